Context: an optimization exercise on an open-source flow, tuned for small area. The choices shown serve that exercise and are no tape-out recipe.
RTL that was checked went through simulation tests only; none was proved equivalent to the original.
The runs stand in the order in which they began. Some may have run side by side, so a run need not build on the results above it, and the first need not be the original design.
Not every run is shown, and edits may drop behaviour that the tests do not exercise.
Function not checked in runs 11 and 18: the RTL went through the layout flow alone.
Power is estimated from default activity; no workload was simulated.

--- flow/config.mk ---
export PLATFORM = sky130hd
export DESIGN_NAME = lane_cur
export DESIGN_NICKNAME = lane_cur
export VERILOG_FILES = /design/flow/design.v
export SDC_FILE = /design/flow/constraint.sdc
export NUM_CORES = 4
export LEC_CHECK = 0
export CAP_MARGIN = 20
export CORE_MARGIN = 2
export CORE_UTILIZATION = 40
export SLEW_MARGIN = 20
--- flow/constraint.sdc ---
create_clock -name core_clock -period 12.0 [get_ports {clk}]
set_input_delay 2.4000 -clock core_clock [delete_from_list [all_inputs] [get_ports {clk}]]
set_output_delay 2.4000 -clock core_clock [all_outputs]
set_load 0.01 [all_outputs]
--- flow/design.v ---
module lane_cur (
    input                    clk,
    input                    rst,
    input                    start,
    input                    run,
    input                    three,
    input                    svm,
    input                    inv_a,
    input                    inv_b,
    input             [11:0] code_a,
    input             [11:0] code_b,
    input             [11:0] offs_a,
    input             [11:0] offs_b,
    input  signed     [17:0] iref_a,
    input  signed     [17:0] iref_b,
    input             [15:0] kpc,
    input             [15:0] kic,
    input             [14:0] vlim,
    input             [16:0] period,
    input             [11:0] minon,
    input             [11:0] minoff,
    output reg               done,
    output reg signed [15:0] v_a,
    output reg signed [15:0] v_b,
    output reg signed [15:0] v_c,
    output reg        [16:0] w_a,
    output reg        [16:0] w_b,
    output reg        [16:0] w_c
);
    wire signed [13:0] i_a_raw = $signed({2'b00, code_a}) - $signed({2'b00, offs_a});
    wire signed [13:0] i_b_raw = $signed({2'b00, code_b}) - $signed({2'b00, offs_b});
    wire signed [13:0] i_a     = inv_a ? -i_a_raw : i_a_raw;
    wire signed [13:0] i_b     = inv_b ? -i_b_raw : i_b_raw;
    reg                e_valid;
    reg  signed [18:0] e_a;
    reg  signed [18:0] e_b;
    always @(posedge clk) begin
        if (rst) begin
            e_valid <= 1'b0;
        end else begin
            e_valid <= start;
            if (start) begin
                e_a <= iref_a - i_a;
                e_b <= iref_b - i_b;
            end
        end
    end
    wire signed [35:0] kic_s = $signed({20'd0, kic});
    wire signed [35:0] kpc_s = $signed({20'd0, kpc});
    reg                m_valid;
    reg  signed [35:0] pi_a;     
    reg  signed [35:0] pi_b;     
    reg  signed [35:0] pp_a;     
    reg  signed [35:0] pp_b;     
    always @(posedge clk) begin
        if (rst) begin
            m_valid <= 1'b0;
        end else begin
            m_valid <= e_valid;
            if (e_valid) begin
                pi_a <= kic_s * e_a;
                pi_b <= kic_s * e_b;
                pp_a <= kpc_s * e_a;
                pp_b <= kpc_s * e_b;
            end
        end
    end
    reg  signed [23:0] ii_a;
    reg  signed [23:0] ii_b;
    wire signed [23:0] ilim = $signed({1'b0, vlim, 8'd0});
    wire signed [15:0] vlm  = $signed({1'b0, vlim});
    wire signed [35:0] isum_a = ii_a + pi_a;
    wire signed [35:0] isum_b = ii_b + pi_b;
    wire signed [23:0] ii_a_new = (isum_a > ilim) ? ilim :
                                  (isum_a < -ilim) ? -ilim : isum_a[23:0];
    wire signed [23:0] ii_b_new = (isum_b > ilim) ? ilim :
                                  (isum_b < -ilim) ? -ilim : isum_b[23:0];
    wire signed [35:0] vsum_a = (pp_a + ii_a_new) >>> 8;
    wire signed [35:0] vsum_b = (pp_b + ii_b_new) >>> 8;
    wire signed [15:0] vpi_a = (vsum_a > vlm) ? vlm :
                               (vsum_a < -vlm) ? -vlm : vsum_a[15:0];
    wire signed [15:0] vpi_b = (vsum_b > vlm) ? vlm :
                               (vsum_b < -vlm) ? -vlm : vsum_b[15:0];
    reg                s1_valid;
    reg  signed [15:0] s1_va;
    reg  signed [15:0] s1_vb;
    always @(posedge clk) begin
        if (rst) begin
            ii_a     <= 24'sd0;
            ii_b     <= 24'sd0;
            s1_valid <= 1'b0;
        end else begin
            s1_valid <= m_valid;
            if (m_valid) begin
                if (run) begin
                    ii_a  <= ii_a_new;
                    ii_b  <= ii_b_new;
                    s1_va <= vpi_a;
                    s1_vb <= vpi_b;
                end else begin
                    ii_a  <= 24'sd0;
                    ii_b  <= 24'sd0;
                    s1_va <= 16'sd0;
                    s1_vb <= 16'sd0;
                end
            end
        end
    end
    wire signed [17:0] x_a = s1_va;
    wire signed [17:0] x_b = s1_vb;
    wire signed [17:0] x_c = -(x_a + x_b);
    wire signed [17:0] mx_ab = (x_a > x_b) ? x_a : x_b;
    wire signed [17:0] mn_ab = (x_a < x_b) ? x_a : x_b;
    wire signed [17:0] mx    = (x_c > mx_ab) ? x_c : mx_ab;
    wire signed [17:0] mn    = (x_c < mn_ab) ? x_c : mn_ab;
    wire signed [17:0] cm    = (mx + mn) >>> 1;
    wire signed [17:0] y_a = svm ? x_a - cm : x_a;
    wire signed [17:0] y_b = svm ? x_b - cm : x_b;
    wire signed [17:0] y_c = svm ? x_c - cm : x_c;
    function automatic signed [15:0] clamp15(input signed [17:0] x);
        if (x > 18'sd32767)
            clamp15 = 16'sd32767;
        else if (x < -18'sd32767)
            clamp15 = -16'sd32767;
        else
            clamp15 = x[15:0];
    endfunction
    reg                s2_valid;
    reg  signed [15:0] s2_va;
    reg  signed [15:0] s2_vb;
    reg  signed [15:0] s2_vc;
    always @(posedge clk) begin
        if (rst) begin
            s2_valid <= 1'b0;
        end else begin
            s2_valid <= s1_valid;
            if (s1_valid) begin
                if (three && run) begin
                    s2_va <= clamp15(y_a);
                    s2_vb <= clamp15(y_b);
                    s2_vc <= clamp15(y_c);
                end else begin
                    s2_va <= s1_va;
                    s2_vb <= s1_vb;
                    s2_vc <= 16'sd0;
                end
            end
        end
    end
    function automatic [16:0] magnitude(input signed [15:0] v);
        if (three)
            magnitude = 17'd32768 + {v[15], v};
        else
            magnitude = v[15] ? -{v[15], v} : {1'b0, v};
    endfunction
    reg                p_valid;
    reg  signed [15:0] p_va;
    reg  signed [15:0] p_vb;
    reg  signed [15:0] p_vc;
    reg         [33:0] wp_a;
    reg         [33:0] wp_b;
    reg         [33:0] wp_c;
    always @(posedge clk) begin
        if (rst) begin
            p_valid <= 1'b0;
        end else begin
            p_valid <= s2_valid;
            if (s2_valid) begin
                p_va <= s2_va;
                p_vb <= s2_vb;
                p_vc <= s2_vc;
                wp_a <= magnitude(s2_va) * period;
                wp_b <= magnitude(s2_vb) * period;
                wp_c <= magnitude(s2_vc) * period;
            end
        end
    end
    wire [16:0] wmax = period - {5'd0, minoff};
    function automatic [16:0] limit(input [33:0] prod);
        reg [16:0] w;
        begin
            w = three ? prod[32:16] : prod[31:15];
            if (w < {5'd0, minon})
                w = 17'd0;
            if (w > wmax)
                w = wmax;
            limit = w;
        end
    endfunction
    always @(posedge clk) begin
        if (rst) begin
            done <= 1'b0;
        end else begin
            done <= p_valid;
            if (p_valid) begin
                v_a <= p_va;
                v_b <= p_vb;
                v_c <= p_vc;
                w_a <= limit(wp_a);
                w_b <= limit(wp_b);
                w_c <= limit(wp_c);
            end
        end
    end
endmodule
--- flow/run.sh ---
#!/bin/bash
# synth_recipe.tcl (not shown) runs the flow's synth.tcl, then flattens the netlist and writes it again
# the make line also repeats each setting of config.mk as NAME=value (left out here)
make -C /OpenROAD-flow-scripts/flow DESIGN_CONFIG=/design/flow/config.mk WORK_HOME=/design/flow/orfs CLKGATE_MAP_FILE= SYNTH_SCRIPT=/design/flow/synth_recipe.tcl finish
==> results by group, run 1 <==
Floorplan
  • Initial Util: 40.2%
  • Die area: 0.290 mm2
  • Row cnt: 196
  • I/O Pins: 280
  • Die Span X: 539 um
  • Die Y: 539 um
  • Core area: 0.285 mm2

STA
  • Worst Max-Slew Pin Slew: 1.21 ns
  • Fin. Hold Viols: 0
  • Fin. max-slew vios: 0
  • Final min period: 11.38 ns
  • Final cycle utilization of the critical path: 94.8%
  • Fin Clk Skew: 0.0366 ns
  • Final Setup Violations: 0
  • Relative slew slack: 19.3%
  • Fmax: 87.9 MHz

Yosys
  • #FFs+latches synth: 517
  • EDFF count, synth: 463
  • Mean area per synthesized cell: 9.06 um2
  • Synth Warn #: 1
  • Post-synthesis async set-or-reset flop share: 0%
  • Synth Flop Type: edfxtp_1
  • Synth Instances: 12600
  • Post-synth design cell area: 0.114 mm2
  • Seq/Total Area, Yosys: 13.1%
  • Unique masters post-synth: 102

Hold path
  • Hold Path End: v_c[7]
  • Hold Crit Class: flip-flop to flip-flop
  • Hold Path Cell Cnt: 0
  • Hold_sp: p_vc[7]

Detailed routing
  • Remaining DRCs: 0
  • DR vias: 87500
  • WL met2: 161 mm
  • Vias/cell: 5.21
  • Avg WL per Cell: 20.6 um
  • Top sig layer: met5
  • Met3 Wirelength: 21.9 mm
  • Initial DRT Pass Iterations: 5
  • Final WL: 346 mm
  • WL met1: 148 mm
  • Antenna Nets Post-Route: 0
  • DR iter-0 viols: 5967

Setup path
  • Crit path largest cell delay: 0.50 ns
  • Reg-to-Reg End: s2_vb[2]
  • Kind of critical path: input port to flip-flop
  • Most frequent cell on the critical path: a21o_1
  • Critical Path AT: 11.81 ns
  • Reg2reg start: s1_va[2]
  • Worst endpoint required time: 12.43 ns
  • Worst setup EP type: flip-flop
  • Setup slack, reg-to-reg: 0.65 ns
  • R2r worst-path depth: 48
  • Slowest CP cell: clkdlybuf4s50_1
  • CP Max Fanout: 21
  • Startpoint types: input port

Status
  • Status: no timing/DRC/antenna violations

Global routing
  • GRT Overall Usage: 23.9%
  • Initial antenna violation count: 23
  • Global-route wire length before repair: 537 mm
  • Pin count of the biggest net entering global routing: 145
  • Vias in the first global route: 89600
  • Grt ovf: 0

Clock tree
  • Worst-path clk slew: 0.06 ns
  • CTS Hold Bufs: 0
  • Clock Tree Buf Depth: 3
  • CTS Buf Count: 67
  • Num Clock Sinks: 517
  • Clk Latency, worst-skew pair: 0.70 ns
  • H-tree depth: 3
  • CTS tree: built
  • Root buf cell: clkbuf_16

Job
  • Max_cap viols: 0

Layout
  • Finished Core Util: 44.3%
  • Nets: 16400
  • Area delta synth->final: 10.3%
  • Fraction of layout cells with a size suffix above 1: 5.87%

Placed design
  • Placer Congestion: 0.976
  • Input/output buffers: 279
  • Hpwl dp: 279 mm
-- worst max-delay path, delay by kind of cell --
| kind | cells | cell delay [ns] |
|---|---|---|
| buf+inv | 8 | 1.74 |
| fa+ha+maj | 3 | 0.99 |
| xor+xnor | 2 | 0.35 |
| simple gates | 13 | 1.87 |
| mux | 2 | 0.53 |
| compound gates | 19 | 3.87 |
-- cell usage in the layout (no fill, tap or decap), types with 39 or more instances in the layout --
master / count
fa_1: 1903
o21bai_1: 53
mux2i_1: 140
and2_1: 858
or3_1: 46
clkbuf_16: 68
o31ai_1: 43
mux2_2: 55
clkdlybuf4s50_1: 253
buf_4: 446
o21ai_0: 331
nand2_1: 1610
nor3_1: 103
nor2b_1: 156
o21a_1: 87
a21boi_0: 48
xnor2_1: 296
nand3_1: 107
nor2_1: 460
nand2b_1: 94
nand4_1: 68
edfxtp_1: 463
nor4_1: 43
ha_1: 1292
conb_1: 48
a21oi_1: 472
inv_1: 2487
a21o_1: 169
and3_1: 39
dfxtp_1: 53
xor2_1: 146
-- worst max-delay path by stage --
stage	start	to	slack, ns	cells after the start
global route	s1_vb[2]	s2_vb[2]	-0.03	48
CTS	vlim[1]	s1_vb[10]	0.35	45
floorplan	vlim[3]	s1_va[0]	-0.03	38
detailed placement	vlim[1]	s1_vb[10]	-0.34	45
global placement	vlim[1]	s1_va[0]	-0.07	50
finish	vlim[1]	s1_va[2]	0.62	47
-- synthesized netlist by cell type, types with 28 or more instances --
cell type | count | area share (%)
a21o_1 | 169 | 1.1
a211oi_1 | 39 | 0.26
o21a_1 | 88 | 0.58
o21bai_1 | 53 | 0.35
and3_1 | 40 | 0.22
inv_1 | 2488 | 8.2
nand3_1 | 107 | 0.47
o21ai_0 | 337 | 1.5
mux2i_1 | 140 | 1.2
nor4_1 | 48 | 0.26
clkbuf_1 | 473 | 1.6
mux2_2 | 55 | 0.54
fa_1 | 1903 | 33
o31ai_1 | 43 | 0.28
a31oi_1 | 36 | 0.20
or3_1 | 46 | 0.25
nand2_1 | 1610 | 5.3
nor2b_1 | 162 | 0.89
nor2_1 | 460 | 1.5
xor2_1 | 148 | 1.1
xnor2_1 | 308 | 2.4
dfxtp_1 | 54 | 0.94
a21boi_0 | 48 | 0.31
edfxtp_1 | 463 | 12
o211ai_1 | 28 | 0.18
a21oi_1 | 476 | 2.1
ha_1 | 1292 | 14
and2_1 | 860 | 4.7
nor3_1 | 108 | 0.47
nand2b_1 | 94 | 0.51
nand4_1 | 68 | 0.37
-- kinds of logic after synthesis --
family                   synth area share (%)
XOR/XNOR                                 3.49
buffers and inverters                    9.83
adder cells (fa/ha/maj)                  47.4
AND/OR/NAND/NOR                          15.6
other                                 0.00656
multiplexers                             1.77
AO/OA/AOI/OAI                            8.79
flip-flops                               13.1
-- what timing repair did --
action	in CTS	in global routing
setup buffers	0	6
hold endpoints to repair	0	0
resized for setup	0	49
setup endpoints to repair	0	78
-- stage by stage --
| step | setup WS (ns) | cell area, um2 | hold WS (ns) | instances | TNS [ns] |
|---|---|---|---|---|---|
| floorplan | -0.0266 | 115000 | 0.400 | 12700 | -0.0448 |
| global placement | -0.0716 | 124000 | 0.401 | 16700 | -0.362 |
| detailed placement | -0.342 | 124000 | 0.405 | 16700 | -4.66 |
| CTS | 0.347 | 126000 | 0.385 | 16800 | 0 |
| global route | -0.0274 | 126000 | 0.413 | 16800 | -0.101 |
| finish | 0.620 | 126000 | 0.393 | 16800 | 0 |
-- state kept, by name, summed over array words and instances, names as in the netlist, 19 cells and up --
register	flops
pi_a	36
e_a	19
ii_a	24
e_b	19
pp_a	36
ii_b	24
pi_b	36
pp_b	36
-- metal layers --
layer | up-vias | track usage (%)
li1 | 40500 | -
met1 | 43500 | 31.7
met2 | 2790 | 39.4
met3 | 636 | 3.52
met4 | 20 | 9.00
met5 | - | 0
-- final cells by class --
cell class / instances / area, um2
antenna: 11 / 27.5
clock inverter: 41 / 439
multi-input combinational: 9171 / 88800
sequential: 517 / 15000
timing repair buffer: 733 / 6150
tap: 3762 / 4710
fill: 28000 / 159000
inverter: 2495 / 9370
clock buffer: 82 / 1790
Power of run 1 is not shown: default switching activity piles up to over one toggle a cycle in this logic, so the estimate is an artifact.
==> inputs of run 2 (changes only) <==
==> flow/design.v (replaced) <==
module lane_cur (
    input                    clk,
    input                    rst,
    input                    start,
    input                    run,
    input                    three,
    input                    svm,
    input                    inv_a,
    input                    inv_b,
    input             [11:0] code_a,
    input             [11:0] code_b,
    input             [11:0] offs_a,
    input             [11:0] offs_b,
    input  signed     [17:0] iref_a,
    input  signed     [17:0] iref_b,
    input             [15:0] kpc,
    input             [15:0] kic,
    input             [14:0] vlim,
    input             [16:0] period,
    input             [11:0] minon,
    input             [11:0] minoff,
    output                   done,
    output signed     [15:0] v_a,
    output signed     [15:0] v_b,
    output signed     [15:0] v_c,
    output            [16:0] w_a,
    output            [16:0] w_b,
    output            [16:0] w_c
);
    reg  [5:0] cyc;
    wire       act  = start | (cyc != 6'd0);
    wire       kph  = act & (cyc[5:4] == 2'b00);           
    wire       pph  = (cyc[5:4] == 2'b01);                 
    wire       c0   = (cyc == 6'd0);
    wire       p0   = (cyc == 6'd16);
    wire       vcl  = (cyc == 6'd32);
    wire       w0   = (cyc == 6'd33);
    wire       w1   = (cyc == 6'd34);
    wire       w16  = (cyc == 6'd49);
    wire       wph  = (cyc >= 6'd33) & (cyc <= 6'd49);
    wire [3:0] j    = cyc[3:0];
    assign done = three ? (cyc == 6'd50) : (cyc == 6'd49);
    always @(posedge clk) begin
        if (rst | done)
            cyc <= 6'd0;
        else if (act)
            cyc <= cyc + 6'd1;
    end
    reg zf;
    always @(posedge clk) begin
        if (rst)
            zf <= 1'b1;
        else if (p0)
            zf <= 1'b0;
    end
    wire kbit = kph ? kic[j] : kpc[j];
    wire [15:0] vl16  = {1'b0, vlim};
    wire [15:0] nvl16 = -vl16;
    wire        z_a, z_b, r_a, r_b, d_a, d_b, sp_a, sp_b, sn_a, sn_b;
    wire [15:0] v_ra, v_rb;
    wire [16:0] h_a, h_b;
    wire        mid, mid_d;
    lane_cur_ph ua (
        .clk(clk), .run(run), .three(three), .svm(svm), .zf(zf),
        .code(code_a), .offs(offs_a), .iref(iref_a), .inv(inv_a),
        .period(period), .vlim(vlim), .vl16(vl16), .nvl16(nvl16),
        .kbit(kbit),
        .kph(kph), .pph(pph), .c0(c0), .p0(p0), .vcl(vcl), .w0(w0),
        .w1(w1), .w16(w16), .wph(wph),
        .mid(mid), .mid_d(mid_d),
        .r(r_a), .d(d_a), .v(v_ra), .h(h_a), .sp(sp_a), .sn(sn_a)
    );
    lane_cur_ph ub (
        .clk(clk), .run(run), .three(three), .svm(svm), .zf(zf),
        .code(code_b), .offs(offs_b), .iref(iref_b), .inv(inv_b),
        .period(period), .vlim(vlim), .vl16(vl16), .nvl16(nvl16),
        .kbit(kbit),
        .kph(kph), .pph(pph), .c0(c0), .p0(p0), .vcl(vcl), .w0(w0),
        .w1(w1), .w16(w16), .wph(wph),
        .mid(mid), .mid_d(mid_d),
        .r(r_b), .d(d_b), .v(v_rb), .h(h_b), .sp(sp_b), .sn(sn_b)
    );
    wire signed [15:0] pa = v_ra;
    wire signed [15:0] pb = v_rb;
    wire signed [16:0] ssum = pa + pb;
    wire signed [17:0] t1s  = pa + 2 * pb;
    wire signed [17:0] t2s  = 2 * pa + pb;
    wire               t1   = t1s <= 18'sd0;
    wire               t2   = t2s <= 18'sd0;
    wire               sge  = ~ssum[16];
    reg  [1:0]         selc;    
    always @(*) begin
        if (pa[15] == pb[15])
            selc = (pa[15] ? (pa >= pb) : (pa <= pb)) ? 2'd0 : 2'd1;
        else if (!pa[15])
            selc = sge ? (t1 ? 2'd2 : 2'd1) : (t2 ? 2'd0 : 2'd2);
        else
            selc = sge ? (t2 ? 2'd2 : 2'd0) : (t1 ? 2'd1 : 2'd2);
    end
    reg [1:0] sel;
    always @(posedge clk)
        if (w0) sel <= selc;
    reg  ccy, cseen, d_c, cy_c, lz_c, sp_c, sn_c;
    wire ccy_i   = ~w0 & ccy;
    wire cseen_i = ~w0 & cseen;
    wire csum    = r_a ^ r_b ^ ccy_i;
    wire c_k     = csum ^ cseen_i;
    assign mid   = (sel == 2'd0) ? r_a : (sel == 2'd1) ? r_b : c_k;
    assign mid_d = (sel == 2'd0) ? d_a : (sel == 2'd1) ? d_b : d_c;
    wire mm_c   = ~svm | mid;
    wire cyi_c  = w1 ? (~svm | mid_d) : cy_c;
    wire z_c    = d_c ^ mm_c ^ cyi_c;
    wire cy17_c = (d_c & mm_c) | (d_c & cyi_c) | (mm_c & cyi_c);
    wire y16_c  = c_k ^ mm_c ^ cy17_c;
    wire cy18_c = (c_k & mm_c) | (c_k & cy17_c) | (mm_c & cy17_c);
    wire y17_c  = c_k ^ mm_c ^ cy18_c;
    wire bm_c   = three & wph & ~w0 & (z_c ^ w16);
    always @(posedge clk) begin
        ccy   <= (r_a & r_b) | (r_a & ccy_i) | (r_b & ccy_i);
        cseen <= cseen_i | csum;
        d_c   <= c_k;
        cy_c  <= cy17_c;
        lz_c  <= w0 | (lz_c & ~z_c);
        sp_c  <= w16 & three & ~y17_c & (y16_c | z_c);
        sn_c  <= w16 & three & y17_c & ~(y16_c & z_c & ~lz_c);
    end
    reg  [16:0] h_c;
    reg  [15:0] v_rc;
    wire [16:0] hc_in = w0 ? 17'd0 : h_c;
    wire [17:0] tc    = hc_in + (bm_c ? period : 17'd0);
    always @(posedge clk) begin
        h_c  <= tc[17:1];
        v_rc <= {three & z_c, v_rc[15:1]};
    end
    wire [16:0] pm    = period - {5'd0, minoff};
    wire        dlt   = period > 17'd65536;
    wire [16:0] psp   = ({5'd0, minoff} > {16'd0, dlt}) ? pm
                                                       : period - 17'd1 - {16'd0, dlt};
    wire        snb   = period[16] & (minon[11:1] == 11'd0);
    function automatic [16:0] lim(input [16:0] w, input sp, input sn);
        if (sp)
            lim = psp;
        else if (sn)
            lim = {16'd0, snb};
        else if (w < {5'd0, minon})
            lim = 17'd0;
        else if (w > pm)
            lim = pm;
        else
            lim = w;
    endfunction
    function automatic [15:0] vsat(input [15:0] v, input sp, input sn);
        vsat = sp ? 16'h7FFF : sn ? 16'h8001 : v;
    endfunction
    assign v_a = vsat(v_ra, sp_a, sn_a);
    assign v_b = vsat(v_rb, sp_b, sn_b);
    assign v_c = vsat(v_rc, sp_c, sn_c);
    assign w_a = lim(h_a, sp_a, sn_a);
    assign w_b = lim(h_b, sp_b, sn_b);
    assign w_c = lim(h_c, sp_c, sn_c);
endmodule
module lane_cur_ph (
    input                clk,
    input                run,
    input                three,
    input                svm,
    input                zf,
    input         [11:0] code,
    input         [11:0] offs,
    input  signed [17:0] iref,
    input                inv,
    input         [16:0] period,
    input         [14:0] vlim,
    input         [15:0] vl16,
    input         [15:0] nvl16,
    input                kbit,
    input                kph,
    input                pph,
    input                c0,
    input                p0,
    input                vcl,
    input                w0,
    input                w1,
    input                w16,
    input                wph,
    input                mid,
    input                mid_d,
    output               r,
    output reg           d,
    output reg    [15:0] v,
    output        [16:0] h,
    output reg           sp,
    output reg           sn
);
    wire signed [12:0] di = $signed({1'b0, code}) - $signed({1'b0, offs});
    wire signed [18:0] e  = inv ? iref + di : iref - di;
    reg  signed [23:0] hr;      
    reg         [23:0] ii;      
    assign h = hr[16:0];
    wire signed [26:0] zv  = {hr[18:0], v[15:8]};
    wire signed [26:0] vlz = {12'd0, vlim};
    wire        zgt  = zv > vlz;
    wire        zeq  = zv == vlz;
    wire        zlt  = zv < -vlz;
    wire        sh   = zgt | (p0 & zeq & (v[7:0] != 8'd0));
    wire        sl   = zlt;
    wire [23:0] inew = ~run ? 24'd0 : sh ? {vl16, 8'd0} : sl ? {nvl16, 8'd0}
                                         : {hr[7:0], v[15:0]};
    wire        inj  = c0 | p0 | w0;
    wire [23:0] x24  = c0 ? (zf ? 24'd0 : ii) : p0 ? inew : 24'd0;
    wire signed [24:0] hin = inj ? {x24[23], x24} : {hr[23], hr};
    wire pi  = kph | pph;
    reg  s, cy, lz;
    assign r = w16 ? d : v[0];
    wire xx   = three ? d : d ^ s;
    wire mm   = three ? (~svm | mid) : ~s;
    wire cyi  = w1 ? (~three | ~svm | mid_d) : cy;
    wire z    = xx ^ mm ^ cyi;
    wire cy17 = (xx & mm) | (xx & cyi) | (mm & cyi);
    wire y16  = r ^ mm ^ cy17;
    wire cy18 = (r & mm) | (r & cy17) | (mm & cy17);
    wire y17  = r ^ mm ^ cy18;
    wire bm   = wph & ~w0 & (z ^ w16);
    wire signed [24:0] op2 = pi ? (kbit ? {{6{e[18]}}, e} : 25'sd0)
                                : (bm ? {8'd0, period} : 25'sd0);
    wire signed [24:0] t   = hin + op2;
    always @(posedge clk) begin
        hr <= t[24:1];
        if (vcl)
            v <= ~run ? 16'd0 : sh ? vl16 : sl ? nvl16 : zv[15:0];
        else
            v <= {wph ? (three ? z : v[0]) : t[0], v[15:1]};
        if (p0)
            ii <= inew;
        if (w0) s <= v[15];
        d  <= r;
        cy <= cy17;
        lz <= w0 | (lz & ~z);
        sp <= w16 & three & ~y17 & (y16 | z);
        sn <= w16 & three & y17 & ~(y16 & z & ~lz);
    end
endmodule
==> results by group, run 2 <==
Yosys
  • Top area cells in the synthesized netlist: ha_1 (20%), dfxtp_1 (12%), edfxtp_1 (6.7%), a21oi_1 (4.5%), o21ai_0 (4.4%)
  • Top cells by count, synth: ha_1 (377), nor2_1 (259), inv_1 (234), a21oi_1 (211), o21ai_0 (207)
  • Post-synthesis async set-or-reset flop share: 0%
  • Synth Flop Type: dfxtp_1
  • Unique masters post-synth: 83
  • Seq/Total Area, Yosys: 18.5%
  • Post-synth design cell area: 0.0233 mm2
  • Synth Warn #: 2
  • Mean area per synthesized cell: 7.95 um2
  • #FFs+latches synth: 189
  • Yosys top cell by area: ha_1
  • EDFF count, synth: 52
  • Synth top area share: 20.2%
  • Synth Instances: 2933
  • Top-count cell post-synth: ha_1

STA
  • Worst Max-Slew Pin Slew: 1.21 ns
  • Final Setup Violations: 0
  • Unrepaired setup endpoints after global routing: false
  • Relative slew slack: 19.4%
  • Total negative slack: 0 ns
  • Fin. max-slew vios: 0
  • Final WS setup: 1.25 ns
  • Final cycle utilization of the critical path: 89.6%
  • Fin. Hold Viols: 0
  • Fin Clk Skew: 0.0181 ns
  • Hold slack: 0.350 ns
  • Fmax: 93.0 MHz
  • Final min period: 10.75 ns

Placed design
  • Post-Place Worst Slack: 1.39 ns
  • Hpwl dp: 75.0 mm
  • Input/output buffers: 279
  • Placer Congestion: 0.986
  • DP Area: 0.0271 mm2

Clock tree
  • CTS tree: built
  • Clk Latency, worst-skew pair: 0.47 ns
  • Worst-path clk slew: 0.06 ns
  • H-tree depth: 4
  • Post-CTS Setup Bufs: 0
  • Post_cts resized: 0
  • Clock Tree Buf Depth: 2
  • CTS Buf Count: 17
  • CTS Hold Bufs: 0
  • Root buf cell: clkbuf_16
  • Num Clock Sinks: 189

Floorplan
  • Initial Util: 40.4%
  • Die Span X: 245 um
  • Die Y: 245 um
  • Row cnt: 88
  • Die area: 0.0602 mm2
  • Core area: 0.0577 mm2
  • I/O Pins: 280

Setup path
  • CP startpoint: period[0]
  • Critical Path AT: 8.35 ns
  • Startpoint types: input port
  • Kind of critical path: input port to output port
  • Worst endpoint required time: 9.60 ns
  • Worst setup EP type: output port
  • Reg2reg start: cyc[0]
  • CP Max Fanout: 29

Layout
  • Nets: 3771
  • Commonest non-fill, non-tap cell in the layout: ha_1
  • Fraction of layout cells with a size suffix above 1: 4.27%
  • Most frequent cells in the layout: ha_1 (377), clkdlybuf4s50_1 (279), nor2_1 (258)
  • Design area: 0.0277 mm2
  • Area delta synth->final: 18.9%

Job
  • Max_cap viols: 0

Hold path
  • Hold_sp: v_rc[12]
  • Hold Crit Class: flip-flop to flip-flop

Detailed routing
  • Initial DRT Pass Iterations: 7
  • Vias/cell: 6.07
  • Antenna Nets Post-Route: 0
  • Final WL: 94.6 mm
  • DR vias: 24100
  • Avg WL per Cell: 23.8 um
  • Remaining DRCs: 0
  • DR iter-0 viols: 2505

Global routing
  • Global-route wire length before repair: 141 mm
  • Vias in the first global route: 23200
  • Grt ovf: 0
  • Pin count of the biggest net entering global routing: 54
  • GRT Overall Usage: 30.7%
  • Initial antenna violation count: 4

Power
  • Leakage: 13.0 nW
  • Max rail drop VDD: 0.000120 V
  • Power Total: 5.56 mW
  • PwrDens: 201 mW/mm2

Status
  • Status: no timing/DRC/antenna violations
run 2: changes by cell type in the layout (fill, tap and decap cells not counted), moves of 387 or more:
cell	change
and2_1	-794
buf_4	-387
edfxtp_1	-411
fa_1	-1886
ha_1	-915
inv_1	-2254
nand2_1	-1419
run 2: cell families (layout without fill, tap and decap cells):
logic type               Yosys count  count (layout)  share of synthesized area (%)
other                              0               1                              0
multiplexers                      70              70                           3.62
buffers and inverters            328             605                           5.45
adder cells (fa/ha/maj)          394             394                           21.7
flip-flops                       189             189                           18.5
XOR/XNOR                         170             170                           6.45
AO/OA/AOI/OAI                    921             921                           26.2
AND/OR/NAND/NOR                  861             861                           18.1
run 2: metrics by stage:
stage / instances / util, %
floorplan: 2933 / -
finish: 3976 / 48.0
global route: 3975 / 48.0
global placement: 3943 / 47.0
detailed placement: 3943 / 47.0
CTS: 3975 / 48.0
run 2: area by class of cell:
class	instances	area, um2
diodes	1	2.50
clock buffers	20	447
clock inverters	12	113
fillers	5688	30000
inverters	235	882
multi-input cells	2416	17800
flip-flops and latches	189	4300
well taps	765	957
repair buffers	338	3240
run 2: per-layer routing:
metal / vias up / share of wire [%] / GRT usage [%]
met5: - / 0.016 / 0
met4: 2 / 4.7 / 13.5
met3: 221 / 7.8 / 4.49
met2: 1096 / 44 / 49.0
met1: 11500 / 43 / 41.0
li1: 11300 / - / -
run 2: final timing paths:
check                            endpoint  slack, ns  cells after the start
worst max-delay path              w_b[12]       1.25                     22
worst min-delay path             v_rc[11]       0.35                      0
worst max register to register  ua.hr[23]       3.72                     28
worst min register to register   v_rc[11]       0.35                      0
run 2: where the power goes:
part / leakage, nW / internal [mW] / total (mW) / switching, mW
clock: 0.272 / 0.294 / 0.559 / 0.265
sequential: 1.61 / 0.826 / 1.21 / 0.383
combinational: 11.1 / 1.63 / 3.79 / 2.17
run 2: worst max-delay path: stages:
cell and delay (ns):
clkdlybuf4s50_1 0.61, inv_1 0.19, ha_1 0.19, inv_1 0.06, fa_1 0.40, a21o_1 0.18
a21oi_1 0.22, nor2b_1 0.11, o211ai_1 0.19, nor2b_1 0.18, xnor2_1 0.20, inv_1 0.26
ha_1 0.27, or4_1 0.53, a21oi_1 0.13, a2111oi_0 0.10, a2111oi_0 0.46, a41o_1 0.15
buf_4 0.32, mux2i_1 0.14, o21ai_0 0.43, clkdlybuf4s50_1 0.63
==> inputs of run 3 (changes only) <==
--- a/flow/design.v
+++ b/flow/design.v
@@ -55,7 +55,9 @@
     end
     wire kbit = kph ? kic[j] : kpc[j];
     wire [15:0] vl16  = {1'b0, vlim};
-    wire [15:0] nvl16 = -vl16;
+    wire [15:0] nvl16;
+    wire        nvl_co;
+    lane_cur_add #(16) u_nvl (.a(~vl16), .b(16'd0), .ci(1'b1), .s(nvl16), .co(nvl_co));
     wire        z_a, z_b, r_a, r_b, d_a, d_b, sp_a, sp_b, sn_a, sn_b;
     wire [15:0] v_ra, v_rb;
     wire [16:0] h_a, h_b;
@@ -82,16 +84,20 @@
     );
     wire signed [15:0] pa = v_ra;
     wire signed [15:0] pb = v_rb;
-    wire signed [16:0] ssum = pa + pb;
-    wire signed [17:0] t1s  = pa + 2 * pb;
-    wire signed [17:0] t2s  = 2 * pa + pb;
-    wire               t1   = t1s <= 18'sd0;
-    wire               t2   = t2s <= 18'sd0;
-    wire               sge  = ~ssum[16];
-    reg  [1:0]         selc;    
+    wire        s_co, ab_co, t1_co, t2_co;
+    wire [17:0] t1s, t2s;
+    lane_cur_cry #(15) u_ss (.a(pa[14:0]), .b(pb[14:0]), .ci(1'b0), .co(s_co));
+    wire        sge = ~(pa[15] ^ pb[15] ^ s_co);
+    lane_cur_cry #(15) u_ab (.a(pa[14:0]), .b(~pb[14:0]), .ci(pa[15]), .co(ab_co));
+    wire        asel = ~(ab_co ^ pa[15]);
+    lane_cur_add #(18) u_t1 (.a({{2{pa[15]}}, pa}), .b({pb[15], pb, 1'b0}), .ci(1'b0), .s(t1s), .co(t1_co));
+    lane_cur_add #(18) u_t2 (.a({pa[15], pa, 1'b0}), .b({{2{pb[15]}}, pb}), .ci(1'b0), .s(t2s), .co(t2_co));
+    wire        t1 = t1s[17] | (t1s == 18'd0);
+    wire        t2 = t2s[17] | (t2s == 18'd0);
+    reg  [1:0]  selc;    
     always @(*) begin
         if (pa[15] == pb[15])
-            selc = (pa[15] ? (pa >= pb) : (pa <= pb)) ? 2'd0 : 2'd1;
+            selc = asel ? 2'd0 : 2'd1;
         else if (!pa[15])
             selc = sge ? (t1 ? 2'd2 : 2'd1) : (t2 ? 2'd0 : 2'd2);
         else
@@ -127,24 +133,36 @@
     reg  [16:0] h_c;
     reg  [15:0] v_rc;
     wire [16:0] hc_in = w0 ? 17'd0 : h_c;
-    wire [17:0] tc    = hc_in + (bm_c ? period : 17'd0);
+    wire [17:0] tc;
+    lane_cur_add #(17) u_tc (.a(hc_in), .b(bm_c ? period : 17'd0), .ci(1'b0), .s(tc[16:0]), .co(tc[17]));
     always @(posedge clk) begin
         h_c  <= tc[17:1];
         v_rc <= {three & z_c, v_rc[15:1]};
     end
-    wire [16:0] pm    = period - {5'd0, minoff};
-    wire        dlt   = period > 17'd65536;
-    wire [16:0] psp   = ({5'd0, minoff} > {16'd0, dlt}) ? pm
-                                                       : period - 17'd1 - {16'd0, dlt};
+    wire [16:0] pm, pdec;
+    wire        pm_co, pdec_co;
+    lane_cur_add #(17) u_pm (.a(period), .b(~{5'd0, minoff}), .ci(1'b1), .s(pm), .co(pm_co));
+    wire        dlt   = period[16] & (period[15:0] != 16'd0);
+    lane_cur_add #(17) u_pd (.a(period), .b({16'h ffff, ~dlt}), .ci(1'b0), .s(pdec), .co(pdec_co));
+    wire        mo_gt = (minoff[11:1] != 11'd0) | (minoff[0] & ~dlt);
+    wire [16:0] psp   = mo_gt ? pm : pdec;
     wire        snb   = period[16] & (minon[11:1] == 11'd0);
-    function automatic [16:0] lim(input [16:0] w, input sp, input sn);
+    wire        lo_a, lo_b, lo_c, hi_a, hi_b, hi_c;
+    lane_cur_cry #(12) u_loa (.a(h_a[11:0]), .b(~minon), .ci(1'b1), .co(lo_a));
+    lane_cur_cry #(12) u_lob (.a(h_b[11:0]), .b(~minon), .ci(1'b1), .co(lo_b));
+    lane_cur_cry #(12) u_loc (.a(h_c[11:0]), .b(~minon), .ci(1'b1), .co(lo_c));
+    lane_cur_cry #(17) u_hia (.a(h_a), .b(~pm), .ci(1'b0), .co(hi_a));
+    lane_cur_cry #(17) u_hib (.a(h_b), .b(~pm), .ci(1'b0), .co(hi_b));
+    lane_cur_cry #(17) u_hic (.a(h_c), .b(~pm), .ci(1'b0), .co(hi_c));
+    function automatic [16:0] lim(input [16:0] w, input lo, input hi,
+                                  input sp, input sn);
         if (sp)
             lim = psp;
         else if (sn)
             lim = {16'd0, snb};
-        else if (w < {5'd0, minon})
+        else if (~lo & (w[16:12] == 5'd0))
             lim = 17'd0;
-        else if (w > pm)
+        else if (hi)
             lim = pm;
         else
             lim = w;
@@ -155,9 +173,9 @@
     assign v_a = vsat(v_ra, sp_a, sn_a);
     assign v_b = vsat(v_rb, sp_b, sn_b);
     assign v_c = vsat(v_rc, sp_c, sn_c);
-    assign w_a = lim(h_a, sp_a, sn_a);
-    assign w_b = lim(h_b, sp_b, sn_b);
-    assign w_c = lim(h_c, sp_c, sn_c);
+    assign w_a = lim(h_a, lo_a, hi_a, sp_a, sn_a);
+    assign w_b = lim(h_b, lo_b, hi_b, sp_b, sn_b);
+    assign w_c = lim(h_c, lo_c, hi_c, sp_c, sn_c);
 endmodule
 module lane_cur_ph (
     input                clk,
@@ -192,18 +210,25 @@
     output reg           sp,
     output reg           sn
 );
-    wire signed [12:0] di = $signed({1'b0, code}) - $signed({1'b0, offs});
-    wire signed [18:0] e  = inv ? iref + di : iref - di;
+    wire [11:0] dis;
+    wire        dco;
+    lane_cur_add #(12) u_di (.a(code), .b(~offs), .ci(1'b1), .s(dis), .co(dco));
+    wire [12:0] di = {~dco, dis};
+    wire [12:0] dx = di ^ {13{~inv}};
+    wire [18:0] e;
+    wire        eco;
+    lane_cur_add #(19) u_e (.a({iref[17], iref}), .b({{6{dx[12]}}, dx}), .ci(~inv), .s(e), .co(eco));
     reg  signed [23:0] hr;      
     reg         [23:0] ii;      
     assign h = hr[16:0];
-    wire signed [26:0] zv  = {hr[18:0], v[15:8]};
-    wire signed [26:0] vlz = {12'd0, vlim};
-    wire        zgt  = zv > vlz;
-    wire        zeq  = zv == vlz;
-    wire        zlt  = zv < -vlz;
-    wire        sh   = zgt | (p0 & zeq & (v[7:0] != 8'd0));
-    wire        sl   = zlt;
+    wire [26:0] zv   = {hr[18:0], v[15:8]};
+    wire        zhz  = (zv[25:15] == 11'd0);
+    wire        zho  = (zv[25:15] == 11'h7ff);
+    wire        gco, lco;
+    lane_cur_cry #(15) u_gt (.a(zv[14:0]), .b(~vlim), .ci(p0 & (v[7:0] != 8'd0)), .co(gco));
+    lane_cur_cry #(15) u_lt (.a(zv[14:0]), .b(vlim), .ci(1'b0), .co(lco));
+    wire        sh   = ~zv[26] & (~zhz | gco);
+    wire        sl   = zv[26] & (~zho | ~lco);
     wire [23:0] inew = ~run ? 24'd0 : sh ? {vl16, 8'd0} : sl ? {nvl16, 8'd0}
                                          : {hr[7:0], v[15:0]};
     wire        inj  = c0 | p0 | w0;
@@ -223,7 +248,9 @@
     wire bm   = wph & ~w0 & (z ^ w16);
     wire signed [24:0] op2 = pi ? (kbit ? {{6{e[18]}}, e} : 25'sd0)
                                 : (bm ? {8'd0, period} : 25'sd0);
-    wire signed [24:0] t   = hin + op2;
+    wire [24:0] t;
+    wire        tco;
+    lane_cur_add #(25) u_t (.a(hin), .b(op2), .ci(1'b0), .s(t), .co(tco));
     always @(posedge clk) begin
         hr <= t[24:1];
         if (vcl)
@@ -240,3 +267,38 @@
         sn <= w16 & three & y17 & ~(y16 & z & ~lz);
     end
 endmodule
+module lane_cur_add #(parameter W = 8) (
+    input  [W-1:0] a,
+    input  [W-1:0] b,
+    input          ci,
+    output [W-1:0] s,
+    output         co
+);
+    wire [W:0] c;
+    assign c[0] = ci;
+    genvar i;
+    generate
+        for (i = 0; i < W; i = i + 1) begin : g
+            wire p = a[i] ^ b[i];
+            assign s[i]   = p ^ c[i];
+            assign c[i+1] = (a[i] & b[i]) | (p & c[i]);
+        end
+    endgenerate
+    assign co = c[W];
+endmodule
+module lane_cur_cry #(parameter W = 8) (
+    input  [W-1:0] a,
+    input  [W-1:0] b,
+    input          ci,
+    output         co
+);
+    wire [W:0] c;
+    assign c[0] = ci;
+    genvar i;
+    generate
+        for (i = 0; i < W; i = i + 1) begin : g
+            assign c[i+1] = (a[i] & b[i]) | ((a[i] | b[i]) & c[i]);
+        end
+    endgenerate
+    assign co = c[W];
+endmodule
==> results by group, run 3 <==
Status
  • Status: finished with violations
  • Layout violations: setup timing

Global routing
  • Grt ovf: 0
  • Pin count of the biggest net entering global routing: 65
  • Met3 GRT Util: 4.91%
  • Met2 usage: 49.3%
  • Busiest grt layer: met2
  • Grt met1 use: 40.9%
  • Vias in the first global route: 16200
  • Global-route wire length before repair: 100 mm
  • GRT Overall Usage: 30.1%
  • Initial antenna violation count: 1

Placed design
  • Input/output buffers: 279
  • DP Area: 0.0217 mm2
  • Placed cell count: 2762
  • Hpwl dp: 53.7 mm
  • Post-Place Worst Slack: -1.17 ns
  • Placer Congestion: 0.983

Clock tree
  • Root buf cell: clkbuf_16
  • CTS Hold Bufs: 0
  • Num Clock Sinks: 189
  • CTS Buf Count: 17
  • CTS tree: built
  • Worst-path clk slew: 0.07 ns
  • Clk Latency, worst-skew pair: 0.48 ns
  • Clock Tree Buf Depth: 2
  • H-tree depth: 4

Yosys
  • Seq/Total Area, Yosys: 25.0%
  • Synth top area share: 19.5%
  • Yosys top cell by area: fa_1
  • Mean area per synthesized cell: 9.03 um2
  • Synth Warn #: 2
  • Unique masters post-synth: 77
  • EDFF count, synth: 52
  • Post-synth design cell area: 0.0172 mm2
  • Synth Instances: 1906
  • Top-count cell post-synth: inv_1
  • Post-synthesis async set-or-reset flop share: 0%
  • Top cells by count, synth: inv_1 (219), nand2_1 (180), fa_1 (168), dfxtp_1 (137), nor2_1 (120)
  • #FFs+latches synth: 189
  • Top area cells in the synthesized netlist: fa_1 (20%), dfxtp_1 (16%), edfxtp_1 (9.1%), inv_1 (4.8%), mux2i_1 (4.5%)
  • Synth Flop Type: dfxtp_1

Floorplan
  • Die Span X: 211 um
  • Die Y: 211 um
  • Die area: 0.0447 mm2
  • Row cnt: 76
  • Initial Util: 40.2%
  • Core area: 0.0428 mm2
  • I/O Pins: 280

Power
  • Leakage: 9.99 nW
  • PwrDens: 198 mW/mm2
  • Max rail drop VDD: 0.000148 V

Setup path
  • CP Max Fanout: 1
  • Worst endpoint required time: 12.42 ns
  • Worst path bufs/invs: 3
  • Worst setup EP type: flip-flop
  • Startpoint types: input port
  • Crit path largest cell delay: 0.60 ns
  • Kind of critical path: input port to flip-flop
  • Most frequent cell on the critical path: fa_2
  • Worst path top cell family by delay: adder cells
  • Slowest CP cell: fa_2
  • Critical Path AT: 12.54 ns
  • WP depth: 30
  • R2r worst-path depth: 42

Layout
  • Most frequent cells in the layout: clkdlybuf4s50_1 (210), inv_1 (199), nand2_1 (180)
  • Fin cells: 2812
  • Nets: 2648
  • Area delta synth->final: 33.5%
  • Design area: 0.0230 mm2
  • Fraction of layout cells with a size suffix above 1: 23.2%
  • FILL cells: 3916
  • Commonest non-fill, non-tap cell in the layout: clkdlybuf4s50_1

STA
  • Fmax: 82.5 MHz
  • Unrepaired setup endpoints after global routing: true
  • Fin. max-slew vios: 0
  • Final WS setup: -0.118 ns
  • Final min period: 12.12 ns
  • Final Setup Violations: 2
  • Worst Max-Slew Pin Slew: 1.05 ns
  • Fin Clk Skew: 0.0159 ns
  • Fin. Hold Viols: 0
  • Total negative slack: -0.233 ns
  • Relative slew slack: 30.2%
  • Final cycle utilization of the critical path: 101%

Detailed routing
  • DR vias: 16500
  • Avg WL per Cell: 24.0 um
  • Remaining DRCs: 0
  • DR iter-0 viols: 1833
  • Initial DRT Pass Iterations: 7
  • Antenna Nets Post-Route: 0
  • Vias/cell: 5.87
  • Final WL: 67.6 mm

Job
  • Max_cap viols: 0

Hold path
  • Hold Path Cell Cnt: 0
  • Hold Crit Class: flip-flop to flip-flop
[run 3: per-stage QoR]
step / hold slack, ns / power [mW] / util (%)
after floorplan: 0.331 / 2.64 / -
after global placement: 0.339 / 3.79 / 50.8
after detailed placement: 0.338 / 3.84 / 50.8
after CTS: 0.354 / 4.46 / 52.9
after global routing: 0.363 / 4.84 / 53.7
final: 0.351 / 4.54 / 53.7
[run 3: what timing repair did]
item,CTS,global route
cloned,1,2
endpoints found under the setup margin,54,54
setup buffers,9,5
pin swaps,35,42
gates resized for setup,215,104
[run 3: routing by layer]
layer / share of wire [%] / vias to the layer above / wire length (um)
li1: - / 7399 / -
met1: 42 / 8191 / 28600
met4: 3.1 / 0 / 2110
met2: 47 / 780 / 31900
met5: 0 / - / 0
met3: 7.4 / 131 / 4990
[run 3: path summary, 6_finish.rpt]
check,from,to,slack (ns)
setup / recovery,code_a[1],ua.hr[22],-0.12
hold / removal,v_rc[12],v_rc[11],0.35
hold reg to reg,v_rc[12],v_rc[11],0.35
setup reg to reg,cyc[5],ub.hr[22],0.01
[run 3: cell families after synthesis]
logic type / after synthesis / share of synthesized area, %
adder cells (fa/ha/maj): 258 / 25.6
AND/OR/NAND/NOR: 459 / 12.1
XOR/XNOR: 35 / 1.78
multiplexers: 105 / 6.96
buffers and inverters: 368 / 8.28
flip-flops: 189 / 25.0
AO/OA/AOI/OAI: 492 / 20.3
[run 3: final cells by class]
cell class                      instances  area (um2)  share of cell area, %
Sequential cell                       189        4300                   18.7
Multi-Input combinational cell       1349       12300                   53.5
Timing Repair Buffer                  471        4260                   18.5
Antenna cell                            1        2.50                 0.0109
Tap cell                              546         683                   2.97
Clock inverter                         10         104                  0.452
Inverter                              224         841                   3.66
Clock buffer                           22         484                   2.11
[run 3: worst reg2reg max path: cells and delay by family, from the launching register on]
| family | cells | cell delay, ns |
|---|---|---|
| fa+ha+maj | 27 | 9.25 |
| compound gates | 5 | 0.87 |
| flops | 1 | 0.52 |
| simple gates | 5 | 1.08 |
| buf+inv | 5 | 0.24 |
[run 3: power by group]
part	switching, mW	leakage [nW]	internal [mW]
logic	1.54	8.09	1.27
clock network	0.276	0.290	0.312
registers	0.320	1.61	0.826
==> inputs of run 4 (changes only) <==
==> flow/flow/run.sh (new file) <==
#!/bin/bash
# Standard layout flow, with the port buffers made from the smallest buffer.
cp standard.sh standard_copy.sh.txt
export BUFFER_PORTS_ARGS="-buffer_cell sky130_fd_sc_hd__buf_1"
bash standard.sh > standard.log 2>&1
==> flow/standard.sh (new file) <==
#!/bin/bash
# synth_recipe.tcl (not shown) runs the flow's synth.tcl, then flattens the netlist and writes it again
# the make line also repeats each setting of config.mk as NAME=value (left out here)
make -C /OpenROAD-flow-scripts/flow DESIGN_CONFIG=/design/flow/config.mk WORK_HOME=/design/flow/orfs CLKGATE_MAP_FILE= SYNTH_SCRIPT=/design/flow/synth_recipe.tcl "${@:-finish}"
removed: flow/run.sh
==> results by group, run 4 <==
Yosys
  • Post-synth design cell area: 0.0172 mm2
  • Largest family of logic cells by synthesized area: adder cells
  • Compound-gate portion of the synthesized area: 20.3%
  • Seq/Total Area, Yosys: 25.0%
  • Mean area per synthesized cell: 9.03 um2
  • Post-synthesis mux area share: 6.96%
  • Synth top area share: 19.5%
  • Simple-gate share of the synthesized area: 12.1%
  • Top cells by count, synth: inv_1 (219), nand2_1 (180), fa_1 (168), dfxtp_1 (137), nor2_1 (120)
  • EDFF count, synth: 52
  • XOR/XNOR Fraction of Synth Area: 1.78%
  • Post-synthesis async set-or-reset flop share: 0%
  • Top area cells in the synthesized netlist: fa_1 (20%), dfxtp_1 (16%), edfxtp_1 (9.1%), inv_1 (4.8%), mux2i_1 (4.5%)
  • Synth Warn #: 2
  • Unique masters post-synth: 77
  • #FFs+latches synth: 189
  • Top-count cell post-synth: inv_1
  • Yosys top cell by area: fa_1
  • Synth Flop Type: dfxtp_1
  • Synth Instances: 1906
  • Adder and majority gate portion of the synthesized area: 25.6%

Detailed routing
  • Vias/cell: 5.84
  • DR vias: 16200
  • Final WL: 65.7 mm
  • DR iter-0 viols: 1799
  • Antenna Nets Post-Route: 0
  • Avg WL per Cell: 23.7 um
  • Remaining DRCs: 0
  • Initial DRT Pass Iterations: 8

STA
  • Hold slack: 0.357 ns
  • Fin. max-slew vios: 0
  • Fmax: 82.6 MHz
  • Relative slew slack: 17.1%
  • Final min period: 12.10 ns
  • Final Setup Violations: 1
  • Unrepaired setup endpoints after global routing: true
  • Worst Max-Slew Pin Slew: 1.24 ns
  • Final WS setup: -0.105 ns
  • Total negative slack: -0.105 ns
  • Fin Clk Skew: 0.0144 ns
  • Final cycle utilization of the critical path: 101%
  • Fin. Hold Viols: 0

Setup path
  • Most frequent cell on the critical path: fa_2
  • Worst endpoint required time: 12.42 ns
  • Worst setup EP type: flip-flop
  • Worst path bufs/invs: 5
  • Slowest CP cell: fa_2
  • Crit path largest cell delay: 0.52 ns
  • Worst path top cell family by delay: adder cells
  • CP Max Fanout: 4
  • Critical Path AT: 12.53 ns
  • Startpoint types: input port
  • Kind of critical path: input port to flip-flop

Layout
  • Nets: 2614
  • # diodes: 0
  • Most frequent cells in the layout: buf_1 (271), inv_1 (212), nand2_1 (180)
  • Fraction of layout cells with a size suffix above 1: 17.5%
  • Design area: 0.0207 mm2
  • Area delta synth->final: 20.3%
  • Commonest non-fill, non-tap cell in the layout: buf_1

Clock tree
  • Clock Tree Buf Depth: 2
  • Worst-path clk slew: 0.08 ns
  • H-tree depth: 4
  • CTS Buf Count: 17
  • Num Clock Sinks: 189
  • Root buf cell: clkbuf_16
  • Clk Latency, worst-skew pair: 0.48 ns
  • CTS tree: built

Placed design
  • Input/output buffers: 279
  • DP Area: 0.0198 mm2
  • Hpwl dp: 52.3 mm
  • Placer Congestion: 0.996
  • Post-Place Worst Slack: -0.859 ns

Status
  • Status: finished with violations
  • Layout violations: setup timing

Hold path
  • Hold Crit Class: flip-flop to flip-flop

Global routing
  • Vias in the first global route: 16100
  • Pin count of the biggest net entering global routing: 65
  • Global-route wire length before repair: 97.7 mm
  • Grt ovf: 0
  • Initial antenna violation count: 0
  • GRT Overall Usage: 29.2%

Floorplan
  • Die area: 0.0447 mm2
  • Die Span X: 211 um
  • Core area: 0.0428 mm2
  • Row cnt: 76
  • Die Y: 211 um
  • Initial Util: 40.2%
  • I/O Pins: 280

Power
  • Leakage: 8.87 nW
  • PwrDens: 206 mW/mm2
  • Power Total: 4.27 mW
  • Max rail drop VDD: 0.000113 V

Job
  • Max_cap viols: 0
-- run 4: cell counts after synthesis --
No cell type changed its count.
-- run 4: timing repair --
action / CTS / global route
setup buffers: 1 / 4
hold endpoints to repair: 0 / 0
resized for setup: 35 / 32
pin swaps: 13 / 13
cloned: 0 / 1
setup endpoints to repair: 50 / 51
hold buffers: 0 / 0
-- run 4: power by group --
part	total, mW	internal, mW	switching [mW]	leakage (nW)
Clock	0.602	0.285	0.317	0.299
Sequential	1.13	0.826	0.308	1.61
Combinational	2.53	1.03	1.50	6.96
Total	4.27	2.15	2.12	8.87
-- run 4: layout make-up --
cell class              instances  area [um2]
clock inverters                15         190
fillers                      4177       22100
well taps                     546         683
multi-input cells            1349       11900
repair buffers                437        2310
flip-flops and latches        189        4300
clock buffers                  17         425
inverters                     224         841
-- run 4: per-layer routing --
layer / part of all wire [%] / wire length, um / GRT usage (%) / up-vias
li1: - / - / - / 7318
met1: 43 / 27900 / 39.3 / 8002
met2: 47 / 30900 / 47.4 / 764
met3: 6.6 / 4330 / 4.35 / 120
met4: 3.9 / 2560 / 11.7 / 0
met5: 0 / 0 / 0 / -
-- run 4: final timing paths --
| check | from | to | slack, ns | cells after the start |
|---|---|---|---|---|
| worst min register to register | v_rc[10] | v_rc[9] | 0.36 | 0 |
| worst max register to register | cyc[1] | ub.hr[22] | 0.23 | 44 |
| worst min-delay path | v_rc[10] | v_rc[9] | 0.36 | 0 |
| worst max-delay path | vlim[0] | ub.hr[22] | -0.10 | 41 |
-- run 4: logic make-up after synthesis --
logic type	Yosys count
flip-flops	189
multiplexers	105
buffers and inverters	368
XOR/XNOR	35
AND/OR/NAND/NOR	459
AO/OA/AOI/OAI	492
adder cells (fa/ha/maj)	258
-- run 4: stage by stage --
step,cells,util (%)
3_5_place_dp,2739,46.3
2_1_floorplan,1906,-
4_1_cts,2772,48.0
5_1_grt,2777,48.4
6_report,2777,48.4
3_3_place_gp,2739,46.3
==> inputs of run 5 (changes only) <==
--- a/flow/design.v
+++ b/flow/design.v
@@ -30,16 +30,17 @@
     reg  [5:0] cyc;
     wire       act  = start | (cyc != 6'd0);
     wire       kph  = act & (cyc[5:4] == 2'b00);           
-    wire       pph  = (cyc[5:4] == 2'b01);                 
+    wire       icl  = (cyc == 6'd16);                      
+    wire       pph  = (cyc >= 6'd17) & (cyc <= 6'd32);     
     wire       c0   = (cyc == 6'd0);
-    wire       p0   = (cyc == 6'd16);
-    wire       vcl  = (cyc == 6'd32);
-    wire       w0   = (cyc == 6'd33);
-    wire       w1   = (cyc == 6'd34);
-    wire       w16  = (cyc == 6'd49);
-    wire       wph  = (cyc >= 6'd33) & (cyc <= 6'd49);
-    wire [3:0] j    = cyc[3:0];
-    assign done = three ? (cyc == 6'd50) : (cyc == 6'd49);
+    wire       p0   = (cyc == 6'd17);
+    wire       vcl  = (cyc == 6'd33);
+    wire       w0   = (cyc == 6'd34);
+    wire       w1   = (cyc == 6'd35);
+    wire       w16  = (cyc == 6'd50);
+    wire       wph  = (cyc >= 6'd34) & (cyc <= 6'd50);
+    wire [3:0] j    = kph ? cyc[3:0] : cyc[3:0] - 4'd1;
+    assign done = three ? (cyc == 6'd51) : (cyc == 6'd50);
     always @(posedge clk) begin
         if (rst | done)
             cyc <= 6'd0;
@@ -50,14 +51,20 @@
     always @(posedge clk) begin
         if (rst)
             zf <= 1'b1;
-        else if (p0)
+        else if (icl)
             zf <= 1'b0;
     end
     wire kbit = kph ? kic[j] : kpc[j];
     wire [15:0] vl16  = {1'b0, vlim};
-    wire [15:0] nvl16;
-    wire        nvl_co;
-    lane_cur_add #(16) u_nvl (.a(~vl16), .b(16'd0), .ci(1'b1), .s(nvl16), .co(nvl_co));
+    wire [15:0] vlor;
+    wire [15:0] nvl16 = vl16 ^ vlor;
+    assign vlor[0] = 1'b0;
+    genvar gi;
+    generate
+        for (gi = 1; gi < 16; gi = gi + 1) begin : g_nvl
+            assign vlor[gi] = vlor[gi-1] | vl16[gi-1];
+        end
+    endgenerate
     wire        z_a, z_b, r_a, r_b, d_a, d_b, sp_a, sp_b, sn_a, sn_b;
     wire [15:0] v_ra, v_rb;
     wire [16:0] h_a, h_b;
@@ -67,7 +74,7 @@
         .code(code_a), .offs(offs_a), .iref(iref_a), .inv(inv_a),
         .period(period), .vlim(vlim), .vl16(vl16), .nvl16(nvl16),
         .kbit(kbit),
-        .kph(kph), .pph(pph), .c0(c0), .p0(p0), .vcl(vcl), .w0(w0),
+        .kph(kph), .pph(pph), .c0(c0), .p0(p0), .icl(icl), .vcl(vcl), .w0(w0),
         .w1(w1), .w16(w16), .wph(wph),
         .mid(mid), .mid_d(mid_d),
         .r(r_a), .d(d_a), .v(v_ra), .h(h_a), .sp(sp_a), .sn(sn_a)
@@ -77,7 +84,7 @@
         .code(code_b), .offs(offs_b), .iref(iref_b), .inv(inv_b),
         .period(period), .vlim(vlim), .vl16(vl16), .nvl16(nvl16),
         .kbit(kbit),
-        .kph(kph), .pph(pph), .c0(c0), .p0(p0), .vcl(vcl), .w0(w0),
+        .kph(kph), .pph(pph), .c0(c0), .p0(p0), .icl(icl), .vcl(vcl), .w0(w0),
         .w1(w1), .w16(w16), .wph(wph),
         .mid(mid), .mid_d(mid_d),
         .r(r_b), .d(d_b), .v(v_rb), .h(h_b), .sp(sp_b), .sn(sn_b)
@@ -85,15 +92,14 @@
     wire signed [15:0] pa = v_ra;
     wire signed [15:0] pb = v_rb;
     wire        s_co, ab_co, t1_co, t2_co;
-    wire [17:0] t1s, t2s;
     lane_cur_cry #(15) u_ss (.a(pa[14:0]), .b(pb[14:0]), .ci(1'b0), .co(s_co));
     wire        sge = ~(pa[15] ^ pb[15] ^ s_co);
     lane_cur_cry #(15) u_ab (.a(pa[14:0]), .b(~pb[14:0]), .ci(pa[15]), .co(ab_co));
     wire        asel = ~(ab_co ^ pa[15]);
-    lane_cur_add #(18) u_t1 (.a({{2{pa[15]}}, pa}), .b({pb[15], pb, 1'b0}), .ci(1'b0), .s(t1s), .co(t1_co));
-    lane_cur_add #(18) u_t2 (.a({pa[15], pa, 1'b0}), .b({{2{pb[15]}}, pb}), .ci(1'b0), .s(t2s), .co(t2_co));
-    wire        t1 = t1s[17] | (t1s == 18'd0);
-    wire        t2 = t2s[17] | (t2s == 18'd0);
+    lane_cur_cry #(16) u_t1 (.a({pa[15], pa[15:1]}), .b(pb), .ci(1'b0), .co(t1_co));
+    lane_cur_cry #(16) u_t2 (.a({pb[15], pb[15:1]}), .b(pa), .ci(1'b0), .co(t2_co));
+    wire        t1 = pa[15] ^ pb[15] ^ t1_co;
+    wire        t2 = pa[15] ^ pb[15] ^ t2_co;
     reg  [1:0]  selc;    
     always @(*) begin
         if (pa[15] == pb[15])
@@ -139,11 +145,22 @@
         h_c  <= tc[17:1];
         v_rc <= {three & z_c, v_rc[15:1]};
     end
-    wire [16:0] pm, pdec;
-    wire        pm_co, pdec_co;
+    wire [16:0] pm;
+    wire        pm_co;
     lane_cur_add #(17) u_pm (.a(period), .b(~{5'd0, minoff}), .ci(1'b1), .s(pm), .co(pm_co));
     wire        dlt   = period[16] & (period[15:0] != 16'd0);
-    lane_cur_add #(17) u_pd (.a(period), .b({16'h ffff, ~dlt}), .ci(1'b0), .s(pdec), .co(pdec_co));
+    wire [16:0] pbw;
+    wire [16:0] pdec;
+    assign pdec[0] = period[0] ^ ~dlt;
+    assign pbw[0]  = ~period[0] & ~dlt;
+    assign pdec[1] = period[1] ^ dlt ^ pbw[0];
+    assign pbw[1]  = ~period[1] & (dlt | pbw[0]);
+    generate
+        for (gi = 2; gi < 17; gi = gi + 1) begin : g_pd
+            assign pdec[gi] = period[gi] ^ pbw[gi-1];
+            assign pbw[gi]  = ~period[gi] & pbw[gi-1];
+        end
+    endgenerate
     wire        mo_gt = (minoff[11:1] != 11'd0) | (minoff[0] & ~dlt);
     wire [16:0] psp   = mo_gt ? pm : pdec;
     wire        snb   = period[16] & (minon[11:1] == 11'd0);
@@ -196,6 +213,7 @@
     input                pph,
     input                c0,
     input                p0,
+    input                icl,
     input                vcl,
     input                w0,
     input                w1,
@@ -216,8 +234,9 @@
     wire [12:0] di = {~dco, dis};
     wire [12:0] dx = di ^ {13{~inv}};
     wire [18:0] e;
-    wire        eco;
-    lane_cur_add #(19) u_e (.a({iref[17], iref}), .b({{6{dx[12]}}, dx}), .ci(~inv), .s(e), .co(eco));
+    wire        ec13, eco;
+    lane_cur_add #(13) u_e (.a(iref[12:0]), .b(dx), .ci(~inv), .s(e[12:0]), .co(ec13));
+    lane_cur_sxt #(6) u_ex (.a({iref[17], iref[17:13]}), .b(dx[12]), .ci(ec13), .s(e[18:13]));
     reg  signed [23:0] hr;      
     reg         [23:0] ii;      
     assign h = hr[16:0];
@@ -225,15 +244,15 @@
     wire        zhz  = (zv[25:15] == 11'd0);
     wire        zho  = (zv[25:15] == 11'h7ff);
     wire        gco, lco;
-    lane_cur_cry #(15) u_gt (.a(zv[14:0]), .b(~vlim), .ci(p0 & (v[7:0] != 8'd0)), .co(gco));
+    lane_cur_cry #(15) u_gt (.a(zv[14:0]), .b(~vlim), .ci(icl & (v[7:0] != 8'd0)), .co(gco));
     lane_cur_cry #(15) u_lt (.a(zv[14:0]), .b(vlim), .ci(1'b0), .co(lco));
     wire        sh   = ~zv[26] & (~zhz | gco);
     wire        sl   = zv[26] & (~zho | ~lco);
     wire [23:0] inew = ~run ? 24'd0 : sh ? {vl16, 8'd0} : sl ? {nvl16, 8'd0}
                                          : {hr[7:0], v[15:0]};
     wire        inj  = c0 | p0 | w0;
-    wire [23:0] x24  = c0 ? (zf ? 24'd0 : ii) : p0 ? inew : 24'd0;
-    wire signed [24:0] hin = inj ? {x24[23], x24} : {hr[23], hr};
+    wire [23:0] x24  = ii & {24{(c0 | p0) & ~zf}};
+    wire [24:0] hin  = inj ? {x24[23], x24} : {hr[23], hr};
     wire pi  = kph | pph;
     reg  s, cy, lz;
     assign r = w16 ? d : v[0];
@@ -249,15 +268,16 @@
     wire signed [24:0] op2 = pi ? (kbit ? {{6{e[18]}}, e} : 25'sd0)
                                 : (bm ? {8'd0, period} : 25'sd0);
     wire [24:0] t;
-    wire        tco;
-    lane_cur_add #(25) u_t (.a(hin), .b(op2), .ci(1'b0), .s(t), .co(tco));
+    wire        tc19;
+    lane_cur_add #(19) u_t (.a(hin[18:0]), .b(op2[18:0]), .ci(1'b0), .s(t[18:0]), .co(tc19));
+    lane_cur_sxt #(6) u_tx (.a(hin[24:19]), .b(op2[18]), .ci(tc19), .s(t[24:19]));
     always @(posedge clk) begin
         hr <= t[24:1];
         if (vcl)
             v <= ~run ? 16'd0 : sh ? vl16 : sl ? nvl16 : zv[15:0];
         else
             v <= {wph ? (three ? z : v[0]) : t[0], v[15:1]};
-        if (p0)
+        if (icl)
             ii <= inew;
         if (w0) s <= v[15];
         d  <= r;
@@ -302,3 +322,22 @@
     endgenerate
     assign co = c[W];
 endmodule
+module lane_cur_sxt #(parameter W = 6) (
+    input  [W-1:0] a,
+    input          b,
+    input          ci,
+    output [W-1:0] s
+);
+    wire [W:0] po, pa;
+    assign po[0] = 1'b0;
+    assign pa[0] = 1'b1;
+    genvar i;
+    generate
+        for (i = 0; i < W; i = i + 1) begin : g
+            assign po[i+1] = po[i] | a[i];
+            assign pa[i+1] = pa[i] & a[i];
+            wire c = b ? (ci | po[i]) : (ci & pa[i]);
+            assign s[i] = a[i] ^ b ^ c;
+        end
+    endgenerate
+endmodule
==> flow/run.sh (new file) <==
#!/bin/bash
# synth_recipe.tcl (not shown) runs the flow's synth.tcl, then flattens the netlist and writes it again
# the make line also repeats each setting of config.mk as NAME=value (left out here)
make -C /OpenROAD-flow-scripts/flow DESIGN_CONFIG=/design/flow/config.mk WORK_HOME=/design/flow/orfs CLKGATE_MAP_FILE= SYNTH_SCRIPT=/design/flow/synth_recipe.tcl finish
removed: flow/flow/run.sh
removed: flow/standard.sh
==> results by group, run 5 <==
Status
  • Status: no timing/DRC/antenna violations

Yosys
  • Top-count cell post-synth: inv_1
  • Post-synth design cell area: 0.0172 mm2
  • Seq/Total Area, Yosys: 25.1%
  • Simple-gate share of the synthesized area: 14.6%
  • Synth Warn #: 2
  • Mean area per synthesized cell: 8.49 um2
  • Adder and majority gate portion of the synthesized area: 19.6%
  • Post-synthesis async set-or-reset flop share: 0%
  • Top cells by count, synth: inv_1 (210), nor2_1 (165), nand2_1 (144), dfxtp_1 (137), clkbuf_1 (127)
  • Top area cells in the synthesized netlist: dfxtp_1 (16%), fa_1 (14%), edfxtp_1 (9.1%), mux2i_1 (4.7%), inv_1 (4.6%)
  • Unique masters post-synth: 77
  • XOR/XNOR Fraction of Synth Area: 3.06%
  • Largest family of logic cells by synthesized area: compound AO/OA/AOI/OAI gates
  • #FFs+latches synth: 189
  • Compound-gate portion of the synthesized area: 23.3%
  • Synth top area share: 16.0%
  • EDFF count, synth: 52
  • Yosys top cell by area: dfxtp_1
  • Post-synthesis mux area share: 6.17%
  • Synth Flop Type: dfxtp_1
  • Synth Instances: 2023

Setup path
  • Startpoint types: input port
  • Kind of critical path: input port to output port
  • Most frequent cell on the critical path: fa_2
  • Slowest CP cell: clkdlybuf4s50_1
  • Worst endpoint required time: 9.60 ns
  • Critical Path AT: 9.41 ns
  • Worst setup EP type: output port
  • Worst path bufs/invs: 6
  • Crit path largest cell delay: 0.50 ns
  • CP Max Fanout: 5
  • Worst path top cell family by delay: adder cells

Layout
  • Design area: 0.0215 mm2
  • Finished Core Util: 51.0%
  • # diodes: 0
  • Area delta synth->final: 25.2%
  • Nets: 2599
  • Fraction of layout cells with a size suffix above 1: 10.4%
  • Commonest non-fill, non-tap cell in the layout: clkdlybuf4s50_1
  • Most frequent cells in the layout: clkdlybuf4s50_1 (230), inv_1 (209), nor2_1 (162)
  • Fin cells: 2809

Placed design
  • DP Area: 0.0207 mm2
  • Placed cell count: 2768
  • Placer Congestion: 0.927
  • Input/output buffers: 279
  • Hpwl dp: 51.0 mm
  • Post-Place Worst Slack: -0.716 ns

Global routing
  • GRT Overall Usage: 29.0%
  • Pin count of the biggest net entering global routing: 52
  • Vias in the first global route: 16300
  • Grt ovf: 0
  • Initial antenna violation count: 1
  • Global-route wire length before repair: 98.6 mm

Clock tree
  • CTS Hold Bufs: 0
  • Clk Latency, worst-skew pair: 0.47 ns
  • CTS Buf Count: 17
  • CTS tree: built
  • Root buf cell: clkbuf_16
  • Worst-path clk slew: 0.07 ns
  • H-tree depth: 4
  • Clock Tree Buf Depth: 2
  • Num Clock Sinks: 189

STA
  • Total negative slack: 0 ns
  • Hold slack: 0.351 ns
  • Final Setup Violations: 0
  • Relative slew slack: 34.5%
  • Final min period: 11.81 ns
  • Fin. max-slew vios: 0
  • Fin. Hold Viols: 0
  • Final cycle utilization of the critical path: 98.4%
  • Final WS setup: 0.192 ns
  • Fmax: 84.7 MHz
  • Worst Max-Slew Pin Slew: 0.977 ns
  • Fin Clk Skew: 0.0174 ns
  • Unrepaired setup endpoints after global routing: true

Floorplan
  • Row cnt: 75
  • Die area: 0.0446 mm2
  • Die Span X: 211 um
  • I/O Pins: 280
  • Initial Util: 40.7%
  • Core area: 0.0421 mm2
  • Die Y: 211 um

Detailed routing
  • Avg WL per Cell: 23.2 um
  • Initial DRT Pass Iterations: 8
  • Top sig layer: met5
  • Met3 Wirelength: 5.10 mm
  • WL met2: 30.4 mm
  • DR iter-0 viols: 1956
  • WL met1: 27.6 mm
  • Final WL: 65.1 mm
  • Remaining DRCs: 0
  • DR vias: 16800
  • Vias/cell: 5.97
  • Antenna Nets Post-Route: 0

Power
  • Leakage: 8.84 nW
  • Max rail drop VDD: 0.0000988 V
  • PwrDens: 204 mW/mm2
  • Power Total: 4.39 mW

Job
  • Max_cap viols: 0

Hold path
  • Hold Crit Class: flip-flop to flip-flop
==> run 5: layout make-up <==
| class | count | area, um2 |
|---|---|---|
| Tap cell | 539 | 674 |
| Fill cell | 3987 | 20600 |
| Inverter | 213 | 800 |
| Multi-Input combinational cell | 1467 | 11700 |
| Sequential cell | 189 | 4310 |
| Timing Repair Buffer | 370 | 3470 |
| Clock inverter | 14 | 144 |
| Clock buffer | 17 | 425 |
==> run 5: path summary, 6_finish.rpt <==
kind / from / endpoint / slack (ns) / depth (start not counted)
setup / recovery: period[1] / w_c[10] / 0.19 / 26
hold / removal: v_rc[15] / v_rc[14] / 0.35 / 0
setup reg to reg: cyc[2] / ub.hr[22] / 0.55 / 42
hold reg to reg: v_rc[15] / v_rc[14] / 0.35 / 0
==> run 5: cells by family after synthesis <==
group	Yosys count
flops	189
simple gates	525
fa+ha+maj	209
xor+xnor	60
buf+inv	367
mux	93
compound gates	580
==> run 5: per-layer routing <==
layer | up-vias | track usage (%)
met3 | 106 | 5.03
met5 | - | 0
met2 | 764 | 47.0
li1 | 7658 | -
met1 | 8249 | 39.3
met4 | 2 | 9.49
==> run 5: repair_timing <==
item,4_1_cts,5_1_grt
setup buffers,8,0
resized for setup,117,47
cloned,2,0
setup endpoints to repair,48,53
pin swaps,2,8
==> run 5: power by group <==
group          total, mW  leakage, nW  switching (mW)  internal [mW]
Clock              0.576        0.282           0.269          0.307
Combinational       2.62         6.96            1.45           1.17
Sequential          1.20         1.60           0.368          0.828
Total               4.39         8.84            2.09           2.31
==> inputs of run 6 (changes only) <==
==> flow/flow/run.sh (new file) <==
#!/bin/bash
# The standard layout flow, with the port buffers made from the smallest
# buffer cell instead of the one buffer_ports picks by default.
export BUFFER_PORTS_ARGS="-buffer_cell sky130_fd_sc_hd__buf_1"
bash standard.sh > standard.log 2>&1
==> flow/standard.sh (new file) <==
#!/bin/bash
# synth_recipe.tcl (not shown) runs the flow's synth.tcl, then flattens the netlist and writes it again
# the make line also repeats each setting of config.mk as NAME=value (left out here)
make -C /OpenROAD-flow-scripts/flow DESIGN_CONFIG=/design/flow/config.mk WORK_HOME=/design/flow/orfs CLKGATE_MAP_FILE= SYNTH_SCRIPT=/design/flow/synth_recipe.tcl "${@:-finish}"
removed: flow/run.sh
==> results by group, run 6 <==
Placed design
  • Placed cell count: 2745
  • Placer Congestion: 0.965
  • Input/output buffers: 279
  • Post-Place Worst Slack: -0.154 ns
  • Hpwl dp: 48.6 mm

Floorplan
  • Core area: 0.0421 mm2
  • Initial Util: 40.7%
  • I/O Pins: 280
  • Die Y: 211 um
  • Die Span X: 211 um
  • Row cnt: 75
  • Die area: 0.0446 mm2

Yosys
  • Yosys top cell by area: dfxtp_1
  • Post-synth design cell area: 0.0172 mm2
  • Post-synthesis async set-or-reset flop share: 0%
  • #FFs+latches synth: 189
  • Synth Instances: 2023
  • Top-count cell post-synth: inv_1
  • Top area cells in the synthesized netlist: dfxtp_1 (16%), fa_1 (14%), edfxtp_1 (9.1%), mux2i_1 (4.7%), inv_1 (4.6%)
  • XOR/XNOR Fraction of Synth Area: 3.06%
  • EDFF count, synth: 52
  • Top cells by count, synth: inv_1 (210), nor2_1 (165), nand2_1 (144), dfxtp_1 (137), clkbuf_1 (127)
  • Largest family of logic cells by synthesized area: compound AO/OA/AOI/OAI gates
  • Synth Warn #: 2
  • Unique masters post-synth: 77
  • Compound-gate portion of the synthesized area: 23.3%
  • Simple-gate share of the synthesized area: 14.6%
  • Mean area per synthesized cell: 8.49 um2
  • Synth Flop Type: dfxtp_1
  • Adder and majority gate portion of the synthesized area: 19.6%
  • Seq/Total Area, Yosys: 25.1%
  • Synth top area share: 16.0%
  • Post-synthesis mux area share: 6.17%

STA
  • Unrepaired setup endpoints after global routing: false
  • Relative slew slack: 30.3%
  • Fin Clk Skew: 0.0143 ns
  • Fin. max-slew vios: 0
  • Hold slack: 0.354 ns
  • Final Setup Violations: 0
  • Fmax: 85.4 MHz
  • Total negative slack: 0 ns
  • Final WS setup: 0.297 ns
  • Final min period: 11.70 ns
  • Fin. Hold Viols: 0
  • Worst Max-Slew Pin Slew: 1.04 ns
  • Final cycle utilization of the critical path: 97.5%

Power
  • Max rail drop VDD: 0.000126 V
  • Gate power share: 58.1%
  • Power Total: 4.14 mW
  • Internal power: 2.08 mW
  • Sequential Power Share: 28.6%
  • Switching share of power: 49.8%
  • PwrDens: 212 mW/mm2
  • Clock share of power: 13.3%
  • Switch Pwr: 2.06 mW
  • Leakage: 7.86 nW

Clock tree
  • CTS Buf Count: 17
  • Clock Tree Buf Depth: 2
  • CTS Hold Bufs: 0
  • Num Clock Sinks: 189
  • Worst-path clk slew: 0.06 ns
  • CTS tree: built
  • Root buf cell: clkbuf_16
  • H-tree depth: 4
  • Clk Latency, worst-skew pair: 0.46 ns

Setup path
  • Startpoint types: input port
  • Worst endpoint required time: 9.60 ns
  • Slowest CP cell: fa_1
  • Crit path largest cell delay: 0.40 ns
  • Kind of critical path: input port to output port
  • CP Max Fanout: 9
  • Worst setup EP type: output port
  • Most frequent cell on the critical path: fa_1
  • Worst path bufs/invs: 7
  • Reg2reg start: cyc[2]
  • CP startpoint: period[0]
  • Worst path top cell family by delay: adder cells
  • Critical Path AT: 9.30 ns

Detailed routing
  • Met3 Wirelength: 4.65 mm
  • DR iter-0 viols: 1990
  • WL met2: 28.9 mm
  • Final WL: 61.7 mm
  • Antenna Nets Post-Route: 0
  • DR vias: 16600
  • Initial DRT Pass Iterations: 6
  • WL met1: 26.1 mm
  • Remaining DRCs: 0
  • Avg WL per Cell: 22.2 um
  • Top sig layer: met5
  • Vias/cell: 5.95

Layout
  • Nets: 2571
  • Area delta synth->final: 13.7%
  • # diodes: 0
  • Fraction of layout cells with a size suffix above 1: 7.76%
  • Fin cells: 2782
  • FILL cells: 4145
  • Most frequent cells in the layout: buf_1 (277), inv_1 (210), nor2_1 (162)
  • Commonest non-fill, non-tap cell in the layout: buf_1

Hold path
  • Hold_sp: v_rc[13]
  • Hold Crit Class: flip-flop to flip-flop

Global routing
  • Initial antenna violation count: 2
  • Grt ovf: 0
  • Vias in the first global route: 16000
  • Global-route wire length before repair: 93.8 mm
  • GRT Overall Usage: 27.4%
  • Pin count of the biggest net entering global routing: 52

Status
  • Status: no timing/DRC/antenna violations

Job
  • Max_cap viols: 0
[run 6: cell count changes in the layout (fill, tap and decap cells not counted), moves of 3 or more]
cell	before	now
fa_1	88	106
buf_2	9	1
buf_1	0	277
clkinv_2	4	1
buf_4	86	58
fa_2	28	10
dlygate4sd2_1	24	0
o21ai_1	21	12
o21ai_0	93	102
inv_6	1	5
clkbuf_1	0	3
clkdlybuf4s50_1	230	0
clkdlybuf4s15_1	10	0
[run 6: layer usage]
layer	vias up	global-route usage [%]
met5	-	0
met4	2	10.3
met3	106	3.85
met2	783	44.3
met1	8075	37.3
li1	7600	-
[run 6: cells by family after synthesis]
family	after synthesis
AO/OA/AOI/OAI	580
AND/OR/NAND/NOR	525
buffers and inverters	367
adder cells (fa/ha/maj)	209
flip-flops	189
multiplexers	93
XOR/XNOR	60
[run 6: power groups by stage]
stage          logic [mW]  registers (mW)  clock network (mW)
4_1_cts              2.34            1.17               0.556
6_report             2.41            1.19               0.550
5_1_grt              2.66            1.20               0.583
2_1_floorplan        1.80           0.921                   0
3_5_place_dp         2.33            1.18                   0
3_3_place_gp         2.29            1.18                   0
[run 6: worst reg2reg max path: cells and delay by family (launching register included)]
kind            cells  cell delay, ns
buf+inv             4            0.32
compound gates      3            0.47
fa+ha+maj          22            8.24
xor+xnor            1            0.15
simple gates       11            1.58
flops               1            0.32
mux                 2            0.39
[run 6: final timing paths]
check / end / slack (ns) / depth (start not counted)
worst max-delay path: w_a[1] / 0.30 / 31
worst min-delay path: v_rc[12] / 0.35 / 0
worst max register to register: ua.hr[22] / 0.50 / 43
worst min register to register: v_rc[12] / 0.35 / 0
[run 6: metrics by stage]
step	area [um2]	util, %
after floorplan	17200	-
after global placement	18800	44.6
after detailed placement	18800	44.6
after CTS	19300	45.9
after global routing	19500	46.3
final	19500	46.3
[run 6: cell type report]
cell class,count,area (um2),area share (%)
inverter,213,800,4.09
clock buffer,20,437,2.24
sequential,189,4300,22.0
multi-input combinational,1467,11600,59.6
clock inverter,12,101,0.519
timing repair buffer,342,1580,8.10
tap,539,674,3.45
[run 6: what timing repair did]
action	CTS	global route
cloned	0	1
endpoints found under the setup margin	3	54
setup buffers	1	3
resized for setup	3	36
pin swaps	1	6
==> inputs of run 7 (changes only) <==
--- a/flow/config.mk
+++ b/flow/config.mk
@@ -7,5 +7,6 @@
 export LEC_CHECK = 0
 export CAP_MARGIN = 20
 export CORE_MARGIN = 2
-export CORE_UTILIZATION = 40
+export CORE_UTILIZATION = 65
+export PLACE_DENSITY = 0.75
 export SLEW_MARGIN = 20
==> results by group, run 7 <==
Setup path
  • Reg2reg start: cyc[3]
  • R2r worst-path depth: 43
  • Startpoint types: input port
  • Critical Path End: w_b[13]
  • Worst setup EP type: output port
  • Crit path largest cell delay: 0.40 ns
  • CP Max Fanout: 9
  • Kind of critical path: input port to output port
  • Reg-to-Reg End: ua.hr[22]
  • Worst endpoint required time: 9.60 ns
  • Critical Path AT: 9.30 ns
  • Setup slack, reg-to-reg: 0.34 ns
  • Most frequent cell on the critical path: fa_1
  • Slowest CP cell: fa_1
  • CP startpoint: period[0]

Layout
  • # diodes: 0
  • Nets: 2572
  • Design area: 0.0193 mm2
  • Commonest non-fill, non-tap cell in the layout: buf_1
  • Area delta synth->final: 12.6%
  • FILL cells: 2016
  • Fin cells: 2579
  • Finished Core Util: 74.4%
  • Fraction of layout cells with a size suffix above 1: 8.11%
  • Most frequent cells in the layout: buf_1 (277), inv_1 (209), nor2_1 (162)

Yosys
  • Mean area per synthesized cell: 8.49 um2
  • Post-synthesis async set-or-reset flop share: 0%
  • Seq/Total Area, Yosys: 25.1%
  • Yosys top cell by area: dfxtp_1
  • EDFF count, synth: 52
  • #FFs+latches synth: 189
  • Synth Warn #: 2
  • Top-count cell post-synth: inv_1
  • Top cells by count, synth: inv_1 (210), nor2_1 (165), nand2_1 (144), dfxtp_1 (137), clkbuf_1 (127)
  • Synth Instances: 2023
  • Synth top area share: 16.0%
  • Unique masters post-synth: 77
  • Post-synth design cell area: 0.0172 mm2
  • Top area cells in the synthesized netlist: dfxtp_1 (16%), fa_1 (14%), edfxtp_1 (9.1%), mux2i_1 (4.7%), inv_1 (4.6%)
  • Synth Flop Type: dfxtp_1

Detailed routing
  • Initial DRT Pass Iterations: 6
  • Remaining DRCs: 0
  • DR iter-0 viols: 2084
  • DR vias: 16900
  • Vias/cell: 6.54
  • Avg WL per Cell: 22.1 um
  • Final WL: 57.0 mm
  • Antenna Nets Post-Route: 0

Floorplan
  • I/O Pins: 280
  • Die area: 0.0277 mm2
  • Row cnt: 59
  • Core area: 0.0260 mm2
  • Die Span X: 167 um
  • Initial Util: 66.1%
  • Die Y: 167 um

STA
  • Fin. Hold Viols: 0
  • Final cycle utilization of the critical path: 97.5%
  • Final min period: 11.70 ns
  • Fin Clk Skew: 0.0224 ns
  • Fmax: 85.5 MHz
  • Total negative slack: 0 ns
  • Relative slew slack: 31.4%
  • Final WS setup: 0.299 ns
  • Final Setup Violations: 0
  • Worst Max-Slew Pin Slew: 1.02 ns
  • Hold slack: 0.356 ns
  • Fin. max-slew vios: 0

Job
  • Max_cap viols: 0

Clock tree
  • Root buf cell: clkbuf_16
  • Clock Tree Buf Depth: 2
  • CTS tree: built
  • CTS Buf Count: 17
  • Worst-path clk slew: 0.08 ns
  • Num Clock Sinks: 189
  • H-tree depth: 4
  • Clk Latency, worst-skew pair: 0.45 ns
  • CTS Hold Bufs: 0

Placed design
  • Placed cell count: 2539
  • Hpwl dp: 44.0 mm
  • Placer Congestion: 0.990
  • Post-Place Worst Slack: -0.234 ns
  • DP Area: 0.0185 mm2
  • Input/output buffers: 279

Global routing
  • Vias in the first global route: 16000
  • GRT Overall Usage: 39.7%
  • Grt ovf: 0
  • Global-route wire length before repair: 86.9 mm
  • Initial antenna violation count: 0
  • Pin count of the biggest net entering global routing: 52

Power
  • Leakage: 7.89 nW
  • Power Total: 4.20 mW
  • PwrDens: 217 mW/mm2
  • Max rail drop VDD: 0.000160 V

Status
  • Status: no timing/DRC/antenna violations

Hold path
  • Hold Crit Class: flip-flop to flip-flop
-- run 7: cell counts after synthesis --
Identical to the previous run, type by type.
-- run 7: cell families (layout without fill, tap and decap cells) --
kind of cell / after synthesis / in the layout / share of synthesized area, %
AND/OR/NAND/NOR: 525 / 525 / 14.6
flip-flops: 189 / 189 / 25.1
AO/OA/AOI/OAI: 580 / 580 / 23.3
multiplexers: 93 / 93 / 6.17
XOR/XNOR: 60 / 60 / 3.06
adder cells (fa/ha/maj): 209 / 209 / 19.6
buffers and inverters: 367 / 588 / 8.21
-- run 7: how the worst min path moves through the flow --
stage	start	end	slack, ns	cells past startpoint
after global routing	v_rc[15]	v_rc[14]	0.36	0
final	v_rc[13]	v_rc[12]	0.36	0
after detailed placement	v_rc[2]	v_rc[1]	0.34	0
after floorplan	v_rc[1]	v_rc[0]	0.33	0
after global placement	v_rc[3]	v_rc[2]	0.34	0
after CTS	v_rc[2]	v_rc[1]	0.36	0
-- run 7: critical path, delay by kind of cell --
family	cells	cell delay, ns
buffers and inverters	6	0.69
AO/OA/AOI/OAI	4	0.86
adder cells (fa/ha/maj)	16	5.02
AND/OR/NAND/NOR	2	0.18
multiplexers	1	0.14
-- run 7: what timing repair did --
action                                  CTS  global route
setup buffers                             0             7
cloned                                    0             1
resized for setup                         2            42
endpoints found under the setup margin    1            58
pin swaps                                 0             9
-- run 7: routing by layer --
metal | vias up | wire, um | GRT usage (%) | share of wire (%)
li1 | 7608 | - | - | -
met1 | 7993 | 21800 | 53.3 | 38
met2 | 1111 | 25900 | 62.5 | 45
met3 | 165 | 6830 | 9.01 | 12
met4 | 0 | 2500 | 16.3 | 4.4
met5 | - | 0 | 0 | 0
-- run 7: final cells by class --
| type | count | area [um2] | area share (%) |
|---|---|---|---|
| sequential | 189 | 4310 | 22.3 |
| clock inverter | 15 | 183 | 0.945 |
| tap | 335 | 419 | 2.17 |
| timing repair buffer | 343 | 1580 | 8.18 |
| clock buffer | 17 | 425 | 2.20 |
| inverter | 213 | 800 | 4.14 |
| multi-input combinational | 1467 | 11600 | 60.1 |
-- run 7: report_power, final --
part           internal [mW]  total (mW)  switching [mW]  leakage, nW
registers              0.828        1.18           0.351         1.60
clock network          0.286       0.587           0.301        0.299
logic                  0.992        2.44            1.44         5.99
==> inputs of run 8 (changes only) <==
--- a/flow/config.mk
+++ b/flow/config.mk
@@ -7,6 +7,6 @@
 export LEC_CHECK = 0
 export CAP_MARGIN = 20
 export CORE_MARGIN = 2
-export CORE_UTILIZATION = 65
-export PLACE_DENSITY = 0.75
+export CORE_UTILIZATION = 40
+export GPL_TIMING_DRIVEN = 0
 export SLEW_MARGIN = 20
==> results by group, run 8 <==
Detailed routing
  • Remaining DRCs: 0
  • WL met2: 31.5 mm
  • Met3 Wirelength: 5.21 mm
  • Top sig layer: met4
  • Vias/cell: 5.97
  • Antenna Nets Post-Route: 0
  • WL met1: 28.9 mm
  • DR vias: 17300
  • Avg WL per Cell: 23.6 um
  • Final WL: 68.4 mm
  • Initial DRT Pass Iterations: 6
  • DR iter-0 viols: 1894

Power
  • Max rail drop VDD: 0.000131 V
  • Switch Pwr: 2.23 mW
  • Leakage: 8.02 nW
  • Internal power: 2.13 mW
  • PwrDens: 217 mW/mm2
  • Clock share of power: 13.4%
  • Sequential Power Share: 22.8%
  • Gate power share: 63.8%
  • Switching share of power: 51.1%

STA
  • Final cycle utilization of the critical path: 97.9%
  • Fin. Hold Viols: 0
  • Fin. max-slew vios: 0
  • Hold slack: 0.353 ns
  • Final min period: 11.74 ns
  • Worst Max-Slew Pin Slew: 1.05 ns
  • Fmax: 85.2 MHz
  • Final Setup Violations: 0
  • Fin Clk Skew: 0.00960 ns
  • Relative slew slack: 29.8%

Clock tree
  • Root buf cell: clkbuf_16
  • Clock Tree Buf Depth: 2
  • H-tree depth: 4
  • CTS Buf Count: 17
  • CTS tree: built
  • Clk Latency, worst-skew pair: 0.50 ns
  • CTS Hold Bufs: 0
  • Worst-path clk slew: 0.08 ns
  • Num Clock Sinks: 189

Layout
  • Multi-input gate area: 0.0118 mm2
  • Area delta synth->final: 17.0%
  • Nets: 2681
  • FF+latch area: 0.00431 mm2
  • FILL cells: 4205
  • Fin cells: 2893
  • Fraction of layout cells with a size suffix above 1: 8.63%
  • Commonest non-fill, non-tap cell in the layout: buf_1
  • Most frequent cells in the layout: buf_1 (276), inv_1 (208), nor2_1 (163)

Setup path
  • Kind of critical path: input port to output port
  • CP Max Fanout: 8
  • Crit path largest cell delay: 0.54 ns
  • Startpoint types: input port
  • Worst setup EP type: output port
  • Worst endpoint required time: 9.60 ns
  • Critical Path AT: 9.34 ns
  • Worst path top cell family by delay: adder cells
  • Slowest CP cell: fa_1
  • Worst path bufs/invs: 6
  • Most frequent cell on the critical path: fa_2

Placed design
  • Placed cell count: 2833
  • Input/output buffers: 269
  • Placer Congestion: 0.966
  • Hpwl dp: 55.3 mm

Global routing
  • GRT Overall Usage: 30.1%
  • Initial antenna violation count: 1
  • Global-route wire length before repair: 99.5 mm
  • Grt ovf: 0
  • Pin count of the biggest net entering global routing: 52
  • Vias in the first global route: 16500

Yosys
  • Unique masters post-synth: 77
  • Post-synth design cell area: 0.0172 mm2
  • Synth top area share: 16.0%
  • Synth Flop Type: dfxtp_1
  • Top-count cell post-synth: inv_1
  • Mean area per synthesized cell: 8.49 um2
  • Synth Instances: 2023
  • Post-synthesis async set-or-reset flop share: 0%
  • #FFs+latches synth: 189
  • Synth Warn #: 2
  • Seq/Total Area, Yosys: 25.1%
  • EDFF count, synth: 52
  • Yosys top cell by area: dfxtp_1
  • Top area cells in the synthesized netlist: dfxtp_1 (16%), fa_1 (14%), edfxtp_1 (9.1%), mux2i_1 (4.7%), inv_1 (4.6%)
  • Top cells by count, synth: inv_1 (210), nor2_1 (165), nand2_1 (144), dfxtp_1 (137), clkbuf_1 (127)

Status
  • Status: no timing/DRC/antenna violations

Floorplan
  • Die Span X: 211 um
  • Die Y: 211 um
  • Initial Util: 40.7%
  • Die area: 0.0446 mm2
  • Core area: 0.0421 mm2
  • I/O Pins: 280
  • Row cnt: 75

Job
  • Max_cap viols: 0

Hold path
  • Hold Crit Class: flip-flop to flip-flop
run 8: cell counts after synthesis:
Identical to the previous run, type by type.
run 8: final cells by class:
| class | count | share of cell area (%) |
|---|---|---|
| Sequential cell | 189 | 21.4 |
| Multi-Input combinational cell | 1467 | 58.5 |
| Timing Repair Buffer | 305 | 6.62 |
| Antenna cell | 1 | 0.0125 |
| Inverter | 213 | 3.98 |
| Clock buffer | 17 | 2.12 |
| Tap cell | 539 | 3.36 |
| Buffer | 147 | 3.13 |
| Clock inverter | 15 | 0.828 |
run 8: path summary, 6_finish.rpt:
| kind | start | to | slack, ns | cells past startpoint |
|---|---|---|---|---|
| max reg2reg | cyc[2] | ub.hr[22] | 0.44 | 44 |
| min | v_rc[15] | v_rc[14] | 0.35 | 0 |
| min reg2reg | v_rc[15] | v_rc[14] | 0.35 | 0 |
| max | period[1] | w_c[10] | 0.26 | 26 |
run 8: layer usage:
layer  vias up  track usage, %
met5         -               0
met4         0            13.1
met3       134            4.76
met2       845            48.1
met1      8488            40.5
li1       7811               -
run 8: through the flow:
stage	util [%]	worst slack [ns]	setup TNS (ns)	power (mW)	area, um2
finish	47.7	0.257	0	4.36	20100
global route	47.7	-0.0444	-0.0555	4.64	20100
CTS	47.2	0.00409	0	4.28	19900
detailed placement	44.8	-1.30	-45.65	3.61	18900
global placement	44.7	-1.71	-50.49	3.56	18900
floorplan	-	0.0319	0	2.72	17200
run 8: power groups by stage:
stage	clock, mW	combinational, mW	sequential [mW]
finish	0.584	2.78	0.993
global route	0.623	3.02	1.00
CTS	0.597	2.70	0.980
detailed placement	0	2.62	0.992
global placement	0	2.57	0.989
floorplan	0	1.80	0.921
run 8: what timing repair did:
item / in CTS / in global routing
gates resized for setup: 67 / 49
endpoints found under the setup margin: 61 / 55
gates cloned: 1 / 0
pin swaps: 6 / 7
setup buffers: 26 / 7
run 8: cells by family (layout without fill, tap and decap cells):
family	Yosys count	after routing	share of synthesized area, %
AOI/OAI and AO/OA	580	580	23.3
adders and majority gates	209	209	19.6
muxes	93	93	6.17
xor gates and xnor gates	60	60	3.06
buffers and inverters	367	697	8.21
DFF	189	189	25.1
and+or+nand+nor	525	525	14.6
other	0	1	0
==> inputs of run 9 (changes only) <==
--- a/flow/config.mk
+++ b/flow/config.mk
@@ -5,8 +5,8 @@
 export SDC_FILE = /design/flow/constraint.sdc
 export NUM_CORES = 4
 export LEC_CHECK = 0
+export ABC_AREA = 1
 export CAP_MARGIN = 20
 export CORE_MARGIN = 2
 export CORE_UTILIZATION = 40
-export GPL_TIMING_DRIVEN = 0
 export SLEW_MARGIN = 20
==> results by group, run 9 <==
Detailed routing
  • Final WL: 67.8 mm
  • Remaining DRCs: 0
  • DR iter-0 viols: 2093
  • Avg WL per Cell: 19.5 um
  • DR vias: 19000
  • Initial DRT Pass Iterations: 6
  • Antenna Nets Post-Route: 0
  • Vias/cell: 5.47

Layout
  • Fraction of layout cells with a size suffix above 1: 5.62%
  • Nets: 3211
  • Multi-input gate area: 0.0110 mm2
  • Area delta synth->final: 14.1%
  • FILL cells: 4566
  • FF+latch area: 0.00431 mm2
  • Commonest non-fill, non-tap cell in the layout: nand2_1
  • Fin cells: 3471
  • Most frequent cells in the layout: nand2_1 (742), inv_1 (479), buf_1 (275)

Yosys
  • Mean area per synthesized cell: 6.72 um2
  • Synth top area share: 15.9%
  • Adder and majority gate portion of the synthesized area: 16.4%
  • Top area cells in the synthesized netlist: nand2_1 (16%), dfxtp_1 (16%), fa_1 (13%), inv_1 (10%), edfxtp_1 (8.9%)
  • Largest family of logic cells by synthesized area: simple AND/OR/NAND/NOR gates
  • #FFs+latches synth: 189
  • Top cells by count, synth: nand2_1 (748), inv_1 (485), nand3_1 (169), o22ai_1 (165), dfxtp_1 (137)
  • Compound-gate portion of the synthesized area: 15.2%
  • Seq/Total Area, Yosys: 24.4%
  • Unique masters post-synth: 54
  • Yosys top cell by area: nand2_1
  • Post-synthesis async set-or-reset flop share: 0%
  • EDFF count, synth: 52
  • Top-count cell post-synth: nand2_1
  • Synth Instances: 2620
  • Synth Flop Type: dfxtp_1
  • Post-synth design cell area: 0.0176 mm2
  • Simple-gate share of the synthesized area: 28.0%
  • Post-synthesis mux area share: 0%
  • Synth Warn #: 2
  • XOR/XNOR Fraction of Synth Area: 2.59%

Global routing
  • Initial antenna violation count: 3
  • Global-route wire length before repair: 102 mm
  • GRT Overall Usage: 29.5%
  • Pin count of the biggest net entering global routing: 50
  • Vias in the first global route: 18000
  • Grt ovf: 0

Power
  • Max rail drop VDD: 0.000112 V
  • Internal power: 1.95 mW
  • Gate power share: 60.8%
  • PwrDens: 205 mW/mm2
  • Switching share of power: 52.7%
  • Switch Pwr: 2.17 mW
  • Sequential Power Share: 24.8%
  • Clock share of power: 14.5%
  • Leakage: 9.75 nW
  • Power Total: 4.11 mW

STA
  • Total negative slack: 0 ns
  • Fin. max-slew vios: 0
  • Relative slew slack: 25.7%
  • Fin Clk Skew: 0.0157 ns
  • Fin. Hold Viols: 0
  • Final min period: 11.65 ns
  • Fmax: 85.9 MHz
  • Final cycle utilization of the critical path: 97.0%
  • Worst Max-Slew Pin Slew: 1.10 ns
  • Final Setup Violations: 0

Floorplan
  • Initial Util: 40.7%
  • I/O Pins: 280
  • Die Y: 214 um
  • Die area: 0.0457 mm2
  • Row cnt: 76
  • Die Span X: 214 um
  • Core area: 0.0433 mm2

Setup path
  • Kind of critical path: input port to output port
  • Worst endpoint required time: 9.60 ns
  • Slowest CP cell: fa_1
  • Worst setup EP type: output port
  • Critical Path AT: 9.25 ns
  • CP Max Fanout: 16
  • Startpoint types: input port
  • Setup slack, reg-to-reg: 0.58 ns
  • Crit path largest cell delay: 0.43 ns
  • Most frequent cell on the critical path: fa_1

Placed design
  • Hpwl dp: 54.7 mm
  • Placed cell count: 3431
  • Input/output buffers: 279
  • Placer Congestion: 0.981

Clock tree
  • CTS Buf Count: 17
  • CTS tree: built
  • CTS Hold Bufs: 0
  • H-tree depth: 4
  • Worst-path clk slew: 0.07 ns
  • Num Clock Sinks: 189
  • Root buf cell: clkbuf_16
  • Clock Tree Buf Depth: 2
  • Clk Latency, worst-skew pair: 0.47 ns

Job
  • Max_cap viols: 0

Status
  • Status: no timing/DRC/antenna violations

Hold path
  • Hold Crit Class: flip-flop to flip-flop
[run 9: layer usage]
| metal | vias up | track usage, % | routed length, um |
|---|---|---|---|
| met3 | 131 | 4.32 | 5350 |
| met5 | - | 0 | 0 |
| met2 | 892 | 47.5 | 31000 |
| met4 | 0 | 11.9 | 2700 |
| met1 | 8996 | 40.0 | 28800 |
| li1 | 8984 | - | - |
[run 9: cells by family after synthesis]
logic type / Yosys count
DFF: 189
AOI/OAI and AO/OA: 432
adders and majority gates: 161
xor gates and xnor gates: 52
buffers and inverters: 617
and+or+nand+nor: 1169
[run 9: worst paths after layout]
| check | depth (start not counted) | to | startpoint |
|---|---|---|---|
| max | 30 | w_b[2] | period[0] |
| max reg2reg | 50 | ub.hr[22] | cyc[3] |
| min | 0 | v_rc[10] | v_rc[11] |
| min reg2reg | 0 | v_rc[10] | v_rc[11] |
[run 9: cell type report]
class | instances | share of cell area (%)
multi-input combinational | 1814 | 54.9
sequential | 189 | 21.4
inverter | 515 | 9.63
timing repair buffer | 333 | 7.31
tap | 585 | 3.64
clock buffer | 17 | 2.12
clock inverter | 15 | 0.890
antenna | 3 | 0.0373
[run 9: what timing repair did]
item | 4_1_cts | 5_1_grt
setup endpoints to repair | 1 | 62
setup buffers | 0 | 5
hold endpoints to repair | 0 | 0
pin swaps | 0 | 8
resized for setup | 1 | 40
[run 9: critical path, delay by kind of cell]
| kind | cells | cell delay, ns |
|---|---|---|
| AOI/OAI and AO/OA | 1 | 0.11 |
| adders and majority gates | 16 | 5.23 |
| buffers and inverters | 8 | 1.00 |
| and+or+nand+nor | 5 | 0.49 |
[run 9: power groups by stage]
stage | clock network, mW | registers [mW] | logic [mW]
global route | 0.625 | 1.03 | 2.78
finish | 0.595 | 1.02 | 2.50
CTS | 0.603 | 1.01 | 2.44
detailed placement | 0 | 1.02 | 2.43
global placement | 0 | 1.02 | 2.40
floorplan | 0 | 0.926 | 1.68
[run 9: per-stage QoR]
stage	setup slack (ns)	utilization, %	cell area [um2]	hold WS, ns
after floorplan	0.295	-	17600	0.331
after global placement	0.124	44.7	19300	0.337
after detailed placement	-0.140	44.7	19300	0.337
after CTS	0.0170	46.1	20000	0.353
after global routing	-0.0179	46.5	20100	0.362
final	0.355	46.5	20100	0.353
==> inputs of run 10 (changes only) <==
--- a/flow/config.mk
+++ b/flow/config.mk
@@ -5,8 +5,9 @@
 export SDC_FILE = /design/flow/constraint.sdc
 export NUM_CORES = 4
 export LEC_CHECK = 0
-export ABC_AREA = 1
 export CAP_MARGIN = 20
 export CORE_MARGIN = 2
 export CORE_UTILIZATION = 40
+export CTS_BUF_LIST = sky130_fd_sc_hd__clkbuf_8 sky130_fd_sc_hd__clkbuf_16
+export CTS_CLUSTER_SIZE = 12
 export SLEW_MARGIN = 20
==> results by group, run 10 <==
STA
  • Hold slack: 0.353 ns
  • Fin. max-slew vios: 0
  • Unrepaired setup endpoints after global routing: false
  • Worst Max-Slew Pin Slew: 1.04 ns
  • Fin. Hold Viols: 0
  • Final min period: 11.70 ns
  • Fmax: 85.4 MHz
  • Final Setup Violations: 0
  • Final cycle utilization of the critical path: 97.5%
  • Fin Clk Skew: 0.0149 ns
  • Relative slew slack: 30.4%

Power
  • Leakage: 7.87 nW
  • PwrDens: 212 mW/mm2
  • Max rail drop VDD: 0.000126 V

Floorplan
  • Die area: 0.0446 mm2
  • Core area: 0.0421 mm2
  • I/O Pins: 280
  • Die Y: 211 um
  • Initial Util: 40.7%
  • Die Span X: 211 um
  • Row cnt: 75

Layout
  • Multi-input gate area: 0.0116 mm2
  • Most frequent cells in the layout: buf_1 (277), inv_1 (213), nor2_1 (162)
  • Area delta synth->final: 13.7%
  • FILL cells: 4144
  • Nets: 2571
  • Fin cells: 2783
  • Fraction of layout cells with a size suffix above 1: 7.76%
  • Commonest non-fill, non-tap cell in the layout: buf_1
  • FF+latch area: 0.00430 mm2

Yosys
  • Mean area per synthesized cell: 8.49 um2
  • Synth Instances: 2023
  • Unique masters post-synth: 77
  • EDFF count, synth: 52
  • Top cells by count, synth: inv_1 (210), nor2_1 (165), nand2_1 (144), dfxtp_1 (137), clkbuf_1 (127)
  • Synth Warn #: 2
  • Post-synthesis async set-or-reset flop share: 0%
  • Post-synth design cell area: 0.0172 mm2
  • Top area cells in the synthesized netlist: dfxtp_1 (16%), fa_1 (14%), edfxtp_1 (9.1%), mux2i_1 (4.7%), inv_1 (4.6%)
  • Top-count cell post-synth: inv_1
  • Seq/Total Area, Yosys: 25.1%
  • Yosys top cell by area: dfxtp_1
  • Synth top area share: 16.0%
  • #FFs+latches synth: 189
  • Synth Flop Type: dfxtp_1

Setup path
  • Crit path largest cell delay: 0.40 ns
  • Startpoint types: input port
  • Kind of critical path: input port to output port
  • Setup slack, reg-to-reg: 0.50 ns
  • Critical Path AT: 9.30 ns
  • Slowest CP cell: fa_1
  • CP startpoint: period[0]
  • CP Max Fanout: 9
  • Worst path bufs/invs: 7
  • Most frequent cell on the critical path: fa_1
  • Worst path top cell family by delay: adder cells
  • Worst endpoint required time: 9.60 ns
  • Reg2reg start: cyc[2]
  • Worst setup EP type: output port

Clock tree
  • H-tree depth: 4
  • Clk Latency, worst-skew pair: 0.46 ns
  • CTS Buf Count: 17
  • Worst-path clk slew: 0.07 ns
  • Clock Tree Buf Depth: 2
  • Num Clock Sinks: 189
  • CTS Hold Bufs: 0
  • CTS tree: built
  • Root buf cell: clkbuf_16

Global routing
  • GRT Overall Usage: 27.4%
  • Global-route wire length before repair: 93.8 mm
  • Pin count of the biggest net entering global routing: 52
  • Initial antenna violation count: 2
  • Vias in the first global route: 16000
  • Grt ovf: 0

Placed design
  • Input/output buffers: 279
  • Placed cell count: 2745
  • Placer Congestion: 0.965
  • Hpwl dp: 48.6 mm

Detailed routing
  • Remaining DRCs: 0
  • Vias/cell: 5.95
  • DR vias: 16600
  • Antenna Nets Post-Route: 0
  • DR iter-0 viols: 1995
  • Initial DRT Pass Iterations: 6
  • Final WL: 61.7 mm
  • Avg WL per Cell: 22.2 um

Job
  • Max_cap viols: 0

Status
  • Status: no timing/DRC/antenna violations

Hold path
  • Hold_sp: v_rc[2]
  • Hold Crit Class: flip-flop to flip-flop
run 10: cell count changes in the layout (fill, tap and decap cells not counted), sizes merged, moves of 29 or more:
| cell | previous run | this run |
|---|---|---|
| nand3 | 171 | 22 |
| a22oi | 32 | 73 |
| and2 | 0 | 50 |
| inv | 495 | 222 |
| mux2i | 0 | 80 |
| a22o | 2 | 31 |
| nor2 | 129 | 165 |
| nand2 | 762 | 144 |
| o22ai | 165 | 24 |
| nand4 | 46 | 12 |
| a21oi | 31 | 103 |
| maj3 | 0 | 48 |
run 10: report_power, final:
| part | internal [mW] | switching [mW] |
|---|---|---|
| clock network | 0.269 | 0.278 |
| logic | 0.983 | 1.43 |
| registers | 0.828 | 0.358 |
| total | 2.08 | 2.06 |
run 10: kinds of logic (layout without fill, tap and decap cells):
logic type	after synthesis	count (layout)	share of synthesized area, %
flops	189	189	25.1
simple gates	525	525	14.6
xor+xnor	60	60	3.06
buf+inv	367	587	8.21
other cells	0	1	0
mux	93	93	6.17
compound gates	580	580	23.3
fa+ha+maj	209	209	19.6
run 10: final cells by class:
type,instances,area share (%)
Antenna cell,1,0.0128
Clock buffer,17,2.18
Clock inverter,15,0.577
Inverter,213,4.09
Multi-Input combinational cell,1467,59.5
Sequential cell,189,22.0
Tap cell,539,3.45
Timing Repair Buffer,342,8.10
run 10: path summary, 6_finish.rpt:
| path | end | depth (start not counted) |
|---|---|---|
| min | v_rc[1] | 0 |
| max | w_a[1] | 31 |
| min reg2reg | v_rc[1] | 0 |
| max reg2reg | ua.hr[22] | 43 |
run 10: stage by stage:
step	power (mW)	setup TNS, ns	util [%]	area, um2	setup slack, ns
2_1_floorplan	2.72	0	-	17200	0.0319
3_3_place_gp	3.46	-0.0524	44.6	18800	-0.0524
3_5_place_dp	3.51	-0.455	44.6	18800	-0.154
4_1_cts	4.06	0	45.9	19300	0.00623
5_1_grt	4.44	0	46.3	19500	0.00157
6_report	4.14	0	46.3	19500	0.296
run 10: per-layer routing:
layer  vias up  track usage [%]  wire [um]
met5         -                0         16
met1      8053             37.3      26100
met2       794             44.3      28900
li1       7600                -          -
met3       112             3.85       4700
met4         2             10.3       2020
run 10: repair_timing:
item,CTS,global route
gates cloned,0,1
resized for setup,3,36
endpoints found under the hold margin,0,0
endpoints found under the setup margin,3,54
setup buffers,1,3
pin swaps,1,6
==> inputs of run 11 (changes only) <==
--- a/flow/design.v
+++ b/flow/design.v
@@ -39,7 +39,7 @@
     wire       w1   = (cyc == 6'd35);
     wire       w16  = (cyc == 6'd50);
     wire       wph  = (cyc >= 6'd34) & (cyc <= 6'd50);
-    wire [3:0] j    = kph ? cyc[3:0] : cyc[3:0] - 4'd1;
+    wire [3:0] j    = cyc[3:0];
     assign done = three ? (cyc == 6'd51) : (cyc == 6'd50);
     always @(posedge clk) begin
         if (rst | done)
@@ -54,7 +54,8 @@
         else if (icl)
             zf <= 1'b0;
     end
-    wire kbit = kph ? kic[j] : kpc[j];
+    wire [15:0] kpr  = {kpc[14:0], kpc[15]};
+    wire kbit = kph ? kic[j] : kpr[j];
     wire [15:0] vl16  = {1'b0, vlim};
     wire [15:0] vlor;
     wire [15:0] nvl16 = vl16 ^ vlor;
--- a/flow/config.mk
+++ b/flow/config.mk
@@ -8,6 +8,4 @@
 export CAP_MARGIN = 20
 export CORE_MARGIN = 2
 export CORE_UTILIZATION = 40
-export CTS_BUF_LIST = sky130_fd_sc_hd__clkbuf_8 sky130_fd_sc_hd__clkbuf_16
-export CTS_CLUSTER_SIZE = 12
 export SLEW_MARGIN = 20
==> results by group, run 11 <==
Detailed routing
  • Initial DRT Pass Iterations: 7
  • Antenna Nets Post-Route: 0
  • Remaining DRCs: 0
  • DR iter-0 viols: 2176
  • DR vias: 17300
  • Vias/cell: 6.03
  • Final WL: 67.1 mm
  • Avg WL per Cell: 23.3 um

Floorplan
  • Core area: 0.0429 mm2
  • Initial Util: 40.4%
  • I/O Pins: 280
  • Die Span X: 212 um
  • Die Y: 212 um
  • Row cnt: 76
  • Die area: 0.0449 mm2

Setup path
  • Startpoint types: input port
  • CP Max Fanout: 11
  • Setup slack, reg-to-reg: 0.49 ns
  • Critical Path End: w_a[1]
  • CP startpoint: period[0]
  • Kind of critical path: input port to output port
  • Worst endpoint required time: 9.60 ns
  • R2r worst-path depth: 44
  • Worst setup EP type: output port
  • Critical Path AT: 9.44 ns
  • Reg2reg start: cyc[2]
  • Reg-to-Reg End: ua.hr[23]

Global routing
  • Initial antenna violation count: 3
  • Vias in the first global route: 16500
  • Pin count of the biggest net entering global routing: 49
  • Grt ovf: 0
  • Global-route wire length before repair: 100 mm
  • GRT Overall Usage: 29.4%

Yosys
  • Synth Instances: 2051
  • Synth Warn #: 2
  • Top cells by count, synth: inv_1 (214), nand2_1 (183), nor2_1 (159), dfxtp_1 (137), fa_1 (116)
  • Unique masters post-synth: 81
  • Yosys top cell by area: dfxtp_1
  • Post-synthesis async set-or-reset flop share: 0%
  • Post-synth design cell area: 0.0173 mm2
  • Synth Flop Type: dfxtp_1
  • Top area cells in the synthesized netlist: dfxtp_1 (16%), fa_1 (13%), edfxtp_1 (9.0%), inv_1 (4.6%), nand2_1 (4.0%)
  • Mean area per synthesized cell: 8.44 um2
  • Seq/Total Area, Yosys: 24.9%
  • Synth top area share: 15.8%
  • EDFF count, synth: 52
  • #FFs+latches synth: 189
  • Top-count cell post-synth: inv_1

STA
  • Final min period: 11.84 ns
  • Fmax: 84.5 MHz
  • Fin Clk Skew: 0.0183 ns
  • Fin. max-slew vios: 0
  • Total negative slack: 0 ns
  • Final cycle utilization of the critical path: 98.6%
  • Hold slack: 0.353 ns
  • Relative slew slack: 28.8%
  • Worst Max-Slew Pin Slew: 1.07 ns
  • Final Setup Violations: 0
  • Fin. Hold Viols: 0
  • Final WS setup: 0.164 ns

Clock tree
  • Num Clock Sinks: 189
  • CTS Buf Count: 17
  • Clock Tree Buf Depth: 2
  • CTS tree: built
  • Worst-path clk slew: 0.08 ns
  • Clk Latency, worst-skew pair: 0.47 ns
  • H-tree depth: 4
  • Root buf cell: clkbuf_16
  • CTS Hold Bufs: 0

Power
  • Leakage: 7.86 nW
  • Max rail drop VDD: 0.000103 V
  • Power Total: 4.22 mW
  • PwrDens: 212 mW/mm2

Layout
  • Area delta synth->final: 15.1%
  • Multi-input gate area: 0.0117 mm2
  • Fraction of layout cells with a size suffix above 1: 9.21%
  • Design area: 0.0199 mm2
  • Commonest non-fill, non-tap cell in the layout: buf_1
  • Nets: 2618
  • FILL cells: 4223
  • Most frequent cells in the layout: buf_1 (275), inv_1 (212), nand2_1 (180)
  • FF+latch area: 0.00430 mm2

Placed design
  • Hpwl dp: 53.3 mm
  • Placer Congestion: 0.966
  • DP Area: 0.0190 mm2
  • Input/output buffers: 279
  • Post-Place Worst Slack: -0.246 ns

Job
  • Max_cap viols: 0

Hold path
  • Hold Path Cell Cnt: 0
  • Hold Crit Class: flip-flop to flip-flop

Status
  • Status: no timing/DRC/antenna violations
-- run 11: changes by cell type after synthesis, moves of 14 or more --
cell,before,now
clkbuf_1,127,106
o21ai_0,104,75
nand2_1,144,183
and2_1,50,36
mux2i_1,80,31
o311ai_0,3,24
a21o_1,24,49
a211o_1,18,1
o211ai_1,17,48
-- run 11: final cells by class --
class	count	area share, %
Multi-Input combinational cell	1488	59.0
Tap cell	585	3.67
Inverter	217	4.09
Timing Repair Buffer	364	8.48
Clock inverter	14	0.923
Antenna cell	1	0.0126
Clock buffer	18	2.26
Sequential cell	189	21.6
-- run 11: worst max-delay path, cell delays in order --
cell      delay, ns
buf_1          0.08
inv_1          0.07
ha_1           0.14
inv_1          0.05
fa_1           0.38
fa_2           0.36
fa_2           0.35
fa_2           0.35
fa_1           0.38
fa_1           0.39
fa_2           0.36
fa_2           0.40
fa_1           0.39
fa_2           0.36
fa_1           0.39
inv_1          0.08
ha_1           0.20
ha_4           0.14
ha_1           0.34
o41ai_1        0.51
a222oi_1       0.23
or2_2          0.48
o211ai_1       0.38
buf_1          0.20
-- run 11: worst min-delay path by stage --
stage | from | to | slack (ns)
after floorplan | v_rc[1] | v_rc[0] | 0.33
after global placement | v_rc[6] | v_rc[5] | 0.34
after detailed placement | v_rc[11] | v_rc[10] | 0.34
after CTS | v_rc[11] | v_rc[10] | 0.35
after global routing | v_rc[12] | v_rc[11] | 0.37
final | v_rc[12] | v_rc[11] | 0.35
-- run 11: logic make-up (layout without fill, tap and decap cells) --
| logic type | count (synthesis) | in the layout | share of synthesized area, % |
|---|---|---|---|
| AOI/OAI and AO/OA | 595 | 595 | 24.9 |
| and+or+nand+nor | 580 | 580 | 15.8 |
| buffers and inverters | 374 | 613 | 8.59 |
| adders and majority gates | 208 | 208 | 19.4 |
| DFF | 189 | 189 | 24.9 |
| xor gates and xnor gates | 59 | 59 | 2.99 |
| muxes | 46 | 46 | 3.42 |
| other | 0 | 1 | 0 |
-- run 11: layer usage --
| metal | track usage [%] | part of all wire, % |
|---|---|---|
| met1 | 40.4 | 42 |
| met2 | 46.7 | 46 |
| met3 | 4.68 | 8.4 |
| met4 | 11.0 | 3.7 |
| met5 | 0 | 0 |
-- run 11: stage by stage --
step	instances	utilization [%]
CTS	2870	46.0
floorplan	2051	-
finish	2876	46.5
global route	2875	46.5
global placement	2835	44.4
detailed placement	2835	44.4
-- run 11: power by group --
part | leakage (nW) | internal, mW | switching (mW)
registers | 1.61 | 0.825 | 0.341
logic | 5.94 | 0.928 | 1.51
clock network | 0.311 | 0.315 | 0.303
-- run 11: repair_timing --
item | in CTS | in global routing
endpoints found under the setup margin | 20 | 54
resized for setup | 6 | 53
pin swaps | 2 | 9
setup buffers | 3 | 5
==> inputs of run 12 (changes only) <==
--- a/flow/design.v
+++ b/flow/design.v
@@ -39,8 +39,9 @@
     wire       w1   = (cyc == 6'd35);
     wire       w16  = (cyc == 6'd50);
     wire       wph  = (cyc >= 6'd34) & (cyc <= 6'd50);
+    wire       wsh  = (cyc >= 6'd34);
     wire [3:0] j    = cyc[3:0];
-    assign done = three ? (cyc == 6'd51) : (cyc == 6'd50);
+    assign done = three ? (cyc == 6'd52) : (cyc == 6'd51);
     always @(posedge clk) begin
         if (rst | done)
             cyc <= 6'd0;
@@ -68,7 +69,7 @@
     endgenerate
     wire        z_a, z_b, r_a, r_b, d_a, d_b, sp_a, sp_b, sn_a, sn_b;
     wire [15:0] v_ra, v_rb;
-    wire [16:0] h_a, h_b;
+    wire [17:0] h_a, h_b;
     wire        mid, mid_d;
     lane_cur_ph ua (
         .clk(clk), .run(run), .three(three), .svm(svm), .zf(zf),
@@ -76,7 +77,7 @@
         .period(period), .vlim(vlim), .vl16(vl16), .nvl16(nvl16),
         .kbit(kbit),
         .kph(kph), .pph(pph), .c0(c0), .p0(p0), .icl(icl), .vcl(vcl), .w0(w0),
-        .w1(w1), .w16(w16), .wph(wph),
+        .w1(w1), .w16(w16), .wph(wph), .wsh(wsh),
         .mid(mid), .mid_d(mid_d),
         .r(r_a), .d(d_a), .v(v_ra), .h(h_a), .sp(sp_a), .sn(sn_a)
     );
@@ -86,7 +87,7 @@
         .period(period), .vlim(vlim), .vl16(vl16), .nvl16(nvl16),
         .kbit(kbit),
         .kph(kph), .pph(pph), .c0(c0), .p0(p0), .icl(icl), .vcl(vcl), .w0(w0),
-        .w1(w1), .w16(w16), .wph(wph),
+        .w1(w1), .w16(w16), .wph(wph), .wsh(wsh),
         .mid(mid), .mid_d(mid_d),
         .r(r_b), .d(d_b), .v(v_rb), .h(h_b), .sp(sp_b), .sn(sn_b)
     );
@@ -113,7 +114,7 @@
     reg [1:0] sel;
     always @(posedge clk)
         if (w0) sel <= selc;
-    reg  ccy, cseen, d_c, cy_c, lz_c, sp_c, sn_c;
+    reg  ccy, cseen, d_c, cy_c, lz_c, sp_c, sn_c, zd_c;
     wire ccy_i   = ~w0 & ccy;
     wire cseen_i = ~w0 & cseen;
     wire csum    = r_a ^ r_b ^ ccy_i;
@@ -134,17 +135,20 @@
         d_c   <= c_k;
         cy_c  <= cy17_c;
         lz_c  <= w0 | (lz_c & ~z_c);
-        sp_c  <= w16 & three & ~y17_c & (y16_c | z_c);
-        sn_c  <= w16 & three & y17_c & ~(y16_c & z_c & ~lz_c);
+        zd_c  <= z_c;
+        if (w16) begin
+            sp_c <= three & ~y17_c & (y16_c | z_c);
+            sn_c <= three & y17_c & ~(y16_c & z_c & ~lz_c);
+        end
     end
-    reg  [16:0] h_c;
+    reg  [17:0] h_c;
     reg  [15:0] v_rc;
-    wire [16:0] hc_in = w0 ? 17'd0 : h_c;
-    wire [17:0] tc;
-    lane_cur_add #(17) u_tc (.a(hc_in), .b(bm_c ? period : 17'd0), .ci(1'b0), .s(tc[16:0]), .co(tc[17]));
+    wire [17:0] hc_in = w0 ? 18'd0 : h_c;
+    wire [18:0] tc;
+    lane_cur_add #(18) u_tc (.a(hc_in), .b(bm_c ? {period, 1'b0} : 18'd0), .ci(1'b0), .s(tc[17:0]), .co(tc[18]));
     always @(posedge clk) begin
-        h_c  <= tc[17:1];
-        v_rc <= {three & z_c, v_rc[15:1]};
+        h_c  <= tc[18:1];
+        v_rc <= {three & zd_c, v_rc[15:1]};
     end
     wire [16:0] pm;
     wire        pm_co;
@@ -166,19 +170,28 @@
     wire [16:0] psp   = mo_gt ? pm : pdec;
     wire        snb   = period[16] & (minon[11:1] == 11'd0);
     wire        lo_a, lo_b, lo_c, hi_a, hi_b, hi_c;
-    lane_cur_cry #(12) u_loa (.a(h_a[11:0]), .b(~minon), .ci(1'b1), .co(lo_a));
-    lane_cur_cry #(12) u_lob (.a(h_b[11:0]), .b(~minon), .ci(1'b1), .co(lo_b));
-    lane_cur_cry #(12) u_loc (.a(h_c[11:0]), .b(~minon), .ci(1'b1), .co(lo_c));
-    lane_cur_cry #(17) u_hia (.a(h_a), .b(~pm), .ci(1'b0), .co(hi_a));
-    lane_cur_cry #(17) u_hib (.a(h_b), .b(~pm), .ci(1'b0), .co(hi_b));
-    lane_cur_cry #(17) u_hic (.a(h_c), .b(~pm), .ci(1'b0), .co(hi_c));
-    function automatic [16:0] lim(input [16:0] w, input lo, input hi,
+    lane_cur_cry #(12) u_loa (.a(h_a[12:1]), .b(~minon), .ci(1'b1), .co(lo_a));
+    lane_cur_cry #(12) u_lob (.a(h_b[12:1]), .b(~minon), .ci(1'b1), .co(lo_b));
+    lane_cur_cry #(12) u_loc (.a(h_c[12:1]), .b(~minon), .ci(1'b1), .co(lo_c));
+    lane_cur_cry #(17) u_hia (.a(h_a[17:1]), .b(~pm), .ci(1'b0), .co(hi_a));
+    lane_cur_cry #(17) u_hib (.a(h_b[17:1]), .b(~pm), .ci(1'b0), .co(hi_b));
+    lane_cur_cry #(17) u_hic (.a(h_c[17:1]), .b(~pm), .ci(1'b0), .co(hi_c));
+    reg         zr_a, zr_b, zr_c, hr_a, hr_b, hr_c;
+    always @(posedge clk) begin
+        zr_a <= ~lo_a & (h_a[17:13] == 5'd0);
+        zr_b <= ~lo_b & (h_b[17:13] == 5'd0);
+        zr_c <= ~lo_c & (h_c[17:13] == 5'd0);
+        hr_a <= hi_a;
+        hr_b <= hi_b;
+        hr_c <= hi_c;
+    end
+    function automatic [16:0] lim(input [16:0] w, input zr, input hi,
                                   input sp, input sn);
         if (sp)
             lim = psp;
         else if (sn)
             lim = {16'd0, snb};
-        else if (~lo & (w[16:12] == 5'd0))
+        else if (zr)
             lim = 17'd0;
         else if (hi)
             lim = pm;
@@ -191,9 +204,9 @@
     assign v_a = vsat(v_ra, sp_a, sn_a);
     assign v_b = vsat(v_rb, sp_b, sn_b);
     assign v_c = vsat(v_rc, sp_c, sn_c);
-    assign w_a = lim(h_a, lo_a, hi_a, sp_a, sn_a);
-    assign w_b = lim(h_b, lo_b, hi_b, sp_b, sn_b);
-    assign w_c = lim(h_c, lo_c, hi_c, sp_c, sn_c);
+    assign w_a = lim(h_a[16:0], zr_a, hr_a, sp_a, sn_a);
+    assign w_b = lim(h_b[16:0], zr_b, hr_b, sp_b, sn_b);
+    assign w_c = lim(h_c[16:0], zr_c, hr_c, sp_c, sn_c);
 endmodule
 module lane_cur_ph (
     input                clk,
@@ -220,12 +233,13 @@
     input                w1,
     input                w16,
     input                wph,
+    input                wsh,
     input                mid,
     input                mid_d,
     output               r,
     output reg           d,
     output reg    [15:0] v,
-    output        [16:0] h,
+    output        [17:0] h,
     output reg           sp,
     output reg           sn
 );
@@ -240,7 +254,7 @@
     lane_cur_sxt #(6) u_ex (.a({iref[17], iref[17:13]}), .b(dx[12]), .ci(ec13), .s(e[18:13]));
     reg  signed [23:0] hr;      
     reg         [23:0] ii;      
-    assign h = hr[16:0];
+    assign h = hr[17:0];
     wire [26:0] zv   = {hr[18:0], v[15:8]};
     wire        zhz  = (zv[25:15] == 11'd0);
     wire        zho  = (zv[25:15] == 11'h7ff);
@@ -255,7 +269,7 @@
     wire [23:0] x24  = ii & {24{(c0 | p0) & ~zf}};
     wire [24:0] hin  = inj ? {x24[23], x24} : {hr[23], hr};
     wire pi  = kph | pph;
-    reg  s, cy, lz;
+    reg  s, cy, lz, zd;
     assign r = w16 ? d : v[0];
     wire xx   = three ? d : d ^ s;
     wire mm   = three ? (~svm | mid) : ~s;
@@ -265,9 +279,9 @@
     wire y16  = r ^ mm ^ cy17;
     wire cy18 = (r & mm) | (r & cy17) | (mm & cy17);
     wire y17  = r ^ mm ^ cy18;
-    wire bm   = wph & ~w0 & (z ^ w16);
+    wire bm   = wph & ~w0 & (w16 ? three & ~z : z);
     wire signed [24:0] op2 = pi ? (kbit ? {{6{e[18]}}, e} : 25'sd0)
-                                : (bm ? {8'd0, period} : 25'sd0);
+                                : (bm ? {7'd0, period, 1'b0} : 25'sd0);
     wire [24:0] t;
     wire        tc19;
     lane_cur_add #(19) u_t (.a(hin[18:0]), .b(op2[18:0]), .ci(1'b0), .s(t[18:0]), .co(tc19));
@@ -277,15 +291,18 @@
         if (vcl)
             v <= ~run ? 16'd0 : sh ? vl16 : sl ? nvl16 : zv[15:0];
         else
-            v <= {wph ? (three ? z : v[0]) : t[0], v[15:1]};
+            v <= {wsh ? (three ? zd : d) : t[0], v[15:1]};
         if (icl)
             ii <= inew;
         if (w0) s <= v[15];
         d  <= r;
         cy <= cy17;
         lz <= w0 | (lz & ~z);
-        sp <= w16 & three & ~y17 & (y16 | z);
-        sn <= w16 & three & y17 & ~(y16 & z & ~lz);
+        zd <= z;
+        if (w16) begin
+            sp <= three & ~y17 & (y16 | z);
+            sn <= three & y17 & ~(y16 & z & ~lz);
+        end
     end
 endmodule
 module lane_cur_add #(parameter W = 8) (
==> results by group, run 12 <==
Detailed routing
  • Final WL: 63.2 mm
  • Vias/cell: 5.99
  • Antenna Nets Post-Route: 0
  • Remaining DRCs: 0
  • DR vias: 16500
  • Initial DRT Pass Iterations: 7
  • Avg WL per Cell: 23.0 um
  • DR iter-0 viols: 1912

Layout
  • Nets: 2535
  • Finished Core Util: 45.3%
  • Area delta synth->final: 12.4%
  • Fin cells: 2752
  • Fraction of layout cells with a size suffix above 1: 6.57%
  • Commonest non-fill, non-tap cell in the layout: buf_1
  • # diodes: 0
  • Most frequent cells in the layout: buf_1 (279), inv_1 (213), nand2_1 (161)
  • FILL cells: 4257

STA
  • Fmax: 86.4 MHz
  • Final Setup Violations: 0
  • Fin. Hold Viols: 0
  • Relative slew slack: 33.6%
  • Unrepaired setup endpoints after global routing: true
  • Total negative slack: 0 ns
  • Fin. max-slew vios: 0
  • Final min period: 11.58 ns
  • Final cycle utilization of the critical path: 96.5%
  • Fin Clk Skew: 0.0137 ns
  • Worst Max-Slew Pin Slew: 0.993 ns

Yosys
  • Synth Warn #: 2
  • Compound-gate portion of the synthesized area: 21.7%
  • Post-synth design cell area: 0.0173 mm2
  • Top-count cell post-synth: inv_1
  • Largest family of logic cells by synthesized area: compound AO/OA/AOI/OAI gates
  • Post-synthesis async set-or-reset flop share: 0%
  • Adder and majority gate portion of the synthesized area: 19.7%
  • Mean area per synthesized cell: 8.61 um2
  • Post-synthesis mux area share: 6.42%
  • Unique masters post-synth: 77
  • Synth top area share: 16.4%
  • Synth Instances: 2003
  • Simple-gate share of the synthesized area: 14.3%
  • #FFs+latches synth: 199
  • Seq/Total Area, Yosys: 26.5%
  • EDFF count, synth: 58
  • Top cells by count, synth: inv_1 (215), nand2_1 (161), dfxtp_1 (141), nor2_1 (126), o21ai_0 (121)
  • XOR/XNOR Fraction of Synth Area: 3.15%
  • Synth Flop Type: dfxtp_1
  • Top area cells in the synthesized netlist: dfxtp_1 (16%), fa_1 (13%), edfxtp_1 (10%), inv_1 (4.7%), mux2i_1 (4.0%)
  • Yosys top cell by area: dfxtp_1

Job
  • Max_cap viols: 0

Clock tree
  • Clock Tree Buf Depth: 2
  • H-tree depth: 4
  • Clk Latency, worst-skew pair: 0.46 ns
  • Worst-path clk slew: 0.08 ns
  • Root buf cell: clkbuf_16
  • Num Clock Sinks: 199
  • CTS tree: built
  • CTS Buf Count: 17
  • CTS Hold Bufs: 0

Power
  • Clock share of power: 15.3%
  • Power Total: 4.04 mW
  • Max rail drop VDD: 0.000128 V
  • Leakage: 7.60 nW
  • Switching share of power: 48.8%
  • Sequential Power Share: 30.4%
  • Switch Pwr: 1.97 mW
  • Gate power share: 54.3%
  • PwrDens: 208 mW/mm2
  • Internal power: 2.07 mW

Global routing
  • Vias in the first global route: 15800
  • Grt ovf: 0
  • Global-route wire length before repair: 93.5 mm
  • Initial antenna violation count: 0
  • GRT Overall Usage: 27.7%
  • Pin count of the biggest net entering global routing: 50

Setup path
  • Crit path largest cell delay: 0.41 ns
  • Startpoint types: input port
  • Slowest CP cell: fa_1
  • Worst path top cell family by delay: adder cells
  • Worst endpoint required time: 9.60 ns
  • Kind of critical path: input port to output port
  • Most frequent cell on the critical path: fa_1
  • Worst setup EP type: output port
  • Worst path bufs/invs: 5
  • Critical Path AT: 9.18 ns
  • CP Max Fanout: 7

Status
  • Status: no timing/DRC/antenna violations

Placed design
  • Input/output buffers: 279
  • Hpwl dp: 49.8 mm
  • Placer Congestion: 0.948
  • Placed cell count: 2717

Floorplan
  • Die Y: 212 um
  • I/O Pins: 280
  • Die Span X: 212 um
  • Core area: 0.0428 mm2
  • Die area: 0.0448 mm2
  • Row cnt: 76
  • Initial Util: 40.3%

Hold path
  • Hold Crit Class: flip-flop to flip-flop
-- run 12: layout make-up --
class / count / area (um2) / area share (%)
Timing Repair Buffer: 322 / 1370 / 7.06
Inverter: 219 / 822 / 4.24
Clock inverter: 15 / 184 / 0.948
Tap cell: 546 / 683 / 3.52
Multi-Input combinational cell: 1434 / 11300 / 58.5
Sequential cell: 199 / 4560 / 23.5
Clock buffer: 17 / 425 / 2.19
-- run 12: repair_timing --
action	in CTS	in global routing
resized for setup	0	19
setup buffers	0	4
setup endpoints to repair	0	8
-- run 12: path summary, 6_finish.rpt --
kind,startpoint,end,slack [ns],cells after the start
worst min register to register,v_rc[15],v_rc[14],0.35,0
worst min-delay path,v_rc[15],v_rc[14],0.35,0
worst max register to register,cyc[2],ub.hr[22],0.48,40
worst max-delay path,period[0],w_b[16],0.42,25
-- run 12: power groups by stage --
stage / clock [mW] / sequential, mW / combinational, mW
6_report: 0.617 / 1.23 / 2.19
5_1_grt: 0.651 / 1.24 / 2.41
4_1_cts: 0.626 / 1.21 / 2.15
3_5_place_dp: 0 / 1.22 / 2.14
3_3_place_gp: 0 / 1.22 / 2.11
2_1_floorplan: 0 / 0.973 / 1.67
-- run 12: cells by family after synthesis --
logic type	after synthesis
adder cells (fa/ha/maj)	211
buffers and inverters	370
flip-flops	199
AO/OA/AOI/OAI	544
XOR/XNOR	62
AND/OR/NAND/NOR	520
multiplexers	97
-- run 12: through the flow --
step	instance area (um2)	setup slack, ns	hold WS, ns
2_1_floorplan	17300	0.00926	0.331
3_3_place_gp	18700	0.0991	0.334
3_5_place_dp	18700	-0.114	0.337
4_1_cts	19300	0.0527	0.353
5_1_grt	19400	-0.0221	0.356
6_report	19400	0.425	0.352
-- run 12: metal layers --
metal	part of all wire [%]	global-route usage (%)
met1	42	37.2
met2	47	45.8
met3	7.4	3.66
met4	3.2	9.93
met5	0	0
==> inputs of run 13 (changes only) <==
==> flow/flow/run.sh (replaced) <==
#!/bin/bash
# Layout flow: the standard flow (standard.sh) with two changes.
#  1. Port buffers use the smallest buffer cell (buffer_ports -buffer_cell).
#  2. After the standard synthesis, the combinational logic is re-mapped for
#     area (flow/reopt.sh); registers keep their names and cell types, and the
#     new netlist is proven equal to the standard one before it is used.
set -u
export BUFFER_PORTS_ARGS="-buffer_cell sky130_fd_sc_hd__buf_1"
bash standard.sh synth > standard_synth.log 2>&1 || exit 1
R=orfs/results/sky130hd/lane_cur/base
LIB=$FLOW_HOME/platforms/sky130hd/lib/sky130_fd_sc_hd__tt_025C_1v80.lib
cp $R/1_2_yosys.v 1_2_yosys_standard.v
if bash flow/reopt.sh "$PWD/1_2_yosys_standard.v" "$PWD/1_2_yosys_reopt.v" "$LIB" flow/dontuse.txt "$PWD" > reopt.log 2>&1; then
  cp 1_2_yosys_reopt.v $R/1_2_yosys.v
  rm -f $R/1_synth.odb $R/1_synth.sdc
  echo "reopt: using the re-mapped netlist" >> reopt.log
else
  echo "reopt: failed, keeping the standard netlist" >> reopt.log
fi
bash standard.sh finish > standard.log 2>&1
==> flow/flow/dontuse.txt (new file) <==
sky130_fd_sc_hd__probe_p_8
sky130_fd_sc_hd__probec_p_8
sky130_fd_sc_hd__lpflow_bleeder_1
sky130_fd_sc_hd__lpflow_clkbufkapwr_1
sky130_fd_sc_hd__lpflow_clkbufkapwr_16
sky130_fd_sc_hd__lpflow_clkbufkapwr_2
sky130_fd_sc_hd__lpflow_clkbufkapwr_4
sky130_fd_sc_hd__lpflow_clkbufkapwr_8
sky130_fd_sc_hd__lpflow_clkinvkapwr_1
sky130_fd_sc_hd__lpflow_clkinvkapwr_16
sky130_fd_sc_hd__lpflow_clkinvkapwr_2
sky130_fd_sc_hd__lpflow_clkinvkapwr_4
sky130_fd_sc_hd__lpflow_clkinvkapwr_8
sky130_fd_sc_hd__lpflow_decapkapwr_12
sky130_fd_sc_hd__lpflow_decapkapwr_3
sky130_fd_sc_hd__lpflow_decapkapwr_4
sky130_fd_sc_hd__lpflow_decapkapwr_6
sky130_fd_sc_hd__lpflow_decapkapwr_8
sky130_fd_sc_hd__lpflow_inputiso0n_1
sky130_fd_sc_hd__lpflow_inputiso0p_1
sky130_fd_sc_hd__lpflow_inputiso1n_1
sky130_fd_sc_hd__lpflow_inputiso1p_1
sky130_fd_sc_hd__lpflow_inputisolatch_1
sky130_fd_sc_hd__lpflow_isobufsrc_1
sky130_fd_sc_hd__lpflow_isobufsrc_16
sky130_fd_sc_hd__lpflow_isobufsrc_2
sky130_fd_sc_hd__lpflow_isobufsrc_4
sky130_fd_sc_hd__lpflow_isobufsrc_8
sky130_fd_sc_hd__lpflow_isobufsrckapwr_16
sky130_fd_sc_hd__lpflow_lsbuf_lh_hl_isowell_tap_1
sky130_fd_sc_hd__lpflow_lsbuf_lh_hl_isowell_tap_2
sky130_fd_sc_hd__lpflow_lsbuf_lh_hl_isowell_tap_4
sky130_fd_sc_hd__lpflow_lsbuf_lh_isowell_4
sky130_fd_sc_hd__lpflow_lsbuf_lh_isowell_tap_1
sky130_fd_sc_hd__lpflow_lsbuf_lh_isowell_tap_2
sky130_fd_sc_hd__lpflow_lsbuf_lh_isowell_tap_4
sky130_fd_sc_hd__fill_1
sky130_fd_sc_hd__fill_2
sky130_fd_sc_hd__fill_4
sky130_fd_sc_hd__fill_8
==> flow/flow/reopt.sh (new file) <==
#!/bin/bash
# Re-map the combinational logic of the standard synthesis netlist for area.
# Registers, full and half adders and tie cells are kept as they are (same
# instances, names and cell types); everything else is flattened to its
# library function and mapped again by ABC with an area script.
# usage: reopt.sh IN.v OUT.v LIB DONT_USE_LIST WORKDIR
set -e
IN=$1; OUT=$2; LIB=$3; DU=$4; W=$5
KEEP=$(grep -o "sky130_fd_sc_hd__[a-z0-9_]*" $IN | sort -u | grep -E "__(dfxtp|edfxtp|dfxbp|edfxbp|dfrtp|dfstp|dfbbp|sdf|sedf|dl|fa|ha|conb)" | tr '\n' ' ')
DUARGS=""
for c in $(cat $DU); do DUARGS="$DUARGS -dont_use $c"; done
cat > $W/reopt_abc.script <<EOS
strash
dch -f
map -a
mfs2
strash
dch -f
map -a
topo
dnsize
EOS
cat > $W/reopt.ys <<EOS
read_liberty -ignore_miss_func $LIB
read_verilog $IN
hierarchy -top lane_cur
setattr -mod -set keep_hierarchy 1 $KEEP
flatten
opt_clean -purge
abc -liberty $LIB -script $W/reopt_abc.script $DUARGS
opt_clean -purge
hilomap -singleton -hicell sky130_fd_sc_hd__conb_1 HI -locell sky130_fd_sc_hd__conb_1 LO
insbuf -buf sky130_fd_sc_hd__buf_4 A X
splitnets
opt_clean -purge
select -module lane_cur
write_verilog -noattr -nohex -nodec -selected $OUT
EOS
yosys -p "script $W/reopt.ys" > $W/reopt_yosys.log 2>&1
# Prove the new netlist equal to the standard one (registers paired by name).
cat > $W/reopt_eq.ys <<EOS
read_liberty -ignore_miss_func $LIB
read_verilog $IN
rename lane_cur gold
read_verilog $OUT
rename lane_cur gate
setattr -mod -unset top gold gate
flatten
opt_clean
equiv_make gold gate equiv
hierarchy -top equiv
equiv_simple -seq 2
equiv_induct
equiv_status -assert
EOS
yosys -p "script $W/reopt_eq.ys" > $W/reopt_eq.log 2>&1
==> results by group, run 13 <==
Clock tree
  • Post-CTS Setup Bufs: 0
  • CTS Buf Count: 17
  • Root buf cell: clkbuf_16
  • CTS Hold Bufs: 0
  • Worst-path clk slew: 0.10 ns
  • H-tree depth: 4
  • CTS tree: built
  • Clk Latency, worst-skew pair: 0.48 ns
  • Clock Tree Buf Depth: 2
  • Post_cts resized: 0
  • Num Clock Sinks: 199

Setup path
  • Reg-to-Reg End: ua.hr[22]
  • Worst setup EP type: flip-flop
  • Setup slack, reg-to-reg: 0.63 ns
  • Slowest CP cell: fa_2
  • Reg2reg start: cyc[5]
  • Startpoint types: input port
  • Worst path top cell family by delay: adder cells
  • Crit path largest cell delay: 0.51 ns
  • CP Max Fanout: 5
  • Worst path bufs/invs: 5
  • Kind of critical path: input port to flip-flop
  • Critical Path AT: 12.02 ns
  • Worst endpoint required time: 12.43 ns
  • Most frequent cell on the critical path: fa_1
  • R2r worst-path depth: 45

STA
  • Fin Clk Skew: 0.0251 ns
  • Worst Max-Slew Pin Slew: 1.15 ns
  • Final Setup Violations: 0
  • Final cycle utilization of the critical path: 96.6%
  • Fin. Hold Viols: 0
  • Fin. max-slew vios: 0
  • Final min period: 11.59 ns
  • Fmax: 86.3 MHz
  • Relative slew slack: 23.1%

Placed design
  • Hpwl dp: 49.4 mm
  • Input/output buffers: 279
  • Placer Congestion: 0.991

Detailed routing
  • Remaining DRCs: 0
  • Avg WL per Cell: 22.1 um
  • Vias/cell: 5.97
  • Antenna Nets Post-Route: 0
  • Initial DRT Pass Iterations: 6
  • DR iter-0 viols: 1933
  • DR vias: 16600
  • Final WL: 61.2 mm

Global routing
  • Initial antenna violation count: 0
  • Vias in the first global route: 15000
  • Global-route wire length before repair: 89.2 mm
  • Pin count of the biggest net entering global routing: 52
  • Grt ovf: 0
  • GRT Overall Usage: 30.0%

Power
  • Max rail drop VDD: 0.000105 V
  • Power Total: 3.49 mW
  • Leakage: 6.13 nW
  • PwrDens: 191 mW/mm2

Floorplan
  • Row cnt: 71
  • Die area: 0.0400 mm2
  • Die Span X: 200 um
  • Die Y: 200 um
  • I/O Pins: 280
  • Initial Util: 40.7%
  • Core area: 0.0378 mm2

Hold path
  • Hold Crit Class: flip-flop to flip-flop
  • Hold Path Cell Cnt: 0
  • Hold Path End: v_rc[11]
  • Hold_sp: v_rc[12]

Layout
  • Nets: 2588
  • Area delta synth->final: 18.7%
  • FF+latch area: 0.00456 mm2
  • Finished Core Util: 48.2%
  • FILL cells: 3770
  • Multi-input gate area: 0.00976 mm2
  • Fraction of layout cells with a size suffix above 1: 5.14%
  • Commonest non-fill, non-tap cell in the layout: clkinv_1
  • Most frequent cells in the layout: clkinv_1 (308), buf_1 (279), nand2_1 (225)

Job
  • Max_cap viols: 0

Yosys
  • Synth Warn #: 2
  • Mean area per synthesized cell: 8.10 um2
  • Post-synth design cell area: 0.0153 mm2
  • Synth Instances: 1895

Status
  • Status: no timing/DRC/antenna violations
## run 13: worst max path at each step
stage,from,endpoint,cells past startpoint
floorplan,cyc[1],ub.hr[22],42
global placement,start,ub.hr[22],39
detailed placement,start,ub.hr[23],40
CTS,cyc[3],ua.hr[22],45
global route,start,ua.hr[22],41
finish,three,ua.hr[22],35
## run 13: per-layer routing
metal	GRT usage, %	part of all wire [%]
met1	42.0	43
met3	5.09	9.0
met4	10.5	3.2
met2	46.8	45
met5	0	0
## run 13: worst register-to-register path, delay by kind of cell, from the launching register on
family                     cells  cell delay, ns
DFF                            1            0.35
AOI/OAI and AO/OA              4            0.58
buffers and inverters          8            0.81
and+or+nand+nor               12            1.31
adders and majority gates     21            8.27
## run 13: report_power, final
group / switching, mW / internal, mW / total (mW)
Sequential: 0.251 / 0.861 / 1.11
Clock: 0.317 / 0.304 / 0.621
Combinational: 1.15 / 0.598 / 1.75
## run 13: cell type report
cell class	count	share of cell area, %
tap	511	3.51
timing repair buffer	332	7.95
antenna	1	0.0137
sequential	199	25.1
multi-input combinational	1383	53.6
clock inverter	14	1.09
clock buffer	18	2.36
inverter	313	6.45
## run 13: through the flow
step / setup slack (ns) / setup TNS, ns / area (um2) / std cells / hold WS (ns)
floorplan: 0.0103 / 0 / 15400 / 1895 / 0.331
global placement: 0.0286 / 0 / 17500 / 2738 / 0.335
detailed placement: -0.164 / -0.734 / 17500 / 2738 / 0.338
CTS: 0.0949 / 0 / 18100 / 2770 / 0.354
global route: -0.0239 / -0.0317 / 18200 / 2770 / 0.354
finish: 0.413 / 0 / 18200 / 2771 / 0.353
==> inputs of run 14 (changes only) <==
==> flow/design.v: back to that of run 5 <==
--- a/flow/flow/reopt.sh
+++ b/flow/flow/reopt.sh
@@ -10,6 +10,10 @@
 DUARGS=""
 for c in $(cat $DU); do DUARGS="$DUARGS -dont_use $c"; done
 cat > $W/reopt_abc.script <<EOS
+strash
+dch -f
+map -a
+mfs2
 strash
 dch -f
 map -a
==> results by group, run 14 <==
Floorplan
  • Core area: 0.0368 mm2
  • Row cnt: 70
  • Initial Util: 40.8%
  • I/O Pins: 280
  • Die Y: 198 um
  • Die Span X: 198 um
  • Die area: 0.0391 mm2

Yosys
  • Post-synth design cell area: 0.0150 mm2
  • Synth Warn #: 2
  • Mean area per synthesized cell: 8.00 um2
  • Synth Instances: 1879

Detailed routing
  • Vias/cell: 5.98
  • Remaining DRCs: 0
  • Initial DRT Pass Iterations: 7
  • DR vias: 16500
  • DR iter-0 viols: 1812
  • Antenna Nets Post-Route: 0
  • Avg WL per Cell: 22.8 um
  • Final WL: 63.0 mm

STA
  • Fin. max-slew vios: 0
  • Worst Max-Slew Pin Slew: 1.19 ns
  • Final min period: 11.72 ns
  • Final Setup Violations: 0
  • Fin. Hold Viols: 0
  • Fin Clk Skew: 0.0139 ns
  • Relative slew slack: 20.1%
  • Final cycle utilization of the critical path: 97.7%
  • Fmax: 85.3 MHz
  • Total negative slack: 0 ns

Power
  • Leakage: 6.60 nW
  • Switch Pwr: 2.00 mW
  • Sequential Power Share: 28.1%
  • Switching share of power: 50.5%
  • Internal power: 1.96 mW
  • Gate power share: 56.6%
  • Clock share of power: 15.3%
  • PwrDens: 216 mW/mm2
  • Max rail drop VDD: 0.000119 V

Setup path
  • Most frequent cell on the critical path: fa_2
  • Crit path largest cell delay: 0.48 ns
  • Worst path bufs/invs: 9
  • Startpoint types: input port
  • Slowest CP cell: a221oi_1
  • Worst path top cell family by delay: adder cells
  • Worst endpoint required time: 9.60 ns
  • Worst setup EP type: output port
  • Kind of critical path: input port to output port
  • CP Max Fanout: 6
  • Critical Path AT: 9.32 ns

Clock tree
  • Root buf cell: clkbuf_16
  • Worst-path clk slew: 0.08 ns
  • Num Clock Sinks: 189
  • CTS Hold Bufs: 0
  • Clk Latency, worst-skew pair: 0.47 ns
  • CTS Buf Count: 17
  • CTS tree: built
  • H-tree depth: 4
  • Clock Tree Buf Depth: 2

Layout
  • Area delta synth->final: 22.2%
  • Finished Core Util: 49.9%
  • Commonest non-fill, non-tap cell in the layout: clkinv_1
  • Most frequent cells in the layout: clkinv_1 (296), buf_1 (274), nor2_1 (244)
  • Nets: 2628
  • # diodes: 0
  • Fraction of layout cells with a size suffix above 1: 9.39%

Placed design
  • Placer Congestion: 0.991
  • Input/output buffers: 279
  • Hpwl dp: 50.5 mm

Global routing
  • Initial antenna violation count: 1
  • GRT Overall Usage: 32.0%
  • Grt ovf: 0
  • Pin count of the biggest net entering global routing: 52
  • Global-route wire length before repair: 93.7 mm
  • Vias in the first global route: 15600

Status
  • Status: no timing/DRC/antenna violations

Job
  • Max_cap viols: 0

Hold path
  • Hold Crit Class: flip-flop to flip-flop
[run 14: worst register-to-register path, delay by kind of cell (launching register included)]
kind	cells	cell delay [ns]
adder cells (fa/ha/maj)	22	8.07
AO/OA/AOI/OAI	6	0.71
buffers and inverters	11	0.92
AND/OR/NAND/NOR	13	1.35
flip-flops	1	0.32
[run 14: final cells by class]
cell class	count	area, um2
Inverter	307	1160
Fill cell	3731	18400
Tap cell	468	586
Sequential cell	189	4300
Clock inverter	13	173
Multi-Input combinational cell	1383	9820
Clock buffer	19	443
Timing Repair Buffer	389	1880
[run 14: power groups by stage]
| stage | Combinational [mW] | Clock, mW | Sequential, mW |
|---|---|---|---|
| 4_1_cts | 2.15 | 0.615 | 1.10 |
| 6_report | 2.24 | 0.607 | 1.11 |
| 2_1_floorplan | 1.35 | 0 | 0.988 |
| 3_3_place_gp | 2.10 | 0 | 1.11 |
| 3_5_place_dp | 2.13 | 0 | 1.11 |
| 5_1_grt | 2.46 | 0.637 | 1.13 |
[run 14: timing repair]
action,CTS,global route
setup buffers,3,1
gates resized for setup,26,62
endpoints found under the setup margin,36,29
pin swaps,8,15
[run 14: path summary, 6_finish.rpt]
kind,to,startpoint,cells past startpoint,slack (ns)
hold reg to reg,v_rc[2],v_rc[3],0,0.35
setup / recovery,w_b[11],period[0],32,0.28
hold / removal,v_rc[2],v_rc[3],0,0.35
setup reg to reg,ua.hr[23],cyc[3],52,0.54
[run 14: metrics by stage]
step                      area, um2  hold slack [ns]  setup WS (ns)  total power, mW  cells
after global routing          18400            0.355        -0.0304             4.22   2768
after floorplan               15000            0.331        0.00707             2.34   1879
after CTS                     18200            0.347       -0.00195             3.87   2767
final                         18400            0.348          0.280             3.96   2768
after global placement        17500            0.341         -0.277             3.21   2732
after detailed placement      17500            0.340         -0.474             3.24   2732
[run 14: metal layers]
layer / vias up / GRT usage, % / share of wire [%] / wire (um)
li1: 7571 / - / - / -
met1: 7908 / 43.9 / 42 / 26700
met2: 916 / 50.2 / 45 / 28200
met3: 145 / 4.79 / 8.4 / 5270
met4: 2 / 14.1 / 4.5 / 2840
met5: - / 0 / 0.021 / 13
==> inputs of run 15 (changes only) <==
==> flow/design.v: back to that of run 12 <==
--- a/flow/flow/reopt.sh
+++ b/flow/flow/reopt.sh
@@ -1,12 +1,12 @@
 #!/bin/bash
 # Re-map the combinational logic of the standard synthesis netlist for area.
-# Registers, full and half adders and tie cells are kept as they are (same
+# Registers, full adders and tie cells are kept as they are (same
 # instances, names and cell types); everything else is flattened to its
 # library function and mapped again by ABC with an area script.
 # usage: reopt.sh IN.v OUT.v LIB DONT_USE_LIST WORKDIR
 set -e
 IN=$1; OUT=$2; LIB=$3; DU=$4; W=$5
-KEEP=$(grep -o "sky130_fd_sc_hd__[a-z0-9_]*" $IN | sort -u | grep -E "__(dfxtp|edfxtp|dfxbp|edfxbp|dfrtp|dfstp|dfbbp|sdf|sedf|dl|fa|ha|conb)" | tr '\n' ' ')
+KEEP=$(grep -o "sky130_fd_sc_hd__[a-z0-9_]*" $IN | sort -u | grep -E "__(dfxtp|edfxtp|dfxbp|edfxbp|dfrtp|dfstp|dfbbp|sdf|sedf|dl|fa|conb)" | tr '\n' ' ')
 DUARGS=""
 for c in $(cat $DU); do DUARGS="$DUARGS -dont_use $c"; done
 cat > $W/reopt_abc.script <<EOS
--- a/flow/config.mk
+++ b/flow/config.mk
@@ -8,4 +8,6 @@
 export CAP_MARGIN = 20
 export CORE_MARGIN = 2
 export CORE_UTILIZATION = 40
+export CTS_CLUSTER_DIAMETER = 120
+export CTS_CLUSTER_SIZE = 30
 export SLEW_MARGIN = 20
==> results by group, run 15 <==
Status
  • Status: no timing/DRC/antenna violations

Power
  • Max rail drop VDD: 0.000115 V
  • Power Total: 3.56 mW
  • PwrDens: 200 mW/mm2
  • Leakage: 5.92 nW

Setup path
  • Critical Path End: w_a[14]
  • Setup slack, reg-to-reg: 0.58 ns
  • Worst endpoint required time: 9.60 ns
  • Worst setup EP type: output port
  • Startpoint types: input port
  • Critical Path AT: 9.19 ns
  • CP Max Fanout: 6
  • CP startpoint: minoff[0]
  • Kind of critical path: input port to output port
  • Reg2reg start: cyc[3]
  • Reg-to-Reg End: ua.hr[22]
  • R2r worst-path depth: 43

STA
  • Final cycle utilization of the critical path: 96.6%
  • Unrepaired setup endpoints after global routing: false
  • Fin. Hold Viols: 0
  • Final Setup Violations: 0
  • Relative slew slack: 9.61%
  • Fin Clk Skew: 0.0188 ns
  • Hold slack: 0.354 ns
  • Final WS setup: 0.410 ns
  • Fmax: 86.3 MHz
  • Fin. max-slew vios: 0
  • Worst Max-Slew Pin Slew: 1.34 ns
  • Final min period: 11.59 ns

Detailed routing
  • Antenna Nets Post-Route: 0
  • Vias/cell: 5.87
  • Avg WL per Cell: 21.4 um
  • WL met2: 27.2 mm
  • WL met1: 25.1 mm
  • Top sig layer: met5
  • DR vias: 16500
  • Met3 Wirelength: 5.37 mm
  • Final WL: 60.1 mm
  • Initial DRT Pass Iterations: 6
  • DR iter-0 viols: 1917
  • Remaining DRCs: 0

Placed design
  • Post-Place Worst Slack: -0.142 ns
  • Input/output buffers: 279
  • Placer Congestion: 0.968
  • DP Area: 0.0172 mm2
  • Hpwl dp: 48.2 mm

Layout
  • Area delta synth->final: 17.3%
  • Nets: 2585
  • Fraction of layout cells with a size suffix above 1: 3.91%
  • Design area: 0.0178 mm2
  • Commonest non-fill, non-tap cell in the layout: clkinv_1
  • Most frequent cells in the layout: clkinv_1 (319), buf_1 (279), nand2_1 (248)

Clock tree
  • CTS Buf Count: 17
  • CTS Hold Bufs: 0
  • CTS tree: built
  • Num Clock Sinks: 199
  • Root buf cell: clkbuf_16
  • Post_cts resized: 0
  • Clock Tree Buf Depth: 2
  • Clk Latency, worst-skew pair: 0.47 ns
  • Worst-path clk slew: 0.07 ns
  • Post-CTS Setup Bufs: 0
  • H-tree depth: 4

Yosys
  • Post-synth design cell area: 0.0152 mm2
  • Synth Warn #: 2
  • Mean area per synthesized cell: 7.77 um2
  • Synth Instances: 1956

Floorplan
  • Die Y: 199 um
  • Die Span X: 199 um
  • I/O Pins: 280
  • Initial Util: 40.4%
  • Row cnt: 71
  • Die area: 0.0396 mm2
  • Core area: 0.0376 mm2

Global routing
  • Pin count of the biggest net entering global routing: 52
  • Global-route wire length before repair: 89.2 mm
  • Initial antenna violation count: 3
  • Grt ovf: 0
  • GRT Overall Usage: 30.1%
  • Vias in the first global route: 15200

Job
  • Max_cap viols: 0

Hold path
  • Hold Crit Class: flip-flop to flip-flop
==> run 15: layer usage <==
layer	vias up	global-route usage [%]
met5	-	0
met1	7920	41.3
met3	113	5.15
li1	7625	-
met2	852	47.0
met4	2	12.7
==> run 15: worst min path at each step <==
stage                        start        to  cells after the start
after global routing       v_rc[2]   v_rc[1]                      0
after floorplan            v_rc[1]   v_rc[0]                      0
final                      v_rc[7]   v_rc[6]                      0
after CTS                 v_rc[13]  v_rc[12]                      0
after detailed placement  v_rc[13]  v_rc[12]                      0
after global placement    v_rc[11]  v_rc[10]                      0
==> run 15: cell type report <==
class,instances,area [um2]
antenna,2,5.00
clock buffer,17,425
clock inverter,15,190
fill,3875,19800
inverter,322,1210
multi-input combinational,1435,9480
sequential,199,4570
tap,511,639
timing repair buffer,314,1310
==> run 15: stage by stage <==
stage / TNS [ns] / instances / util (%)
floorplan: 0 / 1956 / -
CTS: 0 / 2813 / 47.3
global route: 0 / 2815 / 47.4
finish: 0 / 2815 / 47.4
global placement: 0 / 2781 / 45.7
detailed placement: -0.390 / 2781 / 45.7
==> run 15: power by group <==
part	switching [mW]	internal [mW]	leakage, nW
clock	0.323	0.287	0.296
sequential	0.254	0.879	1.70
combinational	1.19	0.625	3.92
total	1.77	1.79	5.92
==> run 15: critical path, cell delays in order <==
cell	delay (ns)
buf_1	0.18
nand2_1	0.10
fa_1	0.39
fa_1	0.40
fa_1	0.40
fa_1	0.40
fa_1	0.40
fa_1	0.40
fa_1	0.40
fa_1	0.39
fa_1	0.40
fa_1	0.41
fa_1	0.41
nor2_1	0.17
clkinv_1	0.13
nor2_2	0.15
nor2_1	0.06
nor2_1	0.41
clkinv_1	0.34
o21ai_0	0.51
o32ai_1	0.17
buf_1	0.17
==> inputs of run 16 (changes only) <==
--- a/flow/config.mk
+++ b/flow/config.mk
@@ -8,6 +8,4 @@
 export CAP_MARGIN = 20
 export CORE_MARGIN = 2
 export CORE_UTILIZATION = 40
-export CTS_CLUSTER_DIAMETER = 120
-export CTS_CLUSTER_SIZE = 30
 export SLEW_MARGIN = 20
==> results by group, run 16 <==
Layout
  • Multi-input gate area: 0.00948 mm2
  • Fin cells: 2815
  • Fraction of layout cells with a size suffix above 1: 3.91%
  • Finished Core Util: 47.4%
  • FF+latch area: 0.00457 mm2
  • Commonest non-fill, non-tap cell in the layout: clkinv_1
  • Area delta synth->final: 17.3%
  • Most frequent cells in the layout: clkinv_1 (319), buf_1 (279), nand2_1 (248)
  • FILL cells: 3875
  • Design area: 0.0178 mm2
  • Nets: 2585

Setup path
  • Startpoint types: input port
  • Worst endpoint required time: 9.60 ns
  • Kind of critical path: input port to output port
  • Setup slack, reg-to-reg: 0.58 ns
  • Worst setup EP type: output port
  • Crit-path cells: buf_1 > nand2_1 > fa_1 > fa_1 > fa_1 > fa_1 > fa_1 > fa_1 > fa_1 > fa_1 > fa_1 > fa_1 > fa_1 > nor2_1 > clkinv_1 > nor2_2 > nor2_1 > nor2_1 > clkinv_1 > o21ai_0 > o32ai_1 > buf_1
  • Critical Path AT: 9.19 ns
  • CP Max Fanout: 6
  • Slowest CP cell: o21ai_0
  • Reg-to-Reg End: ua.hr[22]
  • Reg2reg start: cyc[3]
  • Crit path largest cell delay: 0.51 ns
  • R2r worst-path depth: 43
  • Most frequent cell on the critical path: fa_1

STA
  • Fmax: 86.3 MHz
  • Total negative slack: 0 ns
  • Unrepaired setup endpoints after global routing: false
  • Worst Max-Slew Pin Slew: 1.34 ns
  • Relative slew slack: 9.61%
  • Final min period: 11.59 ns
  • Final cycle utilization of the critical path: 96.6%
  • Final WS setup: 0.410 ns
  • Hold slack: 0.354 ns
  • Final Setup Violations: 0
  • Fin Clk Skew: 0.0188 ns
  • Fin. max-slew vios: 0
  • Fin. Hold Viols: 0

Floorplan
  • Initial Util: 40.4%
  • Core area: 0.0376 mm2
  • Die Span X: 199 um
  • I/O Pins: 280
  • Die area: 0.0396 mm2
  • Row cnt: 71
  • Die Y: 199 um

Detailed routing
  • Remaining DRCs: 0
  • Final WL: 60.1 mm
  • Avg WL per Cell: 21.4 um
  • DR iter-0 viols: 1917
  • Antenna Nets Post-Route: 0
  • DR vias: 16500
  • Vias/cell: 5.87
  • Initial DRT Pass Iterations: 6

Placed design
  • Post-Place Worst Slack: -0.142 ns
  • Input/output buffers: 279
  • DP Area: 0.0172 mm2
  • Hpwl dp: 48.2 mm
  • Placed cell count: 2781
  • Placer Congestion: 0.968

Clock tree
  • CTS tree: built
  • CTS Hold Bufs: 0
  • Num Clock Sinks: 199
  • CTS Buf Count: 17
  • Clk Latency, worst-skew pair: 0.47 ns
  • Clock Tree Buf Depth: 2
  • Post-CTS Setup Bufs: 0
  • H-tree depth: 4
  • Post_cts resized: 0
  • Root buf cell: clkbuf_16
  • Worst-path clk slew: 0.07 ns

Hold path
  • Hold Path Cell Cnt: 0
  • Hold Path End: v_rc[6]
  • Hold_sp: v_rc[7]
  • Hold Crit Class: flip-flop to flip-flop

Global routing
  • Grt ovf: 0
  • Initial antenna violation count: 3
  • Pin count of the biggest net entering global routing: 52
  • GRT Overall Usage: 30.1%
  • Vias in the first global route: 15200
  • Global-route wire length before repair: 89.2 mm

Power
  • Power Total: 3.56 mW
  • PwrDens: 200 mW/mm2
  • Leakage: 5.92 nW
  • Max rail drop VDD: 0.000115 V

Yosys
  • Mean area per synthesized cell: 7.77 um2
  • Synth Instances: 1956
  • Synth Warn #: 2
  • Post-synth design cell area: 0.0152 mm2

Status
  • Status: no timing/DRC/antenna violations

Job
  • Max_cap viols: 0
-- run 16: cell counts in the layout (fill, tap and decap cells not counted) --
Identical to the previous run, type by type.
-- run 16: per-layer routing --
layer / global-route usage [%] / wire, um / up-vias
met2: 47.0 / 27200 / 852
met5: 0 / 16 / -
met4: 12.7 / 2460 / 2
met3: 5.15 / 5370 / 113
met1: 41.3 / 25100 / 7920
li1: - / - / 7625
-- run 16: area by class of cell --
type,instances,area share (%)
Antenna cell,2,0.0281
Clock inverter,15,1.07
Inverter,322,6.81
Multi-Input combinational cell,1435,53.2
Tap cell,511,3.59
Timing Repair Buffer,314,7.35
Clock buffer,17,2.39
Sequential cell,199,25.6
-- run 16: how the worst max path moves through the flow --
stage / slack (ns) / depth (start not counted) / to / from
final: 0.41 / 22 / w_a[14] / minoff[0]
after global routing: 0.02 / 44 / ub.hr[22] / cyc[3]
after CTS: 0.26 / 24 / w_a[15] / minoff[0]
after detailed placement: -0.14 / 40 / ub.hr[22] / start
after global placement: 0.09 / 40 / ua.hr[23] / start
after floorplan: 0.11 / 39 / ub.hr[22] / start
-- run 16: worst max-delay path, delay by kind of cell --
kind / cells / cell delay [ns]
AOI/OAI and AO/OA: 2 / 0.68
buffers and inverters: 4 / 0.82
and+or+nand+nor: 5 / 0.89
adders and majority gates: 11 / 4.40
-- run 16: where the power goes --
group	switching [mW]	internal [mW]
Clock	0.323	0.287
Sequential	0.254	0.879
Combinational	1.19	0.625
Total	1.77	1.79
==> inputs of run 17 (changes only) <==
--- a/flow/flow/reopt.sh
+++ b/flow/flow/reopt.sh
@@ -10,6 +10,26 @@
 DUARGS=""
 for c in $(cat $DU); do DUARGS="$DUARGS -dont_use $c"; done
 cat > $W/reopt_abc.script <<EOS
+strash
+dch -f
+map -a
+mfs2
+strash
+dch -f
+map -a
+mfs2
+strash
+dch -f
+map -a
+mfs2
+strash
+dch -f
+map -a
+mfs2
+strash
+dch -f
+map -a
+mfs2
 strash
 dch -f
 map -a
==> results by group, run 17 <==
Status
  • Status: no timing/DRC/antenna violations

Global routing
  • GRT Overall Usage: 30.0%
  • Grt ovf: 0
  • Vias in the first global route: 15000
  • Global-route wire length before repair: 87.8 mm
  • Initial antenna violation count: 1
  • Pin count of the biggest net entering global routing: 52

Layout
  • Most frequent cells in the layout: clkinv_1 (325), buf_1 (279), nor2_1 (222)
  • Area delta synth->final: 18.9%
  • Commonest non-fill, non-tap cell in the layout: clkinv_1
  • Fin cells: 2742
  • Fraction of layout cells with a size suffix above 1: 5.59%
  • Multi-input gate area: 0.00922 mm2
  • FF+latch area: 0.00457 mm2
  • FILL cells: 3741
  • Nets: 2555

Floorplan
  • Die Span X: 197 um
  • Row cnt: 70
  • Die Y: 197 um
  • Core area: 0.0367 mm2
  • I/O Pins: 280
  • Initial Util: 40.7%
  • Die area: 0.0389 mm2

Detailed routing
  • Remaining DRCs: 0
  • Avg WL per Cell: 21.4 um
  • DR iter-0 viols: 1629
  • Top sig layer: met4
  • Initial DRT Pass Iterations: 6
  • Met3 Wirelength: 5.53 mm
  • Antenna Nets Post-Route: 0
  • Final WL: 58.8 mm
  • WL met1: 25.0 mm
  • DR vias: 16100
  • WL met2: 26.1 mm
  • Vias/cell: 5.88

Job
  • Max_cap viols: 0

STA
  • Fmax: 86.4 MHz
  • Fin. max-slew vios: 0
  • Relative slew slack: 21.7%
  • Final cycle utilization of the critical path: 96.4%
  • Fin. Hold Viols: 0
  • Fin Clk Skew: 0.0193 ns
  • Final WS setup: 0.430 ns
  • Final Setup Violations: 0
  • Worst Max-Slew Pin Slew: 1.16 ns
  • Final min period: 11.57 ns

Clock tree
  • Root buf cell: clkbuf_16
  • CTS Hold Bufs: 0
  • Clock Tree Buf Depth: 2
  • CTS tree: built
  • Worst-path clk slew: 0.09 ns
  • CTS Buf Count: 17
  • H-tree depth: 4
  • Clk Latency, worst-skew pair: 0.47 ns
  • Num Clock Sinks: 199

Placed design
  • Placed cell count: 2707
  • Post-Place Worst Slack: -0.353 ns
  • Placer Congestion: 0.961
  • Input/output buffers: 279
  • Hpwl dp: 47.3 mm

Yosys
  • Mean area per synthesized cell: 7.84 um2
  • Synth Warn #: 2
  • Synth Instances: 1903
  • Post-synth design cell area: 0.0149 mm2

Setup path
  • Worst setup EP type: flip-flop
  • Crit path largest cell delay: 0.41 ns
  • Most frequent cell on the critical path: fa_1
  • Critical Path AT: 11.93 ns
  • Kind of critical path: input port to flip-flop
  • Startpoint types: input port
  • Slowest CP cell: fa_1
  • CP Max Fanout: 7
  • Worst path top cell family by delay: adder cells
  • Worst path bufs/invs: 6
  • Worst endpoint required time: 12.36 ns

Power
  • PwrDens: 191 mW/mm2
  • Leakage: 6.00 nW
  • Max rail drop VDD: 0.000136 V

Hold path
  • Hold Crit Class: flip-flop to flip-flop
-- run 17: final timing paths --
check	from	depth (start not counted)	slack [ns]	endpoint
min	v_rc[4]	0	0.35	v_rc[3]
max reg2reg	cyc[1]	47	0.59	ua.hr[22]
min reg2reg	v_rc[4]	0	0.35	v_rc[3]
max	start	39	0.43	ub.hr[22]
-- run 17: report_power, final --
group	leakage (nW)	internal, mW	switching [mW]	total, mW
sequential	1.70	0.870	0.238	1.11
clock	0.301	0.304	0.317	0.621
combinational	4.00	0.577	1.08	1.66
total	6.00	1.75	1.64	3.39
-- run 17: metrics by stage --
step                utilization [%]  hold WS (ns)  power (mW)  TNS, ns  area, um2
floorplan                         -         0.331        2.05        0      14900
global placement               46.4         0.337        2.71   -0.467      17000
detailed placement             46.4         0.337        2.72    -1.77      17000
CTS                            48.1         0.354        3.34        0      17600
global route                   48.3         0.358        3.60   -0.147      17700
finish                         48.4         0.352        3.39        0      17700
-- run 17: layer usage --
layer,up-vias,global-route usage [%]
li1,7474,-
met2,855,46.0
met1,7677,41.9
met5,-,0
met3,112,5.74
met4,0,11.4
-- run 17: final cells by class --
class	count	area share, %
Tap cell	468	3.30
Antenna cell	2	0.0282
Timing Repair Buffer	337	8.43
Clock buffer	17	2.40
Sequential cell	199	25.7
Multi-Input combinational cell	1374	51.9
Clock inverter	15	1.16
Inverter	330	7.01
-- run 17: worst reg2reg max path: cells and delay by family, from the launching register on --
kind / cells / cell delay [ns]
XOR/XNOR: 2 / 0.35
flip-flops: 1 / 0.35
AND/OR/NAND/NOR: 12 / 1.41
AO/OA/AOI/OAI: 5 / 0.68
buffers and inverters: 8 / 0.63
adder cells (fa/ha/maj): 20 / 7.86
-- run 17: repair_timing --
item                                    4_1_cts  5_1_grt
gates resized for setup                       0       36
setup buffers                                 0        1
endpoints found under the setup margin        0       13
hold endpoints to repair                      0        0
==> inputs of run 18 (changes only) <==
--- a/flow/design.v
+++ b/flow/design.v
@@ -40,6 +40,7 @@
     wire       w16  = (cyc == 6'd50);
     wire       wph  = (cyc >= 6'd34) & (cyc <= 6'd50);
     wire       wsh  = (cyc >= 6'd34);
+    wire       fc   = (cyc == 6'd51);                      
     wire [3:0] j    = cyc[3:0];
     assign done = three ? (cyc == 6'd52) : (cyc == 6'd51);
     always @(posedge clk) begin
@@ -57,6 +58,7 @@
     end
     wire [15:0] kpr  = {kpc[14:0], kpc[15]};
     wire kbit = kph ? kic[j] : kpr[j];
+    wire        dlt   = period[16] & (period[15:0] != 16'd0);    
     wire [15:0] vl16  = {1'b0, vlim};
     wire [15:0] vlor;
     wire [15:0] nvl16 = vl16 ^ vlor;
@@ -77,7 +79,7 @@
         .period(period), .vlim(vlim), .vl16(vl16), .nvl16(nvl16),
         .kbit(kbit),
         .kph(kph), .pph(pph), .c0(c0), .p0(p0), .icl(icl), .vcl(vcl), .w0(w0),
-        .w1(w1), .w16(w16), .wph(wph), .wsh(wsh),
+        .w1(w1), .w16(w16), .wph(wph), .wsh(wsh), .fc(fc), .dlt(dlt),
         .mid(mid), .mid_d(mid_d),
         .r(r_a), .d(d_a), .v(v_ra), .h(h_a), .sp(sp_a), .sn(sn_a)
     );
@@ -87,7 +89,7 @@
         .period(period), .vlim(vlim), .vl16(vl16), .nvl16(nvl16),
         .kbit(kbit),
         .kph(kph), .pph(pph), .c0(c0), .p0(p0), .icl(icl), .vcl(vcl), .w0(w0),
-        .w1(w1), .w16(w16), .wph(wph), .wsh(wsh),
+        .w1(w1), .w16(w16), .wph(wph), .wsh(wsh), .fc(fc), .dlt(dlt),
         .mid(mid), .mid_d(mid_d),
         .r(r_b), .d(d_b), .v(v_rb), .h(h_b), .sp(sp_b), .sn(sn_b)
     );
@@ -128,7 +130,9 @@
     wire y16_c  = c_k ^ mm_c ^ cy17_c;
     wire cy18_c = (c_k & mm_c) | (c_k & cy17_c) | (mm_c & cy17_c);
     wire y17_c  = c_k ^ mm_c ^ cy18_c;
-    wire bm_c   = three & wph & ~w0 & (z_c ^ w16);
+    wire fcs_c  = fc & sp_c;
+    wire fcn_c  = fc & sn_c;
+    wire bm_c   = (three & wph & ~w0 & (z_c ^ w16)) | fcs_c;
     always @(posedge clk) begin
         ccy   <= (r_a & r_b) | (r_a & ccy_i) | (r_b & ccy_i);
         cseen <= cseen_i | csum;
@@ -143,7 +147,8 @@
     end
     reg  [17:0] h_c;
     reg  [15:0] v_rc;
-    wire [17:0] hc_in = w0 ? 18'd0 : h_c;
+    wire [17:0] hc_in = (h_c & {18{~(w0 | fcs_c | fcn_c)}})
+                      | {{16{fcs_c}}, (fcs_c & ~dlt) | (fcn_c & period[16]), fcs_c};
     wire [18:0] tc;
     lane_cur_add #(18) u_tc (.a(hc_in), .b(bm_c ? {period, 1'b0} : 18'd0), .ci(1'b0), .s(tc[17:0]), .co(tc[18]));
     always @(posedge clk) begin
@@ -153,22 +158,8 @@
     wire [16:0] pm;
     wire        pm_co;
     lane_cur_add #(17) u_pm (.a(period), .b(~{5'd0, minoff}), .ci(1'b1), .s(pm), .co(pm_co));
-    wire        dlt   = period[16] & (period[15:0] != 16'd0);
-    wire [16:0] pbw;
-    wire [16:0] pdec;
-    assign pdec[0] = period[0] ^ ~dlt;
-    assign pbw[0]  = ~period[0] & ~dlt;
-    assign pdec[1] = period[1] ^ dlt ^ pbw[0];
-    assign pbw[1]  = ~period[1] & (dlt | pbw[0]);
-    generate
-        for (gi = 2; gi < 17; gi = gi + 1) begin : g_pd
-            assign pdec[gi] = period[gi] ^ pbw[gi-1];
-            assign pbw[gi]  = ~period[gi] & pbw[gi-1];
-        end
-    endgenerate
-    wire        mo_gt = (minoff[11:1] != 11'd0) | (minoff[0] & ~dlt);
-    wire [16:0] psp   = mo_gt ? pm : pdec;
-    wire        snb   = period[16] & (minon[11:1] == 11'd0);
+    wire        mo_gt = (minoff[11:1] != 11'd0) | (minoff[0] & ~dlt);   
+    wire        mn_gt = (minon[11:1] != 11'd0) | (minon[0] & ~period[16]);  
     wire        lo_a, lo_b, lo_c, hi_a, hi_b, hi_c;
     lane_cur_cry #(12) u_loa (.a(h_a[12:1]), .b(~minon), .ci(1'b1), .co(lo_a));
     lane_cur_cry #(12) u_lob (.a(h_b[12:1]), .b(~minon), .ci(1'b1), .co(lo_b));
@@ -177,21 +168,19 @@
     lane_cur_cry #(17) u_hib (.a(h_b[17:1]), .b(~pm), .ci(1'b0), .co(hi_b));
     lane_cur_cry #(17) u_hic (.a(h_c[17:1]), .b(~pm), .ci(1'b0), .co(hi_c));
     reg         zr_a, zr_b, zr_c, hr_a, hr_b, hr_c;
-    always @(posedge clk) begin
-        zr_a <= ~lo_a & (h_a[17:13] == 5'd0);
-        zr_b <= ~lo_b & (h_b[17:13] == 5'd0);
-        zr_c <= ~lo_c & (h_c[17:13] == 5'd0);
-        hr_a <= hi_a;
-        hr_b <= hi_b;
-        hr_c <= hi_c;
-    end
-    function automatic [16:0] lim(input [16:0] w, input zr, input hi,
-                                  input sp, input sn);
-        if (sp)
-            lim = psp;
-        else if (sn)
-            lim = {16'd0, snb};
-        else if (zr)
+    wire        sx_a = three & sp_a, nx_a = three & sn_a;
+    wire        sx_b = three & sp_b, nx_b = three & sn_b;
+    wire        sx_c = three & sp_c, nx_c = three & sn_c;
+    always @(posedge clk) begin
+        zr_a <= sx_a ? 1'b0 : nx_a ? mn_gt : ~lo_a & (h_a[17:13] == 5'd0);
+        zr_b <= sx_b ? 1'b0 : nx_b ? mn_gt : ~lo_b & (h_b[17:13] == 5'd0);
+        zr_c <= sx_c ? 1'b0 : nx_c ? mn_gt : ~lo_c & (h_c[17:13] == 5'd0);
+        hr_a <= sx_a ? mo_gt : nx_a ? 1'b0 : hi_a;
+        hr_b <= sx_b ? mo_gt : nx_b ? 1'b0 : hi_b;
+        hr_c <= sx_c ? mo_gt : nx_c ? 1'b0 : hi_c;
+    end
+    function automatic [16:0] lim(input [16:0] w, input zr, input hi);
+        if (zr)
             lim = 17'd0;
         else if (hi)
             lim = pm;
@@ -204,9 +193,9 @@
     assign v_a = vsat(v_ra, sp_a, sn_a);
     assign v_b = vsat(v_rb, sp_b, sn_b);
     assign v_c = vsat(v_rc, sp_c, sn_c);
-    assign w_a = lim(h_a[16:0], zr_a, hr_a, sp_a, sn_a);
-    assign w_b = lim(h_b[16:0], zr_b, hr_b, sp_b, sn_b);
-    assign w_c = lim(h_c[16:0], zr_c, hr_c, sp_c, sn_c);
+    assign w_a = lim(h_a[16:0], zr_a, hr_a);
+    assign w_b = lim(h_b[16:0], zr_b, hr_b);
+    assign w_c = lim(h_c[16:0], zr_c, hr_c);
 endmodule
 module lane_cur_ph (
     input                clk,
@@ -234,6 +223,8 @@
     input                w16,
     input                wph,
     input                wsh,
+    input                fc,
+    input                dlt,
     input                mid,
     input                mid_d,
     output               r,
@@ -252,7 +243,8 @@
     wire        ec13, eco;
     lane_cur_add #(13) u_e (.a(iref[12:0]), .b(dx), .ci(~inv), .s(e[12:0]), .co(ec13));
     lane_cur_sxt #(6) u_ex (.a({iref[17], iref[17:13]}), .b(dx[12]), .ci(ec13), .s(e[18:13]));
-    reg  signed [23:0] hr;      
+    reg         [23:0] hrn;     
+    wire        [23:0] hr = ~hrn;
     reg         [23:0] ii;      
     assign h = hr[17:0];
     wire [26:0] zv   = {hr[18:0], v[15:8]};
@@ -267,7 +259,11 @@
                                          : {hr[7:0], v[15:0]};
     wire        inj  = c0 | p0 | w0;
     wire [23:0] x24  = ii & {24{(c0 | p0) & ~zf}};
-    wire [24:0] hin  = inj ? {x24[23], x24} : {hr[23], hr};
+    wire        fcs  = fc & sp;
+    wire        fcn  = fc & sn;
+    wire [24:0] hin  = inj ? {x24[23], x24}
+                           : ({hr[23], hr} & {25{~(fcs | fcn)}})
+                             | {{23{fcs}}, (fcs & ~dlt) | (fcn & period[16]), fcs};
     wire pi  = kph | pph;
     reg  s, cy, lz, zd;
     assign r = w16 ? d : v[0];
@@ -279,7 +275,7 @@
     wire y16  = r ^ mm ^ cy17;
     wire cy18 = (r & mm) | (r & cy17) | (mm & cy17);
     wire y17  = r ^ mm ^ cy18;
-    wire bm   = wph & ~w0 & (w16 ? three & ~z : z);
+    wire bm   = (wph & ~w0 & (w16 ? three & ~z : z)) | fcs;
     wire signed [24:0] op2 = pi ? (kbit ? {{6{e[18]}}, e} : 25'sd0)
                                 : (bm ? {7'd0, period, 1'b0} : 25'sd0);
     wire [24:0] t;
@@ -287,7 +283,7 @@
     lane_cur_add #(19) u_t (.a(hin[18:0]), .b(op2[18:0]), .ci(1'b0), .s(t[18:0]), .co(tc19));
     lane_cur_sxt #(6) u_tx (.a(hin[24:19]), .b(op2[18]), .ci(tc19), .s(t[24:19]));
     always @(posedge clk) begin
-        hr <= t[24:1];
+        hrn <= ~t[24:1];
         if (vcl)
             v <= ~run ? 16'd0 : sh ? vl16 : sl ? nvl16 : zv[15:0];
         else
==> results by group, run 18 <==
Clock tree
  • Worst-path clk slew: 0.08 ns
  • CTS tree: built
  • CTS Hold Bufs: 0
  • Num Clock Sinks: 199
  • H-tree depth: 4
  • Root buf cell: clkbuf_16
  • Clk Latency, worst-skew pair: 0.46 ns
  • Clock Tree Buf Depth: 2
  • CTS Buf Count: 17

Floorplan
  • Row cnt: 69
  • Die Y: 195 um
  • Die Span X: 195 um
  • Initial Util: 40.7%
  • I/O Pins: 280
  • Core area: 0.0357 mm2
  • Die area: 0.0378 mm2

STA
  • Fin. max-slew vios: 0
  • Relative slew slack: 30.7%
  • Final cycle utilization of the critical path: 96.6%
  • Fin. Hold Viols: 0
  • Fin Clk Skew: 0.0175 ns
  • Hold slack: 0.351 ns
  • Worst Max-Slew Pin Slew: 1.04 ns
  • Final Setup Violations: 0
  • Final WS setup: 0.405 ns
  • Final min period: 11.59 ns
  • Fmax: 86.2 MHz

Global routing
  • GRT Overall Usage: 30.6%
  • Vias in the first global route: 14800
  • Global-route wire length before repair: 87.7 mm
  • Initial antenna violation count: 5
  • Pin count of the biggest net entering global routing: 52
  • Grt ovf: 0

Placed design
  • Placed cell count: 2618
  • Placer Congestion: 0.979
  • Input/output buffers: 279
  • Post-Place Worst Slack: -0.622 ns
  • Hpwl dp: 46.9 mm

Power
  • PwrDens: 183 mW/mm2
  • Leakage: 5.86 nW
  • Max rail drop VDD: 0.0000973 V

Hold path
  • Hold Crit Class: flip-flop to flip-flop
  • Hold Path Cell Cnt: 0

Layout
  • Fraction of layout cells with a size suffix above 1: 8.49%
  • Area delta synth->final: 21.4%
  • Most frequent cells in the layout: clkinv_1 (284), buf_1 (279), o21ai_0 (207)
  • Fin cells: 2656
  • Nets: 2475
  • Commonest non-fill, non-tap cell in the layout: clkinv_1

Detailed routing
  • Vias/cell: 5.91
  • Avg WL per Cell: 22.2 um
  • DR vias: 15700
  • Antenna Nets Post-Route: 0
  • Final WL: 58.9 mm
  • Initial DRT Pass Iterations: 6
  • Remaining DRCs: 0
  • DR iter-0 viols: 1582

Setup path
  • Critical Path AT: 11.99 ns
  • Worst endpoint required time: 12.40 ns
  • Crit path largest cell delay: 0.52 ns
  • CP Max Fanout: 2
  • Kind of critical path: input port to flip-flop
  • R2r worst-path depth: 46
  • Slowest CP cell: fa_1
  • Startpoint types: input port
  • Most frequent cell on the critical path: fa_1
  • Worst setup EP type: flip-flop

Yosys
  • Synth Instances: 1786
  • Synth Warn #: 2
  • Post-synth design cell area: 0.0145 mm2
  • Mean area per synthesized cell: 8.13 um2

Status
  • Status: no timing/DRC/antenna violations

Job
  • Max_cap viols: 0
-- run 18: through the flow --
stage | power, mW | instance area, um2 | TNS (ns) | utilization (%)
floorplan | 1.95 | 14600 | 0 | -
global placement | 2.58 | 16900 | -2.30 | 47.4
detailed placement | 2.59 | 16900 | -3.49 | 47.4
CTS | 3.17 | 17500 | 0 | 49.1
global route | 3.43 | 17600 | -0.0678 | 49.4
finish | 3.23 | 17600 | 0 | 49.4
-- run 18: area by class of cell --
type / count / area (um2)
Tap cell: 461 / 577
Timing Repair Buffer: 374 / 1760
Clock inverter: 13 / 143
Clock buffer: 19 / 443
Sequential cell: 199 / 4560
Fill cell: 3627 / 18000
Multi-Input combinational cell: 1298 / 9040
Inverter: 289 / 1090
Antenna cell: 3 / 7.51
-- run 18: routing by layer --
metal | wire length, um | global-route usage, % | up-vias | share of wire, %
li1 | - | - | 7238 | -
met1 | 24800 | 42.2 | 7550 | 42
met2 | 26600 | 47.7 | 762 | 45
met3 | 5030 | 4.79 | 132 | 8.5
met4 | 2500 | 13.3 | 2 | 4.2
met5 | 8 | 0 | - | 0.014
-- run 18: power breakdown --
group	switching [mW]	internal [mW]	leakage, nW
clock	0.297	0.282	0.274
combinational	0.993	0.559	3.89
sequential	0.235	0.860	1.70
-- run 18: path summary, 6_finish.rpt --
check                               start         end  slack [ns]
worst min register to register    v_rc[1]     v_rc[0]        0.35
worst max register to register     cyc[5]  ub.hrn[22]        0.56
worst min-delay path              v_rc[1]     v_rc[0]        0.35
worst max-delay path            code_b[0]  ub.hrn[22]        0.41
-- run 18: critical path: cells and delay by family --
kind                     cells  cell delay [ns]
XOR/XNOR                     1             0.15
buffers and inverters        4             0.33
AND/OR/NAND/NOR              6             0.67
adder cells (fa/ha/maj)     20             8.13
AO/OA/AOI/OAI                3             0.29
-- run 18: repair_timing --
item | CTS | global route
pin swaps | 0 | 12
endpoints found under the setup margin | 4 | 10
resized for setup | 8 | 37
setup buffers | 0 | 3
==> inputs of run 19 (changes only) <==
--- a/flow/design.v
+++ b/flow/design.v
@@ -243,8 +243,7 @@
     wire        ec13, eco;
     lane_cur_add #(13) u_e (.a(iref[12:0]), .b(dx), .ci(~inv), .s(e[12:0]), .co(ec13));
     lane_cur_sxt #(6) u_ex (.a({iref[17], iref[17:13]}), .b(dx[12]), .ci(ec13), .s(e[18:13]));
-    reg         [23:0] hrn;     
-    wire        [23:0] hr = ~hrn;
+    reg  signed [23:0] hr;      
     reg         [23:0] ii;      
     assign h = hr[17:0];
     wire [26:0] zv   = {hr[18:0], v[15:8]};
@@ -283,7 +282,7 @@
     lane_cur_add #(19) u_t (.a(hin[18:0]), .b(op2[18:0]), .ci(1'b0), .s(t[18:0]), .co(tc19));
     lane_cur_sxt #(6) u_tx (.a(hin[24:19]), .b(op2[18]), .ci(tc19), .s(t[24:19]));
     always @(posedge clk) begin
-        hrn <= ~t[24:1];
+        hr <= t[24:1];
         if (vcl)
             v <= ~run ? 16'd0 : sh ? vl16 : sl ? nvl16 : zv[15:0];
         else
==> results by group, run 19 <==
Status
  • Status: no timing/DRC/antenna violations

STA
  • Hold slack: 0.353 ns
  • Final WS setup: 0.412 ns
  • Fin. max-slew vios: 0
  • Fin Clk Skew: 0.0139 ns
  • Worst Max-Slew Pin Slew: 1.03 ns
  • Final Setup Violations: 0
  • Relative slew slack: 31.4%
  • Unrepaired setup endpoints after global routing: false
  • Final cycle utilization of the critical path: 96.6%
  • Fmax: 86.3 MHz
  • Fin. Hold Viols: 0
  • Final min period: 11.59 ns

Setup path
  • Reg2reg start: cyc[4]
  • Most frequent cell on the critical path: fa_1
  • Critical Path End: w_c[16]
  • Setup slack, reg-to-reg: 0.70 ns
  • Reg-to-Reg End: ua.hr[21]
  • R2r worst-path depth: 49
  • Crit path largest cell delay: 0.67 ns
  • Worst endpoint required time: 9.60 ns
  • Kind of critical path: input port to output port
  • Critical Path AT: 9.19 ns
  • Worst setup EP type: output port
  • CP Max Fanout: 8
  • Slowest CP cell: xor2_1
  • Crit-path cells: buf_1 > buf_4 > clkinv_1 > nand2_1 > fa_1 > fa_1 > fa_1 > fa_1 > fa_1 > fa_1 > fa_1 > fa_1 > fa_1 > fa_1 > fa_1 > nor2_1 > clkinv_1 > nor2_1 > clkinv_1 > nor3_1 > xor2_1 > a21oi_1 > buf_1
  • CP startpoint: period[0]
  • Startpoint types: input port

Detailed routing
  • Initial DRT Pass Iterations: 6
  • Antenna Nets Post-Route: 0
  • DR iter-0 viols: 1634
  • Avg WL per Cell: 21.0 um
  • Final WL: 58.0 mm
  • DR vias: 16100
  • Vias/cell: 5.85
  • Remaining DRCs: 0

Clock tree
  • Worst-path clk slew: 0.07 ns
  • Clk Latency, worst-skew pair: 0.47 ns
  • Root buf cell: clkbuf_16
  • Num Clock Sinks: 199
  • CTS Buf Count: 17
  • Clock Tree Buf Depth: 2
  • CTS tree: built
  • H-tree depth: 4

Yosys
  • Post-synth design cell area: 0.0148 mm2
  • Synth Instances: 1911
  • Mean area per synthesized cell: 7.74 um2
  • Synth Warn #: 2

Floorplan
  • I/O Pins: 280
  • Initial Util: 40.5%
  • Die area: 0.0385 mm2
  • Die Y: 196 um
  • Die Span X: 196 um
  • Row cnt: 70
  • Core area: 0.0365 mm2

Hold path
  • Hold Crit Class: flip-flop to flip-flop

Placed design
  • Placer Congestion: 0.951
  • Hpwl dp: 46.5 mm
  • Post-Place Worst Slack: -0.182 ns
  • Input/output buffers: 279

Global routing
  • Pin count of the biggest net entering global routing: 52
  • GRT Overall Usage: 29.7%
  • Vias in the first global route: 15100
  • Grt ovf: 0
  • Global-route wire length before repair: 87.2 mm
  • Initial antenna violation count: 3

Power
  • PwrDens: 185 mW/mm2
  • Gate power share: 47.0%
  • Switch Pwr: 1.55 mW
  • Max rail drop VDD: 0.000126 V
  • Sequential Power Share: 34.3%
  • Internal power: 1.71 mW
  • Leakage: 6.17 nW
  • Clock share of power: 18.7%
  • Switching share of power: 47.5%

Layout
  • Fraction of layout cells with a size suffix above 1: 5.82%
  • Commonest non-fill, non-tap cell in the layout: nand2_1
  • Most frequent cells in the layout: nand2_1 (298), clkinv_1 (289), buf_1 (278)
  • Nets: 2568
  • Area delta synth->final: 19.0%

Job
  • Max_cap viols: 0
[run 19: worst min-delay path by stage]
| stage | from | end | slack, ns | cells past startpoint |
|---|---|---|---|---|
| floorplan | v_rc[15] | v_rc[14] | 0.33 | 0 |
| global placement | v_rc[14] | v_rc[13] | 0.34 | 0 |
| detailed placement | v_rc[5] | v_rc[4] | 0.34 | 0 |
| CTS | v_rc[8] | v_rc[7] | 0.35 | 0 |
| global route | v_rc[5] | v_rc[4] | 0.36 | 0 |
| finish | v_rc[8] | v_rc[7] | 0.35 | 0 |
[run 19: timing repair]
item,in CTS,in global routing
resized for setup,1,29
endpoints found under the setup margin,2,14
pin swaps,0,6
endpoints found under the hold margin,0,0
hold buffers,0,0
setup buffers,0,1
[run 19: metal layers]
layer / part of all wire [%] / up-vias / global-route usage (%)
li1: - / 7428 / -
met1: 41 / 7731 / 40.3
met2: 46 / 845 / 47.5
met3: 9.2 / 100 / 5.51
met4: 3.4 / 2 / 10.4
met5: 0.022 / - / 0
[run 19: critical path, delay by kind of cell]
family,cells,cell delay (ns)
adder cells (fa/ha/maj),11,4.40
buffers and inverters,6,0.77
AND/OR/NAND/NOR,4,0.68
XOR/XNOR,1,0.67
AO/OA/AOI/OAI,1,0.22
[run 19: metrics by stage]
step                TNS [ns]  util (%)  total power, mW  cell area (um2)  cells
floorplan                  0         -             1.99            14800   1911
global placement     -0.0149      46.3             2.58            16900   2719
detailed placement    -0.443      46.3             2.60            16900   2720
CTS                        0      48.0             3.21            17500   2752
global route               0      48.2             3.46            17600   2753
finish                     0      48.2             3.26            17600   2755
[run 19: final cells by class]
class	instances	area (um2)
fillers	3743	18900
well taps	468	586
multi-input cells	1415	9210
clock inverters	14	173
diodes	2	5.00
flip-flops and latches	199	4570
inverters	297	1120
repair buffers	342	1520
clock buffers	18	429
[run 19: power by group through the flow]
| stage | Combinational [mW] | Sequential, mW | Clock (mW) |
|---|---|---|---|
| floorplan | 0.968 | 1.02 | 0 |
| global placement | 1.46 | 1.12 | 0 |
| detailed placement | 1.48 | 1.12 | 0 |
| CTS | 1.49 | 1.11 | 0.611 |
| global route | 1.69 | 1.13 | 0.639 |
| finish | 1.53 | 1.12 | 0.608 |

==> what the ideal ports hide <==
The results above use ideal ports. As a check the final layouts listed here were re-extracted and re-timed, cells and wires unchanged.
Step 1: set_driving_cell puts a clkbuf_16 on clk and a buf_2 on each other input, an assumption about the parent block.
Step 2 also shifts input and output timing later by t, the mid clock arrival at the registers, as if the neighbouring blocks saw the same clock.
Three values: ideal ports, drivers, drivers and shift; two values: the first two.
run	t (ns)	setup slack, ns	latest minus earliest clock arrival (ns)	worst data-port slew with drivers (ns)	cell pins on the clock port's net
run 1	0.778	0.620 / 0.651 / -0.087	0.039 / 0.039	0.24	1
run 2	0.517	1.252 / 1.225 / 1.225	0.018 / 0.018	0.07	1
run 3	0.524	-0.118 / -0.094 / -0.618	0.017 / 0.017	0.06	1
run 4	0.526	-0.105 / -0.111 / -0.636	0.016 / 0.017	0.08	1
run 5	0.512	0.192 / 0.161 / -0.212	0.018 / 0.018	0.07	1
run 6	0.508	0.297 / 0.276 / -0.107	0.016 / 0.015	0.06	1
run 7	0.495	0.299 / 0.276 / -0.136	0.023 / 0.023	0.05	1
run 8	0.545	0.257 / 0.236 / -0.140	0.010 / 0.010	0.05	1
run 9	0.520	0.355 / 0.333 / 0.023	0.019 / 0.019	0.10	1
run 10	0.508	0.296 / 0.275 / -0.108	0.015 / 0.015	0.06	1
run 11	0.511	0.164 / 0.145 / -0.100	0.019 / 0.018	0.07	1
run 12	0.512	0.425 / 0.397 / 0.024	0.016 / 0.016	0.06	1
run 13	0.522	0.413 / 0.441 / -0.074	0.025 / 0.025	0.08	1
run 14	0.515	0.280 / 0.260 / 0.079	0.015 / 0.014	0.08	1
run 15	0.511	0.410 / 0.385 / -0.045	0.021 / 0.020	0.08	1
run 16	0.511	0.410 / 0.385 / -0.045	0.021 / 0.020	0.08	1
run 17	0.514	0.430 / 0.460 / -0.054	0.020 / 0.019	0.09	1
run 18	0.511	0.405 / 0.437 / -0.074	0.019 / 0.020	0.09	1
run 19	0.515	0.412 / 0.391 / -0.031	0.014 / 0.014	0.08	1
Met with ideal ports but missed after step 2: setup timing in 13 of these runs. For run 1, which loses most, drivers alone change the setup slack by +0.031 ns; drivers and shift together by -0.707 ns.
